This is an optimization exercise on Yosys and OpenROAD, whose aim is small area, a short achievable clock period and few clock cycles per item, not a production implementation. At most, simulation tests tie the RTL to the original design; equivalence was not proved. Runs are listed by start time; runs that overlapped did not see each other's results, and the first one shown may already differ from the original design. Not every run is shown, and edits may drop behaviour that the tests do not exercise. For runs 4 and 5, only the layout was checked, not whether the RTL still works. No activity file was given, so power comes from the tool's default toggle rates.

**design.v**
```verilog
module beam_pulse (
    input  wire         clk,
    input  wire         rst,
    input  wire [12:0]  cfg_pitch,         
    input  wire [1:0]   cfg_just_mode,
    input  wire [1:0]   cfg_acc_init,
    input  wire [179:0] cfg_exp,           
    input  wire [191:0] cfg_wlaw,          
    input  wire         in_valid,
    output wire         in_ready,
    input  wire [14:0]  in_x,
    input  wire [3:0]   in_level,
    input  wire [3:0]   in_level_left,     
    input  wire [3:0]   in_level_right,    
    input  wire         in_frame_start,    
    input  wire [11:0]  in_fofs,           
    input  wire [11:0]  in_fgain,          
    output reg  [11:0]  node_addr_a,
    output reg  [11:0]  node_addr_b,
    input  wire [31:0]  node_data_a,
    input  wire [31:0]  node_data_b,
    output wire         out_valid,
    input  wire         out_ready,
    output reg  [12:0]  out_off,           
    output reg  [11:0]  out_gt,
    output reg  [4:0]   out_w,             
    output reg  [4:0]   out_j,             
    output reg  [20:0]  out_a,             
    output reg  [20:0]  out_e,             
    output reg  [1:0]   out_acc            
);
    localparam [3:0] S_IDLE  = 4'd0,
                     S_DIV1  = 4'd1,    
                     S_NRD   = 4'd2,    
                     S_NODE  = 4'd3,
                     S_SEL   = 4'd4,
                     S_DIV2  = 4'd5,    
                     S_FIX2  = 4'd6,
                     S_DIV3  = 4'd7,    
                     S_FIX3  = 4'd8,
                     S_COMB  = 4'd9,
                     S_EXPO  = 4'd10,
                     S_WIDTH = 4'd11,
                     S_JUST  = 4'd12,
                     S_EDGE  = 4'd13,
                     S_PLACE = 4'd14,
                     S_OUT   = 4'd15;
    localparam integer DW    = 24;      
    localparam [4:0]   DLAST = 5'(DW - 1);
    reg [3:0] state;
    reg [14:0] x_q;
    reg [3:0]  lv_q, lvl_q, lvr_q;
    reg        fs_q;
    reg [11:0] fofs_q, fgain_q;
    reg [12:0] p_q;                     
    reg        last_q;                  
    reg [12:0] fr_q;
    reg [31:0] na_q, nb_q;
    reg        neg_q;
    reg signed [11:0] ofs_n;
    reg [11:0] gain_n;
    reg [23:0] gprod_q;
    reg [11:0] e_q;
    reg [1:0]  acc;
    reg [DW-1:0] div_quo;
    reg [12:0]   div_rem;
    reg [4:0]    div_cnt;
    wire [13:0] div_shift = {div_rem, div_quo[DW-1]};
    wire        div_ge    = div_shift >= {1'b0, p_q};
    wire [13:0] div_next  = div_ge ? div_shift - {1'b0, p_q} : div_shift;
    wire [DW-1:0] div_q_n = {div_quo[DW-2:0], div_ge};
    wire        div_last  = div_cnt == DLAST;
    wire [12:0] pitch_lim = (cfg_pitch < 13'd16)   ? 13'd16 :
                            (cfg_pitch > 13'd4096) ? 13'd4096 : cfg_pitch;
    wire signed [11:0] ofs_a  = na_q[31:20];
    wire signed [11:0] ofs_b  = nb_q[31:20];
    wire        [11:0] gain_a = na_q[19:8];
    wire        [11:0] gain_b = nb_q[19:8];
    wire               f_centre = na_q[2];
    wire               f_step   = na_q[1];
    wire               f_mask   = na_q[0];
    wire signed [13:0] wa = $signed({1'b0, p_q - fr_q});
    wire signed [13:0] wb = $signed({1'b0, fr_q});
    wire signed [26:0] ofs_num = ofs_a * wa + ofs_b * wb + $signed({15'd0, p_q[12:1]});
    wire [26:0]        ofs_mag = ofs_num[26] ? -ofs_num : ofs_num;
    wire [25:0]        gain_num = gain_a * (p_q - fr_q) + gain_b * fr_q + {14'd0, p_q[12:1]};
    wire        rem_nz = div_rem != 13'd0;
    wire signed [11:0] ofs_floor = neg_q ? -$signed(div_quo[11:0] + {11'd0, rem_nz})
                                         :  $signed(div_quo[11:0]);
    wire signed [12:0] off = {ofs_n[11], ofs_n} + {fofs_q[11], fofs_q};
    wire [11:0] gt = (gprod_q + 24'd1024) >> 11 > 24'd4095 ? 12'd4095
                                                           : 12'((gprod_q + 24'd1024) >> 11);
    wire [191:0] exp_tab = {cfg_exp, 12'd0};         
    wire [11:0]  exp_l   = exp_tab[12*lv_q +: 12];
    wire [23:0] eprod = exp_l * out_gt;
    wire [23:0] eround = (eprod + 24'd1024) >> 11;
    wire [11:0] e_val = (eround > 24'd4095) ? 12'd4095 : eround[11:0];
    integer i;
    reg [4:0] wcount;
    always @(*) begin
        wcount = 5'd0;
        for (i = 0; i < 16; i = i + 1)
            if (e_q >= cfg_wlaw[12*i +: 12])
                wcount = wcount + 5'd1;
    end
    wire [4:0] j_right  = 5'd16 - out_w;
    wire [4:0] j_centre = (5'd16 - out_w) >> 1;
    reg  [4:0] j_val;
    always @(*) begin
        if (f_centre || cfg_just_mode == 2'd1)
            j_val = j_centre;
        else if (cfg_just_mode == 2'd2)
            j_val = 5'd0;
        else if (cfg_just_mode == 2'd3)
            j_val = j_right;
        else if (lvl_q > lvr_q)
            j_val = 5'd0;
        else if (lvr_q > lvl_q)
            j_val = j_right;
        else
            j_val = j_centre;
    end
    wire [1:0]  acc_in = fs_q ? cfg_acc_init : acc;
    wire [2:0]  t_sum  = {1'b0, acc_in} + {1'b0, out_off[1:0]};
    wire signed [11:0] sh0 = {out_off[12], out_off[12:2]};
    wire signed [11:0] sh  = t_sum[2] ? sh0 + 12'sd1 : sh0;
    wire [1:0]  acc_nx = t_sum[1:0];
    wire signed [20:0] a_pos = $signed({2'b0, x_q, 4'd0}) + $signed({16'd0, out_j})
                             + {{9{sh[11]}}, sh};
    wire signed [20:0] e_pos = a_pos + $signed({16'd0, out_w});
    assign in_ready  = state == S_IDLE;
    assign out_valid = state == S_OUT;
    always @(posedge clk) begin
        if (rst) begin
            state       <= S_IDLE;
            acc         <= 2'd0;
            node_addr_a <= 12'd0;
            node_addr_b <= 12'd0;
        end else begin
            case (state)
                S_IDLE: begin
                    if (in_valid) begin
                        x_q     <= in_x;
                        lv_q    <= in_level;
                        lvl_q   <= in_level_left;
                        lvr_q   <= in_level_right;
                        fs_q    <= in_frame_start;
                        fofs_q  <= in_fofs;
                        fgain_q <= in_fgain;
                        p_q     <= pitch_lim;
                        div_quo <= {{(DW-19){1'b0}}, in_x, 4'd0};
                        div_rem <= 13'd0;
                        div_cnt <= 5'd0;
                        state   <= S_DIV1;
                    end
                end
                S_DIV1: begin
                    div_rem <= div_next[12:0];
                    div_quo <= div_q_n;
                    div_cnt <= div_cnt + 5'd1;
                    if (div_last) begin
                        if (div_q_n >= 24'd4095) begin
                            last_q      <= 1'b1;
                            fr_q        <= 13'd0;
                            node_addr_a <= 12'd4095;
                            node_addr_b <= 12'd4095;
                        end else begin
                            last_q      <= 1'b0;
                            fr_q        <= div_next[12:0];
                            node_addr_a <= div_q_n[11:0];
                            node_addr_b <= div_q_n[11:0] + 12'd1;
                        end
                        state <= S_NRD;
                    end
                end
                S_NRD: begin
                    state <= S_NODE;
                end
                S_NODE: begin
                    na_q  <= node_data_a;
                    nb_q  <= node_data_b;
                    state <= S_SEL;
                end
                S_SEL: begin
                    if (last_q || f_step) begin
                        ofs_n  <= ofs_a;
                        gain_n <= gain_a;
                        state  <= S_COMB;
                    end else begin
                        neg_q   <= ofs_num[26];
                        div_quo <= ofs_mag[DW-1:0];
                        div_rem <= 13'd0;
                        div_cnt <= 5'd0;
                        state   <= S_DIV2;
                    end
                end
                S_DIV2: begin
                    div_rem <= div_next[12:0];
                    div_quo <= div_q_n;
                    div_cnt <= div_cnt + 5'd1;
                    if (div_last)
                        state <= S_FIX2;
                end
                S_FIX2: begin
                    ofs_n   <= ofs_floor;
                    div_quo <= gain_num[DW-1:0];
                    div_rem <= 13'd0;
                    div_cnt <= 5'd0;
                    state   <= S_DIV3;
                end
                S_DIV3: begin
                    div_rem <= div_next[12:0];
                    div_quo <= div_q_n;
                    div_cnt <= div_cnt + 5'd1;
                    if (div_last)
                        state <= S_FIX3;
                end
                S_FIX3: begin
                    gain_n <= div_quo[11:0];
                    state  <= S_COMB;
                end
                S_COMB: begin
                    out_off <= off;
                    gprod_q <= gain_n * fgain_q;
                    state   <= S_EXPO;
                end
                S_EXPO: begin
                    out_gt <= gt;
                    state  <= S_WIDTH;
                end
                S_WIDTH: begin
                    e_q   <= e_val;
                    state <= S_JUST;
                end
                S_JUST: begin
                    out_w <= (lv_q == 4'd0 || f_mask) ? 5'd0 : wcount;
                    state <= S_EDGE;
                end
                S_EDGE: begin
                    out_j <= j_val;
                    state <= S_PLACE;
                end
                S_PLACE: begin
                    out_a   <= a_pos;
                    out_e   <= e_pos;
                    out_acc <= acc_nx;
                    acc     <= acc_nx;
                    state   <= S_OUT;
                end
                S_OUT: begin
                    if (out_ready)
                        state <= S_IDLE;
                end
                default: state <= S_IDLE;
            endcase
        end
    end
endmodule
```
**run.sh**
```bash
#!/bin/bash
# synth_recipe.tcl (not shown) runs the flow's synth.tcl, then flattens the netlist and writes it again
# the make line also repeats each setting of config.mk as NAME=value (left out here)
make -C /OpenROAD-flow-scripts/flow DESIGN_CONFIG=/design/flow/config.mk WORK_HOME=/design/flow/orfs CLKGATE_MAP_FILE= SYNTH_SCRIPT=/design/flow/synth_recipe.tcl finish
```
**config.mk**
```make
export PLATFORM = sky130hd
export DESIGN_NAME = beam_pulse
export DESIGN_NICKNAME = beam_pulse
export VERILOG_FILES = /design/flow/design.v
export SDC_FILE = /design/flow/constraint.sdc
export NUM_CORES = 4
export LEC_CHECK = 0
export CAP_MARGIN = 20
export CORE_MARGIN = 2
export CORE_UTILIZATION = 40
export PLACE_DENSITY = 0.6
export SLEW_MARGIN = 20
```
**constraint.sdc**
```tcl
create_clock -name core_clock -period 16.0 [get_ports {clk}]
set_input_delay 3.2000 -clock core_clock [delete_from_list [all_inputs] [get_ports {clk}]]
set_output_delay 3.2000 -clock core_clock [all_outputs]
set_load 0.01 [all_outputs]
```
==> results of run 1 <==
==> state kept, by name (all words and copies together), names as in the netlist, 12 cells and up <==
register     flops
x_q             15
node_addr_b     12
fgain_q         12
gprod_q         14
div_rem         13
div_quo         24
ofs_n           12
out_a           21
out_gt          12
out_off         13
out_e           21
fr_q            13
nb_q            24
p_q             13
e_q             12
fofs_q          12
gain_n          12
node_addr_a     12
na_q            27
==> kinds of logic (layout without fill, tap and decap cells) <==
| family | Yosys count | count (layout) | share of synthesized area (%) |
|---|---|---|---|
| flops | 332 | 332 | 17.7 |
| buf+inv | 1476 | 2032 | 10.1 |
| simple gates | 1594 | 1594 | 14.0 |
| xor+xnor | 234 | 234 | 4.08 |
| mux | 99 | 99 | 2.99 |
| compound gates | 588 | 588 | 7.03 |
| fa+ha+maj | 1454 | 1454 | 44.1 |
| other cells | 0 | 4 | 0 |
==> area by class of cell <==
cell class                      count  area, um^2  share of cell area [%]
Timing Repair Buffer              671        6530                    10.1
Multi-Input combinational cell   3969       39600                    61.3
Tap cell                         1781        2230                    3.45
Clock inverter                     33         477                   0.739
Antenna cell                        4        10.0                  0.0155
Sequential cell                   332        9670                    15.0
Inverter                         1274        4780                    7.41
Clock buffer                       54        1280                    1.98
==> worst min-delay path, stage by stage, from the launching register on <==
cell,delay (ps)
dfxtp_1,300
nor2_1,100
nor3_1,40
==> power breakdown <==
part	internal [mW]	switching, mW	leakage (nW)
combinational	4.02	5.88	26.7
clock	0.727	0.455	0.848
sequential	1.07	0.0675	3.00
total	5.82	6.40	30.6
==> layer usage <==
layer	global-route usage, %	vias up
li1	-	19281
met1	28.8	20634
met2	40.5	1091
met3	3.16	189
met4	6.19	8
met5	0	-
==> cells in the mapped netlist, types with 19 or more instances <==
| library cell | count |
|---|---|
| dfxtp_1 | 30 |
| nor2_1 | 195 |
| and2_1 | 320 |
| nor3_1 | 87 |
| clkbuf_1 | 194 |
| nor2b_1 | 64 |
| a21oi_1 | 126 |
| nand2b_1 | 75 |
| and3_1 | 23 |
| xnor2_1 | 148 |
| nor4_1 | 19 |
| nand3_1 | 38 |
| mux4_2 | 48 |
| a21boi_0 | 20 |
| a21o_1 | 78 |
| edfxtp_1 | 302 |
| ha_1 | 669 |
| inv_1 | 1273 |
| mux2_2 | 33 |
| xor2_1 | 73 |
| nand2_1 | 703 |
| o21a_1 | 26 |
| fa_1 | 785 |
| o21ai_0 | 161 |
==> per-stage QoR <==
step                hold WS [ps]  utilization, %
floorplan                    451               -
global placement             464            46.3
detailed placement           473            46.3
CTS                          494            47.6
global route                 515            47.6
finish                       490            47.6
==> worst max-delay path by stage <==
stage	from	to	cells past startpoint
floorplan	cfg_wlaw[12]	out_w[4]$_SDFFCE_PP0P_	59
global placement	cfg_wlaw[0]	out_w[4]$_SDFFCE_PP0P_	59
detailed placement	cfg_wlaw[0]	out_w[4]$_SDFFCE_PP0P_	59
CTS	cfg_wlaw[0]	out_w[4]$_SDFFCE_PP0P_	59
global route	cfg_wlaw[0]	out_w[4]$_SDFFCE_PP0P_	59
finish	cfg_wlaw[0]	out_w[4]$_SDFFCE_PP0P_	59
==> metrics list, run 1 <==
- Result of the run: timing/DRC/antenna clean
- Cell leakage power: 30.6 nW
- After global routing the overflow that remains totals 0.
- The worst register-to-register path ends at out_w[4]$_SDFFCE_PP0P_.
* Highest attainable clock frequency: 70.3 MHz
- # Post-CTS Setup Buffers: 0
- Synthesis instantiated 88 different standard cells from the library.
- The worst register-to-register path has a setup slack of 4090 ps.
- Length of routed met3 wiring: 8660 um
- Actual transition at the worst max-transition pin: 1050 ps
- Number of hold buffers added after cts: 0
- Path category of the worst min-delay check: flip-flop to flip-flop
- The finished cells cover 0.0645 mm^2.
- Along the worst path, the maximum fanout reaches 4.
- Largest net degree at the start of global routing: 45
- In this run the deepest clock path goes through 3 buffers.
- STA puts the critical path data arrival time at 14610 ps.
* Unrepaired setup endpoints after global routing: no
- Top-level I/O count: 614
* Worst slack at placement: 1180 ps
- The congestion estimate from routability-driven global placement came to 0.895.
* H-tree lvl count: 2
- Across the VDD grid, the largest voltage drop is 534 uV.
- After synthesis the cells add up to 0.0546 mm^2.
* Critical Path End Type: flip-flop
* Max-slew violation total from the final report: 0
- In the routed design, unresolved DRC markers number 0.
- Initial drt markers: 2420
* Share of layout cells above drive strength 1: 4.56%
* Power per standard cell area: 189 mW/mm^2
- Share of the synthesized area in the top cell type: 28.8%
* Most frequent standard cell in the layout excluding fill and tap cells: inv_1
- Setup total negative slack on the finished layout was measured at 0 ps.
- Summed over all layers, the routed wires come to 158000 um.
* # port buffers: 600
- The region available for standard cell placement spans 0.135 mm^2.
- Counting flops with a built-in enable in the synthesized netlist gives 302.
- After detailed placement, the design holds a cell count of 8026.
- In this run, CTS created clock tree buffers numbering 47.
- Critical path required time: 16390 ps
- The slowest stage of the critical path is the clkdlybuf4s50_1 cell.
* Beginning of the worst register-to-register path: e_q[0]$_SDFFCE_PN1P_
- In this run the tightest slew margin relative to its limit is 29.0%.
- Layout overhead on the synthesized area: 18.1%
* Skew-Pair Late Insertion Delay: 650 ps
- The cell count after synthesis came out at 5777.
* Library cell occupying the most area in the post-synthesis netlist: fa_1
* Largest stage delay on the critical path: 400 ps
- The floorplan step defined a die boundary enclosing 0.140 mm^2.
* Number of vias per cell: 5.08
- Height of the die: 374 um
* Sinks on the clock net: 332
- Area contributors post-synth: fa_1 29%, edfxtp_1 17%, ha_1 15%, inv_1 8.7%, nand2_1 4.8%
- Power comes to 12.2 mW.
- After layout, the worst path uses 88.9% of the clock period.
- Setup violations remaining at the end of the flow were counted as 0.
- Across all setup checks in the final design, the least slack found is 1780 ps.
* Detailed placement HPWL: 131000 um
* Met1 WL: 65300 um
- Global routing used 22.8% of the available tracks.
- At the end of the flow, the number of nets in the layout was 8258.
- The path with the worst hold slack has its endpoint at node_addr_b[6]$_SDFFE_PP0P_.
- For the final database, setup skew stands at 35.2 ps.
* Average cell area after synthesis: 9.46 um^2
- Startpoint types: primary input
- Most used DFF post-synth: edfxtp_1
* Commonest non-fill, non-tap cells in the layout: 1273 x inv_1, 785 x fa_1, 703 x nand2_1
- Count of warnings emitted by yosys: 1
- Once layout is complete, the cells apart from fillers number 8118.
* Mapped Nets: 7740
- Counting stages on the worst path, the most repeated cell is ha_1.
- Across all layers, the routed design uses 41203 vias.
- Met2 wire len: 80000 um
* Post-layout min period: 14220 ps
- TritonCTS built the clock tree.
- The number of antenna violations at the first check in global routing was 13.
- The layout has 12894 filler cells.
- Number of iterations in the first detailed-routing pass: 8
- Placed Instance Area: 0.0628 mm^2
- Dividing the detail-routed wire length by the instance count gives 19.5 um.
- After synthesis, the share of flip-flops with an asynchronous set or reset is 0%.
- Sequential fraction of the synthesis area: 17.7%
* Master cell of the clock root buffer: clkbuf_16
* Delay-heaviest family, CP: adder cells
- Antenna-violating nets left: 0
* Starting Density: 40.3%
- The first global-routing pass estimated 247000 um of wire.
- The number of global-route vias before repair came to 42956.
* Number of flip-flops and latches in the synthesized netlist: 332
- Number of rows created at floorplan: 135
- The tool flagged a number of max-cap violations equal to 0.
- Worst hold path cell count: 2
* Highest metal layer with signal wires: met5
- Clock transition at the register clock pins on the worst setup and hold paths after CTS: 60 ps
* Number of cells on the worst reg-to-reg path: 60
- Chip Width: 374 um
- The number of endpoints with negative hold slack in the final report was 0.
* Type of the worst setup path: primary input to flip-flop
- The number of buffers and inverters on the critical path is 5.
- The startpoint identified for the worst hold timing path is node_addr_b[6]$_SDFFE_PP0P_.
- Post-CTS repair changed the size of 0 cells.
Testbench counts, summed over its fixed seeds: cycles 134,300, items 1,600.
==> run 2, diff against run 1 <==
==> design.v (replaced) <==
module beam_pulse (
    input  wire         clk,
    input  wire         rst,
    input  wire [12:0]  cfg_pitch,         
    input  wire [1:0]   cfg_just_mode,
    input  wire [1:0]   cfg_acc_init,
    input  wire [179:0] cfg_exp,           
    input  wire [191:0] cfg_wlaw,          
    input  wire         in_valid,
    output wire         in_ready,
    input  wire [14:0]  in_x,
    input  wire [3:0]   in_level,
    input  wire [3:0]   in_level_left,     
    input  wire [3:0]   in_level_right,    
    input  wire         in_frame_start,    
    input  wire [11:0]  in_fofs,           
    input  wire [11:0]  in_fgain,          
    output reg  [11:0]  node_addr_a,
    output reg  [11:0]  node_addr_b,
    input  wire [31:0]  node_data_a,
    input  wire [31:0]  node_data_b,
    output wire         out_valid,
    input  wire         out_ready,
    output reg  [12:0]  out_off,           
    output reg  [11:0]  out_gt,
    output reg  [4:0]   out_w,             
    output reg  [4:0]   out_j,             
    output reg  [20:0]  out_a,             
    output reg  [20:0]  out_e,             
    output reg  [1:0]   out_acc            
);
    wire [12:0] pitch_lim = (cfg_pitch < 13'd16)   ? 13'd16 :
                            (cfg_pitch > 13'd4096) ? 13'd4096 : cfg_pitch;
    reg  [12:0] p;
    always @(posedge clk) p <= pitch_lim;
    wire [12:0] h    = {1'b0, p[12:1]};              
    wire [12:0] pm1  = p - 13'd1;
    wire [12:0] cneg = {1'b0, pm1[12:1]};            
    wire [16:0] mp1 = {4'd0, p};
    wire [16:0] mp2 = {3'd0, p, 1'b0};
    wire [16:0] mp4 = {2'd0, p, 2'b0};
    wire [16:0] mp8 = {1'd0, p, 3'b0};
    wire [16:0] mp3 = mp1 + mp2;
    wire [16:0] mp5 = mp1 + mp4;
    wire [16:0] mp6 = mp2 + mp4;
    wire [16:0] mp7 = mp8 - mp1;
    reg  ov;
    wire stall = ov & ~out_ready;
    reg  [15:0] x_p;
    reg  [12:0] pitch_p;                 
    reg  [12:0] fr_p;                    
    reg  [11:0] k_p;                     
    reg         pv;
    reg  [3:0]  cnt;
    reg         apred;                   
    wire [12:0] fr16   = fr_p + 13'd16;
    wire        wrap   = fr16 >= p;
    wire [12:0] fr_adv = wrap ? fr16 - p : fr16;
    wire        k_last = &k_p;
    wire [11:0] k_adv  = (k_last | ~wrap) ? k_p : k_p + 12'd1;
    wire [11:0] k_adv1 = k_adv + 12'd1;
    wire [11:0] k_p1   = k_p + 12'd1;
    wire [13:0] dv_t  = {fr_p, k_p[11]};
    wire        dv_ge = dv_t >= {1'b0, p};
    wire [13:0] dv_r  = dv_ge ? dv_t - {1'b0, p} : dv_t;
    localparam [2:0] R1_EMPTY = 3'd0, R1_WAIT = 3'd1, R1_DIV = 3'd2, R1_CONS = 3'd3,
                     R1_FETCH = 3'd4, R1_READY = 3'd5;
    reg  [2:0]  r1_st;
    reg  [12:0] r1_fr;
    reg  [11:0] r1_k;
    reg         r1_last;
    reg  [3:0]  r1_lv;
    reg  [1:0]  r1_jsel;                 
    reg         r1_fs;
    reg  [11:0] r1_fofs, r1_fgain;
    reg         r2v, r2ok;
    reg  [12:0] r2_aof;                  
    reg  [11:0] r2_ag;                   
    reg  [12:0] r2_dmo, r2_dmg;          
    reg         r2_sgo, r2_sgg;          
    reg  [12:0] r2_fr;
    reg  [1:0]  r2_jt;                   
    reg         r2_wz;                   
    reg  [3:0]  r2_lv;
    reg         r2_fs;
    reg  [11:0] r2_fgain;
    reg         r3v, r4v, r5v;
    wire drained = ~r2v & ~r3v & ~r4v & ~r5v;
    localparam [2:0] E_IDLE = 3'd0, E_MUL = 3'd1, E_ADDC = 3'd2, E_DIV = 3'd3, E_WR = 3'd4;
    reg  [2:0]  e_st;
    reg         e_g;                     
    wire        eng_req = r2v & ~r2ok;
    wire        r2_take = ~r2v | (r2ok & ~stall);
    wire        r1_ready = r1_st == R1_READY;
    wire        r1_adv   = r1_ready & r2_take;
    assign in_ready = (r1_st == R1_EMPTY) | r1_adv;
    wire        take = in_valid & in_ready;
    wire        hit  = pv & ~eng_req & ({1'b0, in_x} == x_p) & (cfg_pitch == pitch_p);
    wire signed [11:0] n_oa = node_data_a[31:20];
    wire signed [11:0] n_ob = node_data_b[31:20];
    wire [11:0] n_ga  = node_data_a[19:8];
    wire [11:0] n_gb  = node_data_b[19:8];
    wire        n_cen = node_data_a[2];
    wire        n_stp = node_data_a[1];
    wire        n_msk = node_data_a[0];
    wire signed [12:0] d_o = {n_ob[11], n_ob} - {n_oa[11], n_oa};
    wire signed [12:0] d_g = {1'b0, n_gb} - {1'b0, n_ga};
    wire [12:0] m_o = d_o[12] ? -d_o : d_o;
    wire [12:0] m_g = d_g[12] ? -d_g : d_g;
    wire        useint = ~r1_last & ~n_stp;
    wire        dsmall  = (m_o <= 13'd8) & (m_g <= 13'd8);
    wire [12:0] aof_n  = {n_oa[11], n_oa} + {r1_fofs[11], r1_fofs};
    reg  [1:0]  jt_n;
    always @(*) begin
        if (n_cen || cfg_just_mode == 2'd1) jt_n = 2'd2;
        else if (cfg_just_mode == 2'd2)     jt_n = 2'd0;
        else if (cfg_just_mode == 2'd3)     jt_n = 2'd1;
        else if (r1_jsel[1])                jt_n = 2'd0;
        else if (r1_jsel[0])                jt_n = 2'd1;
        else                                jt_n = 2'd2;
    end
    wire [12:0] e_dm   = e_g ? r2_dmg : r2_dmo;
    wire        e_sg   = e_g ? r2_sgg : r2_sgo;
    wire [24:0] e_acc  = {fr_p, k_p};
    wire        e_bit  = e_dm[cnt];
    wire [24:0] e_mul  = {e_acc[23:0], 1'b0} + (e_bit ? {12'd0, r2_fr} : 25'd0);
    wire [24:0] e_addc = e_acc + {12'd0, e_sg ? cneg : h};
    wire [12:0] e_base = e_g ? {1'b0, r2_ag} : r2_aof;
    wire [12:0] e_res  = e_sg ? e_base - {1'b0, k_p} : e_base + {1'b0, k_p};
    always @(posedge clk) begin
        if (rst) begin
            r1_st  <= R1_EMPTY;
            pv     <= 1'b0;
            apred  <= 1'b0;
            e_st   <= E_IDLE;
            r2v    <= 1'b0;
        end else begin
            case (r1_st)
                R1_EMPTY, R1_READY: begin
                    if (r1_st == R1_READY && !r1_adv) begin
                        node_addr_a <= r1_k;
                        node_addr_b <= r1_k + 12'd1;
                        apred       <= 1'b0;
                        if (apred) r1_st <= R1_FETCH;
                    end else if (take) begin
                        r1_lv    <= in_level;
                        r1_jsel  <= {in_level_left > in_level_right, in_level_right > in_level_left};
                        r1_fs    <= in_frame_start;
                        r1_fofs  <= in_fofs;
                        r1_fgain <= in_fgain;
                        if (hit) begin
                            r1_fr   <= fr_p;
                            r1_k    <= k_p;
                            r1_last <= k_last;
                            x_p     <= x_p + 16'd1;
                            fr_p    <= fr_adv;
                            k_p     <= k_adv;
                            if (apred) begin
                                node_addr_a <= k_adv;
                                node_addr_b <= k_adv1;
                                r1_st       <= R1_READY;
                            end else begin
                                node_addr_a <= k_p;
                                node_addr_b <= k_p1;
                                r1_st       <= R1_FETCH;
                            end
                            apred <= apred;
                        end else begin
                            x_p     <= {1'b0, in_x};
                            pitch_p <= cfg_pitch;
                            pv      <= 1'b0;
                            apred   <= 1'b0;
                            r1_st   <= R1_WAIT;
                        end
                    end else begin
                        node_addr_a <= k_p;
                        node_addr_b <= k_p1;
                        apred       <= 1'b1;
                        r1_st       <= R1_EMPTY;
                    end
                end
                R1_WAIT: begin
                    if (drained) begin
                        if ({6'd0, x_p[14:8]} >= p) begin
                            k_p   <= 12'hFFF;
                            fr_p  <= 13'd0;
                            r1_st <= R1_CONS;
                        end else begin
                            fr_p  <= {6'd0, x_p[14:8]};
                            k_p   <= {x_p[7:0], 4'd0};
                            cnt   <= 4'd0;
                            r1_st <= R1_DIV;
                        end
                    end
                end
                R1_DIV: begin
                    fr_p <= dv_r[12:0];
                    k_p  <= {k_p[10:0], dv_ge};
                    cnt  <= cnt + 4'd1;
                    if (cnt == 4'd11) r1_st <= R1_CONS;
                end
                R1_CONS: begin
                    r1_fr       <= fr_p;
                    r1_k        <= k_p;
                    r1_last     <= k_last;
                    x_p         <= x_p + 16'd1;
                    fr_p        <= fr_adv;
                    k_p         <= k_adv;
                    pv          <= 1'b1;
                    node_addr_a <= k_p;
                    node_addr_b <= k_p1;
                    r1_st       <= R1_FETCH;
                end
                R1_FETCH: begin
                    node_addr_a <= k_p;
                    node_addr_b <= k_p1;
                    apred       <= 1'b1;
                    r1_st       <= R1_READY;
                end
                default: r1_st <= R1_EMPTY;
            endcase
            if (r2_take)
                r2v <= r1_adv;
            case (e_st)
                E_IDLE: begin
                    if (eng_req) begin
                        fr_p <= 13'd0;
                        k_p  <= 12'd0;
                        cnt  <= 4'd12;
                        e_g  <= 1'b0;
                        pv   <= 1'b0;
                        e_st <= E_MUL;
                    end
                end
                E_MUL: begin
                    {fr_p, k_p} <= e_mul;
                    cnt <= cnt - 4'd1;
                    if (cnt == 4'd0) e_st <= E_ADDC;
                end
                E_ADDC: begin
                    {fr_p, k_p} <= e_addc;
                    cnt  <= 4'd0;
                    e_st <= E_DIV;
                end
                E_DIV: begin
                    fr_p <= dv_r[12:0];
                    k_p  <= {k_p[10:0], dv_ge};
                    cnt  <= cnt + 4'd1;
                    if (cnt == 4'd11) e_st <= E_WR;
                end
                E_WR: begin
                    fr_p <= 13'd0;
                    k_p  <= 12'd0;
                    cnt  <= 4'd12;
                    e_g  <= 1'b1;
                    e_st <= e_g ? E_IDLE : E_MUL;
                end
                default: e_st <= E_IDLE;
            endcase
        end
    end
    always @(posedge clk) begin
        if (r2_take) begin
            r2_aof   <= aof_n;
            r2_ag    <= n_ga;
            r2_dmo   <= useint ? m_o : 13'd0;
            r2_dmg   <= useint ? m_g : 13'd0;
            r2_sgo   <= d_o[12];
            r2_sgg   <= d_g[12];
            r2ok     <= ~useint | dsmall;
            r2_fr    <= r1_fr;
            r2_jt    <= jt_n;
            r2_wz    <= (r1_lv == 4'd0) | n_msk;
            r2_lv    <= r1_lv;
            r2_fs    <= r1_fs;
            r2_fgain <= r1_fgain;
        end else if (e_st == E_WR) begin
            if (e_g) begin
                r2_ag  <= e_res[11:0];
                r2_dmg <= 13'd0;
                r2ok   <= 1'b1;
            end else begin
                r2_aof <= e_res;
                r2_dmo <= 13'd0;
            end
        end
    end
    wire [16:0] n_o = r2_dmo[3:0] * r2_fr + {4'd0, r2_sgo ? cneg : h};
    wire [16:0] n_g = r2_dmg[3:0] * r2_fr + {4'd0, r2_sgg ? cneg : h};
    function [3:0] qcount;
        input [16:0] n;
        input [16:0] a1, a2, a3, a4, a5, a6, a7, a8;
        begin
            qcount = {3'd0, n >= a1} + {3'd0, n >= a2} + {3'd0, n >= a3} + {3'd0, n >= a4}
                   + {3'd0, n >= a5} + {3'd0, n >= a6} + {3'd0, n >= a7} + {3'd0, n >= a8};
        end
    endfunction
    wire [3:0]  q_o = qcount(n_o, mp1, mp2, mp3, mp4, mp5, mp6, mp7, mp8);
    wire [3:0]  q_g = qcount(n_g, mp1, mp2, mp3, mp4, mp5, mp6, mp7, mp8);
    wire [12:0] off_n  = r2_sgo ? r2_aof - {9'd0, q_o} : r2_aof + {9'd0, q_o};
    wire [11:0] gain_n = r2_sgg ? r2_ag - {8'd0, q_g} : r2_ag + {8'd0, q_g};
    reg  [12:0] r3_off;
    reg  [11:0] r3_gain;
    reg  [1:0]  r3_jt;
    reg         r3_wz;
    reg  [3:0]  r3_lv;
    reg         r3_fs;
    reg  [11:0] r3_fgain;
    always @(posedge clk) begin
        if (rst)
            r3v <= 1'b0;
        else if (!stall)
            r3v <= r2v & r2ok;
        if (!stall) begin
            r3_off   <= off_n;
            r3_gain  <= gain_n;
            r3_jt    <= r2_jt;
            r3_wz    <= r2_wz;
            r3_lv    <= r2_lv;
            r3_fs    <= r2_fs;
            r3_fgain <= r2_fgain;
        end
    end
    reg  [1:0]  acc;
    wire [23:0] gprod = r3_gain * r3_fgain;
    wire [12:0] gtr   = gprod[23:11] + {12'd0, gprod[10]};
    wire [11:0] gt_n  = gtr[12] ? 12'd4095 : gtr[11:0];
    wire [1:0]  acc_in = r3_fs ? cfg_acc_init : acc;
    wire [2:0]  t_sum  = {1'b0, acc_in} + {1'b0, r3_off[1:0]};
    wire [191:0] exp_tab = {cfg_exp, 12'd0};
    wire [11:0] exp_l = exp_tab[12*r3_lv +: 12];
    reg  [12:0] r4_off;
    reg  [11:0] r4_gt;
    reg  [1:0]  r4_acc;
    reg         r4_cy;
    reg  [1:0]  r4_jt;
    reg         r4_wz;
    reg  [11:0] r4_exp;
    always @(posedge clk) begin
        if (rst) begin
            r4v <= 1'b0;
            acc <= 2'd0;
        end else if (!stall) begin
            r4v <= r3v;
            if (r3v) acc <= t_sum[1:0];
        end
        if (!stall) begin
            r4_off <= r3_off;
            r4_gt  <= gt_n;
            r4_acc <= t_sum[1:0];
            r4_cy  <= t_sum[2];
            r4_jt  <= r3_jt;
            r4_wz  <= r3_wz;
            r4_exp <= exp_l;
        end
    end
    wire [23:0] eprod = r4_exp * r4_gt;
    wire [12:0] er    = eprod[23:11] + {12'd0, eprod[10]};
    wire [11:0] e_val = er[12] ? 12'd4095 : er[11:0];
    integer i;
    reg [4:0] wcount;
    always @(*) begin
        wcount = 5'd0;
        for (i = 0; i < 16; i = i + 1)
            if (e_val >= cfg_wlaw[12*i +: 12])
                wcount = wcount + 5'd1;
    end
    reg  [12:0] r5_off;
    reg  [11:0] r5_gt;
    reg  [1:0]  r5_acc;
    reg         r5_cy;
    reg  [1:0]  r5_jt;
    reg  [4:0]  r5_w;
    always @(posedge clk) begin
        if (rst)
            r5v <= 1'b0;
        else if (!stall)
            r5v <= r4v;
        if (!stall) begin
            r5_off <= r4_off;
            r5_gt  <= r4_gt;
            r5_acc <= r4_acc;
            r5_cy  <= r4_cy;
            r5_jt  <= r4_jt;
            r5_w   <= r4_wz ? 5'd0 : wcount;
        end
    end
    reg  [14:0] x_g;
    wire [4:0]  j_right  = 5'd16 - r5_w;
    wire [4:0]  j_n      = r5_jt == 2'd0 ? 5'd0 : r5_jt == 2'd1 ? j_right : {1'b0, j_right[4:1]};
    wire signed [11:0] sh = $signed(r5_off[12:2]) + $signed({11'd0, r5_cy});
    wire signed [20:0] a_n = $signed({2'b0, x_g, 4'd0}) + $signed({16'd0, j_n})
                           + {{9{sh[11]}}, sh};
    wire signed [20:0] e_n = a_n + $signed({16'd0, r5_w});
    always @(posedge clk) begin
        if (r1_st == R1_CONS)
            x_g <= x_p[14:0];
        else if (r5v && !stall)
            x_g <= x_g + 15'd1;
    end
    always @(posedge clk) begin
        if (rst)
            ov <= 1'b0;
        else if (!stall)
            ov <= r5v;
        if (!stall) begin
            out_off <= r5_off;
            out_gt  <= r5_gt;
            out_w   <= r5_w;
            out_j   <= j_n;
            out_a   <= a_n;
            out_e   <= e_n;
            out_acc <= r5_acc;
        end
    end
    assign out_valid = ov;
endmodule
--- a/config.mk
+++ b/config.mk
@@ -5,6 +5,7 @@
 export SDC_FILE = /design/flow/constraint.sdc
 export NUM_CORES = 4
 export LEC_CHECK = 0
+export ABC_CLOCK_PERIOD_IN_PS = 7000
 export CAP_MARGIN = 20
 export CORE_MARGIN = 2
 export CORE_UTILIZATION = 40
==> metrics list, run 2 <==
- Pin placement for this block handled 614 I/O pins.
- Counting every instance in the synthesized netlist gives 5967.
- After layout, the worst path uses 98.5% of the clock period.
- Yosys mapped the design onto 94 distinct sky130hd cell types.
- Standard cell core area: 0.138 mm^2
- Total global routing track utilization: 24.7%
- Number of hold buffers added after cts: 0
- Max-slew violation total from the final report: 0
- Post-layout min period: 15760 ps
- In this run the worst hold path is classified as flip-flop to flip-flop.
* Number of enable flip-flop cells after synthesis: 444
* Actual transition at the worst max-transition pin: 1100 ps
* Total CTS buffers: 55
- The floorplan step set the die width to 377 um.
- Startpoint types: flip-flop
* Result of the run: timing/DRC/antenna clean
* Clock transition at the register clock pins on the worst setup and hold paths after CTS: 60 ps
- Setup violations remaining at the end of the flow were counted as 0.
- Largest stage delay on the critical path: 590 ps
- Total die area: 0.142 mm^2
- Number of vias per cell: 5.42
* Delay-heaviest family, CP: adder cells
- Critical path required time: 16380 ps
- The detailed router placed 46238 vias in this run.
* Number of flip-flops and latches in the synthesized netlist: 472
* Via count of the first global-routing pass: 46286
* CP Data Arrival Time: 16130 ps
- Antenna violations before repair: 29
- Global route overflow: 0
- Number of iterations in the first detailed-routing pass: 5
- Maximum clock skew at final layout: 87.4 ps
- After floorplanning, the core was divided into 136 placement rows.
- The setup path with the least slack is of type flip-flop to flip-flop.
- In this run the vertical extent of the chip is 377 um.
- The largest total area in the synthesized netlist belongs to edfxtp_1.
- Area contributors post-synth: edfxtp_1 24%, ha_1 19%, fa_1 10%, xnor2_1 5.2%, inv_1 5.1%
- Starting Density: 40.4%
- Commonest non-fill, non-tap cells in the layout: 828 x ha_1, 753 x inv_1, 600 x clkdlybuf4s50_1
- Overall routed net length: 179000 um
- Maximum buffer depth of the clock tree: 3
- In this run, the number of DRC markers left after iteration 0 of detailed routing was 2857.
* Most common library cells after synthesis: 844 x ha_1, 762 x inv_1, 548 x nand2_1, 444 x edfxtp_1, 340 x a21oi_1
* Global-route wire length before repair: 272000 um
* Summed instance area of the synthesized netlist: 0.0556 mm^2
- Most frequent standard cell in the layout excluding fill and tap cells: ha_1
* Sequential fraction of the synthesis area: 25.0%
- Skew-Pair Late Insertion Delay: 700 ps
- In this run the mean area of a mapped cell was 9.31 um^2.
- In this design, the critical path's most frequently occurring cell is a21oi_2.
- Share of layout cells above drive strength 1: 8.11%
- H-tree lvl count: 2
- Together, buffers and inverters on the worst path number 6.
- Mapped Nets: 7608
- Most common cell in the netlist: ha_1
* Final standard cell utilization of the core: 48.9%
* Clock tree from TritonCTS: built
* Most used DFF post-synth: edfxtp_1
- Count of warnings emitted by yosys: 1
* Detailed placement HPWL: 145000 um
- Of all flip-flops after synthesis, the portion carrying an async set or reset was 0%.
* Layout overhead on the synthesized area: 21.3%
- Maximum capacitance violations: 0
* Critical-path top delay cell: fa_1
- Total Nets Final: 8304
- Share of the synthesized area in the top cell type: 24.0%
* DRC: 0
- The number of endpoints with negative hold slack in the final report was 0.
* Detailed-route wire length per cell: 21.0 um
- The detail route stage leaves a number of antenna-violating nets equal to 0.
- Sinks on the clock net: 472
* # port buffers: 600
* Critical Path End Type: flip-flop
* Master cell of the clock root buffer: clkbuf_16
* Highest attainable clock frequency: 63.5 MHz
- The worst pin sits at a relative slew slack of 26.5%.
* Largest net degree at the start of global routing: 80
* Registers with the highest flip-flop counts: out_a x21, out_e x21, x_p x16
- Worst-case hold slack: 400 ps
- Worst Path Max Fanout: 6
* Unrepaired setup endpoints after global routing: yes
- At the end of routability-driven placement, the weighted congestion stood at 0.956.
run 2: cell types whose count changed in the layout (fill, tap and decap cells not counted), sizes merged, moves of 53 or more:
cell	previous run	this run
nor2	195	293
and2	321	179
xnor2	153	334
xor2	74	142
fa	785	288
o21ai	163	305
a21oi	128	340
nand4	12	65
edfxtp	302	444
inv	1278	769
nand3	38	105
nand2	703	549
ha	669	844
buf	72	237
run 2: layout make-up:
class	count	area, um^2
repair buffers	837	7850
inverters	767	2890
clock buffers	66	1520
multi-input cells	4530	38600
well taps	1794	2240
fillers	12818	70300
diodes	23	57.6
flip-flops and latches	472	13900
clock inverters	38	359
run 2: final timing paths:
kind                        from                     to  slack (ps)  cells after the start
min reg2reg   r5_gt[1]$_DFFE_PN_    out_gt[1]$_DFFE_PN_         400                      0
max          r4_exp[3]$_DFFE_PN_  r5_w[4]$_SDFFCE_PP0N_         240                     80
max reg2reg  r4_exp[3]$_DFFE_PN_  r5_w[4]$_SDFFCE_PP0N_         240                     80
min           r5_gt[1]$_DFFE_PN_    out_gt[1]$_DFFE_PN_         400                      0
run 2: per-stage QoR:
step / cells / cell area [um^2] / setup slack [ps] / TNS, ps
after floorplan: 5967 / 55700 / 21.8 / 0
after global placement: 8364 / 64700 / -383 / -535
after detailed placement: 8365 / 64800 / -515 / -933
after CTS: 8481 / 66800 / 5.98 / 0
after global routing: 8523 / 67400 / -627 / -1440
final: 8527 / 67400 / 244 / 0
run 2: repair_timing:
| item | in CTS | in global routing |
|---|---|---|
| resized for setup | 29 | 72 |
| setup buffers | 12 | 23 |
| pin swaps | 24 | 91 |
| endpoints found under the setup margin | 3 | 4 |
run 2: layer usage:
metal | routed length, um | up-vias | global-route usage, %
li1 | - | 22154 | -
met1 | 74000 | 22504 | 30.8
met2 | 87700 | 1303 | 43.1
met3 | 11000 | 267 | 4.04
met4 | 6200 | 10 | 8.20
met5 | 64 | - | 0
run 2: cell families (layout without fill, tap and decap cells):
kind of cell             count (synthesis)  in the layout  synth area share (%)
AO/OA/AOI/OAI                         1200           1200                  13.7
adder cells (fa/ha/maj)               1136           1136                  29.5
XOR/XNOR                               482            482                  7.86
other                                    0             23                     0
multiplexers                           123            123                  3.53
AND/OR/NAND/NOR                       1589           1589                  13.9
flip-flops                             472            472                  25.0
buffers and inverters                  965           1708                  6.54
Testbench counts for the RTL of run 2, summed over its fixed seeds: cycles 1,768, items 1,600.
Power of run 2 is not shown: default switching activity piles up to over one toggle a cycle in this logic, so the estimate is an artifact.
==> run 3, diff against run 2 <==
--- a/config.mk
+++ b/config.mk
@@ -5,7 +5,6 @@
 export SDC_FILE = /design/flow/constraint.sdc
 export NUM_CORES = 4
 export LEC_CHECK = 0
-export ABC_CLOCK_PERIOD_IN_PS = 7000
 export CAP_MARGIN = 20
 export CORE_MARGIN = 2
 export CORE_UTILIZATION = 40
==> metrics list, run 3 <==
- Across all setup checks in the final design, the least slack found is 244 ps.
- The tree is rooted in a clkbuf_16.
- After routing, the total negative slack on setup checks comes to 0 ps.
* Sequential fraction of the synthesis area: 25.0%
* Cell Count Post-Placement: 8365
- In this run, synthesis produced a sequential element count of 472.
- The floorplan has 136 rows.
- In this run the critical register-to-register path is captured at r5_w[4]$_SDFFCE_PP0N_.
- Setup repair after global routing could not meet its margin everywhere.
- Global route overflow: 0
* H-tree lvl count: 2
- Actual transition at the worst max-transition pin: 1100 ps
- For flop-to-flop paths, the worst setup slack is 240 ps.
* Share of layout cells above drive strength 1: 8.11%
* Via Count: 46238
- The number of endpoints with negative hold slack in the final report came to 0.
- Detailed placement HPWL: 145000 um
* Via count of the first global-routing pass: 46286
- Height of the die: 377 um
* DRC: 0
- Clock tree from TritonCTS: built
* Final weighted congestion in routability-driven placement: 0.956
- Registers with the highest flip-flop counts: out_a x21, out_e x21, x_p x16
- Global-route wire length before repair: 272000 um
- Critical-path top delay cell: fa_1
- Mapped Nets: 7608
* Number of vias per cell: 5.42
* Max-slew headroom: 26.5%
- Clock transition at the register clock pins on the worst setup and hold paths after CTS: 60 ps
* Total die area: 0.142 mm^2
* Count of warnings emitted by yosys: 1
- Total CTS buffers: 55
* Highest attainable clock frequency: 63.5 MHz
- CP Data Arrival Time: 16130 ps
- Critical Path End Type: flip-flop
* Path category of the worst min-delay check: flip-flop to flip-flop
* Critical path required time: 16380 ps
- Post-layout min period: 15760 ps
* Number of hold buffers added after cts: 0
- The worst hold path terminates at out_gt[1]$_DFFE_PN_.
- Worst slack at placement: -515 ps
* Overall routed net length: 179000 um
- The startpoint identified for the worst register-to-register timing path is r4_exp[3]$_DFFE_PN_.
- Once layout is complete, the cells apart from fillers number 8527.
- Worst Path Max Fanout: 6
- Detailed-route wire length per cell: 21.0 um
- Counting flops with a built-in enable in the synthesized netlist gives 444.
- The top cell types in the final layout, fill and taps aside, are 828 x ha_1, 753 x inv_1, 600 x clkdlybuf4s50_1.
- The worst setup path is launched from a flip-flop.
- Skew-Pair Late Insertion Delay: 700 ps
* Cell with the most instances on the worst path: a21oi_2
* Initial drt markers: 2857
* Maximum buffer depth of the clock tree: 3
- Entering global routing, the biggest net connects 80 pins.
* Standard cell core area: 0.138 mm^2
- Synthesized instance count: 5967
- Share of synthesized flip-flops with an asynchronous set or reset: 0%
* Finish-stage setup viols: 0
* Summed instance area of the synthesized netlist: 0.0556 mm^2
- During placement, the flow inserted port buffers numbering 600.
* Worst hold path cell count: 0
- Layout overhead on the synthesized area: 21.3%
* Number of cells on the worst reg-to-reg path: 80
- Average cell area after synthesis: 9.31 um^2
* # fillers: 12818
- Clock tree synthesis found a total of 472 sinks.
- Antenna violations before repair: 29
- Share of the synthesized area in the top cell type: 24.0%
- The detail route stage leaves a number of antenna-violating nets equal to 0.
- The critical path is of the flip-flop to flip-flop type.
- The synthesized design spends more area on one cell type than any other, namely edfxtp_1.
* Most used DFF post-synth: edfxtp_1
- The floorplan step set the die width to 377 um.
* Number of iterations in the first detailed-routing pass: 5
- Dividing the final minimum period by the clock period gives 98.5%.
- ha_1 is the most common cell in the netlist.
- Most common library cells after synthesis: 844 x ha_1, 762 x inv_1, 548 x nand2_1, 444 x edfxtp_1, 340 x a21oi_1
* Result of the run: timing/DRC/antenna clean
* Top-level I/O count: 614
* Unique cell type count in the Yosys netlist: 94
- The final layout contains 8304 nets.
- Ranked by total cell area, the synthesized netlist is headed by edfxtp_1 24%, ha_1 19%, fa_1 10%, xnor2_1 5.2%, inv_1 5.1%.
- Hold_sp: r5_gt[1]$_DFFE_PN_
- Maximum capacitance violations: 0
- The number of pins with negative max-slew slack in the final report was 0.
- Starting Density: 40.4%
- Maximum clock skew at final layout: 87.4 ps
- On the worst path, the slowest cell contributes a delay of 590 ps.
* Total global routing track utilization: 24.7%
- Leaving out fill and tap cells, the most frequent cell in the layout is ha_1.
run 3: cell counts after synthesis:
Identical to the previous run, type by type.
run 3: per-layer routing:
metal  GRT usage (%)  wire length, um  up-vias
met3            4.04            11000      267
met2            43.1            87700     1303
li1                -                -    22154
met1            30.8            74000    22504
met4            8.20             6200       10
met5               0               64        -
run 3: cell type report:
cell class                 instances  area (um^2)  share of cell area (%)
antenna                           23         57.6                  0.0854
sequential                       472        13900                    20.6
inverter                         767         2890                    4.29
clock buffer                      66         1520                    2.26
clock inverter                    38          359                   0.533
tap                             1794         2240                    3.33
timing repair buffer             837         7850                    11.7
multi-input combinational       4530        38600                    57.2
run 3: cells by family (layout without fill, tap and decap cells):
family	count (synthesis)	in the layout	synth area share, %
AND/OR/NAND/NOR	1589	1589	13.9
adder cells (fa/ha/maj)	1136	1136	29.5
buffers and inverters	965	1708	6.54
multiplexers	123	123	3.53
flip-flops	472	472	25.0
AO/OA/AOI/OAI	1200	1200	13.7
XOR/XNOR	482	482	7.86
other	0	23	0
run 3: repair_timing:
action | 4_1_cts | 5_1_grt
resized for setup | 29 | 72
endpoints found under the setup margin | 3 | 4
pin swaps | 24 | 91
setup buffers | 12 | 23
run 3: stage by stage:
step	utilization [%]	hold slack, ps	instance area [um^2]
6_report	48.9	400	67400
5_1_grt	48.9	402	67400
4_1_cts	48.5	400	66800
3_5_place_dp	47.0	405	64800
3_3_place_gp	47.0	400	64700
2_1_floorplan	-	400	55700
run 3: worst max-delay path: cells and delay by family (launching register included):
kind	cells	cell delay, ps
flops	1	530
fa+ha+maj	17	5390
compound gates	24	3890
xor+xnor	7	1140
simple gates	23	3240
mux	3	750
buf+inv	6	530
run 3: worst max path at each step:
stage,start,endpoint,slack (ps),cells after the start
final,r4_exp[3]$_DFFE_PN_,r5_w[4]$_SDFFCE_PP0N_,240,80
after global routing,r4_exp[5]$_DFFE_PN_,r5_w[4]$_SDFFCE_PP0N_,-630,84
after CTS,r4_exp[5]$_DFFE_PN_,r5_w[4]$_SDFFCE_PP0N_,6,82
after detailed placement,r4_exp[2]$_DFFE_PN_,r5_w[4]$_SDFFCE_PP0N_,-510,82
after global placement,r4_exp[2]$_DFFE_PN_,r5_w[4]$_SDFFCE_PP0N_,-380,84
after floorplan,r4_gt[4]$_SDFFCE_PP1N_,r5_w[4]$_SDFFCE_PP0N_,20,82
Power of run 3 is left out for the same reason.
==> run 4, diff against run 3 <==
--- a/design.v
+++ b/design.v
@@ -76,7 +76,8 @@
     reg         r2v, r2ok;
     reg  [12:0] r2_aof;                  
     reg  [11:0] r2_ag;                   
-    reg  [12:0] r2_dmo, r2_dmg;          
+    reg  [12:0] r2_do, r2_dg;            
+    reg  [3:0]  r2_mo, r2_mg;            
     reg         r2_sgo, r2_sgg;          
     reg  [12:0] r2_fr;
     reg  [1:0]  r2_jt;                   
@@ -105,10 +106,13 @@
     wire        n_msk = node_data_a[0];
     wire signed [12:0] d_o = {n_ob[11], n_ob} - {n_oa[11], n_oa};
     wire signed [12:0] d_g = {1'b0, n_gb} - {1'b0, n_ga};
-    wire [12:0] m_o = d_o[12] ? -d_o : d_o;
-    wire [12:0] m_g = d_g[12] ? -d_g : d_g;
+    wire [4:0]  d5_o = d_o[4:0];
+    wire [4:0]  d5_g = d_g[4:0];
+    wire [3:0]  m4_o = d5_o[4] ? 4'd0 - d5_o[3:0] : d5_o[3:0];
+    wire [3:0]  m4_g = d5_g[4] ? 4'd0 - d5_g[3:0] : d5_g[3:0];
     wire        useint = ~r1_last & ~n_stp;
-    wire        dsmall  = (m_o <= 13'd8) & (m_g <= 13'd8);
+    wire        dsmall  = ((d_o[12:3] == 10'd0) | (d_o == 13'd8) | (d_o[12:3] == 10'h3FF))
+                        & ((d_g[12:3] == 10'd0) | (d_g == 13'd8) | (d_g[12:3] == 10'h3FF));
     wire [12:0] aof_n  = {n_oa[11], n_oa} + {r1_fofs[11], r1_fofs};
     reg  [1:0]  jt_n;
     always @(*) begin
@@ -119,8 +123,9 @@
         else if (r1_jsel[0])                jt_n = 2'd1;
         else                                jt_n = 2'd2;
     end
-    wire [12:0] e_dm   = e_g ? r2_dmg : r2_dmo;
-    wire        e_sg   = e_g ? r2_sgg : r2_sgo;
+    wire [12:0] e_d    = e_g ? r2_dg : r2_do;
+    wire        e_sg   = e_d[12];
+    wire [12:0] e_dm   = e_sg ? 13'd0 - e_d : e_d;
     wire [24:0] e_acc  = {fr_p, k_p};
     wire        e_bit  = e_dm[cnt];
     wire [24:0] e_mul  = {e_acc[23:0], 1'b0} + (e_bit ? {12'd0, r2_fr} : 25'd0);
@@ -263,10 +268,12 @@
         if (r2_take) begin
             r2_aof   <= aof_n;
             r2_ag    <= n_ga;
-            r2_dmo   <= useint ? m_o : 13'd0;
-            r2_dmg   <= useint ? m_g : 13'd0;
-            r2_sgo   <= d_o[12];
-            r2_sgg   <= d_g[12];
+            r2_do    <= useint ? d_o : 13'd0;
+            r2_dg    <= useint ? d_g : 13'd0;
+            r2_mo    <= useint ? m4_o : 4'd0;
+            r2_mg    <= useint ? m4_g : 4'd0;
+            r2_sgo   <= d5_o[4];
+            r2_sgg   <= d5_g[4];
             r2ok     <= ~useint | dsmall;
             r2_fr    <= r1_fr;
             r2_jt    <= jt_n;
@@ -277,16 +284,18 @@
         end else if (e_st == E_WR) begin
             if (e_g) begin
                 r2_ag  <= e_res[11:0];
-                r2_dmg <= 13'd0;
+                r2_dg  <= 13'd0;
+                r2_mg  <= 4'd0;
                 r2ok   <= 1'b1;
             end else begin
                 r2_aof <= e_res;
-                r2_dmo <= 13'd0;
+                r2_do  <= 13'd0;
+                r2_mo  <= 4'd0;
             end
         end
     end
-    wire [16:0] n_o = r2_dmo[3:0] * r2_fr + {4'd0, r2_sgo ? cneg : h};
-    wire [16:0] n_g = r2_dmg[3:0] * r2_fr + {4'd0, r2_sgg ? cneg : h};
+    wire [16:0] n_o = r2_mo * r2_fr + {4'd0, r2_sgo ? cneg : h};
+    wire [16:0] n_g = r2_mg * r2_fr + {4'd0, r2_sgg ? cneg : h};
     function [3:0] qcount;
         input [16:0] n;
         input [16:0] a1, a2, a3, a4, a5, a6, a7, a8;
@@ -297,8 +306,16 @@
     endfunction
     wire [3:0]  q_o = qcount(n_o, mp1, mp2, mp3, mp4, mp5, mp6, mp7, mp8);
     wire [3:0]  q_g = qcount(n_g, mp1, mp2, mp3, mp4, mp5, mp6, mp7, mp8);
-    wire [12:0] off_n  = r2_sgo ? r2_aof - {9'd0, q_o} : r2_aof + {9'd0, q_o};
-    wire [11:0] gain_n = r2_sgg ? r2_ag - {8'd0, q_g} : r2_ag + {8'd0, q_g};
+    wire [4:0]  lo_o  = r2_sgo ? {1'b0, r2_aof[3:0]} - {1'b0, q_o} : {1'b0, r2_aof[3:0]} + {1'b0, q_o};
+    wire [8:0]  hi_o  = r2_aof[12:4];
+    wire [8:0]  hi_op = hi_o + 9'd1;
+    wire [8:0]  hi_om = hi_o - 9'd1;
+    wire [12:0] off_n = {lo_o[4] ? (r2_sgo ? hi_om : hi_op) : hi_o, lo_o[3:0]};
+    wire [4:0]  lo_g  = r2_sgg ? {1'b0, r2_ag[3:0]} - {1'b0, q_g} : {1'b0, r2_ag[3:0]} + {1'b0, q_g};
+    wire [7:0]  hi_g  = r2_ag[11:4];
+    wire [7:0]  hi_gp = hi_g + 8'd1;
+    wire [7:0]  hi_gm = hi_g - 8'd1;
+    wire [11:0] gain_n = {lo_g[4] ? (r2_sgg ? hi_gm : hi_gp) : hi_g, lo_g[3:0]};
     reg  [12:0] r3_off;
     reg  [11:0] r3_gain;
     reg  [1:0]  r3_jt;
@@ -322,9 +339,8 @@
         end
     end
     reg  [1:0]  acc;
-    wire [23:0] gprod = r3_gain * r3_fgain;
-    wire [12:0] gtr   = gprod[23:11] + {12'd0, gprod[10]};
-    wire [11:0] gt_n  = gtr[12] ? 12'd4095 : gtr[11:0];
+    wire [24:0] gprod = r3_gain * r3_fgain + 25'd1024;
+    wire [11:0] gt_n  = {12{gprod[24] | gprod[23]}} | gprod[22:11];
     wire [1:0]  acc_in = r3_fs ? cfg_acc_init : acc;
     wire [2:0]  t_sum  = {1'b0, acc_in} + {1'b0, r3_off[1:0]};
     wire [191:0] exp_tab = {cfg_exp, 12'd0};
@@ -354,23 +370,15 @@
             r4_exp <= exp_l;
         end
     end
-    wire [23:0] eprod = r4_exp * r4_gt;
-    wire [12:0] er    = eprod[23:11] + {12'd0, eprod[10]};
-    wire [11:0] e_val = er[12] ? 12'd4095 : er[11:0];
-    integer i;
-    reg [4:0] wcount;
-    always @(*) begin
-        wcount = 5'd0;
-        for (i = 0; i < 16; i = i + 1)
-            if (e_val >= cfg_wlaw[12*i +: 12])
-                wcount = wcount + 5'd1;
-    end
+    wire [24:0] eprod = r4_exp * r4_gt + 25'd1024;
+    wire [11:0] e_val = {12{eprod[24] | eprod[23]}} | eprod[22:11];
     reg  [12:0] r5_off;
     reg  [11:0] r5_gt;
     reg  [1:0]  r5_acc;
     reg         r5_cy;
     reg  [1:0]  r5_jt;
-    reg  [4:0]  r5_w;
+    reg         r5_wz;
+    reg  [11:0] r5_e;
     always @(posedge clk) begin
         if (rst)
             r5v <= 1'b0;
@@ -382,22 +390,29 @@
             r5_acc <= r4_acc;
             r5_cy  <= r4_cy;
             r5_jt  <= r4_jt;
-            r5_w   <= r4_wz ? 5'd0 : wcount;
+            r5_wz  <= r4_wz;
+            r5_e   <= e_val;
         end
     end
+    integer i;
+    reg [15:0] wge;
+    always @(*)
+        for (i = 0; i < 16; i = i + 1)
+            wge[i] = r5_e >= cfg_wlaw[12*i +: 12];
+    wire [4:0] wcount = wge[0] + wge[1] + wge[2] + wge[3] + wge[4] + wge[5] + wge[6] + wge[7]
+                      + wge[8] + wge[9] + wge[10] + wge[11] + wge[12] + wge[13] + wge[14] + wge[15];
+    wire [4:0] w_n = r5_wz ? 5'd0 : wcount;
     reg  [14:0] x_g;
-    wire [4:0]  j_right  = 5'd16 - r5_w;
-    wire [4:0]  j_n      = r5_jt == 2'd0 ? 5'd0 : r5_jt == 2'd1 ? j_right : {1'b0, j_right[4:1]};
     wire signed [11:0] sh = $signed(r5_off[12:2]) + $signed({11'd0, r5_cy});
-    wire signed [20:0] a_n = $signed({2'b0, x_g, 4'd0}) + $signed({16'd0, j_n})
-                           + {{9{sh[11]}}, sh};
-    wire signed [20:0] e_n = a_n + $signed({16'd0, r5_w});
+    wire [20:0] s_n  = {2'b0, x_g, 4'd0} + {{9{sh[11]}}, sh};      
     always @(posedge clk) begin
         if (r1_st == R1_CONS)
             x_g <= x_p[14:0];
         else if (r5v && !stall)
             x_g <= x_g + 15'd1;
     end
+    reg  [1:0]  out_jt;
+    reg  [20:0] out_s;
     always @(posedge clk) begin
         if (rst)
             ov <= 1'b0;
@@ -406,12 +421,23 @@
         if (!stall) begin
             out_off <= r5_off;
             out_gt  <= r5_gt;
-            out_w   <= r5_w;
-            out_j   <= j_n;
-            out_a   <= a_n;
-            out_e   <= e_n;
+            out_w   <= w_n;
+            out_jt  <= r5_jt;
+            out_s   <= s_n;
             out_acc <= r5_acc;
         end
     end
+    wire [4:0]  j_right = 5'd16 - out_w;
+    always @(*)
+        out_j = out_jt == 2'd0 ? 5'd0 : out_jt == 2'd1 ? j_right : {1'b0, j_right[4:1]};
+    wire [4:0]  jw   = out_j + out_w;
+    wire [5:0]  sa   = {1'b0, out_s[4:0]} + {1'b0, out_j};
+    wire [5:0]  se   = {1'b0, out_s[4:0]} + {1'b0, jw};
+    wire [15:0] s_h  = out_s[20:5];
+    wire [15:0] s_h1 = s_h + 16'd1;
+    always @(*) begin
+        out_a = {sa[5] ? s_h1 : s_h, sa[4:0]};
+        out_e = {se[5] ? s_h1 : s_h, se[4:0]};
+    end
     assign out_valid = ov;
 endmodule
==> metrics list, run 4 <==
- Most frequent standard cell in the layout excluding fill and tap cells: ha_1
* Skew-Pair Late Insertion Delay: 700 ps
- Highest attainable clock frequency: 86.5 MHz
* Number of enable flip-flop cells after synthesis: 434
- Detailed placement HPWL: 142000 um
- Met3 demand-to-capacity share in global routing: 4.84%
- Total CTS buffers: 56
* Crit path to: r3_gain[10]$_DFFE_PN_
- Synthesis inferred 462 register bits.
- Share of the clock period used by the worst path: 72.3%
- Detailed-route wire length per cell: 21.8 um
* Critical path required time: 16380 ps
- Type of the worst setup path: flip-flop to flip-flop
- Data arrives at the worst endpoint at 11940 ps.
- On the final layout, the worst clock skew is 86.6 ps.
- Most used DFF post-synth: edfxtp_1
- Finish-stage setup viols: 0
- Sequential cell area in the final layout: 0.0136 mm^2
* Average cell area after synthesis: 9.44 um^2
* Critical R2R Capture: r3_gain[10]$_DFFE_PN_
* Delay-heaviest family, CP: compound AO/OA/AOI/OAI gates
- After detailed routing, the number of remaining DRC violations is 0.
- Share of synthesized flip-flops with an asynchronous set or reset: 0%
* Global route overflow: 0
- The number of pins with negative max-slew slack in the final report came to 0.
- Of the synthesized area, sequential elements account for 25.2%.
* Library cell occupying the most area in the post-synthesis netlist: edfxtp_1
- Clock tree synthesis selected as its root buffer the cell clkbuf_16.
- Register bank with the most flops: out_s
- Via count of the first global-routing pass: 44684
- The library cells used most frequently in the layout, excluding fill and tap cells, are 837 x ha_1, 674 x inv_1, 600 x clkdlybuf4s50_1.
- Beginning of the worst register-to-register path: p[2]$_SDFF_PP0_
- Maximum capacitance violations: 0
- Critical-path top delay cell: dfxtp_1
- After synthesis, the most frequently instantiated cells are 837 x ha_1, 675 x inv_1, 505 x nand2_1, 434 x edfxtp_1, 333 x a21oi_1.
* Overall routed net length: 177000 um
- Number of resized instances in the post-cts repair step: 0
- Number of iterations in the first detailed-routing pass: 6
- Entering global routing, the biggest net connects 121 pins.
* Worst Setup SP: p[2]$_SDFF_PP0_
* Setup slack of the worst register-to-register path: 4440 ps
- Chip Width: 371 um
- Port buffering added 600 buffers.
- In the final design database the tool counted 7920 nets.
- Measured along the y axis, the die boundary spans 371 um.
* # fillers: 12613
* Number of cells on the worst reg-to-reg path: 42
- Most common cell in the netlist: ha_1
- Counting buffers and inverters, the worst setup path is 42 cells deep.
- Headroom to the max-slew limit came out at 22.8%.
- The first global-routing pass estimated 267000 um of wire.
- Number of flip-flops in the largest register: 21
* # Post-CTS Setup Buffers: 0
- Total negative setup slack: 0 ps
- For this run, the number of Yosys warnings is 1.
* Standard cell core area: 0.134 mm^2
- Footprint of the multi-input gates: 0.0372 mm^2
- No sink is reached through more buffers than the 3 on the longest clock path.
* Number of vias per cell: 5.49
- Number of hold buffers added after cts: 0
- Result of the run: timing/DRC/antenna clean
- The number of antenna violations at the first check in global routing is 20.
- Worst-case hold slack: 367 ps
* Registers with the highest flip-flop counts: out_s x21, x_p x16, x_g x15
- Setup repair after global routing left no endpoint under its margin.
- The die covers 0.138 mm^2.
- The routed layout has 44474 vias.
* Largest stage delay on the critical path: 740 ps
- STA classifies the critical path endpoint as a flip-flop.
* Initial drt markers: 2949
- TritonCTS built the clock tree.
- Most Used Layer, Global Route: met2
- Top-level I/O count: 614
- Share of the synthesized area in the top cell type: 24.2%
- Layout overhead on the synthesized area: 18.9%
* Worst Path Max Fanout: 13
- For this design, the sink count on the clock tree is 462.
* Mapped Nets: 7362
* Summed instance area of the synthesized netlist: 0.0539 mm^2
- Global routing used 43.3% of the available met2 tracks.
- Count of final hold-check violations: 0
- Clock transition at the register clock pins on the worst setup and hold paths after CTS: 60 ps
- For this run, the total global-route usage over all layers was measured as 25.2%.
* Starting Density: 40.4%
* Antenna-violating nets left: 0
- H-tree lvl count: 2
- Unique cell type count in the Yosys netlist: 94
- Actual transition at the worst max-transition pin: 1150 ps
* Final weighted congestion in routability-driven placement: 0.937
- Number of rows created at floorplan: 134
* Synthesized instance count: 5712
- Together, buffers and inverters on the worst path number 9.
* Area contributors post-synth: edfxtp_1 24%, ha_1 19%, fa_1 11%, inv_1 4.7%, xnor2_1 4.4%
* Share of layout cells above drive strength 1: 5.00%
- Post-layout min period: 11560 ps
- Path category of the worst min-delay check: flip-flop to flip-flop
- Startpoint types: flip-flop
- For this run, the share of the core covered by cells in the final layout is 48.0%.
* GR Util met1: 31.7%
-- run 4: worst min path at each step --
| stage | startpoint | to | slack (ps) | depth (start not counted) |
|---|---|---|---|---|
| 2_1_floorplan | r5_acc[0]$_DFFE_PN_ | out_acc[0]$_DFFE_PN_ | 400 | 0 |
| 3_3_place_gp | r2_lv[0]$_DFFE_PN_ | r3_lv[0]$_DFFE_PN_ | 400 | 0 |
| 3_5_place_dp | r2_fgain[9]$_DFFE_PN_ | r3_fgain[9]$_DFFE_PN_ | 400 | 0 |
| 4_1_cts | r2_fgain[8]$_DFFE_PN_ | r3_fgain[8]$_DFFE_PN_ | 360 | 0 |
| 5_1_grt | r2_lv[0]$_DFFE_PN_ | r3_lv[0]$_DFFE_PN_ | 380 | 0 |
| 6_report | r2_fgain[8]$_DFFE_PN_ | r3_fgain[8]$_DFFE_PN_ | 370 | 0 |
-- run 4: final cells by class --
cell class              instances  share of cell area (%)
clock buffers                  74                    2.50
clock inverters                32                   0.509
repair buffers                686                    10.4
well taps                    1768                    3.45
multi-input cells            4385                    57.9
inverters                     679                    3.99
flip-flops and latches        462                    21.2
diodes                          9                  0.0351
-- run 4: worst register-to-register path, delay by kind of cell (launching register included) --
kind                     cells  cell delay [ps]
multiplexers                 1              350
AO/OA/AOI/OAI               14             3940
adder cells (fa/ha/maj)     11             3880
XOR/XNOR                     2              380
buffers and inverters        9             1560
AND/OR/NAND/NOR              5              420
flip-flops                   1              740
-- run 4: cells by family after synthesis --
logic type	after synthesis	share of synthesized area [%]
AND/OR/NAND/NOR	1531	13.9
AO/OA/AOI/OAI	1196	14.3
adder cells (fa/ha/maj)	1142	30.7
buffers and inverters	865	6.06
flip-flops	462	25.2
XOR/XNOR	398	6.46
multiplexers	118	3.39
-- run 4: stage by stage --
stage / setup WS (ps) / instances / instance area (um^2)
2_1_floorplan: 6290 / 5712 / 53900
3_3_place_gp: 4680 / 7979 / 62200
3_5_place_dp: 4660 / 7980 / 62200
4_1_cts: 4580 / 8086 / 64100
5_1_grt: 3850 / 8092 / 64100
6_report: 4440 / 8095 / 64100
-- run 4: metal layers --
metal | wire length [um] | vias to the layer above | part of all wire, %
met5 | 69 | - | 0.039
met4 | 6250 | 10 | 3.5
met3 | 12500 | 277 | 7.1
met2 | 84500 | 1319 | 48
met1 | 73200 | 21671 | 41
li1 | - | 21197 | -
Power of run 4 is not shown: the default activity estimate is doubtful for this run.
==> run 5, diff against run 4 <==
--- a/design.v
+++ b/design.v
@@ -34,8 +34,10 @@
     reg  [12:0] p;
     always @(posedge clk) p <= pitch_lim;
     wire [12:0] h    = {1'b0, p[12:1]};              
+    reg  [11:0] cneg_r;                              
     wire [12:0] pm1  = p - 13'd1;
-    wire [12:0] cneg = {1'b0, pm1[12:1]};            
+    always @(posedge clk) cneg_r <= pm1[12:1];
+    wire [12:0] cneg = {1'b0, cneg_r};
     wire [16:0] mp1 = {4'd0, p};
     wire [16:0] mp2 = {3'd0, p, 1'b0};
     wire [16:0] mp4 = {2'd0, p, 2'b0};
@@ -47,7 +49,6 @@
     reg  ov;
     wire stall = ov & ~out_ready;
     reg  [15:0] x_p;
-    reg  [12:0] pitch_p;                 
     reg  [12:0] fr_p;                    
     reg  [11:0] k_p;                     
     reg         pv;
@@ -96,7 +97,7 @@
     wire        r1_adv   = r1_ready & r2_take;
     assign in_ready = (r1_st == R1_EMPTY) | r1_adv;
     wire        take = in_valid & in_ready;
-    wire        hit  = pv & ~eng_req & ({1'b0, in_x} == x_p) & (cfg_pitch == pitch_p);
+    wire        hit  = pv & ~eng_req & ({1'b0, in_x} == x_p) & (pitch_lim == p);
     wire signed [11:0] n_oa = node_data_a[31:20];
     wire signed [11:0] n_ob = node_data_b[31:20];
     wire [11:0] n_ga  = node_data_a[19:8];
@@ -172,10 +173,12 @@
                             apred <= apred;
                         end else begin
                             x_p     <= {1'b0, in_x};
-                            pitch_p <= cfg_pitch;
+                            fr_p    <= {6'd0, in_x[14:8]};
+                            k_p     <= {in_x[7:0], 4'd0};
+                            cnt     <= 4'd0;
                             pv      <= 1'b0;
                             apred   <= 1'b0;
-                            r1_st   <= R1_WAIT;
+                            r1_st   <= (drained & ~r1_adv) ? R1_DIV : R1_WAIT;
                         end
                     end else begin
                         node_addr_a <= k_p;
@@ -186,23 +189,28 @@
                 end
                 R1_WAIT: begin
                     if (drained) begin
-                        if ({6'd0, x_p[14:8]} >= p) begin
-                            k_p   <= 12'hFFF;
-                            fr_p  <= 13'd0;
-                            r1_st <= R1_CONS;
-                        end else begin
-                            fr_p  <= {6'd0, x_p[14:8]};
-                            k_p   <= {x_p[7:0], 4'd0};
-                            cnt   <= 4'd0;
-                            r1_st <= R1_DIV;
-                        end
+                        fr_p  <= {6'd0, x_p[14:8]};
+                        k_p   <= {x_p[7:0], 4'd0};
+                        cnt   <= 4'd0;
+                        r1_st <= R1_DIV;
                     end
                 end
                 R1_DIV: begin
-                    fr_p <= dv_r[12:0];
-                    k_p  <= {k_p[10:0], dv_ge};
-                    cnt  <= cnt + 4'd1;
-                    if (cnt == 4'd11) r1_st <= R1_CONS;
+                    if (cnt == 4'd0 && {6'd0, x_p[14:8]} >= p) begin
+                        k_p         <= 12'hFFF;
+                        node_addr_a <= 12'hFFF;
+                        node_addr_b <= 12'h000;
+                        r1_st       <= R1_CONS;
+                    end else begin
+                        fr_p <= dv_r[12:0];
+                        k_p  <= {k_p[10:0], dv_ge};
+                        cnt  <= cnt + 4'd1;
+                        if (cnt == 4'd11) begin
+                            node_addr_a <= {k_p[10:0], dv_ge};
+                            node_addr_b <= {k_p[10:0], dv_ge} + 12'd1;
+                            r1_st       <= R1_CONS;
+                        end
+                    end
                 end
                 R1_CONS: begin
                     r1_fr       <= fr_p;
@@ -212,9 +220,10 @@
                     fr_p        <= fr_adv;
                     k_p         <= k_adv;
                     pv          <= 1'b1;
-                    node_addr_a <= k_p;
-                    node_addr_b <= k_p1;
-                    r1_st       <= R1_FETCH;
+                    node_addr_a <= k_adv;
+                    node_addr_b <= k_adv1;
+                    apred       <= 1'b1;
+                    r1_st       <= R1_READY;
                 end
                 R1_FETCH: begin
                     node_addr_a <= k_p;
@@ -262,6 +271,8 @@
                 end
                 default: e_st <= E_IDLE;
             endcase
+            if (pitch_lim != p)
+                pv <= 1'b0;
         end
     end
     always @(posedge clk) begin
@@ -300,8 +311,11 @@
         input [16:0] n;
         input [16:0] a1, a2, a3, a4, a5, a6, a7, a8;
         begin
-            qcount = {3'd0, n >= a1} + {3'd0, n >= a2} + {3'd0, n >= a3} + {3'd0, n >= a4}
-                   + {3'd0, n >= a5} + {3'd0, n >= a6} + {3'd0, n >= a7} + {3'd0, n >= a8};
+            qcount[3] = n >= a8;
+            qcount[2] = (n >= a4) & ~(n >= a8);
+            qcount[1] = ((n >= a2) & ~(n >= a4)) | ((n >= a6) & ~(n >= a8));
+            qcount[0] = ((n >= a1) & ~(n >= a2)) | ((n >= a3) & ~(n >= a4))
+                      | ((n >= a5) & ~(n >= a6)) | ((n >= a7) & ~(n >= a8));
         end
     endfunction
     wire [3:0]  q_o = qcount(n_o, mp1, mp2, mp3, mp4, mp5, mp6, mp7, mp8);
==> metrics list, run 5 <==
- Across all setup checks in the final design, the least slack found is 6160 ps.
- The floorplan has 135 rows.
* Count of warnings emitted by yosys: 1
- Total global routing track utilization: 25.8%
- The cell sitting at the root of the clock tree is a clkbuf_16.
* Clock tree from TritonCTS: built
* Met2 track demand over resource: 43.2%
- The filler cells instantiated in the layout total 12809.
* Summed instance area of the synthesized netlist: 0.0545 mm^2
- In this run the worst hold path is classified as flip-flop to flip-flop.
* Number of vias per cell: 5.55
- Result of the run: timing/DRC/antenna clean
- STA puts the critical path data required time at 16380 ps.
* CP Data Arrival Time: 10220 ps
- STA classifies the critical path startpoint as a flip-flop.
- Footprint of the multi-input gates: 0.0377 mm^2
- Among all stages on the critical path, the largest delay is contributed by xor2_1.
* Worst slack at placement: 6480 ps
- Initial drt markers: 3847
* Total negative setup slack: 0 ps
* Most frequent standard cell in the layout excluding fill and tap cells: ha_1
- At the end of routability-driven placement, the weighted congestion stood at 0.937.
* Final instance area: 0.0647 mm^2
* H-tree lvl count: 2
- After synthesis, the share of flip-flops with an asynchronous set or reset is 0%.
- Maximum capacitance violations: 0
- Cell leakage power: 29.5 nW
* Mux contribution to synthesized area: 3.58%
- Standard cell core area: 0.135 mm^2
- Count of final hold-check violations: 0
* Top-level I/O count: 614
- Most used DFF post-synth: edfxtp_1
- The worst register-to-register path has a depth of 32.
- The worst-case IR drop observed on VDD is 385 uV.
* Hold_sp: r1_fgain[3]$_DFFE_PP_
- Non-filler cells in the finished layout: 8295
- Finish-stage setup viols: 0
- Dividing total power by cell area gives a power density of 227 mW/mm^2.
- # port buffers: 600
- Adder and majority cell fraction of the synthesized area: 29.9%
- Registers take 0.0134 mm^2.
* Most Used Layer, Global Route: met2
- The worst hold path was traced through 0 stages.
- Clock tree synthesis found a total of 461 sinks.
- Unrepaired setup endpoints after global routing: no
- Share of the clock period used by the worst path: 61.5%
* Antenna-violating nets left: 0
- Highest attainable clock frequency: 102 MHz
* Antenna violations before repair: 12
- Maximum clock skew at final layout: 60.6 ps
- Critical R2R Capture: r3_gain[10]$_DFFE_PN_
- The number of gates resized after CTS was 0.
- Register bank with the most flops: out_s
- Max-slew violation total from the final report: 0
* Via count of the first global-routing pass: 45680
* Number of hold buffers added after cts: 0
- Starting Density: 40.3%
* Share of the synthesized area in the top cell type: 23.2%
- In this run, placement finished with an instance count of 8185.
* Detailed-route wire length per cell: 22.0 um
- For this run the aggregate overflow at the end of global routing stands at 0.
* Maximum buffer depth of the clock tree: 3
* Type of the worst setup path: flip-flop to flip-flop
- Worst-case hold slack: 387 ps
- The top cell types in the final layout, fill and taps aside, are 829 x ha_1, 702 x inv_1, 600 x clkdlybuf4s50_1.
- The first global-routing pass estimated 278000 um of wire.
- Registers with the highest flip-flop counts: out_s x21, x_p x16, x_g x15
- After synthesis, the mean cell area works out to 9.21 um^2.
- The floorplan step defined a die boundary enclosing 0.139 mm^2.
- The synthesized design contains 421 enable-type register cells.
- Cells fill 47.8% of the core in the end.
- In the global route stage, met1 resource usage came out at 34.1%.
- Most common library cells after synthesis: 829 x ha_1, 703 x inv_1, 576 x nand2_1, 421 x edfxtp_1, 340 x a21oi_1
- Number of flip-flops in the largest register: 21
- Simple-gate portion of the synthesized area: 14.3%
- Height of the die: 373 um
- The startpoint identified for the worst register-to-register timing path is r2_mg[1]$_SDFFCE_PN0P_.
- Across all layers, the routed design uses 46065 vias.
* Sequential fraction of the synthesis area: 24.7%
* Actual transition at the worst max-transition pin: 1210 ps
- When the netlist entered floorplanning its net count stood at 7549.
- Summing the areas of all compound-gate instances in the mapped netlist gives 15.1% of the synthesized area.
- Overall routed net length: 182000 um
* Total CTS buffers: 54
- Largest stage delay on the critical path: 900 ps
- Worst Hold Path EP: r2_fgain[3]$_DFFE_PN_
* Worst Path Max Fanout: 13
- After the last flow step, the layout net total stands at 8094.
- Unique cell type count in the Yosys netlist: 88
* Number of flip-flops and latches in the synthesized netlist: 461
- By area, the combinational part of the netlist is dominated by adder cells.
* Met3 demand-to-capacity share in global routing: 4.04%
* Xor and xnor area share after synthesis: 6.16%
- Critical Path End Type: flip-flop
* DRC: 0
- The post-route netlist has 4.81% of its cells at a drive strength greater than 1.
- Placed Instance Area: 0.0627 mm^2
- Tracing the worst setup path back leads to its startpoint at r2_mg[1]$_SDFFCE_PN0P_.
- Number of iterations in the first detailed-routing pass: 9
- In the post-synthesis netlist, the biggest area contributors are edfxtp_1 23%, ha_1 19%, fa_1 11%, inv_1 4.8%, nand2_1 4.0%.
- For the finished layout, the period the worst path requires is 9840 ps.
* Chip Width: 373 um
- # Post-CTS Setup Buffers: 0
- For the worst-skew pair, the clock arrives at the later sink with an insertion delay of 680 ps.
* Most common cell in the netlist: ha_1
- Largest net degree at the start of global routing: 76
- The largest total area in the synthesized netlist belongs to edfxtp_1.
- After technology mapping, the gate count stands at 5915.
- Layout overhead on the synthesized area: 18.7%
- Clock transition at the register clock pins on the worst setup and hold paths after CTS: 60 ps
* Max-slew headroom: 18.9%
- The completed layout was analyzed and its total power is 14.7 mW.
- The HPWL after detailed placement is 147000 um.
* Setup slack of the worst register-to-register path: 6160 ps
## run 5: worst max-delay path, delay by kind of cell (launching register included)
| family | cells | cell delay [ps] |
|---|---|---|
| multiplexers | 1 | 410 |
| adder cells (fa/ha/maj) | 7 | 2830 |
| AO/OA/AOI/OAI | 10 | 1980 |
| AND/OR/NAND/NOR | 8 | 1840 |
| buffers and inverters | 4 | 250 |
| flip-flops | 1 | 620 |
| XOR/XNOR | 2 | 1610 |
## run 5: report_power, final
part	total, mW	internal (mW)	switching, mW
registers	2.47	2.07	0.394
logic	10.8	4.98	5.85
clock network	1.38	0.823	0.556
total	14.7	7.88	6.80
## run 5: area by class of cell
class / instances / share of cell area (%)
clock buffers: 70 / 2.30
well taps: 1781 / 3.44
clock inverters: 32 / 0.741
multi-input cells: 4545 / 58.3
flip-flops and latches: 461 / 20.8
diodes: 8 / 0.0309
inverters: 706 / 4.11
repair buffers: 692 / 10.4
## run 5: cell families (layout without fill, tap and decap cells)
| group | after synthesis | after routing |
|---|---|---|
| other cells | 0 | 8 |
| mux | 130 | 130 |
| xor+xnor | 383 | 383 |
| flops | 461 | 461 |
| compound gates | 1291 | 1291 |
| buf+inv | 909 | 1500 |
| simple gates | 1616 | 1616 |
| fa+ha+maj | 1125 | 1125 |
## run 5: worst max path at each step
stage | to | cells past startpoint
floorplan | in_ready | 6
global placement | in_ready | 8
detailed placement | in_ready | 8
CTS | r3_gain[10]$_DFFE_PN_ | 32
global route | r3_gain[10]$_DFFE_PN_ | 31
finish | r3_gain[10]$_DFFE_PN_ | 32
## run 5: layer usage
layer / share of wire, % / vias up
li1: - / 21820
met1: 43 / 22367
met2: 47 / 1589
met3: 7.1 / 283
met4: 3.3 / 6
met5: 0.022 / -
==> run 6, diff against run 5 <==
--- a/design.v
+++ b/design.v
@@ -16,7 +16,7 @@
     input  wire [11:0]  in_fofs,           
     input  wire [11:0]  in_fgain,          
     output reg  [11:0]  node_addr_a,
-    output reg  [11:0]  node_addr_b,
+    output wire [11:0]  node_addr_b,
     input  wire [31:0]  node_data_a,
     input  wire [31:0]  node_data_b,
     output wire         out_valid,
@@ -34,10 +34,8 @@
     reg  [12:0] p;
     always @(posedge clk) p <= pitch_lim;
     wire [12:0] h    = {1'b0, p[12:1]};              
-    reg  [11:0] cneg_r;                              
     wire [12:0] pm1  = p - 13'd1;
-    always @(posedge clk) cneg_r <= pm1[12:1];
-    wire [12:0] cneg = {1'b0, cneg_r};
+    wire [12:0] cneg = {1'b0, pm1[12:1]};            
     wire [16:0] mp1 = {4'd0, p};
     wire [16:0] mp2 = {3'd0, p, 1'b0};
     wire [16:0] mp4 = {2'd0, p, 2'b0};
@@ -48,6 +46,44 @@
     wire [16:0] mp7 = mp8 - mp1;
     reg  ov;
     wire stall = ov & ~out_ready;
+    function [1:0] cmp17;
+        input [16:0] a, b;
+        reg   [31:0] g, e;
+        integer n, m;
+        begin
+            g = 32'd0;
+            e = {32{1'b1}};
+            for (n = 0; n < 17; n = n + 1) begin
+                g[n] = a[n] & ~b[n];
+                e[n] = ~(a[n] ^ b[n]);
+            end
+            for (m = 1; m < 32; m = m * 2)
+                for (n = 0; n < 32; n = n + 2 * m) begin
+                    g[n] = g[n + m] | (e[n + m] & g[n]);
+                    e[n] = e[n + m] & e[n];
+                end
+            cmp17 = {g[0], e[0]};
+        end
+    endfunction
+    function ge17;
+        input [16:0] a, b;
+        reg   [31:0] g, e;
+        integer n, m;
+        begin
+            g = 32'd0;
+            e = {32{1'b1}};
+            for (n = 0; n < 17; n = n + 1) begin
+                g[n] = a[n] & ~b[n];
+                e[n] = ~(a[n] ^ b[n]);
+            end
+            for (m = 1; m < 32; m = m * 2)
+                for (n = 0; n < 32; n = n + 2 * m) begin
+                    g[n] = g[n + m] | (e[n + m] & g[n]);
+                    e[n] = e[n + m] & e[n];
+                end
+            ge17 = g[0] | e[0];
+        end
+    endfunction
     reg  [15:0] x_p;
     reg  [12:0] fr_p;                    
     reg  [11:0] k_p;                     
@@ -59,8 +95,7 @@
     wire [12:0] fr_adv = wrap ? fr16 - p : fr16;
     wire        k_last = &k_p;
     wire [11:0] k_adv  = (k_last | ~wrap) ? k_p : k_p + 12'd1;
-    wire [11:0] k_adv1 = k_adv + 12'd1;
-    wire [11:0] k_p1   = k_p + 12'd1;
+    assign node_addr_b = node_addr_a + 12'd1;
     wire [13:0] dv_t  = {fr_p, k_p[11]};
     wire        dv_ge = dv_t >= {1'b0, p};
     wire [13:0] dv_r  = dv_ge ? dv_t - {1'b0, p} : dv_t;
@@ -95,7 +130,9 @@
     wire        r2_take = ~r2v | (r2ok & ~stall);
     wire        r1_ready = r1_st == R1_READY;
     wire        r1_adv   = r1_ready & r2_take;
-    assign in_ready = (r1_st == R1_EMPTY) | r1_adv;
+    wire        rdy_x = (r1_st == R1_EMPTY) | (r1_ready & (~r2v | (r2ok & ~ov)));
+    wire        rdy_y = r1_ready & r2ok;
+    assign in_ready = rdy_x | (rdy_y & out_ready);
     wire        take = in_valid & in_ready;
     wire        hit  = pv & ~eng_req & ({1'b0, in_x} == x_p) & (pitch_lim == p);
     wire signed [11:0] n_oa = node_data_a[31:20];
@@ -129,8 +166,9 @@
     wire [12:0] e_dm   = e_sg ? 13'd0 - e_d : e_d;
     wire [24:0] e_acc  = {fr_p, k_p};
     wire        e_bit  = e_dm[cnt];
-    wire [24:0] e_mul  = {e_acc[23:0], 1'b0} + (e_bit ? {12'd0, r2_fr} : 25'd0);
-    wire [24:0] e_addc = e_acc + {12'd0, e_sg ? cneg : h};
+    wire        e_mst  = e_st == E_MUL;
+    wire [24:0] e_sum  = (e_mst ? {e_acc[23:0], 1'b0} : e_acc)
+                       + {12'd0, e_mst ? (e_bit ? r2_fr : 13'd0) : (e_sg ? cneg : h)};
     wire [12:0] e_base = e_g ? {1'b0, r2_ag} : r2_aof;
     wire [12:0] e_res  = e_sg ? e_base - {1'b0, k_p} : e_base + {1'b0, k_p};
     always @(posedge clk) begin
@@ -145,7 +183,6 @@
                 R1_EMPTY, R1_READY: begin
                     if (r1_st == R1_READY && !r1_adv) begin
                         node_addr_a <= r1_k;
-                        node_addr_b <= r1_k + 12'd1;
                         apred       <= 1'b0;
                         if (apred) r1_st <= R1_FETCH;
                     end else if (take) begin
@@ -163,11 +200,9 @@
                             k_p     <= k_adv;
                             if (apred) begin
                                 node_addr_a <= k_adv;
-                                node_addr_b <= k_adv1;
                                 r1_st       <= R1_READY;
                             end else begin
                                 node_addr_a <= k_p;
-                                node_addr_b <= k_p1;
                                 r1_st       <= R1_FETCH;
                             end
                             apred <= apred;
@@ -182,7 +217,6 @@
                         end
                     end else begin
                         node_addr_a <= k_p;
-                        node_addr_b <= k_p1;
                         apred       <= 1'b1;
                         r1_st       <= R1_EMPTY;
                     end
@@ -199,7 +233,6 @@
                     if (cnt == 4'd0 && {6'd0, x_p[14:8]} >= p) begin
                         k_p         <= 12'hFFF;
                         node_addr_a <= 12'hFFF;
-                        node_addr_b <= 12'h000;
                         r1_st       <= R1_CONS;
                     end else begin
                         fr_p <= dv_r[12:0];
@@ -207,7 +240,6 @@
                         cnt  <= cnt + 4'd1;
                         if (cnt == 4'd11) begin
                             node_addr_a <= {k_p[10:0], dv_ge};
-                            node_addr_b <= {k_p[10:0], dv_ge} + 12'd1;
                             r1_st       <= R1_CONS;
                         end
                     end
@@ -221,13 +253,11 @@
                     k_p         <= k_adv;
                     pv          <= 1'b1;
                     node_addr_a <= k_adv;
-                    node_addr_b <= k_adv1;
                     apred       <= 1'b1;
                     r1_st       <= R1_READY;
                 end
                 R1_FETCH: begin
                     node_addr_a <= k_p;
-                    node_addr_b <= k_p1;
                     apred       <= 1'b1;
                     r1_st       <= R1_READY;
                 end
@@ -247,12 +277,12 @@
                     end
                 end
                 E_MUL: begin
-                    {fr_p, k_p} <= e_mul;
+                    {fr_p, k_p} <= e_sum;
                     cnt <= cnt - 4'd1;
                     if (cnt == 4'd0) e_st <= E_ADDC;
                 end
                 E_ADDC: begin
-                    {fr_p, k_p} <= e_addc;
+                    {fr_p, k_p} <= e_sum;
                     cnt  <= 4'd0;
                     e_st <= E_DIV;
                 end
@@ -305,31 +335,62 @@
             end
         end
     end
-    wire [16:0] n_o = r2_mo * r2_fr + {4'd0, r2_sgo ? cneg : h};
-    wire [16:0] n_g = r2_mg * r2_fr + {4'd0, r2_sgg ? cneg : h};
-    function [3:0] qcount;
+    wire [16:0] n_o = r2_mo * r2_fr + {4'd0, h};
+    wire [16:0] n_g = r2_mg * r2_fr + {4'd0, h};
+    wire        dl_o = r2_sgo & ~p[0];
+    wire        dl_g = r2_sgg & ~p[0];
+    function [8:0] therm;
         input [16:0] n;
+        input        dl;
         input [16:0] a1, a2, a3, a4, a5, a6, a7, a8;
+        reg   [1:0]  c;
+        begin
+            therm[0] = 1'b1;
+            c = cmp17(n, a1); therm[1] = c[1] | (c[0] & ~dl);
+            c = cmp17(n, a2); therm[2] = c[1] | (c[0] & ~dl);
+            c = cmp17(n, a3); therm[3] = c[1] | (c[0] & ~dl);
+            c = cmp17(n, a4); therm[4] = c[1] | (c[0] & ~dl);
+            c = cmp17(n, a5); therm[5] = c[1] | (c[0] & ~dl);
+            c = cmp17(n, a6); therm[6] = c[1] | (c[0] & ~dl);
+            c = cmp17(n, a7); therm[7] = c[1] | (c[0] & ~dl);
+            c = cmp17(n, a8); therm[8] = c[1] | (c[0] & ~dl);
+        end
+    endfunction
+    function [3:0] tbin;
+        input [8:0] t;
+        begin
+            tbin[3] = t[8];
+            tbin[2] = t[4] & ~t[8];
+            tbin[1] = (t[2] & ~t[4]) | (t[6] & ~t[8]);
+            tbin[0] = (t[1] & ~t[2]) | (t[3] & ~t[4]) | (t[5] & ~t[6]) | (t[7] & ~t[8]);
+        end
+    endfunction
+    wire [8:0]  t_o = therm(n_o, dl_o, mp1, mp2, mp3, mp4, mp5, mp6, mp7, mp8);
+    wire [8:0]  t_g = therm(n_g, dl_g, mp1, mp2, mp3, mp4, mp5, mp6, mp7, mp8);
+    wire [3:0]  q_o = tbin(t_o);
+    wire [3:0]  q_g = tbin(t_g);
+    function cyb;
+        input [8:0] t;
+        input [3:0] lo;
+        input       sub;
+        reg   [4:0] k;
         begin
-            qcount[3] = n >= a8;
-            qcount[2] = (n >= a4) & ~(n >= a8);
-            qcount[1] = ((n >= a2) & ~(n >= a4)) | ((n >= a6) & ~(n >= a8));
-            qcount[0] = ((n >= a1) & ~(n >= a2)) | ((n >= a3) & ~(n >= a4))
-                      | ((n >= a5) & ~(n >= a6)) | ((n >= a7) & ~(n >= a8));
+            k = sub ? {1'b0, lo} + 5'd1 : 5'd16 - {1'b0, lo};
+            cyb = (k <= 5'd8) ? t[k[3:0]] : 1'b0;
         end
     endfunction
-    wire [3:0]  q_o = qcount(n_o, mp1, mp2, mp3, mp4, mp5, mp6, mp7, mp8);
-    wire [3:0]  q_g = qcount(n_g, mp1, mp2, mp3, mp4, mp5, mp6, mp7, mp8);
-    wire [4:0]  lo_o  = r2_sgo ? {1'b0, r2_aof[3:0]} - {1'b0, q_o} : {1'b0, r2_aof[3:0]} + {1'b0, q_o};
+    wire [3:0]  lo_o  = r2_sgo ? r2_aof[3:0] - q_o : r2_aof[3:0] + q_o;
+    wire        cy_o  = cyb(t_o, r2_aof[3:0], r2_sgo);
     wire [8:0]  hi_o  = r2_aof[12:4];
     wire [8:0]  hi_op = hi_o + 9'd1;
     wire [8:0]  hi_om = hi_o - 9'd1;
-    wire [12:0] off_n = {lo_o[4] ? (r2_sgo ? hi_om : hi_op) : hi_o, lo_o[3:0]};
-    wire [4:0]  lo_g  = r2_sgg ? {1'b0, r2_ag[3:0]} - {1'b0, q_g} : {1'b0, r2_ag[3:0]} + {1'b0, q_g};
+    wire [12:0] off_n = {cy_o ? (r2_sgo ? hi_om : hi_op) : hi_o, lo_o};
+    wire [3:0]  lo_g  = r2_sgg ? r2_ag[3:0] - q_g : r2_ag[3:0] + q_g;
+    wire        cy_g  = cyb(t_g, r2_ag[3:0], r2_sgg);
     wire [7:0]  hi_g  = r2_ag[11:4];
     wire [7:0]  hi_gp = hi_g + 8'd1;
     wire [7:0]  hi_gm = hi_g - 8'd1;
-    wire [11:0] gain_n = {lo_g[4] ? (r2_sgg ? hi_gm : hi_gp) : hi_g, lo_g[3:0]};
+    wire [11:0] gain_n = {cy_g ? (r2_sgg ? hi_gm : hi_gp) : hi_g, lo_g};
     reg  [12:0] r3_off;
     reg  [11:0] r3_gain;
     reg  [1:0]  r3_jt;
@@ -412,7 +473,7 @@
     reg [15:0] wge;
     always @(*)
         for (i = 0; i < 16; i = i + 1)
-            wge[i] = r5_e >= cfg_wlaw[12*i +: 12];
+            wge[i] = ge17({5'd0, r5_e}, {5'd0, cfg_wlaw[12*i +: 12]});
     wire [4:0] wcount = wge[0] + wge[1] + wge[2] + wge[3] + wge[4] + wge[5] + wge[6] + wge[7]
                       + wge[8] + wge[9] + wge[10] + wge[11] + wge[12] + wge[13] + wge[14] + wge[15];
     wire [4:0] w_n = r5_wz ? 5'd0 : wcount;
==> metrics list, run 6 <==
* Antenna violations before repair: 7
* Total global routing track utilization: 24.7%
- Total die area: 0.137 mm^2
- Mapped Nets: 7394
- Top-level I/O count: 614
- Share of the synthesized area in the top cell type: 22.9%
- Critical Path End Type: flip-flop
- Register bank with the most flops: out_s
- Maximum capacitance violations: 0
- Detailed placement HPWL: 141000 um
* Actual transition at the worst max-transition pin: 1290 ps
- H-tree lvl count: 2
- Counting I/O delays and the setup requirement, the final critical path takes 9210 ps.
- After the last flow step, the layout net total stands at 7923.
- Global routing used 3.54% of the available met3 tracks.
- Met2 track demand over resource: 41.1%
- Finish-stage setup viols: 0
- The largest single stage delay on the critical path is 1110 ps.
- Worst Path Max Fanout: 13
- Max-slew headroom: 11.7%
* Largest net degree at the start of global routing: 77
- Total CTS buffers: 51
* Most frequent standard cell in the layout excluding fill and tap cells: ha_1
* Worst ir drop on vdd: 478 uV
- The final layout contains routed wiring with a total length of 174000 um.
* Average cell area after synthesis: 9.29 um^2
- Number of flip-flops and latches in the synthesized netlist: 437
* Type of the worst setup path: flip-flop to flip-flop
- Critical path required time: 16400 ps
* Most common library cells after synthesis: 814 x ha_1, 719 x inv_1, 552 x nand2_1, 409 x edfxtp_1, 295 x fa_1
- Once detail routing completed, the nets flagged for antenna violations numbered 0.
- Delay-heaviest family, CP: compound AO/OA/AOI/OAI gates
- The first global-routing pass estimated 262000 um of wire.
- From bottom edge to top edge, the die measures 370 um.
* Sinks on the clock net: 437
- In this run the deepest clock path goes through 3 buffers.
* Skew-Pair Late Insertion Delay: 650 ps
- Startpoint types: flip-flop
- Sequential fraction of the synthesis area: 23.9%
- Based on the critical path, the design can be clocked at up to 109 MHz.
* Initial drt markers: 3646
* Clock transition at the register clock pins on the worst setup and hold paths after CTS: 60 ps
* Share of layout cells above drive strength 1: 5.17%
* GR Util met1: 33.5%
- Maximum clock skew at final layout: 48.9 ps
- Counting stages on the worst path, the most repeated cell is inv_1.
* Most used DFF post-synth: edfxtp_1
- CP Data Arrival Time: 9610 ps
- Number of flip-flops in the largest register: 21
- Summing all non-filler instances in the final layout gives an area of 0.0635 mm^2.
- Adding up every negative setup slack in the final design gives 0 ps.
* Simple-gate portion of the synthesized area: 14.4%
- Setup repair after global routing left no endpoint under its margin.
- Share of synthesized flip-flops with an asynchronous set or reset: 0%
* # port buffers: 600
* Count of final hold-check violations: 0
- For this run, the number of Yosys warnings is 1.
- The detailed router placed 45048 vias in this run.
* Power per standard cell area: 216 mW/mm^2
* Most common cell in the netlist: ha_1
- The top cell types in the final layout, fill and taps aside, are 814 x ha_1, 718 x inv_1, 600 x clkdlybuf4s50_1.
- In this run the post-CTS setup repair buffer count came out at 0.
- Layout overhead on the synthesized area: 18.3%
* DRC: 0
- Combined buffer and inverter count along the critical path: 5
* Global route overflow: 0
- Compound-gate portion of the synthesized area: 16.0%
* Mux contribution to synthesized area: 3.80%
- Number of iterations in the first detailed-routing pass: 9
- The min-delay analysis places its worst path in the category flip-flop to flip-flop.
- Number of resized instances in the post-cts repair step: 0
- Routability-driven placement finished with a final weighted congestion of 0.911.
- Starting Density: 40.3%
* Combinational family with the most area after synthesis: adder cells
- After floorplanning, the core was sized to cover 0.133 mm^2.
- The cell count after synthesis came out at 5776.
- The slowest stage of the critical path belongs to the cell a2111oi_0.
- Detailed-route wire length per cell: 21.4 um
* Area contributors post-synth: edfxtp_1 23%, ha_1 19%, fa_1 11%, inv_1 5.0%, nand2_1 3.9%
* Chip Width: 370 um
- After Yosys synthesis, XOR and XNOR cells account for 5.35% of the synthesized area.
* Number of hold buffers added after cts: 0
- Counting flops with a built-in enable in the synthesized netlist gives 409.
* Library cell occupying the most area in the post-synthesis netlist: edfxtp_1
* Master cell of the clock root buffer: clkbuf_16
- Summing the areas of all fa, ha and maj instances in the mapped netlist gives 30.0% of the synthesized area.
* Placed Instance Area: 0.0617 mm^2
- The largest registers in the layout are out_s x21, x_p x16, x_g x15.
- Dividing the final minimum period by the clock period gives 57.6%.
- The number of global-route vias before repair came to 43872.
* Number of vias per cell: 5.55
- TritonCTS built the clock tree.
- Max-slew violation total from the final report: 0
* Most Used Layer, Global Route: met2
- Number of rows created at floorplan: 134
* Cell leakage power: 28.9 nW
* Result of the run: timing/DRC/antenna clean
- Unique cell type count in the Yosys netlist: 113
* Summed instance area of the synthesized netlist: 0.0537 mm^2
-- run 6: changes by cell type after synthesis, moves of 19 or more --
cell,delta
o21ai_0,-72
clkbuf_1,-20
nand2b_1,-32
a21o_1,-67
o21a_1,+108
xnor2_1,-19
nand2_1,-24
xor2_1,-36
and2_1,-23
a21oi_1,-56
-- run 6: final cells by class --
type | instances | area [um^2]
Clock inverter | 35 | 423
Timing Repair Buffer | 672 | 6550
Sequential cell | 437 | 12800
Tap cell | 1768 | 2210
Antenna cell | 3 | 7.51
Multi-Input combinational cell | 4418 | 37300
Fill cell | 12721 | 69800
Clock buffer | 60 | 1370
Inverter | 725 | 2730
-- run 6: through the flow --
stage | util (%) | total power, mW | hold WS (ps) | std cells | setup slack (ps)
finish | 47.6 | 13.7 | 400 | 8118 | 6790
global route | 47.6 | 15.4 | 422 | 8115 | 6350
CTS | 47.6 | 13.9 | 398 | 8115 | 6960
detailed placement | 46.3 | 12.5 | 405 | 8020 | 6910
global placement | 46.3 | 12.3 | 401 | 8020 | 6960
floorplan | - | 9.66 | 400 | 5776 | 6460
-- run 6: worst paths after layout --
kind | startpoint | to | slack (ps) | cells past startpoint
setup reg to reg | r2_mo[1]$_SDFFCE_PN0P_ | r3_off[3]$_DFFE_PN_ | 6790 | 30
hold / removal | r3_off[10]$_DFFE_PN_ | r4_off[10]$_DFFE_PN_ | 400 | 0
hold reg to reg | r3_off[10]$_DFFE_PN_ | r4_off[10]$_DFFE_PN_ | 400 | 0
setup / recovery | r2_mo[1]$_SDFFCE_PN0P_ | r3_off[3]$_DFFE_PN_ | 6790 | 30
-- run 6: worst register-to-register path: cells and delay by family (launching register included) --
family | cells | cell delay (ps)
DFF | 1 | 620
and+or+nand+nor | 5 | 760
buffers and inverters | 5 | 580
xor gates and xnor gates | 2 | 430
AOI/OAI and AO/OA | 11 | 3950
adders and majority gates | 7 | 2660
-- run 6: routing by layer --
metal	wire length, um	vias to the layer above
met5	48	-
met4	4610	8
met3	11900	237
met2	80800	1522
met1	76300	21818
li1	-	21463
-- run 6: cells by family (layout without fill, tap and decap cells) --
logic type                 Yosys count  after routing
other                                0              3
DFF                                437            437
buffers and inverters              921           1492
adders and majority gates         1110           1110
and+or+nand+nor                   1567           1567
AOI/OAI and AO/OA                 1279           1279
muxes                              134            134
xor gates and xnor gates           328            328
-- run 6: report_power, final --
part / leakage [nW] / switching, mW / internal (mW)
Combinational: 23.6 / 5.47 / 4.58
Clock: 0.863 / 0.521 / 0.734
Sequential: 4.46 / 0.429 / 1.96
Testbench counts for the RTL of run 6, summed over its fixed seeds: cycles 1,752, items 1,600.
==> run 7, diff against run 6 <==
--- a/design.v
+++ b/design.v
@@ -45,7 +45,9 @@
     wire [16:0] mp6 = mp2 + mp4;
     wire [16:0] mp7 = mp8 - mp1;
     reg  ov;
-    wire stall = ov & ~out_ready;
+    reg  s4v;
+    wire hold = ov & ~out_ready;
+    wire adv  = ~s4v;
     function [1:0] cmp17;
         input [16:0] a, b;
         reg   [31:0] g, e;
@@ -127,12 +129,10 @@
     reg  [2:0]  e_st;
     reg         e_g;                     
     wire        eng_req = r2v & ~r2ok;
-    wire        r2_take = ~r2v | (r2ok & ~stall);
+    wire        r2_take = ~r2v | (r2ok & adv);
     wire        r1_ready = r1_st == R1_READY;
     wire        r1_adv   = r1_ready & r2_take;
-    wire        rdy_x = (r1_st == R1_EMPTY) | (r1_ready & (~r2v | (r2ok & ~ov)));
-    wire        rdy_y = r1_ready & r2ok;
-    assign in_ready = rdy_x | (rdy_y & out_ready);
+    assign in_ready = (r1_st == R1_EMPTY) | r1_adv;
     wire        take = in_valid & in_ready;
     wire        hit  = pv & ~eng_req & ({1'b0, in_x} == x_p) & (pitch_lim == p);
     wire signed [11:0] n_oa = node_data_a[31:20];
@@ -401,9 +401,9 @@
     always @(posedge clk) begin
         if (rst)
             r3v <= 1'b0;
-        else if (!stall)
+        else if (adv)
             r3v <= r2v & r2ok;
-        if (!stall) begin
+        if (adv) begin
             r3_off   <= off_n;
             r3_gain  <= gain_n;
             r3_jt    <= r2_jt;
@@ -431,11 +431,11 @@
         if (rst) begin
             r4v <= 1'b0;
             acc <= 2'd0;
-        end else if (!stall) begin
+        end else if (adv) begin
             r4v <= r3v;
             if (r3v) acc <= t_sum[1:0];
         end
-        if (!stall) begin
+        if (adv) begin
             r4_off <= r3_off;
             r4_gt  <= gt_n;
             r4_acc <= t_sum[1:0];
@@ -454,19 +454,41 @@
     reg  [1:0]  r5_jt;
     reg         r5_wz;
     reg  [11:0] r5_e;
+    reg  [12:0] s4_off;
+    reg  [11:0] s4_gt;
+    reg  [1:0]  s4_acc;
+    reg         s4_cy;
+    reg  [1:0]  s4_jt;
+    reg         s4_wz;
+    reg  [11:0] s4_e;
+    wire r5_free = ~r5v | ~hold;
     always @(posedge clk) begin
-        if (rst)
+        if (rst) begin
             r5v <= 1'b0;
-        else if (!stall)
-            r5v <= r4v;
-        if (!stall) begin
-            r5_off <= r4_off;
-            r5_gt  <= r4_gt;
-            r5_acc <= r4_acc;
-            r5_cy  <= r4_cy;
-            r5_jt  <= r4_jt;
-            r5_wz  <= r4_wz;
-            r5_e   <= e_val;
+            s4v <= 1'b0;
+        end else if (r5_free) begin
+            r5v <= s4v | r4v;
+            s4v <= 1'b0;
+        end else if (adv && r4v) begin
+            s4v <= 1'b1;
+        end
+        if (r5_free) begin
+            r5_off <= s4v ? s4_off : r4_off;
+            r5_gt  <= s4v ? s4_gt  : r4_gt;
+            r5_acc <= s4v ? s4_acc : r4_acc;
+            r5_cy  <= s4v ? s4_cy  : r4_cy;
+            r5_jt  <= s4v ? s4_jt  : r4_jt;
+            r5_wz  <= s4v ? s4_wz  : r4_wz;
+            r5_e   <= s4v ? s4_e   : e_val;
+        end
+        if (adv) begin
+            s4_off <= r4_off;
+            s4_gt  <= r4_gt;
+            s4_acc <= r4_acc;
+            s4_cy  <= r4_cy;
+            s4_jt  <= r4_jt;
+            s4_wz  <= r4_wz;
+            s4_e   <= e_val;
         end
     end
     integer i;
@@ -483,7 +505,7 @@
     always @(posedge clk) begin
         if (r1_st == R1_CONS)
             x_g <= x_p[14:0];
-        else if (r5v && !stall)
+        else if (r5v && !hold)
             x_g <= x_g + 15'd1;
     end
     reg  [1:0]  out_jt;
@@ -491,9 +513,9 @@
     always @(posedge clk) begin
         if (rst)
             ov <= 1'b0;
-        else if (!stall)
+        else if (!hold)
             ov <= r5v;
-        if (!stall) begin
+        if (!hold) begin
             out_off <= r5_off;
             out_gt  <= r5_gt;
             out_w   <= w_n;
@@ -505,7 +527,8 @@
     wire [4:0]  j_right = 5'd16 - out_w;
     always @(*)
         out_j = out_jt == 2'd0 ? 5'd0 : out_jt == 2'd1 ? j_right : {1'b0, j_right[4:1]};
-    wire [4:0]  jw   = out_j + out_w;
+    wire [5:0]  w16  = 6'd16 + {1'b0, out_w};
+    wire [4:0]  jw   = out_jt == 2'd0 ? out_w : out_jt == 2'd1 ? 5'd16 : w16[5:1];
     wire [5:0]  sa   = {1'b0, out_s[4:0]} + {1'b0, out_j};
     wire [5:0]  se   = {1'b0, out_s[4:0]} + {1'b0, jw};
     wire [15:0] s_h  = out_s[20:5];
==> flow/run.sh (new file) <==
#!/bin/bash
set -euo pipefail
bash standard.sh SETUP_SLACK_MARGIN=8.5 finish > run_standard.log 2>&1
==> standard.sh (new file) <==
#!/bin/bash
# synth_recipe.tcl (not shown) runs the flow's synth.tcl, then flattens the netlist and writes it again
# the make line also repeats each setting of config.mk as NAME=value (left out here)
make -C /OpenROAD-flow-scripts/flow DESIGN_CONFIG=/design/flow/config.mk WORK_HOME=/design/flow/orfs CLKGATE_MAP_FILE= SYNTH_SCRIPT=/design/flow/synth_recipe.tcl "${@:-finish}"
removed: run.sh
==> metrics list, run 7 <==
- CP Data Arrival Time: 8390 ps
- Most frequent standard cell in the layout excluding fill and tap cells: ha_1
- Worst Setup SP: r2_fr[7]$_DFFE_PN_
* Maximum capacitance violations: 0
- The count of buffers added on input and output ports is 600.
- Via Count: 45832
- Critical-path top delay cell: fa_1
- Clock transition at the register clock pins on the worst setup and hold paths after CTS: 70 ps
- For this configuration, the core starts out at a cell density of 40.3%.
* Registers with the highest flip-flop counts: out_s x21, x_p x16, x_g x15
- The die is 373 um tall.
- Number of vias per cell: 5.50
- Share of synthesized flip-flops with an asynchronous set or reset: 0%
* Top-level I/O count: 614
- The final layout contains routed wiring with a total length of 183000 um.
- Standard cell core area: 0.135 mm^2
- Unique cell type count in the Yosys netlist: 96
* Critical Path End Type: flip-flop
* Maximum clock skew at final layout: 54.8 ps
* Maximum buffer depth of the clock tree: 3
- Summed instance area of the synthesized netlist: 0.0546 mm^2
- Timing would allow up to 125 MHz.
* Worst-case hold slack: 403 ps
- Headroom to the max-slew limit came out at 27.6%.
* Count of final hold-check violations: 0
* Total Nets Final: 8115
- Beginning of the worst register-to-register path: r2_fr[7]$_DFFE_PN_
- The tree is rooted in a clkbuf_16.
* Share of the clock period used by the worst path: 50.1%
- Actual transition at the worst max-transition pin: 1080 ps
* Total die area: 0.139 mm^2
- The H-tree generated during clock tree synthesis spans 2 levels.
- Most common cell in the netlist: ha_1
- Area contributors post-synth: edfxtp_1 23%, ha_1 19%, fa_1 11%, inv_1 5.0%, xnor2_1 3.8%
* Number of rows created at floorplan: 135
- Startpoint types: flip-flop
* Max-slew violation total from the final report: 0
- From synthesis to final layout, the design area changed by 21.7%.
* Average cell area after synthesis: 9.29 um^2
- Final weighted congestion in routability-driven placement: 0.934
- Setup repair after global routing could not meet its margin everywhere.
* Delay-heaviest family, CP: adder cells
* Register bank with the most flops: out_s
* Commonest non-fill, non-tap cells in the layout: 784 x ha_1, 713 x inv_1, 553 x clkdlybuf4s50_1
* Total CTS buffers: 56
- Number of iterations in the first detailed-routing pass: 8
- Worst Path Max Fanout: 6
- Together, buffers and inverters on the worst path number 3.
* Share of layout cells above drive strength 1: 9.24%
- The synthesized design devotes to its leading area cell type 22.5% of total area.
- The number of antenna violations at the first check in global routing was 8.
- On the worst path, the slowest cell contributes a delay of 550 ps.
- Most common library cells after synthesis: 810 x ha_1, 731 x inv_1, 525 x nand2_1, 409 x edfxtp_1, 340 x nor2_1
- For the finished layout, the period the worst path requires is 8010 ps.
- After global routing the overflow that remains totals 0.
- The detail route stage leaves a number of antenna-violating nets equal to 0.
- Mapped Nets: 7487
- The later pin in the worst-skew pair is clocked with a latency of 690 ps.
* Synthesized instance count: 5874
- After detailed routing, the average wire length per cell comes to 22.0 um.
- Path category of the worst min-delay check: flip-flop to flip-flop
- Via count of the first global-routing pass: 45679
- Clock tree from TritonCTS: built
- Most used DFF post-synth: edfxtp_1
- Hold_sp: r1_fgain[2]$_DFFE_PP_
- The register with the most flip-flops in the layout has 21 of them.
* Sequential fraction of the synthesis area: 25.1%
- Type of the worst setup path: flip-flop to flip-flop
* DRC: 0
- In this run, the number of DRC markers left after iteration 0 of detailed routing was 3276.
- The wire-length estimate of the detail-placed layout is 145000 um.
- Counting every sink on the clock net gives 481.
- Global-route wire length before repair: 276000 um
- Synthesis inferred 481 register bits.
* Chip Width: 373 um
- Counting flops with a built-in enable in the synthesized netlist gives 409.
- Of all cell types, the one taking the most synthesized area is edfxtp_1.
- After routing, the total negative slack on setup checks comes to 0 ps.
* Number of hold buffers added after cts: 0
- Entering global routing, the biggest net connects 63 pins.
* Result of the run: timing/DRC/antenna clean
- Total global routing track utilization: 25.6%
- Critical path required time: 16380 ps
- Count of warnings emitted by yosys: 1
- Setup violations remaining at the end of the flow were counted as 0.
run 7: cell types whose count changed in the layout (fill, tap and decap cells not counted), moves of 24 or more:
cell,previous run,this run
buf_4,72,162
nor2_1,275,328
clkdlybuf4s50_1,600,553
o21ai_0,262,217
dfxtp_1,28,71
o21a_1,142,109
ha_1,814,784
nand2_1,551,524
mux2_2,43,69
ha_4,0,25
nor2b_1,69,93
run 7: through the flow:
stage          instances  instance area [um^2]  setup WS [ps]  utilization (%)
6_report            8335                 66400           7990             49.0
5_1_grt             8332                 66400           7740             49.0
4_1_cts             8314                 66000           8110             48.7
3_5_place_dp        8131                 62800           7060             46.4
3_3_place_gp        8131                 62800           7090             46.4
2_1_floorplan       5874                 54700           8280                -
run 7: cell type report:
| cell class | instances | area [um^2] |
|---|---|---|
| Timing Repair Buffer | 770 | 7340 |
| Clock inverter | 32 | 428 |
| Inverter | 735 | 2780 |
| Clock buffer | 74 | 1530 |
| Multi-Input combinational cell | 4458 | 38400 |
| Antenna cell | 4 | 10.0 |
| Fill cell | 12719 | 69000 |
| Tap cell | 1781 | 2230 |
| Sequential cell | 481 | 13700 |
run 7: kinds of logic after synthesis:
family | Yosys count | share of synthesized area (%)
compound gates | 1210 | 14.6
buf+inv | 935 | 6.46
mux | 161 | 4.28
simple gates | 1640 | 14.6
xor+xnor | 341 | 5.47
fa+ha+maj | 1106 | 29.4
flops | 481 | 25.1
run 7: path summary, 6_finish.rpt:
check                           to  slack [ps]  cells after the start
min          r2_fgain[2]$_DFFE_PN_         400                      0
max            r3_off[3]$_DFFE_PN_        7990                     33
max reg2reg    r3_off[3]$_DFFE_PN_        7990                     33
min reg2reg  r2_fgain[2]$_DFFE_PN_         400                      0
run 7: metal layers:
metal / up-vias / wire length (um) / GRT usage (%)
li1: 21861 / - / -
met1: 22235 / 77900 / 32.7
met2: 1427 / 88000 / 44.0
met3: 303 / 10600 / 4.26
met4: 6 / 6740 / 8.21
met5: - / 34 / 0
run 7: worst register-to-register path: cells and delay by family, from the launching register on:
kind | cells | cell delay (ps)
AOI/OAI and AO/OA | 10 | 2430
and+or+nand+nor | 11 | 1650
xor gates and xnor gates | 2 | 360
buffers and inverters | 3 | 180
adders and majority gates | 7 | 2530
DFF | 1 | 530
run 7: what timing repair did:
item,in CTS,in global routing
setup buffers,76,17
setup endpoints to repair,48,43
gates cloned,1,0
pin swaps,130,85
resized for setup,182,86
hold endpoints to repair,0,0
Testbench counts for the RTL of run 7, summed over its fixed seeds: cycles 1,752, items 1,600.
Power of run 7 is not shown: the default activity estimate is doubtful for this run.
==> run 8, diff against run 7 <==
--- a/design.v
+++ b/design.v
@@ -42,7 +42,7 @@
     wire [16:0] mp8 = {1'd0, p, 3'b0};
     wire [16:0] mp3 = mp1 + mp2;
     wire [16:0] mp5 = mp1 + mp4;
-    wire [16:0] mp6 = mp2 + mp4;
+    wire [16:0] mp6 = {mp3[15:0], 1'b0};
     wire [16:0] mp7 = mp8 - mp1;
     reg  ov;
     reg  s4v;
@@ -87,24 +87,28 @@
         end
     endfunction
     reg  [15:0] x_p;
-    reg  [12:0] fr_p;                    
+    reg  [11:0] fr_p;                    
     reg  [11:0] k_p;                     
     reg         pv;
     reg  [3:0]  cnt;
     reg         apred;                   
-    wire [12:0] fr16   = fr_p + 13'd16;
+    wire [12:0] fr16   = {1'b0, fr_p} + 13'd16;
     wire        wrap   = fr16 >= p;
     wire [12:0] fr_adv = wrap ? fr16 - p : fr16;
     wire        k_last = &k_p;
     wire [11:0] k_adv  = (k_last | ~wrap) ? k_p : k_p + 12'd1;
     assign node_addr_b = node_addr_a + 12'd1;
-    wire [13:0] dv_t  = {fr_p, k_p[11]};
-    wire        dv_ge = dv_t >= {1'b0, p};
-    wire [13:0] dv_r  = dv_ge ? dv_t - {1'b0, p} : dv_t;
+    wire [13:0] dv_t  = {fr_p, k_p[11:10]};
+    wire [14:0] dv_1  = {1'b0, dv_t} - {2'd0, p};
+    wire [14:0] dv_2  = {1'b0, dv_t} - {1'b0, p, 1'b0};
+    wire [14:0] dv_3  = {1'b0, dv_t} - mp3[14:0];
+    wire [1:0]  dv_q  = ~dv_3[14] ? 2'd3 : ~dv_2[14] ? 2'd2 : ~dv_1[14] ? 2'd1 : 2'd0;
+    wire [11:0] dv_r  = ~dv_3[14] ? dv_3[11:0] : ~dv_2[14] ? dv_2[11:0]
+                      : ~dv_1[14] ? dv_1[11:0] : dv_t[11:0];
     localparam [2:0] R1_EMPTY = 3'd0, R1_WAIT = 3'd1, R1_DIV = 3'd2, R1_CONS = 3'd3,
                      R1_FETCH = 3'd4, R1_READY = 3'd5;
     reg  [2:0]  r1_st;
-    reg  [12:0] r1_fr;
+    reg  [11:0] r1_fr;
     reg  [11:0] r1_k;
     reg         r1_last;
     reg  [3:0]  r1_lv;
@@ -114,10 +118,10 @@
     reg         r2v, r2ok;
     reg  [12:0] r2_aof;                  
     reg  [11:0] r2_ag;                   
-    reg  [12:0] r2_do, r2_dg;            
+    reg  [7:0]  r2_dho, r2_dhg;          
     reg  [3:0]  r2_mo, r2_mg;            
     reg         r2_sgo, r2_sgg;          
-    reg  [12:0] r2_fr;
+    reg  [11:0] r2_fr;
     reg  [1:0]  r2_jt;                   
     reg         r2_wz;                   
     reg  [3:0]  r2_lv;
@@ -161,14 +165,17 @@
         else if (r1_jsel[0])                jt_n = 2'd1;
         else                                jt_n = 2'd2;
     end
-    wire [12:0] e_d    = e_g ? r2_dg : r2_do;
+    wire [3:0]  e_ml   = e_g ? r2_mg : r2_mo;
+    wire        e_s4   = e_g ? r2_sgg : r2_sgo;
+    wire [3:0]  e_dl   = e_s4 ? 4'd0 - e_ml : e_ml;
+    wire [12:0] e_d    = {e_g ? r2_dhg : r2_dho, e_s4, e_dl};
     wire        e_sg   = e_d[12];
     wire [12:0] e_dm   = e_sg ? 13'd0 - e_d : e_d;
-    wire [24:0] e_acc  = {fr_p, k_p};
+    wire [23:0] e_acc  = {fr_p, k_p};                
     wire        e_bit  = e_dm[cnt];
     wire        e_mst  = e_st == E_MUL;
-    wire [24:0] e_sum  = (e_mst ? {e_acc[23:0], 1'b0} : e_acc)
-                       + {12'd0, e_mst ? (e_bit ? r2_fr : 13'd0) : (e_sg ? cneg : h)};
+    wire [23:0] e_sum  = (e_mst ? {e_acc[22:0], 1'b0} : e_acc)
+                       + {11'd0, e_mst ? {1'b0, e_bit ? r2_fr : 12'd0} : (e_sg ? cneg : h)};
     wire [12:0] e_base = e_g ? {1'b0, r2_ag} : r2_aof;
     wire [12:0] e_res  = e_sg ? e_base - {1'b0, k_p} : e_base + {1'b0, k_p};
     always @(posedge clk) begin
@@ -196,7 +203,7 @@
                             r1_k    <= k_p;
                             r1_last <= k_last;
                             x_p     <= x_p + 16'd1;
-                            fr_p    <= fr_adv;
+                            fr_p    <= fr_adv[11:0];
                             k_p     <= k_adv;
                             if (apred) begin
                                 node_addr_a <= k_adv;
@@ -208,7 +215,7 @@
                             apred <= apred;
                         end else begin
                             x_p     <= {1'b0, in_x};
-                            fr_p    <= {6'd0, in_x[14:8]};
+                            fr_p    <= {5'd0, in_x[14:8]};
                             k_p     <= {in_x[7:0], 4'd0};
                             cnt     <= 4'd0;
                             pv      <= 1'b0;
@@ -223,7 +230,7 @@
                 end
                 R1_WAIT: begin
                     if (drained) begin
-                        fr_p  <= {6'd0, x_p[14:8]};
+                        fr_p  <= {5'd0, x_p[14:8]};
                         k_p   <= {x_p[7:0], 4'd0};
                         cnt   <= 4'd0;
                         r1_st <= R1_DIV;
@@ -235,11 +242,11 @@
                         node_addr_a <= 12'hFFF;
                         r1_st       <= R1_CONS;
                     end else begin
-                        fr_p <= dv_r[12:0];
-                        k_p  <= {k_p[10:0], dv_ge};
+                        fr_p <= dv_r;
+                        k_p  <= {k_p[9:0], dv_q};
                         cnt  <= cnt + 4'd1;
-                        if (cnt == 4'd11) begin
-                            node_addr_a <= {k_p[10:0], dv_ge};
+                        if (cnt == 4'd5) begin
+                            node_addr_a <= {k_p[9:0], dv_q};
                             r1_st       <= R1_CONS;
                         end
                     end
@@ -249,7 +256,7 @@
                     r1_k        <= k_p;
                     r1_last     <= k_last;
                     x_p         <= x_p + 16'd1;
-                    fr_p        <= fr_adv;
+                    fr_p        <= fr_adv[11:0];
                     k_p         <= k_adv;
                     pv          <= 1'b1;
                     node_addr_a <= k_adv;
@@ -268,7 +275,7 @@
             case (e_st)
                 E_IDLE: begin
                     if (eng_req) begin
-                        fr_p <= 13'd0;
+                        fr_p <= 12'd0;
                         k_p  <= 12'd0;
                         cnt  <= 4'd12;
                         e_g  <= 1'b0;
@@ -287,13 +294,13 @@
                     e_st <= E_DIV;
                 end
                 E_DIV: begin
-                    fr_p <= dv_r[12:0];
-                    k_p  <= {k_p[10:0], dv_ge};
+                    fr_p <= dv_r;
+                    k_p  <= {k_p[9:0], dv_q};
                     cnt  <= cnt + 4'd1;
-                    if (cnt == 4'd11) e_st <= E_WR;
+                    if (cnt == 4'd5) e_st <= E_WR;
                 end
                 E_WR: begin
-                    fr_p <= 13'd0;
+                    fr_p <= 12'd0;
                     k_p  <= 12'd0;
                     cnt  <= 4'd12;
                     e_g  <= 1'b1;
@@ -309,8 +316,8 @@
         if (r2_take) begin
             r2_aof   <= aof_n;
             r2_ag    <= n_ga;
-            r2_do    <= useint ? d_o : 13'd0;
-            r2_dg    <= useint ? d_g : 13'd0;
+            r2_dho   <= d_o[12:5];
+            r2_dhg   <= d_g[12:5];
             r2_mo    <= useint ? m4_o : 4'd0;
             r2_mg    <= useint ? m4_g : 4'd0;
             r2_sgo   <= d5_o[4];
@@ -325,35 +332,33 @@
         end else if (e_st == E_WR) begin
             if (e_g) begin
                 r2_ag  <= e_res[11:0];
-                r2_dg  <= 13'd0;
                 r2_mg  <= 4'd0;
                 r2ok   <= 1'b1;
             end else begin
                 r2_aof <= e_res;
-                r2_do  <= 13'd0;
                 r2_mo  <= 4'd0;
             end
         end
     end
-    wire [16:0] n_o = r2_mo * r2_fr + {4'd0, h};
-    wire [16:0] n_g = r2_mg * r2_fr + {4'd0, h};
+    wire [15:0] n_o = r2_mo * r2_fr + {3'd0, h};      
+    wire [15:0] n_g = r2_mg * r2_fr + {3'd0, h};
     wire        dl_o = r2_sgo & ~p[0];
     wire        dl_g = r2_sgg & ~p[0];
     function [8:0] therm;
-        input [16:0] n;
+        input [15:0] n;
         input        dl;
-        input [16:0] a1, a2, a3, a4, a5, a6, a7, a8;
+        input [15:0] a1, a2, a3, a4, a5, a6, a7, a8;
         reg   [1:0]  c;
         begin
             therm[0] = 1'b1;
-            c = cmp17(n, a1); therm[1] = c[1] | (c[0] & ~dl);
-            c = cmp17(n, a2); therm[2] = c[1] | (c[0] & ~dl);
-            c = cmp17(n, a3); therm[3] = c[1] | (c[0] & ~dl);
-            c = cmp17(n, a4); therm[4] = c[1] | (c[0] & ~dl);
-            c = cmp17(n, a5); therm[5] = c[1] | (c[0] & ~dl);
-            c = cmp17(n, a6); therm[6] = c[1] | (c[0] & ~dl);
-            c = cmp17(n, a7); therm[7] = c[1] | (c[0] & ~dl);
-            c = cmp17(n, a8); therm[8] = c[1] | (c[0] & ~dl);
+            c = cmp17({1'b0, n}, {1'b0, a1}); therm[1] = c[1] | (c[0] & ~dl);
+            c = cmp17({1'b0, n}, {1'b0, a2}); therm[2] = c[1] | (c[0] & ~dl);
+            c = cmp17({1'b0, n}, {1'b0, a3}); therm[3] = c[1] | (c[0] & ~dl);
+            c = cmp17({1'b0, n}, {1'b0, a4}); therm[4] = c[1] | (c[0] & ~dl);
+            c = cmp17({1'b0, n}, {1'b0, a5}); therm[5] = c[1] | (c[0] & ~dl);
+            c = cmp17({1'b0, n}, {1'b0, a6}); therm[6] = c[1] | (c[0] & ~dl);
+            c = cmp17({1'b0, n}, {1'b0, a7}); therm[7] = c[1] | (c[0] & ~dl);
+            c = cmp17({1'b0, n}, {1'b0, a8}); therm[8] = c[1] | (c[0] & ~dl);
         end
     endfunction
     function [3:0] tbin;
@@ -365,8 +370,8 @@
             tbin[0] = (t[1] & ~t[2]) | (t[3] & ~t[4]) | (t[5] & ~t[6]) | (t[7] & ~t[8]);
         end
     endfunction
-    wire [8:0]  t_o = therm(n_o, dl_o, mp1, mp2, mp3, mp4, mp5, mp6, mp7, mp8);
-    wire [8:0]  t_g = therm(n_g, dl_g, mp1, mp2, mp3, mp4, mp5, mp6, mp7, mp8);
+    wire [8:0]  t_o = therm(n_o, dl_o, mp1[15:0], mp2[15:0], mp3[15:0], mp4[15:0], mp5[15:0], mp6[15:0], mp7[15:0], mp8[15:0]);
+    wire [8:0]  t_g = therm(n_g, dl_g, mp1[15:0], mp2[15:0], mp3[15:0], mp4[15:0], mp5[15:0], mp6[15:0], mp7[15:0], mp8[15:0]);
     wire [3:0]  q_o = tbin(t_o);
     wire [3:0]  q_g = tbin(t_g);
     function cyb;
@@ -496,9 +501,8 @@
     always @(*)
         for (i = 0; i < 16; i = i + 1)
             wge[i] = ge17({5'd0, r5_e}, {5'd0, cfg_wlaw[12*i +: 12]});
-    wire [4:0] wcount = wge[0] + wge[1] + wge[2] + wge[3] + wge[4] + wge[5] + wge[6] + wge[7]
-                      + wge[8] + wge[9] + wge[10] + wge[11] + wge[12] + wge[13] + wge[14] + wge[15];
-    wire [4:0] w_n = r5_wz ? 5'd0 : wcount;
+    wire [3:0] wc1 = wge[0] + wge[1] + wge[2] + wge[3] + wge[4] + wge[5] + wge[6] + wge[7];
+    wire [3:0] wc2 = wge[8] + wge[9] + wge[10] + wge[11] + wge[12] + wge[13] + wge[14] + wge[15];
     reg  [14:0] x_g;
     wire signed [11:0] sh = $signed(r5_off[12:2]) + $signed({11'd0, r5_cy});
     wire [20:0] s_n  = {2'b0, x_g, 4'd0} + {{9{sh[11]}}, sh};      
@@ -509,6 +513,7 @@
             x_g <= x_g + 15'd1;
     end
     reg  [1:0]  out_jt;
+    reg  [3:0]  out_c1, out_c2;
     reg  [20:0] out_s;
     always @(posedge clk) begin
         if (rst)
@@ -518,12 +523,15 @@
         if (!hold) begin
             out_off <= r5_off;
             out_gt  <= r5_gt;
-            out_w   <= w_n;
+            out_c1  <= r5_wz ? 4'd0 : wc1;
+            out_c2  <= r5_wz ? 4'd0 : wc2;
             out_jt  <= r5_jt;
             out_s   <= s_n;
             out_acc <= r5_acc;
         end
     end
+    always @(*)
+        out_w = {1'b0, out_c1} + {1'b0, out_c2};
     wire [4:0]  j_right = 5'd16 - out_w;
     always @(*)
         out_j = out_jt == 2'd0 ? 5'd0 : out_jt == 2'd1 ? j_right : {1'b0, j_right[4:1]};
==> flow/run.sh (replaced) <==
#!/bin/bash
set -euo pipefail
bash standard.sh SETUP_SLACK_MARGIN=9.5 finish > run_standard.log 2>&1
==> metrics list, run 8 <==
- Most common library cells after synthesis: 836 x ha_1, 735 x inv_1, 521 x nand2_1, 401 x edfxtp_1, 314 x o21ai_0
- Number of flip-flops and latches in the synthesized netlist: 473
* Total global routing track utilization: 25.0%
- The register with the most flip-flops in the layout has 21 of them.
* Beginning of the worst register-to-register path: r2_mg[2]$_SDFFCE_PN0P_
- The worst setup path is launched from a flip-flop.
- Number of enable flip-flop cells after synthesis: 401
* Worst Path Max Fanout: 5
* Result of the run: timing/DRC/antenna clean
- The H-tree was split into 2 levels.
* Antenna violations before repair: 5
* Total CTS buffers: 56
- Share of the synthesized area in the top cell type: 22.0%
* Critical Path End Type: flip-flop
- Cell Count Post-Placement: 8168
- In this design, the stage delay of the slowest critical-path cell is 540 ps.
- For the worst setup path, the data required time is 16430 ps.
- Actual transition at the worst max-transition pin: 1120 ps
- The number of endpoints with negative hold slack in the final report came to 0.
- Sinks on the clock net: 473
- The floorplan step defined a die boundary enclosing 0.140 mm^2.
- The number of nets handed over by synthesis was 7535.
- The path class of the tightest hold or removal check is flip-flop to flip-flop.
- Overall routed net length: 182000 um
- Share of layout cells above drive strength 1: 13.8%
- Entering global routing, the biggest net connects 70 pins.
- Commonest non-fill, non-tap cells in the layout: 790 x ha_1, 703 x inv_1, 528 x clkdlybuf4s50_1
- Maximum capacitance violations: 0
- The synthesized netlist occupies a cell area of 0.0549 mm^2.
- Critical-path top delay cell: or4_4
* Count of warnings emitted by yosys: 1
* Worst Setup SP: r2_mg[2]$_SDFFCE_PN0P_
- The critical path is of the flip-flop to flip-flop type.
- Final instance area: 0.0687 mm^2
* # port buffers: 600
* Synthesized instance count: 5899
* Layout overhead on the synthesized area: 25.2%
* Average cell area after synthesis: 9.30 um^2
- Of all cell types, the one taking the most synthesized area is edfxtp_1.
* Hold_sp: r3_off[3]$_DFFE_PN_
- Row generation in the floorplan step produced 135 rows.
- Counting along the longest clock path gives a buffer depth of 3.
* Share of the clock period used by the worst path: 44.5%
* Max-slew violation total from the final report: 0
- The clock period could shrink to 7120 ps.
- Headroom to the max-slew limit came out at 24.5%.
- Number of iterations in the first detailed-routing pass: 5
- Global-route wire length before repair: 273000 um
- Setup violations remaining at the end of the flow were counted as 0.
- Unrepaired setup endpoints after global routing: yes
- Total Nets Final: 8300
- After the first detailed-routing iteration, the DRC count stood at 2871.
- Maximum clock skew at final layout: 32.0 ps
- Most frequent standard cell in the layout excluding fill and tap cells: ha_1
- Top-level I/O count: 614
* CP Data Arrival Time: 7550 ps
- In the final layout, the registers with the most flip-flops are out_s x21, x_p x16, x_g x15.
- Summed over all layers, the global routing overflow is 0.
* Clock tree from TritonCTS: built
- The detailed router placed 46911 vias in this run.
* Register bank with the most flops: out_s
- Via count of the first global-routing pass: 46397
- The congestion estimate from routability-driven global placement came to 0.943.
* Sequential fraction of the synthesis area: 24.6%
- Clock-pin slew was measured on the worst setup and hold paths at 70 ps.
- Once detail routing completed, the nets flagged for antenna violations numbered 0.
* Total negative setup slack: 0 ps
- The initial utilization of the core area, before any placement, comes to 40.4%.
- Ranked by total cell area, the synthesized netlist is headed by edfxtp_1 22%, ha_1 19%, fa_1 11%, inv_1 5.0%, xnor2_1 4.2%.
- Detailed placement HPWL: 140000 um
- Standard cell core area: 0.136 mm^2
- Unique cell type count in the Yosys netlist: 94
* Skew-Pair Late Insertion Delay: 690 ps
- Most used DFF post-synth: edfxtp_1
* Share of synthesized flip-flops with an asynchronous set or reset: 0%
* Most common cell in the netlist: ha_1
- Placed Instance Area: 0.0634 mm^2
- Chip Width: 374 um
* Detailed-route wire length per cell: 21.4 um
* Height of the die: 374 um
- For this run, the number of standard cells in the final layout without fillers is 8495.
- DRC: 0
* Highest attainable clock frequency: 140 MHz
- Number of vias per cell: 5.52
* Master cell of the clock root buffer: clkbuf_16
[run 8: cell types whose count changed after synthesis, sizes merged, moves of 10 or more]
| cell | previous run | this run |
|---|---|---|
| o21ai | 254 | 320 |
| nor2 | 341 | 279 |
| a21o | 104 | 135 |
| xnor2 | 234 | 262 |
| ha | 810 | 836 |
| a21oi | 322 | 301 |
| nand2b | 58 | 78 |
| nor3 | 109 | 91 |
| nor2b | 94 | 81 |
| nand4 | 54 | 44 |
| o21a | 109 | 119 |
[run 8: worst paths after layout]
kind                            depth (start not counted)              endpoint  slack [ps]
worst max-delay path                                   34  r3_gain[3]$_DFFE_PN_        8880
worst min register to register                          0   r4_off[3]$_DFFE_PN_         410
worst max register to register                         34  r3_gain[3]$_DFFE_PN_        8880
worst min-delay path                                    0   r4_off[3]$_DFFE_PN_         410
[run 8: stage by stage]
step                util, %  setup WS (ps)  hold WS, ps
finish                 50.6           8880          407
global placement       46.7           7810          400
CTS                    49.5           8790          408
detailed placement     46.7           7800          405
floorplan                 -           8780          400
global route           50.6           8620          411
[run 8: critical path: cells and delay by family (launching register included)]
kind	cells	cell delay, ps
adder cells (fa/ha/maj)	7	2390
buffers and inverters	5	390
flip-flops	1	420
AND/OR/NAND/NOR	6	1140
AO/OA/AOI/OAI	13	2140
XOR/XNOR	3	420
[run 8: cell families after synthesis]
logic type	Yosys count	synth area share, %
simple gates	1544	13.8
mux	148	4.04
compound gates	1307	15.6
flops	473	24.6
buf+inv	935	6.43
fa+ha+maj	1127	29.7
xor+xnor	365	5.84
[run 8: layout make-up]
class / count / area, um^2
Sequential cell: 473 / 13500
Fill cell: 12580 / 67100
Tap cell: 1781 / 2230
Clock buffer: 67 / 1500
Timing Repair Buffer: 901 / 8250
Clock inverter: 39 / 480
Antenna cell: 2 / 5.00
Multi-Input combinational cell: 4492 / 39900
Inverter: 740 / 2820
[run 8: routing by layer]
layer	share of wire, %	vias to the layer above	global-route usage [%]	wire (um)
li1	-	22315	-	-
met1	41	22786	31.4	74700
met2	48	1475	43.2	88200
met3	5.6	331	3.17	10300
met4	4.8	4	10.5	8680
met5	0.015	-	0	27
[run 8: what timing repair did]
item                       in CTS  in global routing
hold buffers                    0                  0
setup buffers                 130                 87
gates cloned                    1                  1
setup endpoints to repair     189                127
gates resized for setup       454                178
pin swaps                     185                189
Testbench counts for the RTL of run 8, summed over its fixed seeds: cycles 1,704, items 1,600.
Power of run 8 is not shown: the default activity estimate is doubtful for this run.
==> run 9, diff against run 8 <==
==> flow/run.sh (replaced) <==
#!/bin/bash
set -euo pipefail
bash standard.sh SETUP_SLACK_MARGIN=9.5 "BUFFER_PORTS_ARGS=-buffer_cell sky130_fd_sc_hd__buf_1" finish \
    > run_standard.log 2>&1
==> metrics list, run 9 <==
* Result of the run: timing/DRC/antenna clean
- Final weighted congestion in routability-driven placement: 0.941
- Leaving out fill and tap cells, the most frequent cell in the layout is ha_1.
- The core region is 0.136 mm^2.
- Setup repair after global routing could not meet its margin everywhere.
- Number of iterations in the first detailed-routing pass: 6
* Initial drt markers: 3132
* Chip Width: 374 um
* Number of vias per cell: 5.52
* Worst Path Max Fanout: 8
- Measured along the y axis, the die boundary spans 374 um.
* Startpoint types: flip-flop
* Synthesized instance count: 5899
* Top-level I/O count: 614
* Number of cells on the worst reg-to-reg path: 33
- The number of global-route vias before repair is 46462.
- Adder and majority cell fraction of the synthesized area: 29.7%
- In the routed design, unresolved DRC markers number 0.
- Overall routed net length: 179000 um
- Number of flip-flops and latches in the synthesized netlist: 473
- The post-route netlist has 13.1% of its cells at a drive strength greater than 1.
- Detailed placement HPWL: 137000 um
- The count of nets left with antenna violations once routing finished came out at 0.
- Entering global routing, the biggest net connects 59 pins.
* Share of synthesized flip-flops with an asynchronous set or reset: 0%
* Mux contribution to synthesized area: 4.04%
- On the final layout, the worst clock skew is 35.0 ps.
- Summed over all layers, the global routing overflow is 0.
* Stages on worst setup path: 33
- Counting the buffers created by CTS gives 57.
* Total global routing track utilization: 24.7%
* Delay-heaviest family, CP: adder cells
- The number of endpoints with negative hold slack in the final report was 0.
* Summed instance area of the synthesized netlist: 0.0549 mm^2
- Yosys mapped a number of flops with a built-in enable equal to 401.
* Critical Path End Type: flip-flop
- For this run, the slowest stage of the critical path takes 530 ps.
- Share of the clock period used by the worst path: 45.3%
* # port buffers: 600
- Starting Density: 40.4%
* Mapped Nets: 7535
* Unique cell type count in the Yosys netlist: 94
- Total Nets Final: 8296
- The number of pins with negative max-slew slack in the final report is 0.
- Post-layout min period: 7250 ps
* Library cell occupying the most area in the post-synthesis netlist: edfxtp_1
- STA puts the critical path data arrival time at 7660 ps.
* Count of warnings emitted by yosys: 1
* Simple-gate portion of the synthesized area: 13.8%
* Met2 wire len: 86400 um
- Highest attainable clock frequency: 138 MHz
- Master cell of the clock root buffer: clkbuf_16
- Register bank with the most flops: out_s
* Maximum capacitance violations: 0
* Worst hold path cell count: 0
- The detailed router put a total of 73100 um of wire on met1.
* Commonest non-fill, non-tap cells in the layout: 796 x ha_1, 708 x inv_1, 558 x buf_1
- Maximum buffer depth of the clock tree: 3
- Area contributors post-synth: edfxtp_1 22%, ha_1 19%, fa_1 11%, inv_1 5.0%, xnor2_1 4.2%
* Combined buffer and inverter count along the critical path: 6
- For the worst-skew pair, the clock arrives at the later sink with an insertion delay of 690 ps.
- Most used DFF post-synth: edfxtp_1
- By area, the combinational part of the netlist is dominated by adder cells.
- Sequential fraction of the synthesis area: 24.6%
- Max-slew headroom: 30.8%
- Total die area: 0.140 mm^2
* Registers with the highest flip-flop counts: out_s x21, x_p x16, x_g x15
* Compound-gate portion of the synthesized area: 15.6%
- The worst hold path belongs to the class flip-flop to flip-flop.
* # fillers: 12911
* Most common library cells after synthesis: 836 x ha_1, 735 x inv_1, 521 x nand2_1, 401 x edfxtp_1, 314 x o21ai_0
- Sequential cell area in the final layout: 0.0135 mm^2
- Actual transition at the worst max-transition pin: 1030 ps
* H-tree lvl count: 2
- Dividing the detail-routed wire length by the instance count gives 21.0 um.
* Sinks on the clock net: 473
- Type of the worst setup path: flip-flop to flip-flop
* Average cell area after synthesis: 9.30 um^2
* Antenna violations before repair: 6
- Across all layers, the routed design uses 46887 vias.
* Layout overhead on the synthesized area: 18.3%
- Setup violations remaining at the end of the flow were counted as 0.
* Total negative setup slack: 0 ps
- Footprint of the multi-input gates: 0.0397 mm^2
- Number of flip-flops in the largest register: 21
* Xor and xnor area share after synthesis: 5.84%
* Highest metal layer with signal wires: met5
- Most common cell in the netlist: ha_1
- Number of hold buffers added after cts: 0
* Global-route wire length before repair: 269000 um
- TritonCTS built the clock tree.
* Critical path required time: 16410 ps
* Clock transition at the register clock pins on the worst setup and hold paths after CTS: 60 ps
- In the detailed route, the total length drawn on met3 is 10100 um.
- Number of rows created at floorplan: 135
- The largest individual stage delay along the critical path comes from the cell edfxtp_1.
* Share of the synthesized area in the top cell type: 22.0%
run 9: logic make-up (layout without fill, tap and decap cells):
logic type | count (synthesis) | in the layout
buffers and inverters | 935 | 1743
adder cells (fa/ha/maj) | 1127 | 1127
other | 0 | 1
AND/OR/NAND/NOR | 1544 | 1544
AO/OA/AOI/OAI | 1307 | 1309
flip-flops | 473 | 473
multiplexers | 148 | 148
XOR/XNOR | 365 | 365
run 9: path summary, 6_finish.rpt:
kind                          start               endpoint  slack (ps)
max          r2_mg[1]$_SDFFCE_PN0P_   r3_gain[3]$_DFFE_PN_        8750
min           r2_fgain[9]$_DFFE_PN_  r3_fgain[9]$_DFFE_PN_         410
max reg2reg  r2_mg[1]$_SDFFCE_PN0P_   r3_gain[3]$_DFFE_PN_        8750
min reg2reg   r2_fgain[9]$_DFFE_PN_  r3_fgain[9]$_DFFE_PN_         410
run 9: timing repair:
action,4_1_cts,5_1_grt
endpoints found under the setup margin,149,128
cloned,3,0
gates resized for setup,247,143
setup buffers,111,95
pin swaps,142,118
run 9: per-stage QoR:
| step | setup slack [ps] | instances | hold slack, ps | area (um^2) | util, % |
|---|---|---|---|---|---|
| 6_report | 8750 | 8491 | 414 | 64900 | 47.8 |
| 5_1_grt | 8490 | 8491 | 425 | 64900 | 47.8 |
| 4_1_cts | 8840 | 8395 | 415 | 63500 | 46.8 |
| 3_5_place_dp | 8120 | 8173 | 405 | 59700 | 44.0 |
| 3_3_place_gp | 8140 | 8173 | 401 | 59700 | 44.0 |
| 2_1_floorplan | 8780 | 5899 | 400 | 55300 | - |
run 9: per-layer routing:
| layer | vias to the layer above | GRT usage (%) |
|---|---|---|
| li1 | 22319 | - |
| met1 | 22760 | 30.5 |
| met2 | 1442 | 42.6 |
| met3 | 362 | 3.41 |
| met4 | 4 | 11.1 |
| met5 | - | 0 |
run 9: layout make-up:
| type | instances | share of cell area, % |
|---|---|---|
| Multi-Input combinational cell | 4493 | 61.2 |
| Sequential cell | 473 | 20.8 |
| Timing Repair Buffer | 895 | 7.32 |
| Inverter | 740 | 4.34 |
| Tap cell | 1781 | 3.43 |
| Clock buffer | 69 | 2.32 |
| Clock inverter | 39 | 0.638 |
| Antenna cell | 1 | 0.00386 |
run 9: worst reg2reg max path, delay by kind of cell, from the launching register on:
family          cells  cell delay, ps
buf+inv             6             490
flops               1             530
simple gates        7            1360
xor+xnor            2             250
fa+ha+maj           7            2510
mux                 1             360
compound gates     10            1500
Power of run 9 is not shown: the default activity estimate is doubtful for this run.
==> run 10, diff against run 9 <==
==> flow/run.sh (replaced) <==
#!/bin/bash
set -euo pipefail
bash standard.sh SETUP_SLACK_MARGIN=9 "BUFFER_PORTS_ARGS=-buffer_cell sky130_fd_sc_hd__buf_1" finish \
    > run_standard.log 2>&1
==> metrics list, run 10 <==
* Standard cell core area: 0.136 mm^2
* Total Nets Final: 8193
* H-tree lvl count: 2
- Maximum buffer depth of the clock tree: 3
* Finish-stage setup viols: 0
- Largest stage delay on the critical path: 550 ps
- The worst hold path belongs to the class flip-flop to flip-flop.
- Most common library cells after synthesis: 836 x ha_1, 735 x inv_1, 521 x nand2_1, 401 x edfxtp_1, 314 x o21ai_0
* Overall routed net length: 176000 um
- The die covers 0.140 mm^2.
- Most used DFF post-synth: edfxtp_1
- The tool flagged a number of max-cap violations equal to 0.
* Summed instance area of the synthesized netlist: 0.0549 mm^2
* Count of warnings emitted by yosys: 1
* Delay-heaviest family, CP: adder cells
* Maximum clock skew at final layout: 52.7 ps
- Worst-case hold slack: 412 ps
* Starting Density: 40.4%
- Once detailed placement completed, the half-perimeter wirelength came to 138000 um.
* Average cell area after synthesis: 9.30 um^2
- Hold_sp: r1_fr[2]$_DFFE_PP_
* Unrepaired setup endpoints after global routing: yes
- Combined buffer and inverter count along the critical path: 6
- Count of final hold-check violations: 0
- Top-level I/O count: 614
- Number of flip-flops and latches in the synthesized netlist: 473
- Routability-driven placement finished with a final weighted congestion of 0.927.
- Across every metal layer, demand over resource in global routing totals 24.3%.
- Register bank with the most flops: out_s
- At the pin with the least slew margin, the transition time is 1030 ps.
- Clock tree from TritonCTS: built
* Worst Setup SP: r2_mg[3]$_SDFFCE_PN0P_
- In the layout the commonest cells are 814 x ha_1, 712 x inv_1, 579 x buf_1.
- The register with the most flip-flops in the layout has 21 of them.
* Initial drt markers: 2837
- Synthesized instance count: 5899
- The floorplan has 135 rows.
* Layout overhead on the synthesized area: 15.1%
- The tree built by TritonCTS fans out to 473 sinks.
- Counting flops with a built-in enable in the synthesized netlist gives 401.
- Number of vias per cell: 5.53
- The number of pins with negative max-slew slack in the final report was 0.
- The largest registers in the layout are out_s x21, x_p x16, x_g x15.
- Number of hold buffers added after cts: 0
* Most common cell in the netlist: ha_1
* Share of layout cells above drive strength 1: 9.81%
- In this run, CTS created clock tree buffers numbering 57.
- After clock tree synthesis, the clock-pin slew on the worst setup and hold paths is 60 ps.
* Unique cell type count in the Yosys netlist: 94
* Via count of the first global-routing pass: 45686
* Master cell of the clock root buffer: clkbuf_16
- Skew-Pair Late Insertion Delay: 680 ps
- Via Count: 46362
- Library cell occupying the most area in the post-synthesis netlist: edfxtp_1
* Startpoint types: flip-flop
- Based on the critical path, the design can be clocked at up to 139 MHz.
- The slowest stage of the critical path belongs to the cell or4_4.
- In the post-route analysis, the smallest setup slack over all paths is 8820 ps.
- The worst setup path is captured at a flip-flop.
- Headroom to the max-slew limit came out at 31.6%.
- Worst Path Max Fanout: 8
- For this run the aggregate overflow at the end of global routing stands at 0.
- The die is 374 um wide.
- Antenna violations before repair: 5
- Critical path required time: 16420 ps
- Prior to clock tree synthesis, the placed netlist has a worst setup slack of 7910 ps.
- Total negative setup slack: 0 ps
* Share of the synthesized area in the top cell type: 22.0%
- Counting flops with an async set or reset pin after synthesis yields a share of 0%.
- CP Data Arrival Time: 7610 ps
- Area contributors post-synth: edfxtp_1 22%, ha_1 19%, fa_1 11%, inv_1 5.0%, xnor2_1 4.2%
- The count of buffers added on input and output ports is 600.
- The count of nets left with antenna violations once routing finished came out at 0.
- Mapped Nets: 7535
- Detailed-route wire length per cell: 21.0 um
* Largest net degree at the start of global routing: 67
* Type of the worst setup path: flip-flop to flip-flop
- The flow ran to the end and the layout has no timing, DRC or antenna violations.
- Most frequent standard cell in the layout excluding fill and tap cells: ha_1
- Beginning of the worst register-to-register path: r2_mg[3]$_SDFFCE_PN0P_
* Height of the die: 374 um
- DRC: 0
* Post-layout min period: 7180 ps
* Global-route wire length before repair: 265000 um
* Share of the clock period used by the worst path: 44.9%
* Number of iterations in the first detailed-routing pass: 5
* Sequential fraction of the synthesis area: 24.6%
## run 10: path summary, 6_finish.rpt
check        slack, ps  cells after the start                    to
min reg2reg        410                      0    r2_fr[2]$_DFFE_PN_
min                410                      0    r2_fr[2]$_DFFE_PN_
max               8820                     32  r3_gain[3]$_DFFE_PN_
max reg2reg       8820                     32  r3_gain[3]$_DFFE_PN_
## run 10: kinds of logic (layout without fill, tap and decap cells)
group	after synthesis	in the layout	share of synthesized area, %
muxes	148	148	4.04
AOI/OAI and AO/OA	1307	1309	15.6
other	0	1	0
adders and majority gates	1127	1127	29.7
buffers and inverters	935	1639	6.43
DFF	473	473	24.6
and+or+nand+nor	1544	1544	13.8
xor gates and xnor gates	365	365	5.84
## run 10: layout make-up
cell class	instances	area (um^2)
Clock buffer	66	1490
Inverter	740	2810
Timing Repair Buffer	792	3770
Antenna cell	1	2.50
Multi-Input combinational cell	4493	38900
Sequential cell	473	13500
Fill cell	13076	72700
Tap cell	1781	2230
Clock inverter	41	437
## run 10: repair_timing
| action | in CTS | in global routing |
|---|---|---|
| setup buffers | 70 | 32 |
| cloned | 1 | 1 |
| resized for setup | 150 | 83 |
| setup endpoints to repair | 70 | 80 |
| pin swaps | 79 | 71 |
| endpoints found under the hold margin | 0 | 0 |
## run 10: through the flow
| step | cells | utilization (%) | area (um^2) |
|---|---|---|---|
| 2_1_floorplan | 5899 | - | 55000 |
| 3_3_place_gp | 8175 | 43.8 | 59400 |
| 3_5_place_dp | 8175 | 43.8 | 59400 |
| 4_1_cts | 8353 | 46.1 | 62600 |
| 5_1_grt | 8386 | 46.5 | 63100 |
| 6_report | 8387 | 46.5 | 63100 |
## run 10: worst register-to-register path, delay by kind of cell (launching register included)
family                   cells  cell delay (ps)
buffers and inverters        6              570
multiplexers                 1              370
XOR/XNOR                     2              220
flip-flops                   1              510
AO/OA/AOI/OAI               10             1530
AND/OR/NAND/NOR              6             1120
adder cells (fa/ha/maj)      7             2640
## run 10: layer usage
layer,share of wire (%),track usage [%],vias to the layer above
li1,-,-,22089
met1,41,30.3,22522
met2,49,42.4,1451
met3,5.3,2.72,298
met4,4.5,10.1,2
met5,0.0074,0,-
Power of run 10 is not shown: the default activity estimate is doubtful for this run.
==> run 11, diff against run 10 <==
--- a/design.v
+++ b/design.v
@@ -384,13 +384,28 @@
             cyb = (k <= 5'd8) ? t[k[3:0]] : 1'b0;
         end
     endfunction
-    wire [3:0]  lo_o  = r2_sgo ? r2_aof[3:0] - q_o : r2_aof[3:0] + q_o;
+    function [3:0] losel;
+        input [8:0] t;
+        input [3:0] lo;
+        input       sub;
+        integer k;
+        reg   [3:0] v;
+        begin
+            losel = 4'd0;
+            for (k = 0; k < 9; k = k + 1) begin
+                v = sub ? lo - k[3:0] : lo + k[3:0];
+                if (t[k] & ((k == 8) ? 1'b1 : ~t[(k + 1) % 9]))
+                    losel = losel | v;
+            end
+        end
+    endfunction
+    wire [3:0]  lo_o  = losel(t_o, r2_aof[3:0], r2_sgo);
     wire        cy_o  = cyb(t_o, r2_aof[3:0], r2_sgo);
     wire [8:0]  hi_o  = r2_aof[12:4];
     wire [8:0]  hi_op = hi_o + 9'd1;
     wire [8:0]  hi_om = hi_o - 9'd1;
     wire [12:0] off_n = {cy_o ? (r2_sgo ? hi_om : hi_op) : hi_o, lo_o};
-    wire [3:0]  lo_g  = r2_sgg ? r2_ag[3:0] - q_g : r2_ag[3:0] + q_g;
+    wire [3:0]  lo_g  = losel(t_g, r2_ag[3:0], r2_sgg);
     wire        cy_g  = cyb(t_g, r2_ag[3:0], r2_sgg);
     wire [7:0]  hi_g  = r2_ag[11:4];
     wire [7:0]  hi_gp = hi_g + 8'd1;
==> flow/run.sh (replaced) <==
#!/bin/bash
set -euo pipefail
bash standard.sh SETUP_SLACK_MARGIN=9.5 "BUFFER_PORTS_ARGS=-buffer_cell sky130_fd_sc_hd__buf_1" finish \
    > run_standard.log 2>&1
==> metrics list, run 11 <==
* Result of the run: timing/DRC/antenna clean
- Delay-heaviest family, CP: adder cells
- Detailed placement HPWL: 138000 um
- Clock network fraction of total power: 9.1%
* Registers with the highest flip-flop counts: out_s x21, x_p x16, x_g x15
- Counting instances in the post-synthesis netlist gives the leading cell types as 840 x ha_1, 693 x inv_1, 595 x nand2_1, 401 x edfxtp_1, 342 x a21oi_1.
- Post-layout min period: 7220 ps
- Summed instance area of the synthesized netlist: 0.0553 mm^2
- Maximum clock skew at final layout: 36.2 ps
- Maximum capacitance violations: 0
- Antenna-violating nets left: 0
- The worst register-to-register path has a depth of 24.
- The worst setup path is launched from a flip-flop.
- For this run, asynchronously set or reset flops after synthesis account for 0%.
- STA puts the critical path data required time at 12800 ps.
- Internal power contribution: 7.70 mW
- Largest net degree at the start of global routing: 77
* Simple-gate portion of the synthesized area: 14.3%
- Via Count: 47396
- Worst Hold Path EP: r4_off[4]$_DFFE_PN_
* Master cell of the clock root buffer: clkbuf_16
* Top-level I/O count: 614
* Total global routing track utilization: 24.6%
- Switch Pwr: 6.83 mW
* H-tree lvl count: 2
* Most common cell in the netlist: ha_1
- After floorplanning, the core was divided into 136 placement rows.
- Type of the worst setup path: flip-flop to primary output
- Power per standard cell area: 223 mW/mm^2
- Library cell occupying the most area in the post-synthesis netlist: edfxtp_1
* Xor and xnor area share after synthesis: 6.23%
- The congestion estimate from routability-driven global placement came to 0.910.
- Chip Width: 376 um
- On the critical path, the stage with the largest delay is an instance of fa_2.
* Number of vias per cell: 5.56
- Unique cell type count in the Yosys netlist: 103
- The total area inside the core boundary comes to 0.137 mm^2.
- After detailed placement, the design holds a cell count of 8252.
* Finish-stage setup viols: 0
* Non-filler cells in the finished layout: 8526
* Sinks on the clock net: 473
- The critical path contains buffers and inverters numbering 4 combined.
- Switching part of the total: 47.0%
- Register bank with the most flops: out_s
- Path category of the worst min-delay check: flip-flop to flip-flop
* Synthesized instance count: 5957
- Highest attainable clock frequency: 139 MHz
- Max-slew headroom: 23.3%
- In this run the worst setup path begins at out_c1[0]$_SDFFCE_PP0N_.
- Share of layout cells above drive strength 1: 12.2%
* Cell with the most instances on the worst path: xnor2_2
* Skew-Pair Late Insertion Delay: 660 ps
- The design draws 14.5 mW.
- The worst hold path passes through 0 cells.
* Sequential fraction of the synthesis area: 24.4%
* Via count of the first global-routing pass: 46060
* Hold_sp: r3_off[4]$_DFFE_PN_
- The synthesized netlist devotes 29.7% of its cell area to adder and majority cells.
- The number of antenna violations at the first check in global routing is 4.
- After synthesis, the share of cell area in mux cells is 4.12%.
- Total die area: 0.141 mm^2
* Combinational family with the most area after synthesis: adder cells
* Cell leakage power: 29.3 nW
- Total negative setup slack: 0 ps
* Worst Path Max Fanout: 5
- Starting Density: 40.3%
- Worst ir drop on vdd: 643 uV
- Max-slew violation total from the final report: 0
* Count of final hold-check violations: 0
- Initial drt markers: 3596
* Overall routed net length: 181000 um
- Registers are responsible for 17.5% of the overall power.
- Largest stage delay on the critical path: 580 ps
- The startpoint identified for the worst register-to-register timing path is r2_mo[1]$_SDFFCE_PN0P_.
- The worst setup path is captured at a primary output.
- Setup slack on the worst reg-to-reg path comes out at 9530 ps.
- # port buffers: 600
- DRC: 0
- Fraction of power consumed by combinational cells: 73.4%
- Global-route wire length before repair: 270000 um
* Clock tree from TritonCTS: built
- After global routing the overflow that remains totals 0.
- Leaving out fill and tap cells, the most frequent cell in the layout is ha_1.
- Yosys mapped a number of flops with a built-in enable equal to 401.
* Number of flip-flops in the largest register: 21
- The most used flip-flop cell after synthesis is edfxtp_1.
- Height of the die: 376 um
- Critical R2R Capture: r3_off[3]$_DFFE_PN_
- Mapped Nets: 7603
* Area contributors post-synth: edfxtp_1 22%, ha_1 19%, fa_1 11%, inv_1 4.7%, xnor2_1 4.1%
- Dividing the detail-routed wire length by the instance count gives 21.2 um.
- Fill cells in the final layout number 12879.
- The clock passes through at most 3 buffers.
* Unrepaired setup endpoints after global routing: yes
* Actual transition at the worst max-transition pin: 1150 ps
- The first detailed-routing pass ran for 6 iterations.
* Total CTS buffers: 55
* Commonest non-fill, non-tap cells in the layout: 803 x ha_1, 672 x inv_1, 572 x nand2_1
- For this run, the number of Yosys warnings is 1.
* Total Nets Final: 8329
* Layout overhead on the synthesized area: 17.6%
- Average cell area after synthesis: 9.29 um^2
* CP Data Arrival Time: 4020 ps
- Counting flops and latches in the post-synthesis netlist gives 473.
- Cells traversed along the worst timing path: ha_2 -> fa_2 -> inv_2 -> ha_4 -> xnor2_2 -> a22oi_2 -> inv_1 -> ha_1 -> a21o_1 -> a21oi_2 -> o21bai_4 -> buf_4 -> a21o_4 -> nand2_4 -> xnor2_2 -> buf_2
- Clock transition at the register clock pins on the worst setup and hold paths after CTS: 60 ps
* Number of hold buffers added after cts: 0
* Share of the synthesized area in the top cell type: 21.8%
- Summing the areas of all compound-gate instances in the mapped netlist gives 15.1% of the synthesized area.
- Share of the clock period used by the worst path: 45.1%
## run 11: final cells by class
type	count	area, um^2	area share (%)
multi-input combinational	4591	40200	61.7
sequential	473	13500	20.7
timing repair buffer	864	4640	7.14
inverter	698	2640	4.05
tap	1794	2240	3.45
clock buffer	66	1470	2.26
clock inverter	38	415	0.638
antenna	2	5.00	0.00769
## run 11: timing repair
item                       in CTS  in global routing
gates resized for setup       220                165
setup buffers                  76                 85
setup endpoints to repair      78                123
pin swaps                      77                101
gates cloned                    6                  1
## run 11: per-stage QoR
stage          hold WS, ps  area (um^2)  util [%]  setup slack (ps)
6_report               402        65100      47.4              8780
5_1_grt                420        65100      47.4              8680
4_1_cts                389        63600      46.3              8770
3_5_place_dp           405        60000      43.7              8110
3_3_place_gp           402        60000      43.7              8150
2_1_floorplan          400        55500         -              8990
## run 11: layer usage
| layer | GRT usage (%) | vias up | share of wire [%] |
|---|---|---|---|
| li1 | - | 22473 | - |
| met1 | 31.4 | 22895 | 41 |
| met2 | 42.0 | 1658 | 47 |
| met3 | 3.13 | 366 | 6.3 |
| met4 | 10.2 | 4 | 4.9 |
| met5 | 0 | - | 0.010 |
## run 11: logic make-up after synthesis
group | count (synthesis)
compound gates | 1277
xor+xnor | 392
fa+ha+maj | 1137
buf+inv | 896
flops | 473
mux | 158
simple gates | 1624
## run 11: worst max path at each step
| stage | depth (start not counted) | to | slack (ps) |
|---|---|---|---|
| 6_report | 16 | out_a[11] | 8780 |
| 4_1_cts | 16 | out_a[11] | 8770 |
| 5_1_grt | 16 | out_a[18] | 8680 |
| 2_1_floorplan | 20 | out_c2[1]$_SDFFCE_PP0N_ | 8990 |
| 3_3_place_gp | 21 | out_c1[1]$_SDFFCE_PP0N_ | 8150 |
| 3_5_place_dp | 22 | out_c1[2]$_SDFFCE_PP0N_ | 8110 |
## run 11: power by group through the flow
| stage | Sequential, mW | Clock (mW) | Combinational, mW |
|---|---|---|---|
| after floorplan | 2.37 | 0 | 7.64 |
| after global placement | 2.56 | 0 | 9.85 |
| after detailed placement | 2.57 | 0 | 10.0 |
| after CTS | 2.56 | 1.35 | 10.5 |
| after global routing | 2.58 | 1.39 | 12.1 |
| final | 2.55 | 1.32 | 10.7 |
Testbench counts for the RTL of run 11, summed over its fixed seeds: cycles 1,704, items 1,600.
==> run 12, diff against run 11 <==
==> flow/run.sh (replaced) <==
#!/bin/bash
set -euo pipefail
bash standard.sh SETUP_SLACK_MARGIN=9 "BUFFER_PORTS_ARGS=-buffer_cell sky130_fd_sc_hd__buf_1" finish \
    > run_standard.log 2>&1
==> metrics list, run 12 <==
- The flow ran to the end and the layout has no timing, DRC or antenna violations.
* Synthesized instance count: 5957
- Finish-stage setup viols: 0
* Worst-case hold slack: 394 ps
- Most common cell in the netlist: ha_1
* Clock transition at the register clock pins on the worst setup and hold paths after CTS: 60 ps
- Diodes inserted: 0
- Total global routing track utilization: 24.2%
- Library cell occupying the most area in the post-synthesis netlist: edfxtp_1
- Summed instance area of the synthesized netlist: 0.0553 mm^2
* Unique cell type count in the Yosys netlist: 103
- Of all nets on the critical path, the largest fanout is 2.
- Startpoint types: flip-flop
* Most common library cells after synthesis: 840 x ha_1, 693 x inv_1, 595 x nand2_1, 401 x edfxtp_1, 342 x a21oi_1
- At the end of the flow, the number of nets in the layout was 8225.
- Most used DFF post-synth: edfxtp_1
- # fillers: 13235
- Dividing the detail-routed via count by the number of cells gives 5.53.
- Commonest non-fill, non-tap cells in the layout: 827 x ha_1, 678 x inv_1, 587 x nand2_1
* Total die area: 0.141 mm^2
* Maximum clock skew at final layout: 38.8 ps
- Footprint of the multi-input gates: 0.0392 mm^2
- DRC: 0
- Layout overhead on the synthesized area: 13.8%
* Number of hold buffers added after cts: 0
- The core region is 0.137 mm^2.
* Largest net degree at the start of global routing: 73
- The number of pins with negative max-slew slack in the final report was 0.
- Maximum buffer depth of the clock tree: 3
* Height of the die: 376 um
* Path category of the worst min-delay check: flip-flop to flip-flop
- Global route overflow: 0
* Max-slew headroom: 20.1%
- Total negative setup slack: 0 ps
- Overall routed net length: 176000 um
- Detailed-route wire length per cell: 20.9 um
- The cell sitting at the root of the clock tree is a clkbuf_16.
* Top-level I/O count: 614
- Clock tree synthesis inserted a total of 53 buffers.
- Derived from the worst setup path, the maximum achievable clock frequency is 139 MHz.
* Starting Density: 40.3%
- Along the worst hold path, the cell count comes to 0.
- After layout, the worst path uses 44.8% of the clock period.
- The number of global-route vias before repair is 45482.
- Initial drt markers: 3269
- Critical Path End Type: primary output
- TritonCTS built the clock tree.
* Via Count: 46550
- Mapped Nets: 7603
- Average cell area after synthesis: 9.29 um^2
- Unrepaired setup endpoints after global routing: yes
* Number of iterations in the first detailed-routing pass: 6
* Actual transition at the worst max-transition pin: 1190 ps
* Detailed placement HPWL: 139000 um
* Global-route wire length before repair: 266000 um
* Number of flip-flops and latches in the synthesized netlist: 473
- Share of layout cells above drive strength 1: 8.48%
- Number of cells on the worst reg-to-reg path: 22
- Final standard cell utilization of the core: 45.9%
- After synthesis, the share of flip-flops with an asynchronous set or reset is 0%.
- Antenna-violating nets left: 0
- Final instance area: 0.0630 mm^2
- CP Data Arrival Time: 3970 ps
- The sequential cells in the finished layout cover a total of 0.0135 mm^2.
* Register bank with the most flops: out_s
- At the worst endpoint, the required time is 12800 ps.
- Number of rows created at floorplan: 136
- CTS saw 473 sinks.
- Antenna violations before repair: 1
* Chip Width: 376 um
* Maximum capacitance violations: 0
- The number of endpoints with negative hold slack in the final report is 0.
- # port buffers: 600
- Subtracting the final worst setup slack from the clock period gives 7170 ps.
* Sequential fraction of the synthesis area: 24.4%
* Skew-Pair Late Insertion Delay: 660 ps
- Setup slack of the worst register-to-register path: 9210 ps
- In the final layout, the registers with the most flip-flops are out_s x21, x_p x16, x_g x15.
* H-tree lvl count: 2
* Placed Instance Area: 0.0600 mm^2
- For this run, the number of Yosys warnings is 1.
- Ranked by total cell area, the synthesized netlist is headed by edfxtp_1 22%, ha_1 19%, fa_1 11%, inv_1 4.7%, xnor2_1 4.1%.
* Number of enable flip-flop cells after synthesis: 401
- Leaving out fill and tap cells, the most frequent cell in the layout is ha_1.
- The register with the most flip-flops in the layout has 21 of them.
- At the end of routability-driven placement, the weighted congestion stood at 0.948.
* Type of the worst setup path: flip-flop to primary output
- After synthesis, the largest area contributor takes up 21.8% of total cell area.
## run 12: worst paths after layout
path | end | startpoint
max | out_j[1] | out_c2[0]$_SDFFCE_PP0N_
min | r2_fr[11]$_DFFE_PN_ | r1_fr[11]$_DFFE_PP_
max reg2reg | r3_off[11]$_DFFE_PN_ | r2_fr[1]$_DFFE_PN_
min reg2reg | r2_fr[11]$_DFFE_PN_ | r1_fr[11]$_DFFE_PP_
## run 12: timing repair
item,in CTS,in global routing
gates cloned,1,1
resized for setup,79,80
setup buffers,37,24
endpoints found under the setup margin,60,60
pin swaps,20,35
## run 12: cell type report
| cell class | count | share of cell area, % |
|---|---|---|
| inverters | 698 | 4.20 |
| multi-input cells | 4590 | 62.2 |
| repair buffers | 763 | 5.83 |
| clock inverters | 30 | 0.507 |
| clock buffers | 70 | 2.29 |
| flip-flops and latches | 473 | 21.4 |
| well taps | 1794 | 3.56 |
## run 12: metrics by stage
stage          instances  setup WS, ps
2_1_floorplan       5957          8980
3_3_place_gp        8255          8160
5_1_grt             8418          8750
3_5_place_dp        8255          8190
4_1_cts             8393          8780
6_report            8418          8830
## run 12: cell families (layout without fill, tap and decap cells)
group | count (synthesis) | after routing | synth area share [%]
and+or+nand+nor | 1624 | 1624 | 14.3
xor gates and xnor gates | 392 | 392 | 6.23
muxes | 158 | 158 | 4.12
DFF | 473 | 473 | 24.4
adders and majority gates | 1137 | 1137 | 29.7
AOI/OAI and AO/OA | 1277 | 1279 | 15.1
buffers and inverters | 896 | 1561 | 6.12
## run 12: worst max-delay path: stages (launching register included)
cell and delay [ps]:
edfxtp_1 430, ha_4 190, fa_2 550, inv_2 60, ha_4 180, xnor2_4 130, a22oi_2 220, inv_1 110
buf_4 150, buf_4 120, buf_4 130, buf_6 100, buf_6 100, buf_6 110, buf_6 100, buf_6 100
buf_6 100, buf_4 120, buf_4 120, buf_6 100, buf_6 110
## run 12: routing by layer
| layer | part of all wire, % | global-route usage (%) | up-vias |
|---|---|---|---|
| li1 | - | - | 22268 |
| met1 | 42 | 31.3 | 22403 |
| met2 | 47 | 41.2 | 1566 |
| met3 | 5.8 | 2.72 | 311 |
| met4 | 4.7 | 9.74 | 2 |
| met5 | 0.0074 | 0 | - |
Power of run 12 is not shown: the default activity estimate is doubtful for this run.
==> run 13, diff against run 12 <==
--- a/config.mk
+++ b/config.mk
@@ -8,5 +8,7 @@
 export CAP_MARGIN = 20
 export CORE_MARGIN = 2
 export CORE_UTILIZATION = 40
+export CTS_CLUSTER_DIAMETER = 120
+export CTS_CLUSTER_SIZE = 20
 export PLACE_DENSITY = 0.6
 export SLEW_MARGIN = 20
==> metrics list, run 13 <==
- The run finished with no timing, DRC or antenna violations.
- Worst hold path cell count: 0
- Count of warnings emitted by yosys: 1
- In this run the count of I/O pins placed on the die edge is 614.
- Global-route wire length before repair: 265000 um
- Worst Hold Path EP: r2_fr[9]$_DFFE_PN_
- In this run the critical register-to-register path is captured at r3_off[11]$_DFFE_PN_.
- At the pin with the least slew margin, the transition time is 1190 ps.
- Registers with the highest flip-flop counts: out_s x21, x_p x16, x_g x15
* Clock tree from TritonCTS: built
* Path category of the worst min-delay check: flip-flop to flip-flop
* Area contributors post-synth: edfxtp_1 22%, ha_1 19%, fa_1 11%, inv_1 4.7%, xnor2_1 4.1%
- After detailed routing, the total wire length is 176000 um.
- Standard cell core area: 0.137 mm^2
* Skew-Pair Late Insertion Delay: 660 ps
- The post-route netlist has 7.57% of its cells at a drive strength greater than 1.
* Final weighted congestion in routability-driven placement: 0.948
- Total CTS buffers: 28
* Sinks on the clock net: 473
- For the finished layout, the period the worst path requires is 7170 ps.
- Total die area: 0.141 mm^2
- The number of endpoints with negative hold slack in the final report came to 0.
- Number of hold buffers added after cts: 0
- Number of vias per cell: 5.53
* Total negative setup slack: 0 ps
* H-tree lvl count: 1
* Total global routing track utilization: 24.1%
- Number of flip-flops in the largest register: 21
- Setup slack on the worst reg-to-reg path comes out at 9210 ps.
* Critical-path top delay cell: fa_2
- DRC: 0
- Via Count: 46240
- Among all cell types in the netlist, the one instantiated most often is ha_1.
- The tree is rooted in a clkbuf_16.
* Number of rows created at floorplan: 136
- Clock-pin slew was measured on the worst setup and hold paths at 100 ps.
- The cell area that synthesis handed to floorplanning was 0.0553 mm^2.
* Via count of the first global-routing pass: 45161
- Highest attainable clock frequency: 140 MHz
- No sink is reached through more buffers than the 3 on the longest clock path.
- Most used DFF post-synth: edfxtp_1
* Maximum capacitance violations: 0
- The worst setup path is captured at a primary output.
- The cell that appears most often on the critical path is buf_6.
* Worst Path Max Fanout: 2
- Detailed-route wire length per cell: 21.0 um
- Synthesized instance count: 5957
* Max-slew headroom: 20.3%
- Share of the clock period used by the worst path: 44.8%
- Global routing used 41.4% of the available met2 tracks.
* Total Nets Final: 8193
* Finish-stage setup viols: 0
- In this run the most critical hold path is launched from r1_fr[9]$_DFFE_PP_.
- After synthesis, the mean cell area works out to 9.29 um^2.
- Type of the worst setup path: flip-flop to primary output
- Together, buffers and inverters on the worst path number 15.
* Share of synthesized flip-flops with an asynchronous set or reset: 0%
- During placement, the flow inserted port buffers numbering 600.
* Mapped Nets: 7603
- Library cell occupying the most area in the post-synthesis netlist: edfxtp_1
- 0 antenna diodes ended up in the layout.
* Number of iterations in the first detailed-routing pass: 5
- Most common library cells after synthesis: 840 x ha_1, 693 x inv_1, 595 x nand2_1, 401 x edfxtp_1, 342 x a21oi_1
- Global route overflow: 0
- The worst register-to-register path has a depth of 22.
* Max-slew violation total from the final report: 0
- Beginning of the worst register-to-register path: r2_mo[2]$_SDFFCE_PN0P_
- met2 is the most crowded layer.
- Height of the die: 376 um
* Maximum clock skew at final layout: 38.8 ps
- Counting flops per register, the top entry is out_s.
- At the worst endpoint, the arrival time is 3970 ps.
- Detailed placement HPWL: 139000 um
- Antenna violations before repair: 1
* Critical path required time: 12800 ps
- Starting Density: 40.3%
- The synthesized netlist contains 103 unique library cells.
* GR Util met1: 31.4%
* Unrepaired setup endpoints after global routing: yes
* Antenna-violating nets left: 0
- Number of enable flip-flop cells after synthesis: 401
- In this run, the number of DRC markers left after iteration 0 of detailed routing was 3307.
- The top cell types in the final layout, fill and taps aside, are 828 x ha_1, 678 x inv_1, 587 x nand2_1.
- Synthesis inferred 473 register bits.
- Layout overhead on the synthesized area: 12.0%
* Sequential fraction of the synthesis area: 24.4%
- Global routing used 2.28% of the available met3 tracks.
* Share of the synthesized area in the top cell type: 21.8%
- Largest stage delay on the critical path: 550 ps
* Cells traversed along the worst timing path: ha_4 -> fa_2 -> inv_2 -> ha_4 -> xnor2_4 -> a22oi_2 -> inv_1 -> buf_4 -> buf_4 -> buf_4 -> buf_6 -> buf_6 -> buf_6 -> buf_6 -> buf_6 -> buf_6 -> buf_4 -> buf_4 -> buf_6 -> buf_6
- Startpoint types: flip-flop
* Largest net degree at the start of global routing: 73
- Delay-heaviest family, CP: buffers and inverters
- The library cell used most frequently in the layout, excluding fill and tap cells, is ha_1.
* Chip Width: 376 um
==> run 13: changes by cell type in the layout (fill, tap and decap cells not counted), moves of 3 or more <==
cell        previous run  this run
clkinvlp_4             7         0
bufinv_16              4         0
clkbuf_1              12        19
buf_4                147       141
inv_4                  9         5
buf_2                 23        17
clkbuf_16             53        29
clkbuf_8               6         0
buf_1                570       576
clkinv_2               8         1
clkinv_1               5         2
==> run 13: repair_timing <==
action	in CTS	in global routing
pin swaps	19	35
setup buffers	34	20
setup endpoints to repair	60	59
resized for setup	77	70
gates cloned	1	1
==> run 13: cell type report <==
class                      instances  area [um^2]
multi-input combinational       4590        39200
timing repair buffer             756         3590
clock inverter                     4         60.1
sequential                       473        13500
inverter                         698         2640
tap                             1794         2240
fill                           13370        75300
clock buffer                      48          797
==> run 13: routing by layer <==
metal,up-vias,wire length (um)
met1,22213,74000
li1,22166,-
met2,1569,83400
met3,290,10500
met5,-,11
met4,2,7900
==> run 13: worst max path at each step <==
stage | from | end | slack (ps) | cells past startpoint
4_1_cts | out_c2[0]$_SDFFCE_PP0N_ | out_a[7] | 8780 | 15
3_3_place_gp | cfg_wlaw[0] | out_c1[1]$_SDFFCE_PP0N_ | 8160 | 21
3_5_place_dp | cfg_wlaw[0] | out_c1[2]$_SDFFCE_PP0N_ | 8190 | 22
2_1_floorplan | cfg_wlaw[0] | out_c1[1]$_SDFFCE_PP0N_ | 8980 | 20
6_report | out_c2[0]$_SDFFCE_PP0N_ | out_j[1] | 8830 | 20
5_1_grt | out_c2[0]$_SDFFCE_PP0N_ | out_a[20] | 8760 | 15
==> run 13: worst reg2reg max path: stages, from the launching register on <==
cell and delay (ps):
edfxtp_1 380, buf_4 190, buf_4 160, and2_1 140, fa_1 480, fa_1 550, inv_1 60, fa_1 490
inv_1 40, ha_1 340, o21ai_0 100, nor2_1 130, nor2_1 820, ha_1 290, and4_1 240, nand3_1 100
o32a_1 310, nand4_1 120, o211ai_1 250, mux4_2 570, nand2_2 150, a41o_4 290, mux2_2 350
==> run 13: stage by stage <==
stage | hold WS, ps | instance area [um^2] | cells | utilization (%) | setup slack (ps)
2_1_floorplan | 400 | 55500 | 5957 | - | 8980
3_3_place_gp | 403 | 60000 | 8255 | 43.7 | 8160
3_5_place_dp | 405 | 60000 | 8255 | 43.7 | 8190
4_1_cts | 420 | 61500 | 8342 | 44.8 | 8780
5_1_grt | 420 | 62000 | 8363 | 45.1 | 8760
6_report | 414 | 62000 | 8363 | 45.1 | 8830
==> run 13: logic make-up after synthesis <==
logic type                 count (synthesis)  share of synthesized area, %
AOI/OAI and AO/OA                       1277                          15.1
xor gates and xnor gates                 392                          6.23
adders and majority gates               1137                          29.7
buffers and inverters                    896                          6.12
DFF                                      473                          24.4
muxes                                    158                          4.12
and+or+nand+nor                         1624                          14.3
Power of run 13 is not shown: the default activity estimate is doubtful for this run.

what the ideal ports hide:
The flow's constraints put no driver on any port. The routed layouts listed below were extracted and timed again, unchanged, in two steps.
Step 1 assumes that a clkbuf_16 drives the clock port and a buf_2 every other input.
Step 2 adds t to the input delays and takes it off the output delays; t is the mean of the earliest and latest rising clock arrival at the registers after step 1. Input paths then give back, and output paths get back, about the clock's delay inside the block.
Three values: ideal ports, drivers, drivers and shift; two values: the first two.
run	t, ns	slack for setup (ns)	worst data-port slew with drivers (ns)
run 1	0.699	1.781 / 1.822 / 1.124	0.14
run 2	0.731	0.244 / 0.244 / 0.244	0.29
run 3	0.731	0.244 / 0.244 / 0.244	0.29
run 4	0.726	4.436 / 4.436 / 4.436	0.28
run 5	0.732	6.161 / 6.161 / 6.161	0.28
run 6	0.698	6.791 / 6.791 / 6.791	0.32
run 7	0.734	7.988 / 7.988 / 7.782	0.16
run 8	0.752	8.879 / 8.842 / 8.348	0.10
run 9	0.744	8.754 / 8.754 / 8.381	0.19
run 10	0.734	8.816 / 8.816 / 8.380	0.12
run 11	0.714	8.785 / 8.713 / 8.374	0.12
run 12	0.712	8.826 / 8.751 / 8.375	0.11
run 13	0.726	8.833 / 8.752 / 8.362	0.12
After both steps every run listed still meets setup and hold. For run 1, which loses most, drivers alone change the setup slack by +0.041 ns; drivers and shift together by -0.657 ns.
